This design comes from an exercise in tuning for small area, a short achievable clock period and few clock cycles on the open sky130 flow, not from production work.
The RTL was checked by simulation tests, not by an equivalence proof against the original design.
Order is by start time. A run may have started before the one above it ended, and the first run may already hold edits.
The series may have gaps, and a smaller design here may also do less where the tests do not look.

===== flow/run.sh =====
#!/bin/bash
# synth_recipe.tcl (not shown) runs the flow's synth.tcl, then flattens the netlist and writes it again
# the make line also repeats each setting of config.mk as NAME=value (left out here)
make -C /OpenROAD-flow-scripts/flow DESIGN_CONFIG=/design/flow/config.mk WORK_HOME=/design/flow/orfs CLKGATE_MAP_FILE= SYNTH_SCRIPT=/design/flow/synth_recipe.tcl finish

===== flow/config.mk =====
export PLATFORM = sky130hd
export DESIGN_NAME = clap_stats
export DESIGN_NICKNAME = clap_stats
export VERILOG_FILES = /design/flow/design.v
export SDC_FILE = /design/flow/constraint.sdc
export NUM_CORES = 4
export LEC_CHECK = 0
export CAP_MARGIN = 20
export CORE_MARGIN = 2
export CORE_UTILIZATION = 40
export SLEW_MARGIN = 20

===== flow/constraint.sdc =====
create_clock -name core_clock -period 20.0 [get_ports {clk}]
set_input_delay 4.0000 -clock core_clock [delete_from_list [all_inputs] [get_ports {clk}]]
set_output_delay 4.0000 -clock core_clock [all_outputs]
set_load 0.01 [all_outputs]

===== flow/design.v =====
module clap_rec (
    input  wire        clk,
    input  wire        rst_n,
    input  wire        start,       
    input  wire        xfer,        
    input  wire        take_blk,    
    input  wire [24:0] n_blk,
    input  wire [24:0] rec_n,
    input  wire [55:0] s_in,
    input  wire [63:0] ts_in,
    input  wire [63:0] tc_in,
    input  wire [23:0] th_in,
    input  wire [2:0]  ch_in,
    output wire        idle,
    output wire        wait2,
    output reg         rec_valid,
    input  wire        rec_ready,
    output wire [31:0] mean,
    output wire [31:0] sd
);
    localparam [3:0] S_IDLE = 4'd0, S_W1 = 4'd1, S_W2 = 4'd2, S_RES = 4'd3,
                     S_VMUL = 4'd4, S_SQI = 4'd5, S_SQRT = 4'd6, S_FIN = 4'd7,
                     S_OUT = 4'd8;
    reg  [3:0]   st;
    reg  [5:0]   ctr;
    reg  signed [91:0] x1;       
    reg  [87:0]  x2;             
    reg  [23:0]  th;
    reg  [2:0]   ch;
    reg  [55:0]  sm;             
    reg  [65:0]  sq;             
    reg  [24:0]  nq;             
    reg          nprev, sprev;
    reg  [48:0]  dd;             
    reg  [24:0]  mrem;
    reg  [31:0]  mq;
    reg  [32:0]  tq;
    reg          bb;
    reg  [31:0]  sd_r;
    assign idle  = (st == S_IDLE);
    assign wait2 = (st == S_W2);
    assign mean  = mq;
    assign sd    = sd_r;
    function automatic signed [91:0] booth(input b1, input b0, input bm, input [87:0] v);
        begin
            case ({b1, b0, bm})
                3'b001, 3'b010: booth = $signed({4'd0, v});
                3'b011:         booth = $signed({3'd0, v, 1'b0});
                3'b100:         booth = -$signed({3'd0, v, 1'b0});
                3'b101, 3'b110: booth = -$signed({4'd0, v});
                default:        booth = 92'sd0;
            endcase
        end
    endfunction
    wire signed [91:0] opn  = booth(nq[1], nq[0], nprev, x2);
    wire signed [91:0] ops  = booth(sq[1], sq[0], sprev, {32'd0, sm});
    wire signed [91:0] vsum = x1 + opn - ops;
    wire [87:0]  t_res = {24'd0, x1[63:0]} + {24'd0, x2[63:0]} + {th + {21'd0, ch}, 64'd0};
    wire [87:0]  r4   = {x2[85:0], sq[65:64]};
    wire signed [89:0] diff = $signed({2'b00, r4}) - $signed({x1[86:0], 3'b000})
                            - $signed({39'd0, (bb ? dd : 49'd0), 2'b00}) - $signed({41'd0, dd});
    wire         ge   = ~diff[89];
    wire [24:0]  nm1   = rec_n - 25'd1;
    wire [25:0]  mtrial = {mrem, mq[31]} - {1'b0, rec_n};
    wire         mge   = ~mtrial[25];
    wire [25:0]  mround = {mrem, 1'b0} - {1'b0, rec_n};
    always @(posedge clk) begin
        if (!rst_n) begin
            st        <= S_IDLE;
            rec_valid <= 1'b0;
        end else begin
            case (st)
                S_IDLE: if (take_blk) st <= S_RES;
                        else if (start) st <= S_W1;
                S_W1:   st <= S_W2;
                S_W2:   st <= S_RES;
                S_RES:  begin st <= S_VMUL; ctr <= 6'd0; end
                S_VMUL: begin
                            ctr <= ctr + 6'd1;
                            if (ctr == 6'd32) st <= S_SQI;
                        end
                S_SQI:  begin st <= S_SQRT; ctr <= 6'd0; end
                S_SQRT: begin
                            ctr <= ctr + 6'd1;
                            if (ctr == 6'd32) st <= S_FIN;
                        end
                S_FIN:  begin st <= S_OUT; rec_valid <= 1'b1; end
                S_OUT:  if (rec_ready) begin st <= S_IDLE; rec_valid <= 1'b0; end
                default: st <= S_IDLE;
            endcase
        end
    end
    always @(posedge clk) begin
        if (xfer) begin
            x1   <= {28'd0, ts_in};
            x2   <= {24'd0, tc_in};
            th   <= th_in;
            ch   <= ch_in;
            sm   <= s_in;
            sq   <= {10'd0, s_in};
            dd   <= 49'd0;
            mrem <= {1'b0, s_in[55:32]};
            mq   <= s_in[31:0];
        end
        case (st)
            S_RES: begin
                x2    <= t_res;
                x1    <= 92'sd0;
                nq    <= rec_n;
                nprev <= 1'b0;
                sprev <= 1'b0;
            end
            S_VMUL: begin
                x1    <= vsum >>> 2;
                sq    <= {vsum[1:0], sq[65:2]};
                sprev <= sq[1];
                nq    <= {2'b00, nq[24:2]};
                nprev <= nq[1];
                if (ctr < 6'd25)
                    dd <= {dd[47:0], 1'b0} + (rec_n[24 - ctr[4:0]] ? {24'd0, nm1} : 49'd0);
                if (ctr < 6'd32) begin
                    mrem <= mge ? mtrial[24:0] : {mrem[23:0], mq[31]};
                    mq   <= {mq[30:0], mge};
                end else begin
                    mq   <= mq + {31'd0, ~mround[25]};
                end
            end
            S_SQI: begin
                x2 <= {x1[85:0], sq[65:64]};
                sq <= {sq[63:0], 2'b00};
                x1 <= 92'sd0;
                bb <= 1'b0;
                tq <= 33'd0;
            end
            S_SQRT: begin
                x2 <= ge ? diff[87:0] : r4;
                x1 <= {x1[90:0], 1'b0} + $signed({43'd0, (bb ? dd : 49'd0)});
                bb <= ge;
                tq <= {tq[31:0], ge};
                sq <= {sq[63:0], 2'b00};
            end
            S_FIN: begin
                sd_r <= (rec_n == 25'd1) ? 32'd0 : tq[32:1] + {31'd0, tq[0]};
            end
            default: ;
        endcase
    end
endmodule
module clap_sq (
    input  wire [31:0] x,
    input  wire [63:0] ps,
    input  wire [63:0] pc,
    output wire [65:0] s,
    output wire [65:0] c
);
    wire hs0 = (x[0] & x[21]) ^ (x[1] & x[20]);
    wire hc0 = (x[0] & x[21]) & (x[1] & x[20]);
    wire hs1 = (x[0] & x[22]) ^ (x[1] & x[21]);
    wire hc1 = (x[0] & x[22]) & (x[1] & x[21]);
    wire fs2 = (x[0] & x[23]) ^ (x[1] & x[22]) ^ (x[2] & x[21]);
    wire fc2 = ((x[0] & x[23]) & (x[1] & x[22])) | ((x[0] & x[23]) & (x[2] & x[21])) | ((x[1] & x[22]) & (x[2] & x[21]));
    wire hs3 = (x[3] & x[20]) ^ (x[4] & x[19]);
    wire hc3 = (x[3] & x[20]) & (x[4] & x[19]);
    wire fs4 = (x[0] & x[24]) ^ (x[1] & x[23]) ^ (x[2] & x[22]);
    wire fc4 = ((x[0] & x[24]) & (x[1] & x[23])) | ((x[0] & x[24]) & (x[2] & x[22])) | ((x[1] & x[23]) & (x[2] & x[22]));
    wire hs5 = (x[3] & x[21]) ^ (x[4] & x[20]);
    wire hc5 = (x[3] & x[21]) & (x[4] & x[20]);
    wire fs6 = (x[0] & x[25]) ^ (x[1] & x[24]) ^ (x[2] & x[23]);
    wire fc6 = ((x[0] & x[25]) & (x[1] & x[24])) | ((x[0] & x[25]) & (x[2] & x[23])) | ((x[1] & x[24]) & (x[2] & x[23]));
    wire fs7 = (x[3] & x[22]) ^ (x[4] & x[21]) ^ (x[5] & x[20]);
    wire fc7 = ((x[3] & x[22]) & (x[4] & x[21])) | ((x[3] & x[22]) & (x[5] & x[20])) | ((x[4] & x[21]) & (x[5] & x[20]));
    wire hs8 = (x[6] & x[19]) ^ (x[7] & x[18]);
    wire hc8 = (x[6] & x[19]) & (x[7] & x[18]);
    wire fs9 = (x[0] & x[26]) ^ (x[1] & x[25]) ^ (x[2] & x[24]);
    wire fc9 = ((x[0] & x[26]) & (x[1] & x[25])) | ((x[0] & x[26]) & (x[2] & x[24])) | ((x[1] & x[25]) & (x[2] & x[24]));
    wire fs10 = (x[3] & x[23]) ^ (x[4] & x[22]) ^ (x[5] & x[21]);
    wire fc10 = ((x[3] & x[23]) & (x[4] & x[22])) | ((x[3] & x[23]) & (x[5] & x[21])) | ((x[4] & x[22]) & (x[5] & x[21]));
    wire hs11 = (x[6] & x[20]) ^ (x[7] & x[19]);
    wire hc11 = (x[6] & x[20]) & (x[7] & x[19]);
    wire fs12 = (x[0] & x[27]) ^ (x[1] & x[26]) ^ (x[2] & x[25]);
    wire fc12 = ((x[0] & x[27]) & (x[1] & x[26])) | ((x[0] & x[27]) & (x[2] & x[25])) | ((x[1] & x[26]) & (x[2] & x[25]));
    wire fs13 = (x[3] & x[24]) ^ (x[4] & x[23]) ^ (x[5] & x[22]);
    wire fc13 = ((x[3] & x[24]) & (x[4] & x[23])) | ((x[3] & x[24]) & (x[5] & x[22])) | ((x[4] & x[23]) & (x[5] & x[22]));
    wire fs14 = (x[6] & x[21]) ^ (x[7] & x[20]) ^ (x[8] & x[19]);
    wire fc14 = ((x[6] & x[21]) & (x[7] & x[20])) | ((x[6] & x[21]) & (x[8] & x[19])) | ((x[7] & x[20]) & (x[8] & x[19]));
    wire hs15 = (x[9] & x[18]) ^ (x[10] & x[17]);
    wire hc15 = (x[9] & x[18]) & (x[10] & x[17]);
    wire fs16 = (x[0] & x[28]) ^ (x[1] & x[27]) ^ (x[2] & x[26]);
    wire fc16 = ((x[0] & x[28]) & (x[1] & x[27])) | ((x[0] & x[28]) & (x[2] & x[26])) | ((x[1] & x[27]) & (x[2] & x[26]));
    wire fs17 = (x[3] & x[25]) ^ (x[4] & x[24]) ^ (x[5] & x[23]);
    wire fc17 = ((x[3] & x[25]) & (x[4] & x[24])) | ((x[3] & x[25]) & (x[5] & x[23])) | ((x[4] & x[24]) & (x[5] & x[23]));
    wire fs18 = (x[6] & x[22]) ^ (x[7] & x[21]) ^ (x[8] & x[20]);
    wire fc18 = ((x[6] & x[22]) & (x[7] & x[21])) | ((x[6] & x[22]) & (x[8] & x[20])) | ((x[7] & x[21]) & (x[8] & x[20]));
    wire hs19 = (x[9] & x[19]) ^ (x[10] & x[18]);
    wire hc19 = (x[9] & x[19]) & (x[10] & x[18]);
    wire fs20 = (x[0] & x[29]) ^ (x[1] & x[28]) ^ (x[2] & x[27]);
    wire fc20 = ((x[0] & x[29]) & (x[1] & x[28])) | ((x[0] & x[29]) & (x[2] & x[27])) | ((x[1] & x[28]) & (x[2] & x[27]));
    wire fs21 = (x[3] & x[26]) ^ (x[4] & x[25]) ^ (x[5] & x[24]);
    wire fc21 = ((x[3] & x[26]) & (x[4] & x[25])) | ((x[3] & x[26]) & (x[5] & x[24])) | ((x[4] & x[25]) & (x[5] & x[24]));
    wire fs22 = (x[6] & x[23]) ^ (x[7] & x[22]) ^ (x[8] & x[21]);
    wire fc22 = ((x[6] & x[23]) & (x[7] & x[22])) | ((x[6] & x[23]) & (x[8] & x[21])) | ((x[7] & x[22]) & (x[8] & x[21]));
    wire fs23 = (x[9] & x[20]) ^ (x[10] & x[19]) ^ (x[11] & x[18]);
    wire fc23 = ((x[9] & x[20]) & (x[10] & x[19])) | ((x[9] & x[20]) & (x[11] & x[18])) | ((x[10] & x[19]) & (x[11] & x[18]));
    wire hs24 = (x[12] & x[17]) ^ (x[13] & x[16]);
    wire hc24 = (x[12] & x[17]) & (x[13] & x[16]);
    wire fs25 = (x[0] & x[30]) ^ (x[1] & x[29]) ^ (x[2] & x[28]);
    wire fc25 = ((x[0] & x[30]) & (x[1] & x[29])) | ((x[0] & x[30]) & (x[2] & x[28])) | ((x[1] & x[29]) & (x[2] & x[28]));
    wire fs26 = (x[3] & x[27]) ^ (x[4] & x[26]) ^ (x[5] & x[25]);
    wire fc26 = ((x[3] & x[27]) & (x[4] & x[26])) | ((x[3] & x[27]) & (x[5] & x[25])) | ((x[4] & x[26]) & (x[5] & x[25]));
    wire fs27 = (x[6] & x[24]) ^ (x[7] & x[23]) ^ (x[8] & x[22]);
    wire fc27 = ((x[6] & x[24]) & (x[7] & x[23])) | ((x[6] & x[24]) & (x[8] & x[22])) | ((x[7] & x[23]) & (x[8] & x[22]));
    wire fs28 = (x[9] & x[21]) ^ (x[10] & x[20]) ^ (x[11] & x[19]);
    wire fc28 = ((x[9] & x[21]) & (x[10] & x[20])) | ((x[9] & x[21]) & (x[11] & x[19])) | ((x[10] & x[20]) & (x[11] & x[19]));
    wire hs29 = (x[12] & x[18]) ^ (x[13] & x[17]);
    wire hc29 = (x[12] & x[18]) & (x[13] & x[17]);
    wire fs30 = (x[0] & x[31]) ^ (x[1] & x[30]) ^ (x[2] & x[29]);
    wire fc30 = ((x[0] & x[31]) & (x[1] & x[30])) | ((x[0] & x[31]) & (x[2] & x[29])) | ((x[1] & x[30]) & (x[2] & x[29]));
    wire fs31 = (x[3] & x[28]) ^ (x[4] & x[27]) ^ (x[5] & x[26]);
    wire fc31 = ((x[3] & x[28]) & (x[4] & x[27])) | ((x[3] & x[28]) & (x[5] & x[26])) | ((x[4] & x[27]) & (x[5] & x[26]));
    wire fs32 = (x[6] & x[25]) ^ (x[7] & x[24]) ^ (x[8] & x[23]);
    wire fc32 = ((x[6] & x[25]) & (x[7] & x[24])) | ((x[6] & x[25]) & (x[8] & x[23])) | ((x[7] & x[24]) & (x[8] & x[23]));
    wire fs33 = (x[9] & x[22]) ^ (x[10] & x[21]) ^ (x[11] & x[20]);
    wire fc33 = ((x[9] & x[22]) & (x[10] & x[21])) | ((x[9] & x[22]) & (x[11] & x[20])) | ((x[10] & x[21]) & (x[11] & x[20]));
    wire fs34 = (x[12] & x[19]) ^ (x[13] & x[18]) ^ (x[14] & x[17]);
    wire fc34 = ((x[12] & x[19]) & (x[13] & x[18])) | ((x[12] & x[19]) & (x[14] & x[17])) | ((x[13] & x[18]) & (x[14] & x[17]));
    wire hs35 = (x[15] & x[16]) ^ x[16];
    wire hc35 = (x[15] & x[16]) & x[16];
    wire fs36 = (x[1] & x[31]) ^ (x[2] & x[30]) ^ (x[3] & x[29]);
    wire fc36 = ((x[1] & x[31]) & (x[2] & x[30])) | ((x[1] & x[31]) & (x[3] & x[29])) | ((x[2] & x[30]) & (x[3] & x[29]));
    wire fs37 = (x[4] & x[28]) ^ (x[5] & x[27]) ^ (x[6] & x[26]);
    wire fc37 = ((x[4] & x[28]) & (x[5] & x[27])) | ((x[4] & x[28]) & (x[6] & x[26])) | ((x[5] & x[27]) & (x[6] & x[26]));
    wire fs38 = (x[7] & x[25]) ^ (x[8] & x[24]) ^ (x[9] & x[23]);
    wire fc38 = ((x[7] & x[25]) & (x[8] & x[24])) | ((x[7] & x[25]) & (x[9] & x[23])) | ((x[8] & x[24]) & (x[9] & x[23]));
    wire fs39 = (x[10] & x[22]) ^ (x[11] & x[21]) ^ (x[12] & x[20]);
    wire fc39 = ((x[10] & x[22]) & (x[11] & x[21])) | ((x[10] & x[22]) & (x[12] & x[20])) | ((x[11] & x[21]) & (x[12] & x[20]));
    wire fs40 = (x[13] & x[19]) ^ (x[14] & x[18]) ^ (x[15] & x[17]);
    wire fc40 = ((x[13] & x[19]) & (x[14] & x[18])) | ((x[13] & x[19]) & (x[15] & x[17])) | ((x[14] & x[18]) & (x[15] & x[17]));
    wire fs41 = (x[2] & x[31]) ^ (x[3] & x[30]) ^ (x[4] & x[29]);
    wire fc41 = ((x[2] & x[31]) & (x[3] & x[30])) | ((x[2] & x[31]) & (x[4] & x[29])) | ((x[3] & x[30]) & (x[4] & x[29]));
    wire fs42 = (x[5] & x[28]) ^ (x[6] & x[27]) ^ (x[7] & x[26]);
    wire fc42 = ((x[5] & x[28]) & (x[6] & x[27])) | ((x[5] & x[28]) & (x[7] & x[26])) | ((x[6] & x[27]) & (x[7] & x[26]));
    wire fs43 = (x[8] & x[25]) ^ (x[9] & x[24]) ^ (x[10] & x[23]);
    wire fc43 = ((x[8] & x[25]) & (x[9] & x[24])) | ((x[8] & x[25]) & (x[10] & x[23])) | ((x[9] & x[24]) & (x[10] & x[23]));
    wire fs44 = (x[11] & x[22]) ^ (x[12] & x[21]) ^ (x[13] & x[20]);
    wire fc44 = ((x[11] & x[22]) & (x[12] & x[21])) | ((x[11] & x[22]) & (x[13] & x[20])) | ((x[12] & x[21]) & (x[13] & x[20]));
    wire fs45 = (x[14] & x[19]) ^ (x[15] & x[18]) ^ (x[16] & x[17]);
    wire fc45 = ((x[14] & x[19]) & (x[15] & x[18])) | ((x[14] & x[19]) & (x[16] & x[17])) | ((x[15] & x[18]) & (x[16] & x[17]));
    wire fs46 = (x[3] & x[31]) ^ (x[4] & x[30]) ^ (x[5] & x[29]);
    wire fc46 = ((x[3] & x[31]) & (x[4] & x[30])) | ((x[3] & x[31]) & (x[5] & x[29])) | ((x[4] & x[30]) & (x[5] & x[29]));
    wire fs47 = (x[6] & x[28]) ^ (x[7] & x[27]) ^ (x[8] & x[26]);
    wire fc47 = ((x[6] & x[28]) & (x[7] & x[27])) | ((x[6] & x[28]) & (x[8] & x[26])) | ((x[7] & x[27]) & (x[8] & x[26]));
    wire fs48 = (x[9] & x[25]) ^ (x[10] & x[24]) ^ (x[11] & x[23]);
    wire fc48 = ((x[9] & x[25]) & (x[10] & x[24])) | ((x[9] & x[25]) & (x[11] & x[23])) | ((x[10] & x[24]) & (x[11] & x[23]));
    wire fs49 = (x[12] & x[22]) ^ (x[13] & x[21]) ^ (x[14] & x[20]);
    wire fc49 = ((x[12] & x[22]) & (x[13] & x[21])) | ((x[12] & x[22]) & (x[14] & x[20])) | ((x[13] & x[21]) & (x[14] & x[20]));
    wire fs50 = (x[4] & x[31]) ^ (x[5] & x[30]) ^ (x[6] & x[29]);
    wire fc50 = ((x[4] & x[31]) & (x[5] & x[30])) | ((x[4] & x[31]) & (x[6] & x[29])) | ((x[5] & x[30]) & (x[6] & x[29]));
    wire fs51 = (x[7] & x[28]) ^ (x[8] & x[27]) ^ (x[9] & x[26]);
    wire fc51 = ((x[7] & x[28]) & (x[8] & x[27])) | ((x[7] & x[28]) & (x[9] & x[26])) | ((x[8] & x[27]) & (x[9] & x[26]));
    wire fs52 = (x[10] & x[25]) ^ (x[11] & x[24]) ^ (x[12] & x[23]);
    wire fc52 = ((x[10] & x[25]) & (x[11] & x[24])) | ((x[10] & x[25]) & (x[12] & x[23])) | ((x[11] & x[24]) & (x[12] & x[23]));
    wire fs53 = (x[13] & x[22]) ^ (x[14] & x[21]) ^ (x[15] & x[20]);
    wire fc53 = ((x[13] & x[22]) & (x[14] & x[21])) | ((x[13] & x[22]) & (x[15] & x[20])) | ((x[14] & x[21]) & (x[15] & x[20]));
    wire fs54 = (x[5] & x[31]) ^ (x[6] & x[30]) ^ (x[7] & x[29]);
    wire fc54 = ((x[5] & x[31]) & (x[6] & x[30])) | ((x[5] & x[31]) & (x[7] & x[29])) | ((x[6] & x[30]) & (x[7] & x[29]));
    wire fs55 = (x[8] & x[28]) ^ (x[9] & x[27]) ^ (x[10] & x[26]);
    wire fc55 = ((x[8] & x[28]) & (x[9] & x[27])) | ((x[8] & x[28]) & (x[10] & x[26])) | ((x[9] & x[27]) & (x[10] & x[26]));
    wire fs56 = (x[11] & x[25]) ^ (x[12] & x[24]) ^ (x[13] & x[23]);
    wire fc56 = ((x[11] & x[25]) & (x[12] & x[24])) | ((x[11] & x[25]) & (x[13] & x[23])) | ((x[12] & x[24]) & (x[13] & x[23]));
    wire fs57 = (x[6] & x[31]) ^ (x[7] & x[30]) ^ (x[8] & x[29]);
    wire fc57 = ((x[6] & x[31]) & (x[7] & x[30])) | ((x[6] & x[31]) & (x[8] & x[29])) | ((x[7] & x[30]) & (x[8] & x[29]));
    wire fs58 = (x[9] & x[28]) ^ (x[10] & x[27]) ^ (x[11] & x[26]);
    wire fc58 = ((x[9] & x[28]) & (x[10] & x[27])) | ((x[9] & x[28]) & (x[11] & x[26])) | ((x[10] & x[27]) & (x[11] & x[26]));
    wire fs59 = (x[12] & x[25]) ^ (x[13] & x[24]) ^ (x[14] & x[23]);
    wire fc59 = ((x[12] & x[25]) & (x[13] & x[24])) | ((x[12] & x[25]) & (x[14] & x[23])) | ((x[13] & x[24]) & (x[14] & x[23]));
    wire fs60 = (x[7] & x[31]) ^ (x[8] & x[30]) ^ (x[9] & x[29]);
    wire fc60 = ((x[7] & x[31]) & (x[8] & x[30])) | ((x[7] & x[31]) & (x[9] & x[29])) | ((x[8] & x[30]) & (x[9] & x[29]));
    wire fs61 = (x[10] & x[28]) ^ (x[11] & x[27]) ^ (x[12] & x[26]);
    wire fc61 = ((x[10] & x[28]) & (x[11] & x[27])) | ((x[10] & x[28]) & (x[12] & x[26])) | ((x[11] & x[27]) & (x[12] & x[26]));
    wire fs62 = (x[8] & x[31]) ^ (x[9] & x[30]) ^ (x[10] & x[29]);
    wire fc62 = ((x[8] & x[31]) & (x[9] & x[30])) | ((x[8] & x[31]) & (x[10] & x[29])) | ((x[9] & x[30]) & (x[10] & x[29]));
    wire fs63 = (x[11] & x[28]) ^ (x[12] & x[27]) ^ (x[13] & x[26]);
    wire fc63 = ((x[11] & x[28]) & (x[12] & x[27])) | ((x[11] & x[28]) & (x[13] & x[26])) | ((x[12] & x[27]) & (x[13] & x[26]));
    wire fs64 = (x[9] & x[31]) ^ (x[10] & x[30]) ^ (x[11] & x[29]);
    wire fc64 = ((x[9] & x[31]) & (x[10] & x[30])) | ((x[9] & x[31]) & (x[11] & x[29])) | ((x[10] & x[30]) & (x[11] & x[29]));
    wire fs65 = (x[10] & x[31]) ^ (x[11] & x[30]) ^ (x[12] & x[29]);
    wire fc65 = ((x[10] & x[31]) & (x[11] & x[30])) | ((x[10] & x[31]) & (x[12] & x[29])) | ((x[11] & x[30]) & (x[12] & x[29]));
    wire hs66 = (x[0] & x[13]) ^ (x[1] & x[12]);
    wire hc66 = (x[0] & x[13]) & (x[1] & x[12]);
    wire hs67 = (x[0] & x[14]) ^ (x[1] & x[13]);
    wire hc67 = (x[0] & x[14]) & (x[1] & x[13]);
    wire fs68 = (x[0] & x[15]) ^ (x[1] & x[14]) ^ (x[2] & x[13]);
    wire fc68 = ((x[0] & x[15]) & (x[1] & x[14])) | ((x[0] & x[15]) & (x[2] & x[13])) | ((x[1] & x[14]) & (x[2] & x[13]));
    wire hs69 = (x[3] & x[12]) ^ (x[4] & x[11]);
    wire hc69 = (x[3] & x[12]) & (x[4] & x[11]);
    wire fs70 = (x[0] & x[16]) ^ (x[1] & x[15]) ^ (x[2] & x[14]);
    wire fc70 = ((x[0] & x[16]) & (x[1] & x[15])) | ((x[0] & x[16]) & (x[2] & x[14])) | ((x[1] & x[15]) & (x[2] & x[14]));
    wire hs71 = (x[3] & x[13]) ^ (x[4] & x[12]);
    wire hc71 = (x[3] & x[13]) & (x[4] & x[12]);
    wire fs72 = (x[0] & x[17]) ^ (x[1] & x[16]) ^ (x[2] & x[15]);
    wire fc72 = ((x[0] & x[17]) & (x[1] & x[16])) | ((x[0] & x[17]) & (x[2] & x[15])) | ((x[1] & x[16]) & (x[2] & x[15]));
    wire fs73 = (x[3] & x[14]) ^ (x[4] & x[13]) ^ (x[5] & x[12]);
    wire fc73 = ((x[3] & x[14]) & (x[4] & x[13])) | ((x[3] & x[14]) & (x[5] & x[12])) | ((x[4] & x[13]) & (x[5] & x[12]));
    wire hs74 = (x[6] & x[11]) ^ (x[7] & x[10]);
    wire hc74 = (x[6] & x[11]) & (x[7] & x[10]);
    wire fs75 = (x[0] & x[18]) ^ (x[1] & x[17]) ^ (x[2] & x[16]);
    wire fc75 = ((x[0] & x[18]) & (x[1] & x[17])) | ((x[0] & x[18]) & (x[2] & x[16])) | ((x[1] & x[17]) & (x[2] & x[16]));
    wire fs76 = (x[3] & x[15]) ^ (x[4] & x[14]) ^ (x[5] & x[13]);
    wire fc76 = ((x[3] & x[15]) & (x[4] & x[14])) | ((x[3] & x[15]) & (x[5] & x[13])) | ((x[4] & x[14]) & (x[5] & x[13]));
    wire hs77 = (x[6] & x[12]) ^ (x[7] & x[11]);
    wire hc77 = (x[6] & x[12]) & (x[7] & x[11]);
    wire fs78 = (x[0] & x[19]) ^ (x[1] & x[18]) ^ (x[2] & x[17]);
    wire fc78 = ((x[0] & x[19]) & (x[1] & x[18])) | ((x[0] & x[19]) & (x[2] & x[17])) | ((x[1] & x[18]) & (x[2] & x[17]));
    wire fs79 = (x[3] & x[16]) ^ (x[4] & x[15]) ^ (x[5] & x[14]);
    wire fc79 = ((x[3] & x[16]) & (x[4] & x[15])) | ((x[3] & x[16]) & (x[5] & x[14])) | ((x[4] & x[15]) & (x[5] & x[14]));
    wire fs80 = (x[6] & x[13]) ^ (x[7] & x[12]) ^ (x[8] & x[11]);
    wire fc80 = ((x[6] & x[13]) & (x[7] & x[12])) | ((x[6] & x[13]) & (x[8] & x[11])) | ((x[7] & x[12]) & (x[8] & x[11]));
    wire hs81 = (x[9] & x[10]) ^ x[10];
    wire hc81 = (x[9] & x[10]) & x[10];
    wire fs82 = (x[0] & x[20]) ^ (x[1] & x[19]) ^ (x[2] & x[18]);
    wire fc82 = ((x[0] & x[20]) & (x[1] & x[19])) | ((x[0] & x[20]) & (x[2] & x[18])) | ((x[1] & x[19]) & (x[2] & x[18]));
    wire fs83 = (x[3] & x[17]) ^ (x[4] & x[16]) ^ (x[5] & x[15]);
    wire fc83 = ((x[3] & x[17]) & (x[4] & x[16])) | ((x[3] & x[17]) & (x[5] & x[15])) | ((x[4] & x[16]) & (x[5] & x[15]));
    wire fs84 = (x[6] & x[14]) ^ (x[7] & x[13]) ^ (x[8] & x[12]);
    wire fc84 = ((x[6] & x[14]) & (x[7] & x[13])) | ((x[6] & x[14]) & (x[8] & x[12])) | ((x[7] & x[13]) & (x[8] & x[12]));
    wire hs85 = (x[9] & x[11]) ^ ps[21];
    wire hc85 = (x[9] & x[11]) & ps[21];
    wire fs86 = (x[2] & x[19]) ^ (x[3] & x[18]) ^ (x[4] & x[17]);
    wire fc86 = ((x[2] & x[19]) & (x[3] & x[18])) | ((x[2] & x[19]) & (x[4] & x[17])) | ((x[3] & x[18]) & (x[4] & x[17]));
    wire fs87 = (x[5] & x[16]) ^ (x[6] & x[15]) ^ (x[7] & x[14]);
    wire fc87 = ((x[5] & x[16]) & (x[6] & x[15])) | ((x[5] & x[16]) & (x[7] & x[14])) | ((x[6] & x[15]) & (x[7] & x[14]));
    wire fs88 = (x[8] & x[13]) ^ (x[9] & x[12]) ^ (x[10] & x[11]);
    wire fc88 = ((x[8] & x[13]) & (x[9] & x[12])) | ((x[8] & x[13]) & (x[10] & x[11])) | ((x[9] & x[12]) & (x[10] & x[11]));
    wire fs89 = x[11] ^ ps[22] ^ pc[22];
    wire fc89 = (x[11] & ps[22]) | (x[11] & pc[22]) | (ps[22] & pc[22]);
    wire fs90 = (x[2] & x[20]) ^ (x[3] & x[19]) ^ (x[4] & x[18]);
    wire fc90 = ((x[2] & x[20]) & (x[3] & x[19])) | ((x[2] & x[20]) & (x[4] & x[18])) | ((x[3] & x[19]) & (x[4] & x[18]));
    wire fs91 = (x[5] & x[17]) ^ (x[6] & x[16]) ^ (x[7] & x[15]);
    wire fc91 = ((x[5] & x[17]) & (x[6] & x[16])) | ((x[5] & x[17]) & (x[7] & x[15])) | ((x[6] & x[16]) & (x[7] & x[15]));
    wire fs92 = (x[8] & x[14]) ^ (x[9] & x[13]) ^ (x[10] & x[12]);
    wire fc92 = ((x[8] & x[14]) & (x[9] & x[13])) | ((x[8] & x[14]) & (x[10] & x[12])) | ((x[9] & x[13]) & (x[10] & x[12]));
    wire fs93 = ps[23] ^ pc[23] ^ hc0;
    wire fc93 = (ps[23] & pc[23]) | (ps[23] & hc0) | (pc[23] & hc0);
    wire fs94 = (x[5] & x[18]) ^ (x[6] & x[17]) ^ (x[7] & x[16]);
    wire fc94 = ((x[5] & x[18]) & (x[6] & x[17])) | ((x[5] & x[18]) & (x[7] & x[16])) | ((x[6] & x[17]) & (x[7] & x[16]));
    wire fs95 = (x[8] & x[15]) ^ (x[9] & x[14]) ^ (x[10] & x[13]);
    wire fc95 = ((x[8] & x[15]) & (x[9] & x[14])) | ((x[8] & x[15]) & (x[10] & x[13])) | ((x[9] & x[14]) & (x[10] & x[13]));
    wire fs96 = (x[11] & x[12]) ^ x[12] ^ ps[24];
    wire fc96 = ((x[11] & x[12]) & x[12]) | ((x[11] & x[12]) & ps[24]) | (x[12] & ps[24]);
    wire fs97 = pc[24] ^ hc1 ^ fs2;
    wire fc97 = (pc[24] & hc1) | (pc[24] & fs2) | (hc1 & fs2);
    wire fs98 = (x[5] & x[19]) ^ (x[6] & x[18]) ^ (x[7] & x[17]);
    wire fc98 = ((x[5] & x[19]) & (x[6] & x[18])) | ((x[5] & x[19]) & (x[7] & x[17])) | ((x[6] & x[18]) & (x[7] & x[17]));
    wire fs99 = (x[8] & x[16]) ^ (x[9] & x[15]) ^ (x[10] & x[14]);
    wire fc99 = ((x[8] & x[16]) & (x[9] & x[15])) | ((x[8] & x[16]) & (x[10] & x[14])) | ((x[9] & x[15]) & (x[10] & x[14]));
    wire fs100 = (x[11] & x[13]) ^ ps[25] ^ pc[25];
    wire fc100 = ((x[11] & x[13]) & ps[25]) | ((x[11] & x[13]) & pc[25]) | (ps[25] & pc[25]);
    wire fs101 = fc2 ^ hc3 ^ fs4;
    wire fc101 = (fc2 & hc3) | (fc2 & fs4) | (hc3 & fs4);
    wire fs102 = (x[8] & x[17]) ^ (x[9] & x[16]) ^ (x[10] & x[15]);
    wire fc102 = ((x[8] & x[17]) & (x[9] & x[16])) | ((x[8] & x[17]) & (x[10] & x[15])) | ((x[9] & x[16]) & (x[10] & x[15]));
    wire fs103 = (x[11] & x[14]) ^ (x[12] & x[13]) ^ x[13];
    wire fc103 = ((x[11] & x[14]) & (x[12] & x[13])) | ((x[11] & x[14]) & x[13]) | ((x[12] & x[13]) & x[13]);
    wire fs104 = ps[26] ^ pc[26] ^ fc4;
    wire fc104 = (ps[26] & pc[26]) | (ps[26] & fc4) | (pc[26] & fc4);
    wire fs105 = hc5 ^ fs6 ^ fs7;
    wire fc105 = (hc5 & fs6) | (hc5 & fs7) | (fs6 & fs7);
    wire fs106 = (x[8] & x[18]) ^ (x[9] & x[17]) ^ (x[10] & x[16]);
    wire fc106 = ((x[8] & x[18]) & (x[9] & x[17])) | ((x[8] & x[18]) & (x[10] & x[16])) | ((x[9] & x[17]) & (x[10] & x[16]));
    wire fs107 = (x[11] & x[15]) ^ (x[12] & x[14]) ^ ps[27];
    wire fc107 = ((x[11] & x[15]) & (x[12] & x[14])) | ((x[11] & x[15]) & ps[27]) | ((x[12] & x[14]) & ps[27]);
    wire fs108 = pc[27] ^ fc6 ^ fc7;
    wire fc108 = (pc[27] & fc6) | (pc[27] & fc7) | (fc6 & fc7);
    wire fs109 = hc8 ^ fs9 ^ fs10;
    wire fc109 = (hc8 & fs9) | (hc8 & fs10) | (fs9 & fs10);
    wire fs110 = (x[11] & x[16]) ^ (x[12] & x[15]) ^ (x[13] & x[14]);
    wire fc110 = ((x[11] & x[16]) & (x[12] & x[15])) | ((x[11] & x[16]) & (x[13] & x[14])) | ((x[12] & x[15]) & (x[13] & x[14]));
    wire fs111 = x[14] ^ ps[28] ^ pc[28];
    wire fc111 = (x[14] & ps[28]) | (x[14] & pc[28]) | (ps[28] & pc[28]);
    wire fs112 = fc9 ^ fc10 ^ hc11;
    wire fc112 = (fc9 & fc10) | (fc9 & hc11) | (fc10 & hc11);
    wire fs113 = fs12 ^ fs13 ^ fs14;
    wire fc113 = (fs12 & fs13) | (fs12 & fs14) | (fs13 & fs14);
    wire fs114 = (x[11] & x[17]) ^ (x[12] & x[16]) ^ (x[13] & x[15]);
    wire fc114 = ((x[11] & x[17]) & (x[12] & x[16])) | ((x[11] & x[17]) & (x[13] & x[15])) | ((x[12] & x[16]) & (x[13] & x[15]));
    wire fs115 = ps[29] ^ pc[29] ^ fc12;
    wire fc115 = (ps[29] & pc[29]) | (ps[29] & fc12) | (pc[29] & fc12);
    wire fs116 = fc13 ^ fc14 ^ hc15;
    wire fc116 = (fc13 & fc14) | (fc13 & hc15) | (fc14 & hc15);
    wire fs117 = fs16 ^ fs17 ^ fs18;
    wire fc117 = (fs16 & fs17) | (fs16 & fs18) | (fs17 & fs18);
    wire fs118 = (x[14] & x[15]) ^ x[15] ^ ps[30];
    wire fc118 = ((x[14] & x[15]) & x[15]) | ((x[14] & x[15]) & ps[30]) | (x[15] & ps[30]);
    wire fs119 = pc[30] ^ fc16 ^ fc17;
    wire fc119 = (pc[30] & fc16) | (pc[30] & fc17) | (fc16 & fc17);
    wire fs120 = fc18 ^ hc19 ^ fs20;
    wire fc120 = (fc18 & hc19) | (fc18 & fs20) | (hc19 & fs20);
    wire fs121 = fs21 ^ fs22 ^ fs23;
    wire fc121 = (fs21 & fs22) | (fs21 & fs23) | (fs22 & fs23);
    wire fs122 = (x[14] & x[16]) ^ ps[31] ^ pc[31];
    wire fc122 = ((x[14] & x[16]) & ps[31]) | ((x[14] & x[16]) & pc[31]) | (ps[31] & pc[31]);
    wire fs123 = fc20 ^ fc21 ^ fc22;
    wire fc123 = (fc20 & fc21) | (fc20 & fc22) | (fc21 & fc22);
    wire fs124 = fc23 ^ hc24 ^ fs25;
    wire fc124 = (fc23 & hc24) | (fc23 & fs25) | (hc24 & fs25);
    wire fs125 = fs26 ^ fs27 ^ fs28;
    wire fc125 = (fs26 & fs27) | (fs26 & fs28) | (fs27 & fs28);
    wire fs126 = ps[32] ^ pc[32] ^ fc25;
    wire fc126 = (ps[32] & pc[32]) | (ps[32] & fc25) | (pc[32] & fc25);
    wire fs127 = fc26 ^ fc27 ^ fc28;
    wire fc127 = (fc26 & fc27) | (fc26 & fc28) | (fc27 & fc28);
    wire fs128 = hc29 ^ fs30 ^ fs31;
    wire fc128 = (hc29 & fs30) | (hc29 & fs31) | (fs30 & fs31);
    wire fs129 = fs32 ^ fs33 ^ fs34;
    wire fc129 = (fs32 & fs33) | (fs32 & fs34) | (fs33 & fs34);
    wire fs130 = ps[33] ^ pc[33] ^ fc30;
    wire fc130 = (ps[33] & pc[33]) | (ps[33] & fc30) | (pc[33] & fc30);
    wire fs131 = fc31 ^ fc32 ^ fc33;
    wire fc131 = (fc31 & fc32) | (fc31 & fc33) | (fc32 & fc33);
    wire fs132 = fc34 ^ hc35 ^ fs36;
    wire fc132 = (fc34 & hc35) | (fc34 & fs36) | (hc35 & fs36);
    wire fs133 = fs37 ^ fs38 ^ fs39;
    wire fc133 = (fs37 & fs38) | (fs37 & fs39) | (fs38 & fs39);
    wire fs134 = x[17] ^ ps[34] ^ pc[34];
    wire fc134 = (x[17] & ps[34]) | (x[17] & pc[34]) | (ps[34] & pc[34]);
    wire fs135 = fc36 ^ fc37 ^ fc38;
    wire fc135 = (fc36 & fc37) | (fc36 & fc38) | (fc37 & fc38);
    wire fs136 = fc39 ^ fc40 ^ fs41;
    wire fc136 = (fc39 & fc40) | (fc39 & fs41) | (fc40 & fs41);
    wire fs137 = fs42 ^ fs43 ^ fs44;
    wire fc137 = (fs42 & fs43) | (fs42 & fs44) | (fs43 & fs44);
    wire fs138 = (x[15] & x[19]) ^ (x[16] & x[18]) ^ ps[35];
    wire fc138 = ((x[15] & x[19]) & (x[16] & x[18])) | ((x[15] & x[19]) & ps[35]) | ((x[16] & x[18]) & ps[35]);
    wire fs139 = pc[35] ^ fc41 ^ fc42;
    wire fc139 = (pc[35] & fc41) | (pc[35] & fc42) | (fc41 & fc42);
    wire fs140 = fc43 ^ fc44 ^ fc45;
    wire fc140 = (fc43 & fc44) | (fc43 & fc45) | (fc44 & fc45);
    wire fs141 = fs46 ^ fs47 ^ fs48;
    wire fc141 = (fs46 & fs47) | (fs46 & fs48) | (fs47 & fs48);
    wire fs142 = (x[16] & x[19]) ^ (x[17] & x[18]) ^ x[18];
    wire fc142 = ((x[16] & x[19]) & (x[17] & x[18])) | ((x[16] & x[19]) & x[18]) | ((x[17] & x[18]) & x[18]);
    wire fs143 = ps[36] ^ pc[36] ^ fc46;
    wire fc143 = (ps[36] & pc[36]) | (ps[36] & fc46) | (pc[36] & fc46);
    wire fs144 = fc47 ^ fc48 ^ fc49;
    wire fc144 = (fc47 & fc48) | (fc47 & fc49) | (fc48 & fc49);
    wire fs145 = fs50 ^ fs51 ^ fs52;
    wire fc145 = (fs50 & fs51) | (fs50 & fs52) | (fs51 & fs52);
    wire fs146 = (x[14] & x[22]) ^ (x[15] & x[21]) ^ (x[16] & x[20]);
    wire fc146 = ((x[14] & x[22]) & (x[15] & x[21])) | ((x[14] & x[22]) & (x[16] & x[20])) | ((x[15] & x[21]) & (x[16] & x[20]));
    wire fs147 = (x[17] & x[19]) ^ ps[37] ^ pc[37];
    wire fc147 = ((x[17] & x[19]) & ps[37]) | ((x[17] & x[19]) & pc[37]) | (ps[37] & pc[37]);
    wire fs148 = fc50 ^ fc51 ^ fc52;
    wire fc148 = (fc50 & fc51) | (fc50 & fc52) | (fc51 & fc52);
    wire fs149 = fc53 ^ fs54 ^ fs55;
    wire fc149 = (fc53 & fs54) | (fc53 & fs55) | (fs54 & fs55);
    wire fs150 = (x[15] & x[22]) ^ (x[16] & x[21]) ^ (x[17] & x[20]);
    wire fc150 = ((x[15] & x[22]) & (x[16] & x[21])) | ((x[15] & x[22]) & (x[17] & x[20])) | ((x[16] & x[21]) & (x[17] & x[20]));
    wire fs151 = (x[18] & x[19]) ^ x[19] ^ ps[38];
    wire fc151 = ((x[18] & x[19]) & x[19]) | ((x[18] & x[19]) & ps[38]) | (x[19] & ps[38]);
    wire fs152 = pc[38] ^ fc54 ^ fc55;
    wire fc152 = (pc[38] & fc54) | (pc[38] & fc55) | (fc54 & fc55);
    wire fs153 = fc56 ^ fs57 ^ fs58;
    wire fc153 = (fc56 & fs57) | (fc56 & fs58) | (fs57 & fs58);
    wire fs154 = (x[13] & x[25]) ^ (x[14] & x[24]) ^ (x[15] & x[23]);
    wire fc154 = ((x[13] & x[25]) & (x[14] & x[24])) | ((x[13] & x[25]) & (x[15] & x[23])) | ((x[14] & x[24]) & (x[15] & x[23]));
    wire fs155 = (x[16] & x[22]) ^ (x[17] & x[21]) ^ (x[18] & x[20]);
    wire fc155 = ((x[16] & x[22]) & (x[17] & x[21])) | ((x[16] & x[22]) & (x[18] & x[20])) | ((x[17] & x[21]) & (x[18] & x[20]));
    wire fs156 = ps[39] ^ pc[39] ^ fc57;
    wire fc156 = (ps[39] & pc[39]) | (ps[39] & fc57) | (pc[39] & fc57);
    wire fs157 = fc58 ^ fc59 ^ fs60;
    wire fc157 = (fc58 & fc59) | (fc58 & fs60) | (fc59 & fs60);
    wire fs158 = (x[14] & x[25]) ^ (x[15] & x[24]) ^ (x[16] & x[23]);
    wire fc158 = ((x[14] & x[25]) & (x[15] & x[24])) | ((x[14] & x[25]) & (x[16] & x[23])) | ((x[15] & x[24]) & (x[16] & x[23]));
    wire fs159 = (x[17] & x[22]) ^ (x[18] & x[21]) ^ (x[19] & x[20]);
    wire fc159 = ((x[17] & x[22]) & (x[18] & x[21])) | ((x[17] & x[22]) & (x[19] & x[20])) | ((x[18] & x[21]) & (x[19] & x[20]));
    wire fs160 = x[20] ^ ps[40] ^ pc[40];
    wire fc160 = (x[20] & ps[40]) | (x[20] & pc[40]) | (ps[40] & pc[40]);
    wire fs161 = fc60 ^ fc61 ^ fs62;
    wire fc161 = (fc60 & fc61) | (fc60 & fs62) | (fc61 & fs62);
    wire fs162 = (x[12] & x[28]) ^ (x[13] & x[27]) ^ (x[14] & x[26]);
    wire fc162 = ((x[12] & x[28]) & (x[13] & x[27])) | ((x[12] & x[28]) & (x[14] & x[26])) | ((x[13] & x[27]) & (x[14] & x[26]));
    wire fs163 = (x[15] & x[25]) ^ (x[16] & x[24]) ^ (x[17] & x[23]);
    wire fc163 = ((x[15] & x[25]) & (x[16] & x[24])) | ((x[15] & x[25]) & (x[17] & x[23])) | ((x[16] & x[24]) & (x[17] & x[23]));
    wire fs164 = (x[18] & x[22]) ^ (x[19] & x[21]) ^ ps[41];
    wire fc164 = ((x[18] & x[22]) & (x[19] & x[21])) | ((x[18] & x[22]) & ps[41]) | ((x[19] & x[21]) & ps[41]);
    wire fs165 = pc[41] ^ fc62 ^ fc63;
    wire fc165 = (pc[41] & fc62) | (pc[41] & fc63) | (fc62 & fc63);
    wire fs166 = (x[13] & x[28]) ^ (x[14] & x[27]) ^ (x[15] & x[26]);
    wire fc166 = ((x[13] & x[28]) & (x[14] & x[27])) | ((x[13] & x[28]) & (x[15] & x[26])) | ((x[14] & x[27]) & (x[15] & x[26]));
    wire fs167 = (x[16] & x[25]) ^ (x[17] & x[24]) ^ (x[18] & x[23]);
    wire fc167 = ((x[16] & x[25]) & (x[17] & x[24])) | ((x[16] & x[25]) & (x[18] & x[23])) | ((x[17] & x[24]) & (x[18] & x[23]));
    wire fs168 = (x[19] & x[22]) ^ (x[20] & x[21]) ^ x[21];
    wire fc168 = ((x[19] & x[22]) & (x[20] & x[21])) | ((x[19] & x[22]) & x[21]) | ((x[20] & x[21]) & x[21]);
    wire fs169 = ps[42] ^ pc[42] ^ fc64;
    wire fc169 = (ps[42] & pc[42]) | (ps[42] & fc64) | (pc[42] & fc64);
    wire fs170 = (x[11] & x[31]) ^ (x[12] & x[30]) ^ (x[13] & x[29]);
    wire fc170 = ((x[11] & x[31]) & (x[12] & x[30])) | ((x[11] & x[31]) & (x[13] & x[29])) | ((x[12] & x[30]) & (x[13] & x[29]));
    wire fs171 = (x[14] & x[28]) ^ (x[15] & x[27]) ^ (x[16] & x[26]);
    wire fc171 = ((x[14] & x[28]) & (x[15] & x[27])) | ((x[14] & x[28]) & (x[16] & x[26])) | ((x[15] & x[27]) & (x[16] & x[26]));
    wire fs172 = (x[17] & x[25]) ^ (x[18] & x[24]) ^ (x[19] & x[23]);
    wire fc172 = ((x[17] & x[25]) & (x[18] & x[24])) | ((x[17] & x[25]) & (x[19] & x[23])) | ((x[18] & x[24]) & (x[19] & x[23]));
    wire fs173 = (x[20] & x[22]) ^ ps[43] ^ pc[43];
    wire fc173 = ((x[20] & x[22]) & ps[43]) | ((x[20] & x[22]) & pc[43]) | (ps[43] & pc[43]);
    wire fs174 = (x[12] & x[31]) ^ (x[13] & x[30]) ^ (x[14] & x[29]);
    wire fc174 = ((x[12] & x[31]) & (x[13] & x[30])) | ((x[12] & x[31]) & (x[14] & x[29])) | ((x[13] & x[30]) & (x[14] & x[29]));
    wire fs175 = (x[15] & x[28]) ^ (x[16] & x[27]) ^ (x[17] & x[26]);
    wire fc175 = ((x[15] & x[28]) & (x[16] & x[27])) | ((x[15] & x[28]) & (x[17] & x[26])) | ((x[16] & x[27]) & (x[17] & x[26]));
    wire fs176 = (x[18] & x[25]) ^ (x[19] & x[24]) ^ (x[20] & x[23]);
    wire fc176 = ((x[18] & x[25]) & (x[19] & x[24])) | ((x[18] & x[25]) & (x[20] & x[23])) | ((x[19] & x[24]) & (x[20] & x[23]));
    wire fs177 = (x[21] & x[22]) ^ x[22] ^ ps[44];
    wire fc177 = ((x[21] & x[22]) & x[22]) | ((x[21] & x[22]) & ps[44]) | (x[22] & ps[44]);
    wire fs178 = (x[13] & x[31]) ^ (x[14] & x[30]) ^ (x[15] & x[29]);
    wire fc178 = ((x[13] & x[31]) & (x[14] & x[30])) | ((x[13] & x[31]) & (x[15] & x[29])) | ((x[14] & x[30]) & (x[15] & x[29]));
    wire fs179 = (x[16] & x[28]) ^ (x[17] & x[27]) ^ (x[18] & x[26]);
    wire fc179 = ((x[16] & x[28]) & (x[17] & x[27])) | ((x[16] & x[28]) & (x[18] & x[26])) | ((x[17] & x[27]) & (x[18] & x[26]));
    wire fs180 = (x[19] & x[25]) ^ (x[20] & x[24]) ^ (x[21] & x[23]);
    wire fc180 = ((x[19] & x[25]) & (x[20] & x[24])) | ((x[19] & x[25]) & (x[21] & x[23])) | ((x[20] & x[24]) & (x[21] & x[23]));
    wire fs181 = (x[14] & x[31]) ^ (x[15] & x[30]) ^ (x[16] & x[29]);
    wire fc181 = ((x[14] & x[31]) & (x[15] & x[30])) | ((x[14] & x[31]) & (x[16] & x[29])) | ((x[15] & x[30]) & (x[16] & x[29]));
    wire fs182 = (x[17] & x[28]) ^ (x[18] & x[27]) ^ (x[19] & x[26]);
    wire fc182 = ((x[17] & x[28]) & (x[18] & x[27])) | ((x[17] & x[28]) & (x[19] & x[26])) | ((x[18] & x[27]) & (x[19] & x[26]));
    wire fs183 = (x[20] & x[25]) ^ (x[21] & x[24]) ^ (x[22] & x[23]);
    wire fc183 = ((x[20] & x[25]) & (x[21] & x[24])) | ((x[20] & x[25]) & (x[22] & x[23])) | ((x[21] & x[24]) & (x[22] & x[23]));
    wire fs184 = (x[15] & x[31]) ^ (x[16] & x[30]) ^ (x[17] & x[29]);
    wire fc184 = ((x[15] & x[31]) & (x[16] & x[30])) | ((x[15] & x[31]) & (x[17] & x[29])) | ((x[16] & x[30]) & (x[17] & x[29]));
    wire fs185 = (x[18] & x[28]) ^ (x[19] & x[27]) ^ (x[20] & x[26]);
    wire fc185 = ((x[18] & x[28]) & (x[19] & x[27])) | ((x[18] & x[28]) & (x[20] & x[26])) | ((x[19] & x[27]) & (x[20] & x[26]));
    wire fs186 = (x[16] & x[31]) ^ (x[17] & x[30]) ^ (x[18] & x[29]);
    wire fc186 = ((x[16] & x[31]) & (x[17] & x[30])) | ((x[16] & x[31]) & (x[18] & x[29])) | ((x[17] & x[30]) & (x[18] & x[29]));
    wire fs187 = (x[19] & x[28]) ^ (x[20] & x[27]) ^ (x[21] & x[26]);
    wire fc187 = ((x[19] & x[28]) & (x[20] & x[27])) | ((x[19] & x[28]) & (x[21] & x[26])) | ((x[20] & x[27]) & (x[21] & x[26]));
    wire fs188 = (x[17] & x[31]) ^ (x[18] & x[30]) ^ (x[19] & x[29]);
    wire fc188 = ((x[17] & x[31]) & (x[18] & x[30])) | ((x[17] & x[31]) & (x[19] & x[29])) | ((x[18] & x[30]) & (x[19] & x[29]));
    wire fs189 = (x[18] & x[31]) ^ (x[19] & x[30]) ^ (x[20] & x[29]);
    wire fc189 = ((x[18] & x[31]) & (x[19] & x[30])) | ((x[18] & x[31]) & (x[20] & x[29])) | ((x[19] & x[30]) & (x[20] & x[29]));
    wire hs190 = (x[0] & x[7]) ^ (x[1] & x[6]);
    wire hc190 = (x[0] & x[7]) & (x[1] & x[6]);
    wire hs191 = (x[0] & x[8]) ^ (x[1] & x[7]);
    wire hc191 = (x[0] & x[8]) & (x[1] & x[7]);
    wire fs192 = (x[0] & x[9]) ^ (x[1] & x[8]) ^ (x[2] & x[7]);
    wire fc192 = ((x[0] & x[9]) & (x[1] & x[8])) | ((x[0] & x[9]) & (x[2] & x[7])) | ((x[1] & x[8]) & (x[2] & x[7]));
    wire hs193 = (x[3] & x[6]) ^ (x[4] & x[5]);
    wire hc193 = (x[3] & x[6]) & (x[4] & x[5]);
    wire fs194 = (x[0] & x[10]) ^ (x[1] & x[9]) ^ (x[2] & x[8]);
    wire fc194 = ((x[0] & x[10]) & (x[1] & x[9])) | ((x[0] & x[10]) & (x[2] & x[8])) | ((x[1] & x[9]) & (x[2] & x[8]));
    wire hs195 = (x[3] & x[7]) ^ (x[4] & x[6]);
    wire hc195 = (x[3] & x[7]) & (x[4] & x[6]);
    wire fs196 = (x[0] & x[11]) ^ (x[1] & x[10]) ^ (x[2] & x[9]);
    wire fc196 = ((x[0] & x[11]) & (x[1] & x[10])) | ((x[0] & x[11]) & (x[2] & x[9])) | ((x[1] & x[10]) & (x[2] & x[9]));
    wire fs197 = (x[3] & x[8]) ^ (x[4] & x[7]) ^ (x[5] & x[6]);
    wire fc197 = ((x[3] & x[8]) & (x[4] & x[7])) | ((x[3] & x[8]) & (x[5] & x[6])) | ((x[4] & x[7]) & (x[5] & x[6]));
    wire hs198 = x[6] ^ ps[12];
    wire hc198 = x[6] & ps[12];
    wire fs199 = (x[0] & x[12]) ^ (x[1] & x[11]) ^ (x[2] & x[10]);
    wire fc199 = ((x[0] & x[12]) & (x[1] & x[11])) | ((x[0] & x[12]) & (x[2] & x[10])) | ((x[1] & x[11]) & (x[2] & x[10]));
    wire fs200 = (x[3] & x[9]) ^ (x[4] & x[8]) ^ (x[5] & x[7]);
    wire fc200 = ((x[3] & x[9]) & (x[4] & x[8])) | ((x[3] & x[9]) & (x[5] & x[7])) | ((x[4] & x[8]) & (x[5] & x[7]));
    wire hs201 = ps[13] ^ pc[13];
    wire hc201 = ps[13] & pc[13];
    wire fs202 = (x[2] & x[11]) ^ (x[3] & x[10]) ^ (x[4] & x[9]);
    wire fc202 = ((x[2] & x[11]) & (x[3] & x[10])) | ((x[2] & x[11]) & (x[4] & x[9])) | ((x[3] & x[10]) & (x[4] & x[9]));
    wire fs203 = (x[5] & x[8]) ^ (x[6] & x[7]) ^ x[7];
    wire fc203 = ((x[5] & x[8]) & (x[6] & x[7])) | ((x[5] & x[8]) & x[7]) | ((x[6] & x[7]) & x[7]);
    wire fs204 = ps[14] ^ pc[14] ^ hs66;
    wire fc204 = (ps[14] & pc[14]) | (ps[14] & hs66) | (pc[14] & hs66);
    wire fs205 = (x[2] & x[12]) ^ (x[3] & x[11]) ^ (x[4] & x[10]);
    wire fc205 = ((x[2] & x[12]) & (x[3] & x[11])) | ((x[2] & x[12]) & (x[4] & x[10])) | ((x[3] & x[11]) & (x[4] & x[10]));
    wire fs206 = (x[5] & x[9]) ^ (x[6] & x[8]) ^ ps[15];
    wire fc206 = ((x[5] & x[9]) & (x[6] & x[8])) | ((x[5] & x[9]) & ps[15]) | ((x[6] & x[8]) & ps[15]);
    wire fs207 = pc[15] ^ hc66 ^ hs67;
    wire fc207 = (pc[15] & hc66) | (pc[15] & hs67) | (hc66 & hs67);
    wire fs208 = (x[5] & x[10]) ^ (x[6] & x[9]) ^ (x[7] & x[8]);
    wire fc208 = ((x[5] & x[10]) & (x[6] & x[9])) | ((x[5] & x[10]) & (x[7] & x[8])) | ((x[6] & x[9]) & (x[7] & x[8]));
    wire fs209 = x[8] ^ ps[16] ^ pc[16];
    wire fc209 = (x[8] & ps[16]) | (x[8] & pc[16]) | (ps[16] & pc[16]);
    wire fs210 = hc67 ^ fs68 ^ hs69;
    wire fc210 = (hc67 & fs68) | (hc67 & hs69) | (fs68 & hs69);
    wire fs211 = (x[5] & x[11]) ^ (x[6] & x[10]) ^ (x[7] & x[9]);
    wire fc211 = ((x[5] & x[11]) & (x[6] & x[10])) | ((x[5] & x[11]) & (x[7] & x[9])) | ((x[6] & x[10]) & (x[7] & x[9]));
    wire fs212 = ps[17] ^ pc[17] ^ fc68;
    wire fc212 = (ps[17] & pc[17]) | (ps[17] & fc68) | (pc[17] & fc68);
    wire fs213 = hc69 ^ fs70 ^ hs71;
    wire fc213 = (hc69 & fs70) | (hc69 & hs71) | (fs70 & hs71);
    wire fs214 = (x[8] & x[9]) ^ x[9] ^ ps[18];
    wire fc214 = ((x[8] & x[9]) & x[9]) | ((x[8] & x[9]) & ps[18]) | (x[9] & ps[18]);
    wire fs215 = pc[18] ^ fc70 ^ hc71;
    wire fc215 = (pc[18] & fc70) | (pc[18] & hc71) | (fc70 & hc71);
    wire fs216 = fs72 ^ fs73 ^ hs74;
    wire fc216 = (fs72 & fs73) | (fs72 & hs74) | (fs73 & hs74);
    wire fs217 = (x[8] & x[10]) ^ ps[19] ^ pc[19];
    wire fc217 = ((x[8] & x[10]) & ps[19]) | ((x[8] & x[10]) & pc[19]) | (ps[19] & pc[19]);
    wire fs218 = fc72 ^ fc73 ^ hc74;
    wire fc218 = (fc72 & fc73) | (fc72 & hc74) | (fc73 & hc74);
    wire fs219 = fs75 ^ fs76 ^ hs77;
    wire fc219 = (fs75 & fs76) | (fs75 & hs77) | (fs76 & hs77);
    wire fs220 = ps[20] ^ pc[20] ^ fc75;
    wire fc220 = (ps[20] & pc[20]) | (ps[20] & fc75) | (pc[20] & fc75);
    wire fs221 = fc76 ^ hc77 ^ fs78;
    wire fc221 = (fc76 & hc77) | (fc76 & fs78) | (hc77 & fs78);
    wire fs222 = fs79 ^ fs80 ^ hs81;
    wire fc222 = (fs79 & fs80) | (fs79 & hs81) | (fs80 & hs81);
    wire fs223 = pc[21] ^ fc78 ^ fc79;
    wire fc223 = (pc[21] & fc78) | (pc[21] & fc79) | (fc78 & fc79);
    wire fs224 = fc80 ^ hc81 ^ fs82;
    wire fc224 = (fc80 & hc81) | (fc80 & fs82) | (hc81 & fs82);
    wire fs225 = fs83 ^ fs84 ^ hs85;
    wire fc225 = (fs83 & fs84) | (fs83 & hs85) | (fs84 & hs85);
    wire fs226 = hs0 ^ fc82 ^ fc83;
    wire fc226 = (hs0 & fc82) | (hs0 & fc83) | (fc82 & fc83);
    wire fs227 = fc84 ^ hc85 ^ fs86;
    wire fc227 = (fc84 & hc85) | (fc84 & fs86) | (hc85 & fs86);
    wire fs228 = fs87 ^ fs88 ^ fs89;
    wire fc228 = (fs87 & fs88) | (fs87 & fs89) | (fs88 & fs89);
    wire fs229 = hs1 ^ fc86 ^ fc87;
    wire fc229 = (hs1 & fc86) | (hs1 & fc87) | (fc86 & fc87);
    wire fs230 = fc88 ^ fc89 ^ fs90;
    wire fc230 = (fc88 & fc89) | (fc88 & fs90) | (fc89 & fs90);
    wire fs231 = fs91 ^ fs92 ^ fs93;
    wire fc231 = (fs91 & fs92) | (fs91 & fs93) | (fs92 & fs93);
    wire fs232 = hs3 ^ fc90 ^ fc91;
    wire fc232 = (hs3 & fc90) | (hs3 & fc91) | (fc90 & fc91);
    wire fs233 = fc92 ^ fc93 ^ fs94;
    wire fc233 = (fc92 & fc93) | (fc92 & fs94) | (fc93 & fs94);
    wire fs234 = fs95 ^ fs96 ^ fs97;
    wire fc234 = (fs95 & fs96) | (fs95 & fs97) | (fs96 & fs97);
    wire fs235 = hs5 ^ fc94 ^ fc95;
    wire fc235 = (hs5 & fc94) | (hs5 & fc95) | (fc94 & fc95);
    wire fs236 = fc96 ^ fc97 ^ fs98;
    wire fc236 = (fc96 & fc97) | (fc96 & fs98) | (fc97 & fs98);
    wire fs237 = fs99 ^ fs100 ^ fs101;
    wire fc237 = (fs99 & fs100) | (fs99 & fs101) | (fs100 & fs101);
    wire fs238 = hs8 ^ fc98 ^ fc99;
    wire fc238 = (hs8 & fc98) | (hs8 & fc99) | (fc98 & fc99);
    wire fs239 = fc100 ^ fc101 ^ fs102;
    wire fc239 = (fc100 & fc101) | (fc100 & fs102) | (fc101 & fs102);
    wire fs240 = fs103 ^ fs104 ^ fs105;
    wire fc240 = (fs103 & fs104) | (fs103 & fs105) | (fs104 & fs105);
    wire fs241 = hs11 ^ fc102 ^ fc103;
    wire fc241 = (hs11 & fc102) | (hs11 & fc103) | (fc102 & fc103);
    wire fs242 = fc104 ^ fc105 ^ fs106;
    wire fc242 = (fc104 & fc105) | (fc104 & fs106) | (fc105 & fs106);
    wire fs243 = fs107 ^ fs108 ^ fs109;
    wire fc243 = (fs107 & fs108) | (fs107 & fs109) | (fs108 & fs109);
    wire fs244 = hs15 ^ fc106 ^ fc107;
    wire fc244 = (hs15 & fc106) | (hs15 & fc107) | (fc106 & fc107);
    wire fs245 = fc108 ^ fc109 ^ fs110;
    wire fc245 = (fc108 & fc109) | (fc108 & fs110) | (fc109 & fs110);
    wire fs246 = fs111 ^ fs112 ^ fs113;
    wire fc246 = (fs111 & fs112) | (fs111 & fs113) | (fs112 & fs113);
    wire fs247 = hs19 ^ fc110 ^ fc111;
    wire fc247 = (hs19 & fc110) | (hs19 & fc111) | (fc110 & fc111);
    wire fs248 = fc112 ^ fc113 ^ fs114;
    wire fc248 = (fc112 & fc113) | (fc112 & fs114) | (fc113 & fs114);
    wire fs249 = fs115 ^ fs116 ^ fs117;
    wire fc249 = (fs115 & fs116) | (fs115 & fs117) | (fs116 & fs117);
    wire fs250 = hs24 ^ fc114 ^ fc115;
    wire fc250 = (hs24 & fc114) | (hs24 & fc115) | (fc114 & fc115);
    wire fs251 = fc116 ^ fc117 ^ fs118;
    wire fc251 = (fc116 & fc117) | (fc116 & fs118) | (fc117 & fs118);
    wire fs252 = fs119 ^ fs120 ^ fs121;
    wire fc252 = (fs119 & fs120) | (fs119 & fs121) | (fs120 & fs121);
    wire fs253 = hs29 ^ fc118 ^ fc119;
    wire fc253 = (hs29 & fc118) | (hs29 & fc119) | (fc118 & fc119);
    wire fs254 = fc120 ^ fc121 ^ fs122;
    wire fc254 = (fc120 & fc121) | (fc120 & fs122) | (fc121 & fs122);
    wire fs255 = fs123 ^ fs124 ^ fs125;
    wire fc255 = (fs123 & fs124) | (fs123 & fs125) | (fs124 & fs125);
    wire fs256 = hs35 ^ fc122 ^ fc123;
    wire fc256 = (hs35 & fc122) | (hs35 & fc123) | (fc122 & fc123);
    wire fs257 = fc124 ^ fc125 ^ fs126;
    wire fc257 = (fc124 & fc125) | (fc124 & fs126) | (fc125 & fs126);
    wire fs258 = fs127 ^ fs128 ^ fs129;
    wire fc258 = (fs127 & fs128) | (fs127 & fs129) | (fs128 & fs129);
    wire fs259 = fs40 ^ fc126 ^ fc127;
    wire fc259 = (fs40 & fc126) | (fs40 & fc127) | (fc126 & fc127);
    wire fs260 = fc128 ^ fc129 ^ fs130;
    wire fc260 = (fc128 & fc129) | (fc128 & fs130) | (fc129 & fs130);
    wire fs261 = fs131 ^ fs132 ^ fs133;
    wire fc261 = (fs131 & fs132) | (fs131 & fs133) | (fs132 & fs133);
    wire fs262 = fs45 ^ fc130 ^ fc131;
    wire fc262 = (fs45 & fc130) | (fs45 & fc131) | (fc130 & fc131);
    wire fs263 = fc132 ^ fc133 ^ fs134;
    wire fc263 = (fc132 & fc133) | (fc132 & fs134) | (fc133 & fs134);
    wire fs264 = fs135 ^ fs136 ^ fs137;
    wire fc264 = (fs135 & fs136) | (fs135 & fs137) | (fs136 & fs137);
    wire fs265 = fs49 ^ fc134 ^ fc135;
    wire fc265 = (fs49 & fc134) | (fs49 & fc135) | (fc134 & fc135);
    wire fs266 = fc136 ^ fc137 ^ fs138;
    wire fc266 = (fc136 & fc137) | (fc136 & fs138) | (fc137 & fs138);
    wire fs267 = fs139 ^ fs140 ^ fs141;
    wire fc267 = (fs139 & fs140) | (fs139 & fs141) | (fs140 & fs141);
    wire fs268 = fs53 ^ fc138 ^ fc139;
    wire fc268 = (fs53 & fc138) | (fs53 & fc139) | (fc138 & fc139);
    wire fs269 = fc140 ^ fc141 ^ fs142;
    wire fc269 = (fc140 & fc141) | (fc140 & fs142) | (fc141 & fs142);
    wire fs270 = fs143 ^ fs144 ^ fs145;
    wire fc270 = (fs143 & fs144) | (fs143 & fs145) | (fs144 & fs145);
    wire fs271 = fs56 ^ fc142 ^ fc143;
    wire fc271 = (fs56 & fc142) | (fs56 & fc143) | (fc142 & fc143);
    wire fs272 = fc144 ^ fc145 ^ fs146;
    wire fc272 = (fc144 & fc145) | (fc144 & fs146) | (fc145 & fs146);
    wire fs273 = fs147 ^ fs148 ^ fs149;
    wire fc273 = (fs147 & fs148) | (fs147 & fs149) | (fs148 & fs149);
    wire fs274 = fs59 ^ fc146 ^ fc147;
    wire fc274 = (fs59 & fc146) | (fs59 & fc147) | (fc146 & fc147);
    wire fs275 = fc148 ^ fc149 ^ fs150;
    wire fc275 = (fc148 & fc149) | (fc148 & fs150) | (fc149 & fs150);
    wire fs276 = fs151 ^ fs152 ^ fs153;
    wire fc276 = (fs151 & fs152) | (fs151 & fs153) | (fs152 & fs153);
    wire fs277 = fs61 ^ fc150 ^ fc151;
    wire fc277 = (fs61 & fc150) | (fs61 & fc151) | (fc150 & fc151);
    wire fs278 = fc152 ^ fc153 ^ fs154;
    wire fc278 = (fc152 & fc153) | (fc152 & fs154) | (fc153 & fs154);
    wire fs279 = fs155 ^ fs156 ^ fs157;
    wire fc279 = (fs155 & fs156) | (fs155 & fs157) | (fs156 & fs157);
    wire fs280 = fs63 ^ fc154 ^ fc155;
    wire fc280 = (fs63 & fc154) | (fs63 & fc155) | (fc154 & fc155);
    wire fs281 = fc156 ^ fc157 ^ fs158;
    wire fc281 = (fc156 & fc157) | (fc156 & fs158) | (fc157 & fs158);
    wire fs282 = fs159 ^ fs160 ^ fs161;
    wire fc282 = (fs159 & fs160) | (fs159 & fs161) | (fs160 & fs161);
    wire fs283 = fs64 ^ fc158 ^ fc159;
    wire fc283 = (fs64 & fc158) | (fs64 & fc159) | (fc158 & fc159);
    wire fs284 = fc160 ^ fc161 ^ fs162;
    wire fc284 = (fc160 & fc161) | (fc160 & fs162) | (fc161 & fs162);
    wire fs285 = fs163 ^ fs164 ^ fs165;
    wire fc285 = (fs163 & fs164) | (fs163 & fs165) | (fs164 & fs165);
    wire fs286 = fs65 ^ fc162 ^ fc163;
    wire fc286 = (fs65 & fc162) | (fs65 & fc163) | (fc162 & fc163);
    wire fs287 = fc164 ^ fc165 ^ fs166;
    wire fc287 = (fc164 & fc165) | (fc164 & fs166) | (fc165 & fs166);
    wire fs288 = fs167 ^ fs168 ^ fs169;
    wire fc288 = (fs167 & fs168) | (fs167 & fs169) | (fs168 & fs169);
    wire fs289 = fc65 ^ fc166 ^ fc167;
    wire fc289 = (fc65 & fc166) | (fc65 & fc167) | (fc166 & fc167);
    wire fs290 = fc168 ^ fc169 ^ fs170;
    wire fc290 = (fc168 & fc169) | (fc168 & fs170) | (fc169 & fs170);
    wire fs291 = fs171 ^ fs172 ^ fs173;
    wire fc291 = (fs171 & fs172) | (fs171 & fs173) | (fs172 & fs173);
    wire fs292 = pc[44] ^ fc170 ^ fc171;
    wire fc292 = (pc[44] & fc170) | (pc[44] & fc171) | (fc170 & fc171);
    wire fs293 = fc172 ^ fc173 ^ fs174;
    wire fc293 = (fc172 & fc173) | (fc172 & fs174) | (fc173 & fs174);
    wire fs294 = fs175 ^ fs176 ^ fs177;
    wire fc294 = (fs175 & fs176) | (fs175 & fs177) | (fs176 & fs177);
    wire fs295 = ps[45] ^ pc[45] ^ fc174;
    wire fc295 = (ps[45] & pc[45]) | (ps[45] & fc174) | (pc[45] & fc174);
    wire fs296 = fc175 ^ fc176 ^ fc177;
    wire fc296 = (fc175 & fc176) | (fc175 & fc177) | (fc176 & fc177);
    wire fs297 = fs178 ^ fs179 ^ fs180;
    wire fc297 = (fs178 & fs179) | (fs178 & fs180) | (fs179 & fs180);
    wire fs298 = x[23] ^ ps[46] ^ pc[46];
    wire fc298 = (x[23] & ps[46]) | (x[23] & pc[46]) | (ps[46] & pc[46]);
    wire fs299 = fc178 ^ fc179 ^ fc180;
    wire fc299 = (fc178 & fc179) | (fc178 & fc180) | (fc179 & fc180);
    wire fs300 = fs181 ^ fs182 ^ fs183;
    wire fc300 = (fs181 & fs182) | (fs181 & fs183) | (fs182 & fs183);
    wire fs301 = (x[21] & x[25]) ^ (x[22] & x[24]) ^ ps[47];
    wire fc301 = ((x[21] & x[25]) & (x[22] & x[24])) | ((x[21] & x[25]) & ps[47]) | ((x[22] & x[24]) & ps[47]);
    wire fs302 = pc[47] ^ fc181 ^ fc182;
    wire fc302 = (pc[47] & fc181) | (pc[47] & fc182) | (fc181 & fc182);
    wire fs303 = fc183 ^ fs184 ^ fs185;
    wire fc303 = (fc183 & fs184) | (fc183 & fs185) | (fs184 & fs185);
    wire fs304 = (x[22] & x[25]) ^ (x[23] & x[24]) ^ x[24];
    wire fc304 = ((x[22] & x[25]) & (x[23] & x[24])) | ((x[22] & x[25]) & x[24]) | ((x[23] & x[24]) & x[24]);
    wire fs305 = ps[48] ^ pc[48] ^ fc184;
    wire fc305 = (ps[48] & pc[48]) | (ps[48] & fc184) | (pc[48] & fc184);
    wire fs306 = fc185 ^ fs186 ^ fs187;
    wire fc306 = (fc185 & fs186) | (fc185 & fs187) | (fs186 & fs187);
    wire fs307 = (x[20] & x[28]) ^ (x[21] & x[27]) ^ (x[22] & x[26]);
    wire fc307 = ((x[20] & x[28]) & (x[21] & x[27])) | ((x[20] & x[28]) & (x[22] & x[26])) | ((x[21] & x[27]) & (x[22] & x[26]));
    wire fs308 = (x[23] & x[25]) ^ ps[49] ^ pc[49];
    wire fc308 = ((x[23] & x[25]) & ps[49]) | ((x[23] & x[25]) & pc[49]) | (ps[49] & pc[49]);
    wire fs309 = fc186 ^ fc187 ^ fs188;
    wire fc309 = (fc186 & fc187) | (fc186 & fs188) | (fc187 & fs188);
    wire fs310 = (x[21] & x[28]) ^ (x[22] & x[27]) ^ (x[23] & x[26]);
    wire fc310 = ((x[21] & x[28]) & (x[22] & x[27])) | ((x[21] & x[28]) & (x[23] & x[26])) | ((x[22] & x[27]) & (x[23] & x[26]));
    wire fs311 = (x[24] & x[25]) ^ x[25] ^ ps[50];
    wire fc311 = ((x[24] & x[25]) & x[25]) | ((x[24] & x[25]) & ps[50]) | (x[25] & ps[50]);
    wire fs312 = pc[50] ^ fc188 ^ fs189;
    wire fc312 = (pc[50] & fc188) | (pc[50] & fs189) | (fc188 & fs189);
    wire fs313 = (x[19] & x[31]) ^ (x[20] & x[30]) ^ (x[21] & x[29]);
    wire fc313 = ((x[19] & x[31]) & (x[20] & x[30])) | ((x[19] & x[31]) & (x[21] & x[29])) | ((x[20] & x[30]) & (x[21] & x[29]));
    wire fs314 = (x[22] & x[28]) ^ (x[23] & x[27]) ^ (x[24] & x[26]);
    wire fc314 = ((x[22] & x[28]) & (x[23] & x[27])) | ((x[22] & x[28]) & (x[24] & x[26])) | ((x[23] & x[27]) & (x[24] & x[26]));
    wire fs315 = ps[51] ^ pc[51] ^ fc189;
    wire fc315 = (ps[51] & pc[51]) | (ps[51] & fc189) | (pc[51] & fc189);
    wire fs316 = (x[20] & x[31]) ^ (x[21] & x[30]) ^ (x[22] & x[29]);
    wire fc316 = ((x[20] & x[31]) & (x[21] & x[30])) | ((x[20] & x[31]) & (x[22] & x[29])) | ((x[21] & x[30]) & (x[22] & x[29]));
    wire fs317 = (x[23] & x[28]) ^ (x[24] & x[27]) ^ (x[25] & x[26]);
    wire fc317 = ((x[23] & x[28]) & (x[24] & x[27])) | ((x[23] & x[28]) & (x[25] & x[26])) | ((x[24] & x[27]) & (x[25] & x[26]));
    wire fs318 = x[26] ^ ps[52] ^ pc[52];
    wire fc318 = (x[26] & ps[52]) | (x[26] & pc[52]) | (ps[52] & pc[52]);
    wire fs319 = (x[21] & x[31]) ^ (x[22] & x[30]) ^ (x[23] & x[29]);
    wire fc319 = ((x[21] & x[31]) & (x[22] & x[30])) | ((x[21] & x[31]) & (x[23] & x[29])) | ((x[22] & x[30]) & (x[23] & x[29]));
    wire fs320 = (x[24] & x[28]) ^ (x[25] & x[27]) ^ ps[53];
    wire fc320 = ((x[24] & x[28]) & (x[25] & x[27])) | ((x[24] & x[28]) & ps[53]) | ((x[25] & x[27]) & ps[53]);
    wire fs321 = (x[22] & x[31]) ^ (x[23] & x[30]) ^ (x[24] & x[29]);
    wire fc321 = ((x[22] & x[31]) & (x[23] & x[30])) | ((x[22] & x[31]) & (x[24] & x[29])) | ((x[23] & x[30]) & (x[24] & x[29]));
    wire fs322 = (x[25] & x[28]) ^ (x[26] & x[27]) ^ x[27];
    wire fc322 = ((x[25] & x[28]) & (x[26] & x[27])) | ((x[25] & x[28]) & x[27]) | ((x[26] & x[27]) & x[27]);
    wire fs323 = (x[23] & x[31]) ^ (x[24] & x[30]) ^ (x[25] & x[29]);
    wire fc323 = ((x[23] & x[31]) & (x[24] & x[30])) | ((x[23] & x[31]) & (x[25] & x[29])) | ((x[24] & x[30]) & (x[25] & x[29]));
    wire fs324 = (x[24] & x[31]) ^ (x[25] & x[30]) ^ (x[26] & x[29]);
    wire fc324 = ((x[24] & x[31]) & (x[25] & x[30])) | ((x[24] & x[31]) & (x[26] & x[29])) | ((x[25] & x[30]) & (x[26] & x[29]));
    wire hs325 = (x[0] & x[3]) ^ (x[1] & x[2]);
    wire hc325 = (x[0] & x[3]) & (x[1] & x[2]);
    wire hs326 = (x[0] & x[4]) ^ (x[1] & x[3]);
    wire hc326 = (x[0] & x[4]) & (x[1] & x[3]);
    wire fs327 = (x[0] & x[5]) ^ (x[1] & x[4]) ^ (x[2] & x[3]);
    wire fc327 = ((x[0] & x[5]) & (x[1] & x[4])) | ((x[0] & x[5]) & (x[2] & x[3])) | ((x[1] & x[4]) & (x[2] & x[3]));
    wire hs328 = x[3] ^ ps[6];
    wire hc328 = x[3] & ps[6];
    wire fs329 = (x[0] & x[6]) ^ (x[1] & x[5]) ^ (x[2] & x[4]);
    wire fc329 = ((x[0] & x[6]) & (x[1] & x[5])) | ((x[0] & x[6]) & (x[2] & x[4])) | ((x[1] & x[5]) & (x[2] & x[4]));
    wire hs330 = ps[7] ^ pc[7];
    wire hc330 = ps[7] & pc[7];
    wire fs331 = (x[2] & x[5]) ^ (x[3] & x[4]) ^ x[4];
    wire fc331 = ((x[2] & x[5]) & (x[3] & x[4])) | ((x[2] & x[5]) & x[4]) | ((x[3] & x[4]) & x[4]);
    wire fs332 = ps[8] ^ pc[8] ^ hs190;
    wire fc332 = (ps[8] & pc[8]) | (ps[8] & hs190) | (pc[8] & hs190);
    wire fs333 = (x[2] & x[6]) ^ (x[3] & x[5]) ^ ps[9];
    wire fc333 = ((x[2] & x[6]) & (x[3] & x[5])) | ((x[2] & x[6]) & ps[9]) | ((x[3] & x[5]) & ps[9]);
    wire fs334 = pc[9] ^ hc190 ^ hs191;
    wire fc334 = (pc[9] & hc190) | (pc[9] & hs191) | (hc190 & hs191);
    wire fs335 = x[5] ^ ps[10] ^ pc[10];
    wire fc335 = (x[5] & ps[10]) | (x[5] & pc[10]) | (ps[10] & pc[10]);
    wire fs336 = hc191 ^ fs192 ^ hs193;
    wire fc336 = (hc191 & fs192) | (hc191 & hs193) | (fs192 & hs193);
    wire fs337 = ps[11] ^ pc[11] ^ fc192;
    wire fc337 = (ps[11] & pc[11]) | (ps[11] & fc192) | (pc[11] & fc192);
    wire fs338 = hc193 ^ fs194 ^ hs195;
    wire fc338 = (hc193 & fs194) | (hc193 & hs195) | (fs194 & hs195);
    wire fs339 = pc[12] ^ fc194 ^ hc195;
    wire fc339 = (pc[12] & fc194) | (pc[12] & hc195) | (fc194 & hc195);
    wire fs340 = fs196 ^ fs197 ^ hs198;
    wire fc340 = (fs196 & fs197) | (fs196 & hs198) | (fs197 & hs198);
    wire fs341 = fc196 ^ fc197 ^ hc198;
    wire fc341 = (fc196 & fc197) | (fc196 & hc198) | (fc197 & hc198);
    wire fs342 = fs199 ^ fs200 ^ hs201;
    wire fc342 = (fs199 & fs200) | (fs199 & hs201) | (fs200 & hs201);
    wire fs343 = fc199 ^ fc200 ^ hc201;
    wire fc343 = (fc199 & fc200) | (fc199 & hc201) | (fc200 & hc201);
    wire fs344 = fs202 ^ fs203 ^ fs204;
    wire fc344 = (fs202 & fs203) | (fs202 & fs204) | (fs203 & fs204);
    wire fs345 = fc202 ^ fc203 ^ fc204;
    wire fc345 = (fc202 & fc203) | (fc202 & fc204) | (fc203 & fc204);
    wire fs346 = fs205 ^ fs206 ^ fs207;
    wire fc346 = (fs205 & fs206) | (fs205 & fs207) | (fs206 & fs207);
    wire fs347 = fc205 ^ fc206 ^ fc207;
    wire fc347 = (fc205 & fc206) | (fc205 & fc207) | (fc206 & fc207);
    wire fs348 = fs208 ^ fs209 ^ fs210;
    wire fc348 = (fs208 & fs209) | (fs208 & fs210) | (fs209 & fs210);
    wire fs349 = fc208 ^ fc209 ^ fc210;
    wire fc349 = (fc208 & fc209) | (fc208 & fc210) | (fc209 & fc210);
    wire fs350 = fs211 ^ fs212 ^ fs213;
    wire fc350 = (fs211 & fs212) | (fs211 & fs213) | (fs212 & fs213);
    wire fs351 = fc211 ^ fc212 ^ fc213;
    wire fc351 = (fc211 & fc212) | (fc211 & fc213) | (fc212 & fc213);
    wire fs352 = fs214 ^ fs215 ^ fs216;
    wire fc352 = (fs214 & fs215) | (fs214 & fs216) | (fs215 & fs216);
    wire fs353 = fc214 ^ fc215 ^ fc216;
    wire fc353 = (fc214 & fc215) | (fc214 & fc216) | (fc215 & fc216);
    wire fs354 = fs217 ^ fs218 ^ fs219;
    wire fc354 = (fs217 & fs218) | (fs217 & fs219) | (fs218 & fs219);
    wire fs355 = fc217 ^ fc218 ^ fc219;
    wire fc355 = (fc217 & fc218) | (fc217 & fc219) | (fc218 & fc219);
    wire fs356 = fs220 ^ fs221 ^ fs222;
    wire fc356 = (fs220 & fs221) | (fs220 & fs222) | (fs221 & fs222);
    wire fs357 = fc220 ^ fc221 ^ fc222;
    wire fc357 = (fc220 & fc221) | (fc220 & fc222) | (fc221 & fc222);
    wire fs358 = fs223 ^ fs224 ^ fs225;
    wire fc358 = (fs223 & fs224) | (fs223 & fs225) | (fs224 & fs225);
    wire fs359 = fc223 ^ fc224 ^ fc225;
    wire fc359 = (fc223 & fc224) | (fc223 & fc225) | (fc224 & fc225);
    wire fs360 = fs226 ^ fs227 ^ fs228;
    wire fc360 = (fs226 & fs227) | (fs226 & fs228) | (fs227 & fs228);
    wire fs361 = fc226 ^ fc227 ^ fc228;
    wire fc361 = (fc226 & fc227) | (fc226 & fc228) | (fc227 & fc228);
    wire fs362 = fs229 ^ fs230 ^ fs231;
    wire fc362 = (fs229 & fs230) | (fs229 & fs231) | (fs230 & fs231);
    wire fs363 = fc229 ^ fc230 ^ fc231;
    wire fc363 = (fc229 & fc230) | (fc229 & fc231) | (fc230 & fc231);
    wire fs364 = fs232 ^ fs233 ^ fs234;
    wire fc364 = (fs232 & fs233) | (fs232 & fs234) | (fs233 & fs234);
    wire fs365 = fc232 ^ fc233 ^ fc234;
    wire fc365 = (fc232 & fc233) | (fc232 & fc234) | (fc233 & fc234);
    wire fs366 = fs235 ^ fs236 ^ fs237;
    wire fc366 = (fs235 & fs236) | (fs235 & fs237) | (fs236 & fs237);
    wire fs367 = fc235 ^ fc236 ^ fc237;
    wire fc367 = (fc235 & fc236) | (fc235 & fc237) | (fc236 & fc237);
    wire fs368 = fs238 ^ fs239 ^ fs240;
    wire fc368 = (fs238 & fs239) | (fs238 & fs240) | (fs239 & fs240);
    wire fs369 = fc238 ^ fc239 ^ fc240;
    wire fc369 = (fc238 & fc239) | (fc238 & fc240) | (fc239 & fc240);
    wire fs370 = fs241 ^ fs242 ^ fs243;
    wire fc370 = (fs241 & fs242) | (fs241 & fs243) | (fs242 & fs243);
    wire fs371 = fc241 ^ fc242 ^ fc243;
    wire fc371 = (fc241 & fc242) | (fc241 & fc243) | (fc242 & fc243);
    wire fs372 = fs244 ^ fs245 ^ fs246;
    wire fc372 = (fs244 & fs245) | (fs244 & fs246) | (fs245 & fs246);
    wire fs373 = fc244 ^ fc245 ^ fc246;
    wire fc373 = (fc244 & fc245) | (fc244 & fc246) | (fc245 & fc246);
    wire fs374 = fs247 ^ fs248 ^ fs249;
    wire fc374 = (fs247 & fs248) | (fs247 & fs249) | (fs248 & fs249);
    wire fs375 = fc247 ^ fc248 ^ fc249;
    wire fc375 = (fc247 & fc248) | (fc247 & fc249) | (fc248 & fc249);
    wire fs376 = fs250 ^ fs251 ^ fs252;
    wire fc376 = (fs250 & fs251) | (fs250 & fs252) | (fs251 & fs252);
    wire fs377 = fc250 ^ fc251 ^ fc252;
    wire fc377 = (fc250 & fc251) | (fc250 & fc252) | (fc251 & fc252);
    wire fs378 = fs253 ^ fs254 ^ fs255;
    wire fc378 = (fs253 & fs254) | (fs253 & fs255) | (fs254 & fs255);
    wire fs379 = fc253 ^ fc254 ^ fc255;
    wire fc379 = (fc253 & fc254) | (fc253 & fc255) | (fc254 & fc255);
    wire fs380 = fs256 ^ fs257 ^ fs258;
    wire fc380 = (fs256 & fs257) | (fs256 & fs258) | (fs257 & fs258);
    wire fs381 = fc256 ^ fc257 ^ fc258;
    wire fc381 = (fc256 & fc257) | (fc256 & fc258) | (fc257 & fc258);
    wire fs382 = fs259 ^ fs260 ^ fs261;
    wire fc382 = (fs259 & fs260) | (fs259 & fs261) | (fs260 & fs261);
    wire fs383 = fc259 ^ fc260 ^ fc261;
    wire fc383 = (fc259 & fc260) | (fc259 & fc261) | (fc260 & fc261);
    wire fs384 = fs262 ^ fs263 ^ fs264;
    wire fc384 = (fs262 & fs263) | (fs262 & fs264) | (fs263 & fs264);
    wire fs385 = fc262 ^ fc263 ^ fc264;
    wire fc385 = (fc262 & fc263) | (fc262 & fc264) | (fc263 & fc264);
    wire fs386 = fs265 ^ fs266 ^ fs267;
    wire fc386 = (fs265 & fs266) | (fs265 & fs267) | (fs266 & fs267);
    wire fs387 = fc265 ^ fc266 ^ fc267;
    wire fc387 = (fc265 & fc266) | (fc265 & fc267) | (fc266 & fc267);
    wire fs388 = fs268 ^ fs269 ^ fs270;
    wire fc388 = (fs268 & fs269) | (fs268 & fs270) | (fs269 & fs270);
    wire fs389 = fc268 ^ fc269 ^ fc270;
    wire fc389 = (fc268 & fc269) | (fc268 & fc270) | (fc269 & fc270);
    wire fs390 = fs271 ^ fs272 ^ fs273;
    wire fc390 = (fs271 & fs272) | (fs271 & fs273) | (fs272 & fs273);
    wire fs391 = fc271 ^ fc272 ^ fc273;
    wire fc391 = (fc271 & fc272) | (fc271 & fc273) | (fc272 & fc273);
    wire fs392 = fs274 ^ fs275 ^ fs276;
    wire fc392 = (fs274 & fs275) | (fs274 & fs276) | (fs275 & fs276);
    wire fs393 = fc274 ^ fc275 ^ fc276;
    wire fc393 = (fc274 & fc275) | (fc274 & fc276) | (fc275 & fc276);
    wire fs394 = fs277 ^ fs278 ^ fs279;
    wire fc394 = (fs277 & fs278) | (fs277 & fs279) | (fs278 & fs279);
    wire fs395 = fc277 ^ fc278 ^ fc279;
    wire fc395 = (fc277 & fc278) | (fc277 & fc279) | (fc278 & fc279);
    wire fs396 = fs280 ^ fs281 ^ fs282;
    wire fc396 = (fs280 & fs281) | (fs280 & fs282) | (fs281 & fs282);
    wire fs397 = fc280 ^ fc281 ^ fc282;
    wire fc397 = (fc280 & fc281) | (fc280 & fc282) | (fc281 & fc282);
    wire fs398 = fs283 ^ fs284 ^ fs285;
    wire fc398 = (fs283 & fs284) | (fs283 & fs285) | (fs284 & fs285);
    wire fs399 = fc283 ^ fc284 ^ fc285;
    wire fc399 = (fc283 & fc284) | (fc283 & fc285) | (fc284 & fc285);
    wire fs400 = fs286 ^ fs287 ^ fs288;
    wire fc400 = (fs286 & fs287) | (fs286 & fs288) | (fs287 & fs288);
    wire fs401 = fc286 ^ fc287 ^ fc288;
    wire fc401 = (fc286 & fc287) | (fc286 & fc288) | (fc287 & fc288);
    wire fs402 = fs289 ^ fs290 ^ fs291;
    wire fc402 = (fs289 & fs290) | (fs289 & fs291) | (fs290 & fs291);
    wire fs403 = fc289 ^ fc290 ^ fc291;
    wire fc403 = (fc289 & fc290) | (fc289 & fc291) | (fc290 & fc291);
    wire fs404 = fs292 ^ fs293 ^ fs294;
    wire fc404 = (fs292 & fs293) | (fs292 & fs294) | (fs293 & fs294);
    wire fs405 = fc292 ^ fc293 ^ fc294;
    wire fc405 = (fc292 & fc293) | (fc292 & fc294) | (fc293 & fc294);
    wire fs406 = fs295 ^ fs296 ^ fs297;
    wire fc406 = (fs295 & fs296) | (fs295 & fs297) | (fs296 & fs297);
    wire fs407 = fc295 ^ fc296 ^ fc297;
    wire fc407 = (fc295 & fc296) | (fc295 & fc297) | (fc296 & fc297);
    wire fs408 = fs298 ^ fs299 ^ fs300;
    wire fc408 = (fs298 & fs299) | (fs298 & fs300) | (fs299 & fs300);
    wire fs409 = fc298 ^ fc299 ^ fc300;
    wire fc409 = (fc298 & fc299) | (fc298 & fc300) | (fc299 & fc300);
    wire fs410 = fs301 ^ fs302 ^ fs303;
    wire fc410 = (fs301 & fs302) | (fs301 & fs303) | (fs302 & fs303);
    wire fs411 = fc301 ^ fc302 ^ fc303;
    wire fc411 = (fc301 & fc302) | (fc301 & fc303) | (fc302 & fc303);
    wire fs412 = fs304 ^ fs305 ^ fs306;
    wire fc412 = (fs304 & fs305) | (fs304 & fs306) | (fs305 & fs306);
    wire fs413 = fc304 ^ fc305 ^ fc306;
    wire fc413 = (fc304 & fc305) | (fc304 & fc306) | (fc305 & fc306);
    wire fs414 = fs307 ^ fs308 ^ fs309;
    wire fc414 = (fs307 & fs308) | (fs307 & fs309) | (fs308 & fs309);
    wire fs415 = fc307 ^ fc308 ^ fc309;
    wire fc415 = (fc307 & fc308) | (fc307 & fc309) | (fc308 & fc309);
    wire fs416 = fs310 ^ fs311 ^ fs312;
    wire fc416 = (fs310 & fs311) | (fs310 & fs312) | (fs311 & fs312);
    wire fs417 = fc310 ^ fc311 ^ fc312;
    wire fc417 = (fc310 & fc311) | (fc310 & fc312) | (fc311 & fc312);
    wire fs418 = fs313 ^ fs314 ^ fs315;
    wire fc418 = (fs313 & fs314) | (fs313 & fs315) | (fs314 & fs315);
    wire fs419 = fc313 ^ fc314 ^ fc315;
    wire fc419 = (fc313 & fc314) | (fc313 & fc315) | (fc314 & fc315);
    wire fs420 = fs316 ^ fs317 ^ fs318;
    wire fc420 = (fs316 & fs317) | (fs316 & fs318) | (fs317 & fs318);
    wire fs421 = pc[53] ^ fc316 ^ fc317;
    wire fc421 = (pc[53] & fc316) | (pc[53] & fc317) | (fc316 & fc317);
    wire fs422 = fc318 ^ fs319 ^ fs320;
    wire fc422 = (fc318 & fs319) | (fc318 & fs320) | (fs319 & fs320);
    wire fs423 = ps[54] ^ pc[54] ^ fc319;
    wire fc423 = (ps[54] & pc[54]) | (ps[54] & fc319) | (pc[54] & fc319);
    wire fs424 = fc320 ^ fs321 ^ fs322;
    wire fc424 = (fc320 & fs321) | (fc320 & fs322) | (fs321 & fs322);
    wire fs425 = (x[26] & x[28]) ^ ps[55] ^ pc[55];
    wire fc425 = ((x[26] & x[28]) & ps[55]) | ((x[26] & x[28]) & pc[55]) | (ps[55] & pc[55]);
    wire fs426 = fc321 ^ fc322 ^ fs323;
    wire fc426 = (fc321 & fc322) | (fc321 & fs323) | (fc322 & fs323);
    wire fs427 = (x[27] & x[28]) ^ x[28] ^ ps[56];
    wire fc427 = ((x[27] & x[28]) & x[28]) | ((x[27] & x[28]) & ps[56]) | (x[28] & ps[56]);
    wire fs428 = pc[56] ^ fc323 ^ fs324;
    wire fc428 = (pc[56] & fc323) | (pc[56] & fs324) | (fc323 & fs324);
    wire fs429 = (x[25] & x[31]) ^ (x[26] & x[30]) ^ (x[27] & x[29]);
    wire fc429 = ((x[25] & x[31]) & (x[26] & x[30])) | ((x[25] & x[31]) & (x[27] & x[29])) | ((x[26] & x[30]) & (x[27] & x[29]));
    wire fs430 = ps[57] ^ pc[57] ^ fc324;
    wire fc430 = (ps[57] & pc[57]) | (ps[57] & fc324) | (pc[57] & fc324);
    wire fs431 = (x[26] & x[31]) ^ (x[27] & x[30]) ^ (x[28] & x[29]);
    wire fc431 = ((x[26] & x[31]) & (x[27] & x[30])) | ((x[26] & x[31]) & (x[28] & x[29])) | ((x[27] & x[30]) & (x[28] & x[29]));
    wire fs432 = x[29] ^ ps[58] ^ pc[58];
    wire fc432 = (x[29] & ps[58]) | (x[29] & pc[58]) | (ps[58] & pc[58]);
    wire fs433 = (x[27] & x[31]) ^ (x[28] & x[30]) ^ ps[59];
    wire fc433 = ((x[27] & x[31]) & (x[28] & x[30])) | ((x[27] & x[31]) & ps[59]) | ((x[28] & x[30]) & ps[59]);
    wire fs434 = (x[28] & x[31]) ^ (x[29] & x[30]) ^ x[30];
    wire fc434 = ((x[28] & x[31]) & (x[29] & x[30])) | ((x[28] & x[31]) & x[30]) | ((x[29] & x[30]) & x[30]);
    wire hs435 = (x[0] & x[1]) ^ x[1];
    wire hc435 = (x[0] & x[1]) & x[1];
    wire hs436 = (x[0] & x[2]) ^ ps[3];
    wire hc436 = (x[0] & x[2]) & ps[3];
    wire fs437 = x[2] ^ ps[4] ^ pc[4];
    wire fc437 = (x[2] & ps[4]) | (x[2] & pc[4]) | (ps[4] & pc[4]);
    wire fs438 = ps[5] ^ pc[5] ^ hc325;
    wire fc438 = (ps[5] & pc[5]) | (ps[5] & hc325) | (pc[5] & hc325);
    wire fs439 = pc[6] ^ hc326 ^ fs327;
    wire fc439 = (pc[6] & hc326) | (pc[6] & fs327) | (hc326 & fs327);
    wire fs440 = fc327 ^ hc328 ^ fs329;
    wire fc440 = (fc327 & hc328) | (fc327 & fs329) | (hc328 & fs329);
    wire fs441 = fc329 ^ hc330 ^ fs331;
    wire fc441 = (fc329 & hc330) | (fc329 & fs331) | (hc330 & fs331);
    wire fs442 = fc331 ^ fc332 ^ fs333;
    wire fc442 = (fc331 & fc332) | (fc331 & fs333) | (fc332 & fs333);
    wire fs443 = fc333 ^ fc334 ^ fs335;
    wire fc443 = (fc333 & fc334) | (fc333 & fs335) | (fc334 & fs335);
    wire fs444 = fc335 ^ fc336 ^ fs337;
    wire fc444 = (fc335 & fc336) | (fc335 & fs337) | (fc336 & fs337);
    wire fs445 = fc337 ^ fc338 ^ fs339;
    wire fc445 = (fc337 & fc338) | (fc337 & fs339) | (fc338 & fs339);
    wire fs446 = fc339 ^ fc340 ^ fs341;
    wire fc446 = (fc339 & fc340) | (fc339 & fs341) | (fc340 & fs341);
    wire fs447 = fc341 ^ fc342 ^ fs343;
    wire fc447 = (fc341 & fc342) | (fc341 & fs343) | (fc342 & fs343);
    wire fs448 = fc343 ^ fc344 ^ fs345;
    wire fc448 = (fc343 & fc344) | (fc343 & fs345) | (fc344 & fs345);
    wire fs449 = fc345 ^ fc346 ^ fs347;
    wire fc449 = (fc345 & fc346) | (fc345 & fs347) | (fc346 & fs347);
    wire fs450 = fc347 ^ fc348 ^ fs349;
    wire fc450 = (fc347 & fc348) | (fc347 & fs349) | (fc348 & fs349);
    wire fs451 = fc349 ^ fc350 ^ fs351;
    wire fc451 = (fc349 & fc350) | (fc349 & fs351) | (fc350 & fs351);
    wire fs452 = fc351 ^ fc352 ^ fs353;
    wire fc452 = (fc351 & fc352) | (fc351 & fs353) | (fc352 & fs353);
    wire fs453 = fc353 ^ fc354 ^ fs355;
    wire fc453 = (fc353 & fc354) | (fc353 & fs355) | (fc354 & fs355);
    wire fs454 = fc355 ^ fc356 ^ fs357;
    wire fc454 = (fc355 & fc356) | (fc355 & fs357) | (fc356 & fs357);
    wire fs455 = fc357 ^ fc358 ^ fs359;
    wire fc455 = (fc357 & fc358) | (fc357 & fs359) | (fc358 & fs359);
    wire fs456 = fc359 ^ fc360 ^ fs361;
    wire fc456 = (fc359 & fc360) | (fc359 & fs361) | (fc360 & fs361);
    wire fs457 = fc361 ^ fc362 ^ fs363;
    wire fc457 = (fc361 & fc362) | (fc361 & fs363) | (fc362 & fs363);
    wire fs458 = fc363 ^ fc364 ^ fs365;
    wire fc458 = (fc363 & fc364) | (fc363 & fs365) | (fc364 & fs365);
    wire fs459 = fc365 ^ fc366 ^ fs367;
    wire fc459 = (fc365 & fc366) | (fc365 & fs367) | (fc366 & fs367);
    wire fs460 = fc367 ^ fc368 ^ fs369;
    wire fc460 = (fc367 & fc368) | (fc367 & fs369) | (fc368 & fs369);
    wire fs461 = fc369 ^ fc370 ^ fs371;
    wire fc461 = (fc369 & fc370) | (fc369 & fs371) | (fc370 & fs371);
    wire fs462 = fc371 ^ fc372 ^ fs373;
    wire fc462 = (fc371 & fc372) | (fc371 & fs373) | (fc372 & fs373);
    wire fs463 = fc373 ^ fc374 ^ fs375;
    wire fc463 = (fc373 & fc374) | (fc373 & fs375) | (fc374 & fs375);
    wire fs464 = fc375 ^ fc376 ^ fs377;
    wire fc464 = (fc375 & fc376) | (fc375 & fs377) | (fc376 & fs377);
    wire fs465 = fc377 ^ fc378 ^ fs379;
    wire fc465 = (fc377 & fc378) | (fc377 & fs379) | (fc378 & fs379);
    wire fs466 = fc379 ^ fc380 ^ fs381;
    wire fc466 = (fc379 & fc380) | (fc379 & fs381) | (fc380 & fs381);
    wire fs467 = fc381 ^ fc382 ^ fs383;
    wire fc467 = (fc381 & fc382) | (fc381 & fs383) | (fc382 & fs383);
    wire fs468 = fc383 ^ fc384 ^ fs385;
    wire fc468 = (fc383 & fc384) | (fc383 & fs385) | (fc384 & fs385);
    wire fs469 = fc385 ^ fc386 ^ fs387;
    wire fc469 = (fc385 & fc386) | (fc385 & fs387) | (fc386 & fs387);
    wire fs470 = fc387 ^ fc388 ^ fs389;
    wire fc470 = (fc387 & fc388) | (fc387 & fs389) | (fc388 & fs389);
    wire fs471 = fc389 ^ fc390 ^ fs391;
    wire fc471 = (fc389 & fc390) | (fc389 & fs391) | (fc390 & fs391);
    wire fs472 = fc391 ^ fc392 ^ fs393;
    wire fc472 = (fc391 & fc392) | (fc391 & fs393) | (fc392 & fs393);
    wire fs473 = fc393 ^ fc394 ^ fs395;
    wire fc473 = (fc393 & fc394) | (fc393 & fs395) | (fc394 & fs395);
    wire fs474 = fc395 ^ fc396 ^ fs397;
    wire fc474 = (fc395 & fc396) | (fc395 & fs397) | (fc396 & fs397);
    wire fs475 = fc397 ^ fc398 ^ fs399;
    wire fc475 = (fc397 & fc398) | (fc397 & fs399) | (fc398 & fs399);
    wire fs476 = fc399 ^ fc400 ^ fs401;
    wire fc476 = (fc399 & fc400) | (fc399 & fs401) | (fc400 & fs401);
    wire fs477 = fc401 ^ fc402 ^ fs403;
    wire fc477 = (fc401 & fc402) | (fc401 & fs403) | (fc402 & fs403);
    wire fs478 = fc403 ^ fc404 ^ fs405;
    wire fc478 = (fc403 & fc404) | (fc403 & fs405) | (fc404 & fs405);
    wire fs479 = fc405 ^ fc406 ^ fs407;
    wire fc479 = (fc405 & fc406) | (fc405 & fs407) | (fc406 & fs407);
    wire fs480 = fc407 ^ fc408 ^ fs409;
    wire fc480 = (fc407 & fc408) | (fc407 & fs409) | (fc408 & fs409);
    wire fs481 = fc409 ^ fc410 ^ fs411;
    wire fc481 = (fc409 & fc410) | (fc409 & fs411) | (fc410 & fs411);
    wire fs482 = fc411 ^ fc412 ^ fs413;
    wire fc482 = (fc411 & fc412) | (fc411 & fs413) | (fc412 & fs413);
    wire fs483 = fc413 ^ fc414 ^ fs415;
    wire fc483 = (fc413 & fc414) | (fc413 & fs415) | (fc414 & fs415);
    wire fs484 = fc415 ^ fc416 ^ fs417;
    wire fc484 = (fc415 & fc416) | (fc415 & fs417) | (fc416 & fs417);
    wire fs485 = fc417 ^ fc418 ^ fs419;
    wire fc485 = (fc417 & fc418) | (fc417 & fs419) | (fc418 & fs419);
    wire fs486 = fc419 ^ fc420 ^ fs421;
    wire fc486 = (fc419 & fc420) | (fc419 & fs421) | (fc420 & fs421);
    wire fs487 = fc421 ^ fc422 ^ fs423;
    wire fc487 = (fc421 & fc422) | (fc421 & fs423) | (fc422 & fs423);
    wire fs488 = fc423 ^ fc424 ^ fs425;
    wire fc488 = (fc423 & fc424) | (fc423 & fs425) | (fc424 & fs425);
    wire fs489 = fc425 ^ fc426 ^ fs427;
    wire fc489 = (fc425 & fc426) | (fc425 & fs427) | (fc426 & fs427);
    wire fs490 = fc427 ^ fc428 ^ fs429;
    wire fc490 = (fc427 & fc428) | (fc427 & fs429) | (fc428 & fs429);
    wire fs491 = fc429 ^ fc430 ^ fs431;
    wire fc491 = (fc429 & fc430) | (fc429 & fs431) | (fc430 & fs431);
    wire fs492 = pc[59] ^ fc431 ^ fc432;
    wire fc492 = (pc[59] & fc431) | (pc[59] & fc432) | (fc431 & fc432);
    wire fs493 = ps[60] ^ pc[60] ^ fc433;
    wire fc493 = (ps[60] & pc[60]) | (ps[60] & fc433) | (pc[60] & fc433);
    wire fs494 = (x[29] & x[31]) ^ ps[61] ^ pc[61];
    wire fc494 = ((x[29] & x[31]) & ps[61]) | ((x[29] & x[31]) & pc[61]) | (ps[61] & pc[61]);
    wire fs495 = (x[30] & x[31]) ^ x[31] ^ ps[62];
    wire fc495 = ((x[30] & x[31]) & x[31]) | ((x[30] & x[31]) & ps[62]) | (x[31] & ps[62]);
    wire hs496 = x[0] ^ ps[0];
    wire hc496 = x[0] & ps[0];
    wire hs497 = ps[1] ^ pc[1];
    wire hc497 = ps[1] & pc[1];
    wire fs498 = ps[2] ^ pc[2] ^ hs435;
    wire fc498 = (ps[2] & pc[2]) | (ps[2] & hs435) | (pc[2] & hs435);
    wire fs499 = pc[3] ^ hc435 ^ hs436;
    wire fc499 = (pc[3] & hc435) | (pc[3] & hs436) | (hc435 & hs436);
    wire fs500 = hs325 ^ hc436 ^ fs437;
    wire fc500 = (hs325 & hc436) | (hs325 & fs437) | (hc436 & fs437);
    wire fs501 = hs326 ^ fc437 ^ fs438;
    wire fc501 = (hs326 & fc437) | (hs326 & fs438) | (fc437 & fs438);
    wire fs502 = hs328 ^ fc438 ^ fs439;
    wire fc502 = (hs328 & fc438) | (hs328 & fs439) | (fc438 & fs439);
    wire fs503 = hs330 ^ fc439 ^ fs440;
    wire fc503 = (hs330 & fc439) | (hs330 & fs440) | (fc439 & fs440);
    wire fs504 = fs332 ^ fc440 ^ fs441;
    wire fc504 = (fs332 & fc440) | (fs332 & fs441) | (fc440 & fs441);
    wire fs505 = fs334 ^ fc441 ^ fs442;
    wire fc505 = (fs334 & fc441) | (fs334 & fs442) | (fc441 & fs442);
    wire fs506 = fs336 ^ fc442 ^ fs443;
    wire fc506 = (fs336 & fc442) | (fs336 & fs443) | (fc442 & fs443);
    wire fs507 = fs338 ^ fc443 ^ fs444;
    wire fc507 = (fs338 & fc443) | (fs338 & fs444) | (fc443 & fs444);
    wire fs508 = fs340 ^ fc444 ^ fs445;
    wire fc508 = (fs340 & fc444) | (fs340 & fs445) | (fc444 & fs445);
    wire fs509 = fs342 ^ fc445 ^ fs446;
    wire fc509 = (fs342 & fc445) | (fs342 & fs446) | (fc445 & fs446);
    wire fs510 = fs344 ^ fc446 ^ fs447;
    wire fc510 = (fs344 & fc446) | (fs344 & fs447) | (fc446 & fs447);
    wire fs511 = fs346 ^ fc447 ^ fs448;
    wire fc511 = (fs346 & fc447) | (fs346 & fs448) | (fc447 & fs448);
    wire fs512 = fs348 ^ fc448 ^ fs449;
    wire fc512 = (fs348 & fc448) | (fs348 & fs449) | (fc448 & fs449);
    wire fs513 = fs350 ^ fc449 ^ fs450;
    wire fc513 = (fs350 & fc449) | (fs350 & fs450) | (fc449 & fs450);
    wire fs514 = fs352 ^ fc450 ^ fs451;
    wire fc514 = (fs352 & fc450) | (fs352 & fs451) | (fc450 & fs451);
    wire fs515 = fs354 ^ fc451 ^ fs452;
    wire fc515 = (fs354 & fc451) | (fs354 & fs452) | (fc451 & fs452);
    wire fs516 = fs356 ^ fc452 ^ fs453;
    wire fc516 = (fs356 & fc452) | (fs356 & fs453) | (fc452 & fs453);
    wire fs517 = fs358 ^ fc453 ^ fs454;
    wire fc517 = (fs358 & fc453) | (fs358 & fs454) | (fc453 & fs454);
    wire fs518 = fs360 ^ fc454 ^ fs455;
    wire fc518 = (fs360 & fc454) | (fs360 & fs455) | (fc454 & fs455);
    wire fs519 = fs362 ^ fc455 ^ fs456;
    wire fc519 = (fs362 & fc455) | (fs362 & fs456) | (fc455 & fs456);
    wire fs520 = fs364 ^ fc456 ^ fs457;
    wire fc520 = (fs364 & fc456) | (fs364 & fs457) | (fc456 & fs457);
    wire fs521 = fs366 ^ fc457 ^ fs458;
    wire fc521 = (fs366 & fc457) | (fs366 & fs458) | (fc457 & fs458);
    wire fs522 = fs368 ^ fc458 ^ fs459;
    wire fc522 = (fs368 & fc458) | (fs368 & fs459) | (fc458 & fs459);
    wire fs523 = fs370 ^ fc459 ^ fs460;
    wire fc523 = (fs370 & fc459) | (fs370 & fs460) | (fc459 & fs460);
    wire fs524 = fs372 ^ fc460 ^ fs461;
    wire fc524 = (fs372 & fc460) | (fs372 & fs461) | (fc460 & fs461);
    wire fs525 = fs374 ^ fc461 ^ fs462;
    wire fc525 = (fs374 & fc461) | (fs374 & fs462) | (fc461 & fs462);
    wire fs526 = fs376 ^ fc462 ^ fs463;
    wire fc526 = (fs376 & fc462) | (fs376 & fs463) | (fc462 & fs463);
    wire fs527 = fs378 ^ fc463 ^ fs464;
    wire fc527 = (fs378 & fc463) | (fs378 & fs464) | (fc463 & fs464);
    wire fs528 = fs380 ^ fc464 ^ fs465;
    wire fc528 = (fs380 & fc464) | (fs380 & fs465) | (fc464 & fs465);
    wire fs529 = fs382 ^ fc465 ^ fs466;
    wire fc529 = (fs382 & fc465) | (fs382 & fs466) | (fc465 & fs466);
    wire fs530 = fs384 ^ fc466 ^ fs467;
    wire fc530 = (fs384 & fc466) | (fs384 & fs467) | (fc466 & fs467);
    wire fs531 = fs386 ^ fc467 ^ fs468;
    wire fc531 = (fs386 & fc467) | (fs386 & fs468) | (fc467 & fs468);
    wire fs532 = fs388 ^ fc468 ^ fs469;
    wire fc532 = (fs388 & fc468) | (fs388 & fs469) | (fc468 & fs469);
    wire fs533 = fs390 ^ fc469 ^ fs470;
    wire fc533 = (fs390 & fc469) | (fs390 & fs470) | (fc469 & fs470);
    wire fs534 = fs392 ^ fc470 ^ fs471;
    wire fc534 = (fs392 & fc470) | (fs392 & fs471) | (fc470 & fs471);
    wire fs535 = fs394 ^ fc471 ^ fs472;
    wire fc535 = (fs394 & fc471) | (fs394 & fs472) | (fc471 & fs472);
    wire fs536 = fs396 ^ fc472 ^ fs473;
    wire fc536 = (fs396 & fc472) | (fs396 & fs473) | (fc472 & fs473);
    wire fs537 = fs398 ^ fc473 ^ fs474;
    wire fc537 = (fs398 & fc473) | (fs398 & fs474) | (fc473 & fs474);
    wire fs538 = fs400 ^ fc474 ^ fs475;
    wire fc538 = (fs400 & fc474) | (fs400 & fs475) | (fc474 & fs475);
    wire fs539 = fs402 ^ fc475 ^ fs476;
    wire fc539 = (fs402 & fc475) | (fs402 & fs476) | (fc475 & fs476);
    wire fs540 = fs404 ^ fc476 ^ fs477;
    wire fc540 = (fs404 & fc476) | (fs404 & fs477) | (fc476 & fs477);
    wire fs541 = fs406 ^ fc477 ^ fs478;
    wire fc541 = (fs406 & fc477) | (fs406 & fs478) | (fc477 & fs478);
    wire fs542 = fs408 ^ fc478 ^ fs479;
    wire fc542 = (fs408 & fc478) | (fs408 & fs479) | (fc478 & fs479);
    wire fs543 = fs410 ^ fc479 ^ fs480;
    wire fc543 = (fs410 & fc479) | (fs410 & fs480) | (fc479 & fs480);
    wire fs544 = fs412 ^ fc480 ^ fs481;
    wire fc544 = (fs412 & fc480) | (fs412 & fs481) | (fc480 & fs481);
    wire fs545 = fs414 ^ fc481 ^ fs482;
    wire fc545 = (fs414 & fc481) | (fs414 & fs482) | (fc481 & fs482);
    wire fs546 = fs416 ^ fc482 ^ fs483;
    wire fc546 = (fs416 & fc482) | (fs416 & fs483) | (fc482 & fs483);
    wire fs547 = fs418 ^ fc483 ^ fs484;
    wire fc547 = (fs418 & fc483) | (fs418 & fs484) | (fc483 & fs484);
    wire fs548 = fs420 ^ fc484 ^ fs485;
    wire fc548 = (fs420 & fc484) | (fs420 & fs485) | (fc484 & fs485);
    wire fs549 = fs422 ^ fc485 ^ fs486;
    wire fc549 = (fs422 & fc485) | (fs422 & fs486) | (fc485 & fs486);
    wire fs550 = fs424 ^ fc486 ^ fs487;
    wire fc550 = (fs424 & fc486) | (fs424 & fs487) | (fc486 & fs487);
    wire fs551 = fs426 ^ fc487 ^ fs488;
    wire fc551 = (fs426 & fc487) | (fs426 & fs488) | (fc487 & fs488);
    wire fs552 = fs428 ^ fc488 ^ fs489;
    wire fc552 = (fs428 & fc488) | (fs428 & fs489) | (fc488 & fs489);
    wire fs553 = fs430 ^ fc489 ^ fs490;
    wire fc553 = (fs430 & fc489) | (fs430 & fs490) | (fc489 & fs490);
    wire fs554 = fs432 ^ fc490 ^ fs491;
    wire fc554 = (fs432 & fc490) | (fs432 & fs491) | (fc490 & fs491);
    wire fs555 = fs433 ^ fc491 ^ fs492;
    wire fc555 = (fs433 & fc491) | (fs433 & fs492) | (fc491 & fs492);
    wire fs556 = fs434 ^ fc492 ^ fs493;
    wire fc556 = (fs434 & fc492) | (fs434 & fs493) | (fc492 & fs493);
    wire fs557 = fc434 ^ fc493 ^ fs494;
    wire fc557 = (fc434 & fc493) | (fc434 & fs494) | (fc493 & fs494);
    wire fs558 = pc[62] ^ fc494 ^ fs495;
    wire fc558 = (pc[62] & fc494) | (pc[62] & fs495) | (fc494 & fs495);
    wire fs559 = ps[63] ^ pc[63] ^ fc495;
    wire fc559 = (ps[63] & pc[63]) | (ps[63] & fc495) | (pc[63] & fc495);
    assign s[0] = pc[0];
    assign c[0] = hs496;
    assign s[1] = hc496;
    assign c[1] = hs497;
    assign s[2] = hc497;
    assign c[2] = fs498;
    assign s[3] = fc498;
    assign c[3] = fs499;
    assign s[4] = fc499;
    assign c[4] = fs500;
    assign s[5] = fc500;
    assign c[5] = fs501;
    assign s[6] = fc501;
    assign c[6] = fs502;
    assign s[7] = fc502;
    assign c[7] = fs503;
    assign s[8] = fc503;
    assign c[8] = fs504;
    assign s[9] = fc504;
    assign c[9] = fs505;
    assign s[10] = fc505;
    assign c[10] = fs506;
    assign s[11] = fc506;
    assign c[11] = fs507;
    assign s[12] = fc507;
    assign c[12] = fs508;
    assign s[13] = fc508;
    assign c[13] = fs509;
    assign s[14] = fc509;
    assign c[14] = fs510;
    assign s[15] = fc510;
    assign c[15] = fs511;
    assign s[16] = fc511;
    assign c[16] = fs512;
    assign s[17] = fc512;
    assign c[17] = fs513;
    assign s[18] = fc513;
    assign c[18] = fs514;
    assign s[19] = fc514;
    assign c[19] = fs515;
    assign s[20] = fc515;
    assign c[20] = fs516;
    assign s[21] = fc516;
    assign c[21] = fs517;
    assign s[22] = fc517;
    assign c[22] = fs518;
    assign s[23] = fc518;
    assign c[23] = fs519;
    assign s[24] = fc519;
    assign c[24] = fs520;
    assign s[25] = fc520;
    assign c[25] = fs521;
    assign s[26] = fc521;
    assign c[26] = fs522;
    assign s[27] = fc522;
    assign c[27] = fs523;
    assign s[28] = fc523;
    assign c[28] = fs524;
    assign s[29] = fc524;
    assign c[29] = fs525;
    assign s[30] = fc525;
    assign c[30] = fs526;
    assign s[31] = fc526;
    assign c[31] = fs527;
    assign s[32] = fc527;
    assign c[32] = fs528;
    assign s[33] = fc528;
    assign c[33] = fs529;
    assign s[34] = fc529;
    assign c[34] = fs530;
    assign s[35] = fc530;
    assign c[35] = fs531;
    assign s[36] = fc531;
    assign c[36] = fs532;
    assign s[37] = fc532;
    assign c[37] = fs533;
    assign s[38] = fc533;
    assign c[38] = fs534;
    assign s[39] = fc534;
    assign c[39] = fs535;
    assign s[40] = fc535;
    assign c[40] = fs536;
    assign s[41] = fc536;
    assign c[41] = fs537;
    assign s[42] = fc537;
    assign c[42] = fs538;
    assign s[43] = fc538;
    assign c[43] = fs539;
    assign s[44] = fc539;
    assign c[44] = fs540;
    assign s[45] = fc540;
    assign c[45] = fs541;
    assign s[46] = fc541;
    assign c[46] = fs542;
    assign s[47] = fc542;
    assign c[47] = fs543;
    assign s[48] = fc543;
    assign c[48] = fs544;
    assign s[49] = fc544;
    assign c[49] = fs545;
    assign s[50] = fc545;
    assign c[50] = fs546;
    assign s[51] = fc546;
    assign c[51] = fs547;
    assign s[52] = fc547;
    assign c[52] = fs548;
    assign s[53] = fc548;
    assign c[53] = fs549;
    assign s[54] = fc549;
    assign c[54] = fs550;
    assign s[55] = fc550;
    assign c[55] = fs551;
    assign s[56] = fc551;
    assign c[56] = fs552;
    assign s[57] = fc552;
    assign c[57] = fs553;
    assign s[58] = fc553;
    assign c[58] = fs554;
    assign s[59] = fc554;
    assign c[59] = fs555;
    assign s[60] = fc555;
    assign c[60] = fs556;
    assign s[61] = fc556;
    assign c[61] = fs557;
    assign s[62] = fc557;
    assign c[62] = fs558;
    assign s[63] = fc558;
    assign c[63] = fs559;
    assign s[64] = fc559;
    assign c[64] = 1'b0;
    assign s[65] = 1'b0;
    assign c[65] = 1'b0;
endmodule
module clap_stats (
    input  wire        clk,
    input  wire        rst_n,
    input  wire [24:0] n_cfg,
    input  wire        in_valid,
    output reg         in_ready,
    input  wire        in_ok,
    input  wire [31:0] in_value,
    output wire        rec_valid,
    input  wire        rec_ready,
    output reg  [24:0] rec_n,
    output reg  [31:0] rec_missed,
    output wire [31:0] rec_mean,
    output reg  [31:0] rec_min,
    output reg  [31:0] rec_max,
    output wire [31:0] rec_sd
);
    reg         started;
    reg  [24:0] n_lat;
    reg  [24:0] cnt;
    reg  [31:0] missed;
    reg         blocked;     
    reg  [31:0] x_r;
    reg         xv_r;        
    reg         last_r;      
    wire        fire  = in_valid & in_ready;
    wire [24:0] n_use = started ? n_lat : n_cfg;
    wire        last  = fire & in_ok & (cnt + 25'd1 == n_use);
    wire        cu_idle;
    wire        cu_wait2;
    wire        take_blk = cu_idle & blocked & ~last_r;
    wire        xfer     = cu_wait2 | take_blk;    
    always @(posedge clk) begin
        if (!rst_n) begin
            started  <= 1'b0;
            cnt      <= 25'd0;
            missed   <= 32'd0;
            blocked  <= 1'b0;
            in_ready <= 1'b1;
            xv_r     <= 1'b0;
            last_r   <= 1'b0;
        end else begin
            xv_r   <= fire & in_ok;
            last_r <= last;
            if (fire) begin
                if (!started) begin
                    started <= 1'b1;
                    n_lat   <= n_cfg;
                end
                if (in_ok)
                    cnt <= cnt + 25'd1;
                else if (missed != 32'hffff_ffff)
                    missed <= missed + 32'd1;
                if (last) begin
                    started <= 1'b0;
                    cnt     <= 25'd0;
                    if (cu_idle) begin
                        rec_n      <= n_use;
                        rec_missed <= missed;
                        missed     <= 32'd0;
                    end else begin
                        blocked  <= 1'b1;
                        in_ready <= 1'b0;
                    end
                end
            end
            if (take_blk) begin
                rec_n      <= n_lat;
                rec_missed <= missed;
                missed     <= 32'd0;
                blocked    <= 1'b0;
                in_ready   <= 1'b1;
            end
        end
    end
    always @(posedge clk)
        if (fire) x_r <= in_value;
    reg         a_empty;
    reg  [31:0] a_sl;        
    reg         a_sc;        
    reg  [23:0] a_sh;        
    reg  [63:0] a_ts, a_tc;  
    reg  [2:0]  a_ch;        
    reg  [23:0] a_th;        
    reg  [31:0] a_min, a_max;
    wire        a_init = a_empty | xfer;
    wire [65:0] sq_s, sq_c;
    clap_sq u_sq (
        .x  (x_r),
        .ps (a_init ? 64'd0 : a_ts),
        .pc (a_init ? 64'd0 : a_tc),
        .s  (sq_s),
        .c  (sq_c)
    );
    wire [32:0] sl_next = {1'b0, (a_init ? 32'd0 : a_sl)} + {1'b0, x_r};
    always @(posedge clk) begin
        if (!rst_n) begin
            a_empty <= 1'b1;
        end else begin
            if (xv_r)
                a_empty <= 1'b0;
            else if (xfer)
                a_empty <= 1'b1;
        end
    end
    always @(posedge clk) begin
        if (xv_r) begin
            a_ts <= sq_s[63:0];
            a_tc <= sq_c[63:0];
            a_ch <= {1'b0, sq_s[65:64]} + {1'b0, sq_c[65:64]};
            a_th <= a_init ? 24'd0 : a_th + {21'd0, a_ch};
            a_sl <= sl_next[31:0];
            a_sc <= sl_next[32];
            a_sh <= a_init ? 24'd0 : a_sh + {23'd0, a_sc};
            if (a_init || x_r < a_min) a_min <= x_r;
            if (a_init || x_r > a_max) a_max <= x_r;
        end else begin
            a_ch <= 3'd0;
            a_th <= a_th + {21'd0, a_ch};
            a_sc <= 1'b0;
            a_sh <= a_sh + {23'd0, a_sc};
        end
    end
    always @(posedge clk)
        if (xfer) begin
            rec_min <= a_min;
            rec_max <= a_max;
        end
    clap_rec u_rec (
        .clk       (clk),
        .rst_n     (rst_n),
        .start     (last & cu_idle),
        .xfer      (xfer),
        .take_blk  (take_blk),
        .n_blk     (n_lat),
        .rec_n     (rec_n),
        .s_in      ({a_sh + {23'd0, a_sc}, a_sl}),
        .ts_in     (a_ts),
        .tc_in     (a_tc),
        .th_in     (a_th),
        .ch_in     (a_ch),
        .idle      (cu_idle),
        .wait2     (cu_wait2),
        .rec_valid (rec_valid),
        .rec_ready (rec_ready),
        .mean      (rec_mean),
        .sd        (rec_sd)
    );
endmodule

==> reports/results.ini, run 1 <==
[flow_run]
cap_violations=0

[global_routing]
grt_pass1_vias=85240
overflow=0
antenna_found_initial=20
grt_pass1_wl_um=575000
grt_usage_pct=30.49
grt_start_max_net_pins=145

[min_path]
min_path_type=flip-flop to flip-flop

[clock_tree]
clock_sinks=1052
ctsResizeCount=0
h-tree-depth=4
clk_pin_slew_ns=0.06
clk_path_buf_depth=3
cts_tree=done
cts_made_buffers=136
clk_latency_ns=0.85
root_buffer=clkbuf_16
cts_hold_buf=0
post-cts-setup-buffers=0

[sta]
fin_tns_setup_ns=0
period_share_pct=44.68
finalSetupViolations=0
relSlewSlack_pct=20.44
fin_skew_ns=0.05730
max_freq_ghz=0.1119
hold_violations=0
rsz0062_at_grt=no
slew_viol_final=0
timing.hold.ws_ns=0.4131
tightest_slew_ns=1.181
min_period_ns=8.937

[critical_path]
critical_path.startpoint_type=flip-flop
r2r_cells=20
worstSetupEndpoint=u_rec.x1[90]
worst-setup-path-type=flip-flop to flip-flop
crit_path_frequent_cell=o21ai_0
critPathSlowestCell=o41ai_1
worstPathRequired_ns=20.67
rrSetupSlack_ns=11.06
worst_ep_arrival_time_ns=9.60
worst_setup_path_end_kind=flip-flop
worstReg2RegStart=u_rec.sm[40]
critPathMaxStageDelay_ns=1.14
critPathMaxFanout=6
r2r_end=u_rec.x1[90]
critPathLaunch=u_rec.sm[40]
cp_cell_sequence=or4_1 -> nor3_1 -> nand2_1 -> o41ai_1 -> xnor2_1 -> a22oi_1 -> o21ai_0 -> fa_1 -> inv_1 -> ha_1 -> nand4_1 -> nor4_1 -> nand3_1 -> o221ai_1 -> a31oi_1 -> o2bb2ai_1 -> a221o_1 -> o21ai_0 -> a211o_1 -> o211ai_1

[synthesis]
yosysWarnings=2
netlist_instances=11100
yosysTopAreaCell=edfxtp_1
synthesis.area_um2=99810
yosysSeqAreaShare_pct=29.73
ys_ff_latch=1052
yosys.area.top_type_share_pct=25.88
synth_edf_count=860
synthDistinctLibCells=108
synth_fp_nets=12440
synthTopCellsByArea=edfxtp_1, fa_1, ha_1
synth_ff_type=edfxtp_1
async_reset_ff_share_pct=0
avgSynthCellArea_um2=8.996

[cells_and_area]
layout.nets=12420
areaGrowthSynthToFinish_pct=10.71
mostFrequentLayoutCell=inv_1
final_layout_size_suffix_gt1_share_pct=5.107
seq_area_um2=29670
fillers=24190
multi_input_area_um2=63440
final_cell_mix=inv_1, nand2_1, edfxtp_1

[die]
initial_utilization_pct=40.17
die_area_um2=253500
dieHeight_um=503.5
die_w_um=503.5
ios=249
rows=183
coreArea_um2=248400

[routing]
vias=86670
drt_drc_violations_left=0
dr.first_iter.drc_count=9966
wl_per_cell_um=27.18
firstDrtPassIters=7
wl_um=394600
postRouteAntennaNets=0
vias_per_cell=5.969

[placement]
hpwl_um=301500
io_buffer_count=248
globalplace.congestion=1.026

[outcome]
run_status=finished clean

state kept, by name, summed over array words and instances (netlist names), 25 cells and up:
name,count
a_max,32
a_min,32
a_sl,32
a_tc,64
a_ts,64
cnt,25
missed,32
n_lat,25
rec_max,32
rec_min,32
rec_missed,32
rec_n,25
u_rec.dd,49
u_rec.mq,32
u_rec.mrem,25
u_rec.nq,25
u_rec.sd_r,32
u_rec.sm,56
u_rec.sq,66
u_rec.tq,33
u_rec.x1,92
u_rec.x2,88
x_r,32
cell usage after synthesis (229+ instances only):
cell type / n
clkbuf_1: 494
a21oi_1: 658
a21o_1: 264
and2_1: 560
nor2_1: 719
nand2_1: 990
xnor2_1: 464
fa_1: 703
nand3_1: 229
ha_1: 581
xor2_1: 295
inv_1: 1275
o21ai_0: 674
edfxtp_1: 860
metrics by stage:
step | utilization, % | area, um2 | instances | setup slack, ns
2_1_floorplan | - | 99810 | 11100 | 9.070
3_3_place_gp | 42.55 | 105700 | 14260 | 11.62
3_5_place_dp | 42.55 | 105700 | 14260 | 11.50
4_1_cts | 44.43 | 110400 | 14510 | 11.45
5_1_grt | 44.47 | 110500 | 14510 | 10.83
6_report | 44.48 | 110500 | 14520 | 11.06
cells by family after synthesis:
| logic type | count (synthesis) | share of synthesized area (%) |
|---|---|---|
| mux | 85 | 0.9916 |
| flops | 1052 | 29.73 |
| fa+ha+maj | 1284 | 21.38 |
| compound gates | 2593 | 16.80 |
| buf+inv | 1842 | 7.009 |
| simple gates | 3479 | 17.41 |
| xor+xnor | 760 | 6.677 |
layout make-up:
class                           count  area share (%)
Clock buffer                      165           3.271
Antenna cell                        8         0.01812
Clock inverter                     83          0.9512
Inverter                         1278           4.348
Timing Repair Buffer              402           3.372
Multi-Input combinational cell   8201           57.42
Sequential cell                  1052           26.85
Tap cell                         3330           3.771
metal layers:
layer / track usage (%) / routed length [um]
met1: 41.78 / 168400
met2: 46.18 / 171200
met4: 13.95 / 20690
met5: 0 / 55
met3: 6.243 / 34250
worst max-delay path: cells and delay by family, from the launching register on:
family,cells,cell delay (ns)
buffers and inverters,1,0.07
AO/OA/AOI/OAI,10,3.92
XOR/XNOR,1,0.23
flip-flops,1,0.63
adder cells (fa/ha/maj),2,0.87
AND/OR/NAND/NOR,6,3.00
how the worst min path moves through the flow:
stage	from	to	slack, ns	cells past startpoint
floorplan	a_th[0]	u_rec.th[0]	0.41	0
global placement	a_th[0]	u_rec.th[0]	0.43	0
detailed placement	a_th[23]	u_rec.th[23]	0.43	0
CTS	a_max[31]	rec_max[31]	0.41	0
global route	a_max[31]	rec_max[31]	0.44	0
finish	a_max[31]	rec_max[31]	0.41	0
Testbench counts, summed over its fixed seeds: cycles 80,323.
Power of run 1 is not shown: the default activity estimate is doubtful for this run.
==> run 2, diff against run 1 <==
--- a/flow/design.v
+++ b/flow/design.v
@@ -6,3 +6,2 @@
     input  wire        take_blk,    
-    input  wire [24:0] n_blk,
     input  wire [24:0] rec_n,
@@ -12,3 +11,2 @@
     input  wire [23:0] th_in,
-    input  wire [2:0]  ch_in,
     output wire        idle,
@@ -25,7 +23,4 @@
     reg  [5:0]   ctr;
-    reg  signed [91:0] x1;       
+    reg  [91:0]  x1;             
     reg  [87:0]  x2;             
-    reg  [23:0]  th;
-    reg  [2:0]   ch;
-    reg  [55:0]  sm;             
     reg  [65:0]  sq;             
@@ -34,7 +29,8 @@
     reg  [48:0]  dd;             
-    reg  [24:0]  mrem;
-    reg  [31:0]  mq;
-    reg  [32:0]  tq;
-    reg          bb;
-    reg  [31:0]  sd_r;
+    reg  [24:0]  mrem;           
+    reg  [31:0]  mq;             
+    reg  [32:0]  tq;             
+    reg          bb;             
+    wire         in_res  = (st == S_RES);
+    wire         in_sqrt = (st == S_SQRT);
     assign idle  = (st == S_IDLE);
@@ -42,25 +38,28 @@
     assign mean  = mq;
-    assign sd    = sd_r;
-    function automatic signed [91:0] booth(input b1, input b0, input bm, input [87:0] v);
-        begin
-            case ({b1, b0, bm})
-                3'b001, 3'b010: booth = $signed({4'd0, v});
-                3'b011:         booth = $signed({3'd0, v, 1'b0});
-                3'b100:         booth = -$signed({3'd0, v, 1'b0});
-                3'b101, 3'b110: booth = -$signed({4'd0, v});
-                default:        booth = 92'sd0;
-            endcase
-        end
-    endfunction
-    wire signed [91:0] opn  = booth(nq[1], nq[0], nprev, x2);
-    wire signed [91:0] ops  = booth(sq[1], sq[0], sprev, {32'd0, sm});
-    wire signed [91:0] vsum = x1 + opn - ops;
-    wire [87:0]  t_res = {24'd0, x1[63:0]} + {24'd0, x2[63:0]} + {th + {21'd0, ch}, 64'd0};
-    wire [87:0]  r4   = {x2[85:0], sq[65:64]};
-    wire signed [89:0] diff = $signed({2'b00, r4}) - $signed({x1[86:0], 3'b000})
-                            - $signed({39'd0, (bb ? dd : 49'd0), 2'b00}) - $signed({41'd0, dd});
-    wire         ge   = ~diff[89];
-    wire [24:0]  nm1   = rec_n - 25'd1;
+    assign sd    = tq[31:0];
+    wire [55:0]  s_val = {mrem[23:0], mq};
+    wire [2:0]   bn = in_res ? 3'b010 : {nq[1], nq[0], nprev};
+    wire [2:0]   bs = in_res ? 3'b000 : {sq[1], sq[0], sprev};
+    wire         n_one = (bn[1] ^ bn[0]);
+    wire         n_two = (bn == 3'b011) | (bn == 3'b100);
+    wire         n_neg = bn[2] & ~(bn[1] & bn[0]);
+    wire         s_one = (bs[1] ^ bs[0]);
+    wire         s_two = (bs == 3'b011) | (bs == 3'b100);
+    wire         s_pos = ~bs[2] & (bs[1] | bs[0]);    
+    wire [92:0]  n_mag = n_one ? {5'd0, x2} : n_two ? {4'd0, x2, 1'b0} : 93'd0;
+    wire [92:0]  s_mag = s_one ? {37'd0, s_val} : s_two ? {36'd0, s_val, 1'b0} : 93'd0;
+    wire [87:0]  r4    = {x2[85:0], sq[65:64]};
+    wire [48:0]  bd    = bb ? dd : 49'd0;
+    wire [92:0]  op_a = in_sqrt ? {5'd0, r4} : {x1[91], x1};
+    wire [92:0]  op_b = in_sqrt ? ~{x1[89:0], 3'b000} : (n_neg ? ~n_mag : n_mag);
+    wire [92:0]  op_c = in_sqrt ? ~{42'd0, bd, 2'b00} : (s_pos ? ~s_mag : s_mag);
+    wire [92:0]  op_e = in_sqrt ? ~{44'd0, dd} : 93'd0;
+    wire [1:0]   op_k = in_sqrt ? 2'd3 : {1'b0, n_neg} + {1'b0, s_pos};
+    wire [92:0]  wsum = op_a + op_b + op_c + op_e + {91'd0, op_k};
+    wire         ge   = ~wsum[92];
+    wire [49:0]  p_lo = {1'b0, x1[47:0], 1'b0} + {1'b0, bd};
+    wire [32:0]  p_hi = x1[80:48] + {32'd0, p_lo[49]};
+    wire [24:0]  nm1    = rec_n - 25'd1;
     wire [25:0]  mtrial = {mrem, mq[31]} - {1'b0, rec_n};
-    wire         mge   = ~mtrial[25];
+    wire         mge    = ~mtrial[25];
     wire [25:0]  mround = {mrem, 1'b0} - {1'b0, rec_n};
@@ -79,3 +78,3 @@
                             ctr <= ctr + 6'd1;
-                            if (ctr == 6'd32) st <= S_SQI;
+                            if (ctr == 6'd28) st <= S_SQI;
                         end
@@ -94,7 +93,4 @@
         if (xfer) begin
-            x1   <= {28'd0, ts_in};
+            x1   <= {4'd0, th_in, ts_in};
             x2   <= {24'd0, tc_in};
-            th   <= th_in;
-            ch   <= ch_in;
-            sm   <= s_in;
             sq   <= {10'd0, s_in};
@@ -106,4 +102,4 @@
             S_RES: begin
-                x2    <= t_res;
-                x1    <= 92'sd0;
+                x2    <= wsum[87:0];
+                x1    <= 92'd0;
                 nq    <= rec_n;
@@ -113,4 +109,4 @@
             S_VMUL: begin
-                x1    <= vsum >>> 2;
-                sq    <= {vsum[1:0], sq[65:2]};
+                x1    <= {wsum[92], wsum[92:2]};
+                sq    <= {wsum[1:0], sq[65:2]};
                 sprev <= sq[1];
@@ -120,13 +116,7 @@
                     dd <= {dd[47:0], 1'b0} + (rec_n[24 - ctr[4:0]] ? {24'd0, nm1} : 49'd0);
-                if (ctr < 6'd32) begin
-                    mrem <= mge ? mtrial[24:0] : {mrem[23:0], mq[31]};
-                    mq   <= {mq[30:0], mge};
-                end else begin
-                    mq   <= mq + {31'd0, ~mround[25]};
-                end
             end
             S_SQI: begin
-                x2 <= {x1[85:0], sq[65:64]};
-                sq <= {sq[63:0], 2'b00};
-                x1 <= 92'sd0;
+                x2 <= {2'b00, x1[91:6]};
+                sq <= {x1[5:0], sq[65:8], 2'b00};
+                x1 <= 92'd0;
                 bb <= 1'b0;
@@ -135,4 +125,4 @@
             S_SQRT: begin
-                x2 <= ge ? diff[87:0] : r4;
-                x1 <= {x1[90:0], 1'b0} + $signed({43'd0, (bb ? dd : 49'd0)});
+                x2 <= ge ? wsum[87:0] : r4;
+                x1 <= {10'd0, p_hi, p_lo[48:0]};
                 bb <= ge;
@@ -140,5 +130,11 @@
                 sq <= {sq[63:0], 2'b00};
+                if (ctr < 6'd32) begin
+                    mrem <= mge ? mtrial[24:0] : {mrem[23:0], mq[31]};
+                    mq   <= {mq[30:0], mge};
+                end else begin
+                    mq   <= mq + {31'd0, ~mround[25]};
+                end
             end
             S_FIN: begin
-                sd_r <= (rec_n == 25'd1) ? 32'd0 : tq[32:1] + {31'd0, tq[0]};
+                tq <= (rec_n == 25'd1) ? 33'd0 : {1'b0, tq[32:1] + {31'd0, tq[0]}};
             end
@@ -1426,4 +1422,5 @@
     reg         started;
-    reg  [24:0] n_lat;
-    reg  [24:0] cnt;
+    reg  [24:0] n_lat;       
+    reg  [24:0] cnt;         
+    reg         one_left;    
     reg  [31:0] missed;
@@ -1432,6 +1429,7 @@
     reg         xv_r;        
+    reg         nok_r;       
     reg         last_r;      
-    wire        fire  = in_valid & in_ready;
-    wire [24:0] n_use = started ? n_lat : n_cfg;
-    wire        last  = fire & in_ok & (cnt + 25'd1 == n_use);
+    reg         took_r;      
+    wire        fire = in_valid & in_ready;
+    wire        last = fire & in_ok & (started ? one_left : (n_cfg == 25'd1));
     wire        cu_idle;
@@ -1443,3 +1441,2 @@
             started  <= 1'b0;
-            cnt      <= 25'd0;
             missed   <= 32'd0;
@@ -1448,39 +1445,43 @@
             xv_r     <= 1'b0;
+            nok_r    <= 1'b0;
             last_r   <= 1'b0;
+            took_r   <= 1'b0;
         end else begin
             xv_r   <= fire & in_ok;
+            nok_r  <= fire & ~in_ok;
             last_r <= last;
+            took_r <= last & cu_idle;
             if (fire) begin
-                if (!started) begin
-                    started <= 1'b1;
-                    n_lat   <= n_cfg;
-                end
-                if (in_ok)
-                    cnt <= cnt + 25'd1;
-                else if (missed != 32'hffff_ffff)
-                    missed <= missed + 32'd1;
-                if (last) begin
-                    started <= 1'b0;
-                    cnt     <= 25'd0;
-                    if (cu_idle) begin
-                        rec_n      <= n_use;
-                        rec_missed <= missed;
-                        missed     <= 32'd0;
-                    end else begin
-                        blocked  <= 1'b1;
-                        in_ready <= 1'b0;
-                    end
+                started <= ~last;
+                if (started) begin
+                    cnt      <= cnt + {24'd0, in_ok};
+                    if (in_ok) one_left <= (cnt + 25'd2 == n_lat);
+                end else begin
+                    cnt      <= {24'd0, in_ok};
+                    one_left <= in_ok ? (n_cfg == 25'd2) : (n_cfg == 25'd1);
                 end
             end
+            if (last & ~cu_idle) begin
+                blocked  <= 1'b1;
+                in_ready <= 1'b0;
+            end
             if (take_blk) begin
-                rec_n      <= n_lat;
-                rec_missed <= missed;
-                missed     <= 32'd0;
-                blocked    <= 1'b0;
-                in_ready   <= 1'b1;
+                blocked  <= 1'b0;
+                in_ready <= 1'b1;
             end
+            if (took_r | take_blk)
+                missed <= 32'd0;
+            else if (nok_r && missed != 32'hffff_ffff)
+                missed <= missed + 32'd1;
+        end
+    end
+    always @(posedge clk) begin
+        x_r <= in_value;
+        if (!started && !blocked)
+            n_lat <= n_cfg;
+        if (took_r | take_blk) begin
+            rec_n      <= n_lat;
+            rec_missed <= missed;
         end
     end
-    always @(posedge clk)
-        if (fire) x_r <= in_value;
     reg         a_empty;
@@ -1542,3 +1543,2 @@
         .take_blk  (take_blk),
-        .n_blk     (n_lat),
         .rec_n     (rec_n),
@@ -1547,4 +1547,3 @@
         .tc_in     (a_tc),
-        .th_in     (a_th),
-        .ch_in     (a_ch),
+        .th_in     (a_th + {21'd0, a_ch}),
         .idle      (cu_idle),
==> run 2 against run 1 <==
  * First-iteration DRC count down 31%
  * Critical path depth is 6 higher
  * Highest routed layer unchanged
  * Critical path type unchanged
  * Synthesized cell count shrank 21%
  * Largest cell class unchanged
  * Setup slack lost 1.7 ns
  * Clock skew shrank 0.00065 ns
  * Register-to-register slack worse by 1.7 ns
  * Design area down 18%
==> reports/results.ini, run 2 <==
[sta]
relSlewSlack_pct=16.43
hold_violations=0
max_freq_ghz=0.09431
slew_viol_final=0
rsz0062_at_grt=no
fin_ws_ns=9.396
tightest_slew_ns=1.254
period_share_pct=53.02
fin_skew_ns=0.05666
finalSetupViolations=0
min_period_ns=10.60
fin_tns_setup_ns=0

[synthesis]
avgSynthCellArea_um2=9.331
async_reset_ff_share_pct=0
synth_fp_nets=9915
yosysWarnings=2
synthTopCellsByArea=edfxtp_1, fa_1, ha_1
synth_most_common_cell=inv_1
synth_ff_type=edfxtp_1
yosys.area.top_type_share_pct=27.04
synthesis.area_um2=82190
yosysSeqAreaShare_pct=31.93
yosysTopAreaCell=edfxtp_1
yosys-top-cells-count=inv_1, nand2_1, edfxtp_1, fa_1, and2_1
ys_ff_latch=941
synthDistinctLibCells=92
netlist_instances=8808
synth_edf_count=740

[critical_path]
critPathMaxStageDelay_ns=0.88
crit_path_frequent_cell=buf_4
r2r_end=u_rec.x1[75]
worst_ep_arrival_time_ns=11.05
worst-setup-path-type=flip-flop to flip-flop
worst_setup_path_end_kind=flip-flop
worstPathRequired_ns=20.45
critical_path_depth=26
crit_family=compound AO/OA/AOI/OAI gates
critPathMaxFanout=89
critPathLaunch=u_rec.st[0]
critPathBufInv=7
critPathSlowestCell=dfxtp_4
critical_path.startpoint_type=flip-flop
rrSetupSlack_ns=9.40
worstReg2RegStart=u_rec.st[0]
r2r_cells=26
worstSetupEndpoint=u_rec.x1[75]

[clock_tree]
cts_hold_buf=0
clk_pin_slew_ns=0.06
clk_path_buf_depth=3
ctsResizeCount=0
root_buffer=clkbuf_16
cts_made_buffers=114
clk_latency_ns=0.80
post-cts-setup-buffers=0
clock_sinks=941
h-tree-depth=3
cts_tree=done

[placement]
hpwl_um=203100
io_buffer_count=248
dp_slack_ns=9.384
globalplace.congestion=0.9575

[global_routing]
antenna_found_initial=10
grt_pass1_wl_um=415400
overflow=0
grt_pass1_vias=65680
grt_start_max_net_pins=138
grt_usage_pct=25.83

[routing]
dr.first_iter.drc_count=6834
firstDrtPassIters=9
wl_um=275100
vias=66270
drt_drc_violations_left=0
vias_per_cell=5.751
wl_per_cell_um=23.87
postRouteAntennaNets=0

[cells_and_area]
final_layout_size_suffix_gt1_share_pct=4.427
fin_util_pct=44.38
layout.nets=9838
max_flop_register=u_rec.x1
final_cell_mix=inv_1, nand2_1, edfxtp_1
reg_top3=u_rec.x1 (91), u_rec.x2 (88), u_rec.sq (66)
areaGrowthSynthToFinish_pct=10.37
mostFrequentLayoutCell=inv_1
largest_register_ffs=91

[die]
ios=249
die_area_um2=209100
rows=166
die_w_um=457.3
dieHeight_um=457.3
coreArea_um2=204400
initial_utilization_pct=40.21

[outcome]
run_status=finished clean

[min_path]
min_path_type=flip-flop to flip-flop

[flow_run]
cap_violations=0

run 2: cell count changes after synthesis, moves of 107 or more:
cell	before	now
a21o_1	264	120
a21oi_1	658	419
edfxtp_1	860	740
ha_1	581	389
inv_1	1275	930
mux2i_1	37	144
nand2_1	990	857
nor2_1	719	543
o21ai_0	674	543
run 2: metal layers:
| layer | track usage (%) | wire, um | up-vias |
|---|---|---|---|
| met3 | 4.624 | 22200 | 493 |
| met2 | 40.35 | 123300 | 2869 |
| met4 | 9.562 | 10490 | 10 |
| met1 | 35.73 | 119100 | 32980 |
| met5 | 0 | 51 | - |
| li1 | - | - | 29920 |
run 2: worst reg2reg max path: stages (launching register included):
cell and delay [ns]:
dfxtp_4 0.88, buf_4 0.65, nor4bb_4 0.40, buf_4 0.36
nor2_1 0.14, ha_4 0.46, a21oi_4 0.25, buf_4 0.44
buf_4 0.64, a22oi_1 0.22, xnor2_1 0.19, nand2_1 0.09
o21ai_0 0.12, fa_1 0.53, inv_1 0.05, fa_1 0.53
inv_1 0.04, ha_1 0.46, nand4_1 0.33, or3_1 0.53
nor4b_2 0.39, inv_2 0.11, a2111oi_1 0.70, nor3_1 0.34
o31ai_2 0.39, xnor2_1 0.27, o41ai_1 0.73
run 2: cells by family (layout without fill, tap and decap cells):
| logic type | after synthesis | in the layout | share of synthesized area, % |
|---|---|---|---|
| AND/OR/NAND/NOR | 2710 | 2710 | 16.11 |
| AO/OA/AOI/OAI | 1883 | 1883 | 14.65 |
| buffers and inverters | 1476 | 1501 | 6.977 |
| adder cells (fa/ha/maj) | 1045 | 1045 | 21.90 |
| flip-flops | 941 | 941 | 31.93 |
| XOR/XNOR | 587 | 587 | 6.272 |
| multiplexers | 166 | 166 | 2.151 |
| other | 0 | 3 | 0 |
run 2: worst min path at each step:
stage              start  slack, ns           to  cells after the start
2_1_floorplan  a_max[10]       0.43  rec_max[10]                      0
3_3_place_gp   a_max[16]       0.43  rec_max[16]                      0
3_5_place_dp    a_min[5]       0.43   rec_min[5]                      0
4_1_cts        a_min[29]       0.43  rec_min[29]                      0
5_1_grt        a_min[29]       0.44  rec_min[29]                      0
6_report       a_min[29]       0.42  rec_min[29]                      0
run 2: final cells by class:
cell class / instances / area, um2
fillers: 19740 / 113700
multi-input cells: 6391 / 50450
flip-flops and latches: 941 / 26270
inverters: 934 / 3512
well taps: 2688 / 3363
repair buffers: 349 / 3281
clock buffers: 159 / 3278
clock inverters: 59 / 548.0
diodes: 3 / 7.507
run 2: metrics by stage:
| step | hold slack, ns | std cells | area [um2] |
|---|---|---|---|
| final | 0.4172 | 11520 | 90710 |
| after global routing | 0.4444 | 11520 | 90710 |
| after CTS | 0.4250 | 11520 | 90660 |
| after detailed placement | 0.4339 | 11300 | 86830 |
| after global placement | 0.4329 | 11300 | 86810 |
| after floorplan | 0.4264 | 8808 | 82190 |
Testbench counts for the RTL of run 2, summed over its fixed seeds: cycles 79,824.
Power of run 2 is not shown: the default activity estimate is doubtful for this run.
==> run 3, diff against run 2 <==
--- a/flow/design.v
+++ b/flow/design.v
@@ -4,4 +4,6 @@
     input  wire        start,       
-    input  wire        xfer,        
-    input  wire        take_blk,    
+    input  wire        blocked,     
+    output reg         xfer,        
+    output wire        xfer_next,   
+    output wire        take_blk,    
     input  wire [24:0] rec_n,
@@ -12,3 +14,2 @@
     output wire        idle,
-    output wire        wait2,
     output reg         rec_valid,
@@ -20,5 +21,6 @@
                      S_VMUL = 4'd4, S_SQI = 4'd5, S_SQRT = 4'd6, S_FIN = 4'd7,
-                     S_OUT = 4'd8;
+                     S_OUT = 4'd8, S_BW = 4'd9;
     reg  [3:0]   st;
     reg  [5:0]   ctr;
+    reg          ph_sqrt;        
     reg  [91:0]  x1;             
@@ -27,3 +29,2 @@
     reg  [24:0]  nq;             
-    reg          nprev, sprev;
     reg  [48:0]  dd;             
@@ -31,19 +32,11 @@
     reg  [31:0]  mq;             
-    reg  [32:0]  tq;             
     reg          bb;             
-    wire         in_res  = (st == S_RES);
-    wire         in_sqrt = (st == S_SQRT);
-    assign idle  = (st == S_IDLE);
-    assign wait2 = (st == S_W2);
+    reg          n_one, n_two, n_neg;    
+    reg          s_one, s_two, s_pos;    
+    assign idle      = (st == S_IDLE);
+    assign take_blk  = (st == S_BW);
+    assign xfer_next = (st == S_W1) | ((st == S_IDLE) & blocked);
     assign mean  = mq;
-    assign sd    = tq[31:0];
+    assign sd    = sq[31:0];
     wire [55:0]  s_val = {mrem[23:0], mq};
-    wire [2:0]   bn = in_res ? 3'b010 : {nq[1], nq[0], nprev};
-    wire [2:0]   bs = in_res ? 3'b000 : {sq[1], sq[0], sprev};
-    wire         n_one = (bn[1] ^ bn[0]);
-    wire         n_two = (bn == 3'b011) | (bn == 3'b100);
-    wire         n_neg = bn[2] & ~(bn[1] & bn[0]);
-    wire         s_one = (bs[1] ^ bs[0]);
-    wire         s_two = (bs == 3'b011) | (bs == 3'b100);
-    wire         s_pos = ~bs[2] & (bs[1] | bs[0]);    
     wire [92:0]  n_mag = n_one ? {5'd0, x2} : n_two ? {4'd0, x2, 1'b0} : 93'd0;
@@ -52,11 +45,10 @@
     wire [48:0]  bd    = bb ? dd : 49'd0;
-    wire [92:0]  op_a = in_sqrt ? {5'd0, r4} : {x1[91], x1};
-    wire [92:0]  op_b = in_sqrt ? ~{x1[89:0], 3'b000} : (n_neg ? ~n_mag : n_mag);
-    wire [92:0]  op_c = in_sqrt ? ~{42'd0, bd, 2'b00} : (s_pos ? ~s_mag : s_mag);
-    wire [92:0]  op_e = in_sqrt ? ~{44'd0, dd} : 93'd0;
-    wire [1:0]   op_k = in_sqrt ? 2'd3 : {1'b0, n_neg} + {1'b0, s_pos};
-    wire [92:0]  wsum = op_a + op_b + op_c + op_e + {91'd0, op_k};
+    wire [92:0]  op_a = ph_sqrt ? {5'd0, r4}              : {x1[91], x1};
+    wire [92:0]  op_b = ph_sqrt ? ~{7'd0, x1[85:0]}       : (n_neg ? ~n_mag : n_mag);
+    wire [92:0]  op_c = ph_sqrt ? ~{42'd0, bd, 2'b00}     : (s_pos ? ~s_mag : s_mag);
+    wire [1:0]   op_k = ph_sqrt ? 2'd2 : {1'b0, n_neg} + {1'b0, s_pos};
+    wire [92:0]  wsum = op_a + op_b + op_c + {91'd0, op_k};
     wire         ge   = ~wsum[92];
-    wire [49:0]  p_lo = {1'b0, x1[47:0], 1'b0} + {1'b0, bd};
-    wire [32:0]  p_hi = x1[80:48] + {32'd0, p_lo[49]};
+    wire [54:0]  y_lo = {2'b00, x1[51:0], 1'b0} + {3'd0, bd, 3'b000} - {6'd0, dd};
+    wire [33:0]  y_hi = x1[85:52] + {{32{y_lo[54]}}, y_lo[54:53]};
     wire [24:0]  nm1    = rec_n - 25'd1;
@@ -65,2 +57,9 @@
     wire [25:0]  mround = {mrem, 1'b0} - {1'b0, rec_n};
+    wire [32:0]  troot;
+    genvar gi;
+    generate
+        for (gi = 0; gi < 33; gi = gi + 1) begin : g_root
+            assign troot[gi] = sq[2 * gi + 1];
+        end
+    endgenerate
     always @(posedge clk) begin
@@ -68,7 +67,11 @@
             st        <= S_IDLE;
+            ph_sqrt   <= 1'b0;
+            xfer      <= 1'b0;
             rec_valid <= 1'b0;
         end else begin
+            xfer <= xfer_next;
             case (st)
-                S_IDLE: if (take_blk) st <= S_RES;
+                S_IDLE: if (blocked) st <= S_BW;
                         else if (start) st <= S_W1;
+                S_BW:   st <= S_RES;
                 S_W1:   st <= S_W2;
@@ -80,6 +83,6 @@
                         end
-                S_SQI:  begin st <= S_SQRT; ctr <= 6'd0; end
+                S_SQI:  begin st <= S_SQRT; ctr <= 6'd0; ph_sqrt <= 1'b1; end
                 S_SQRT: begin
                             ctr <= ctr + 6'd1;
-                            if (ctr == 6'd32) st <= S_FIN;
+                            if (ctr == 6'd32) begin st <= S_FIN; ph_sqrt <= 1'b0; end
                         end
@@ -87,3 +90,3 @@
                 S_OUT:  if (rec_ready) begin st <= S_IDLE; rec_valid <= 1'b0; end
-                default: st <= S_IDLE;
+                default: begin st <= S_IDLE; ph_sqrt <= 1'b0; end
             endcase
@@ -91,2 +94,16 @@
     end
+    task automatic set_n(input b1, input b0, input bm);
+        begin
+            n_one <= b0 ^ bm;
+            n_two <= (b1 & ~b0 & ~bm) | (~b1 & b0 & bm);
+            n_neg <= b1 & ~(b0 & bm);
+        end
+    endtask
+    task automatic set_s(input b1, input b0, input bm);
+        begin
+            s_one <= b0 ^ bm;
+            s_two <= (b1 & ~b0 & ~bm) | (~b1 & b0 & bm);
+            s_pos <= ~b1 & (b0 | bm);
+        end
+    endtask
     always @(posedge clk) begin
@@ -99,2 +116,4 @@
             mq   <= s_in[31:0];
+            n_one <= 1'b1; n_two <= 1'b0; n_neg <= 1'b0;
+            s_one <= 1'b0; s_two <= 1'b0; s_pos <= 1'b0;
         end
@@ -102,14 +121,14 @@
             S_RES: begin
-                x2    <= wsum[87:0];
-                x1    <= 92'd0;
-                nq    <= rec_n;
-                nprev <= 1'b0;
-                sprev <= 1'b0;
+                x2 <= wsum[87:0];
+                x1 <= 92'd0;
+                nq <= rec_n;
+                set_n(rec_n[1], rec_n[0], 1'b0);
+                set_s(sq[1], sq[0], 1'b0);
             end
             S_VMUL: begin
-                x1    <= {wsum[92], wsum[92:2]};
-                sq    <= {wsum[1:0], sq[65:2]};
-                sprev <= sq[1];
-                nq    <= {2'b00, nq[24:2]};
-                nprev <= nq[1];
+                x1 <= {wsum[92], wsum[92:2]};
+                sq <= {wsum[1:0], sq[65:2]};
+                nq <= {2'b00, nq[24:2]};
+                set_n(nq[3], nq[2], nq[1]);
+                set_s(sq[3], sq[2], sq[1]);
                 if (ctr < 6'd25)
@@ -120,5 +139,4 @@
                 sq <= {x1[5:0], sq[65:8], 2'b00};
-                x1 <= 92'd0;
+                x1 <= {43'd0, dd};
                 bb <= 1'b0;
-                tq <= 33'd0;
             end
@@ -126,6 +144,5 @@
                 x2 <= ge ? wsum[87:0] : r4;
-                x1 <= {10'd0, p_hi, p_lo[48:0]};
+                x1 <= {6'd0, y_hi[32:0], y_lo[52:0]};
                 bb <= ge;
-                tq <= {tq[31:0], ge};
-                sq <= {sq[63:0], 2'b00};
+                sq <= {sq[63:0], ge, 1'b0};
                 if (ctr < 6'd32) begin
@@ -138,3 +155,3 @@
             S_FIN: begin
-                tq <= (rec_n == 25'd1) ? 33'd0 : {1'b0, tq[32:1] + {31'd0, tq[0]}};
+                sq[31:0] <= (rec_n == 25'd1) ? 32'd0 : troot[32:1] + {31'd0, troot[0]};
             end
@@ -1435,5 +1452,5 @@
     wire        cu_idle;
-    wire        cu_wait2;
-    wire        take_blk = cu_idle & blocked & ~last_r;
-    wire        xfer     = cu_wait2 | take_blk;    
+    wire        xfer;                   
+    wire        xfer_next;              
+    wire        take_blk;               
     always @(posedge clk) begin
@@ -1456,4 +1473,6 @@
                 if (started) begin
-                    cnt      <= cnt + {24'd0, in_ok};
-                    if (in_ok) one_left <= (cnt + 25'd2 == n_lat);
+                    if (in_ok) begin
+                        cnt      <= cnt + 25'd1;
+                        one_left <= (cnt + 25'd2 == n_lat);
+                    end
                 end else begin
@@ -1487,2 +1506,3 @@
     reg         a_empty;
+    reg         a_init;      
     reg  [31:0] a_sl;        
@@ -1494,3 +1514,2 @@
     reg  [31:0] a_min, a_max;
-    wire        a_init = a_empty | xfer;
     wire [65:0] sq_s, sq_c;
@@ -1507,2 +1526,3 @@
             a_empty <= 1'b1;
+            a_init  <= 1'b1;
         end else begin
@@ -1512,2 +1532,3 @@
                 a_empty <= 1'b1;
+            a_init <= (~xv_r & (a_empty | xfer)) | xfer_next;
         end
@@ -1541,3 +1562,5 @@
         .start     (last & cu_idle),
+        .blocked   (blocked & ~last_r),
         .xfer      (xfer),
+        .xfer_next (xfer_next),
         .take_blk  (take_blk),
@@ -1549,3 +1572,2 @@
         .idle      (cu_idle),
-        .wait2     (cu_wait2),
         .rec_valid (rec_valid),
==> flow/flow/run.sh (new file) <==
#!/bin/bash
# Standard layout, with the timing repair steps aiming for setup slack well
# above zero so that they shorten the critical paths (the clock period and
# all constraints stay as given).
set -euo pipefail
bash standard.sh SETUP_SLACK_MARGIN=13 finish > make_finish.log 2>&1
==> flow/standard.sh (new file) <==
#!/bin/bash
# synth_recipe.tcl (not shown) runs the flow's synth.tcl, then flattens the netlist and writes it again
# the make line also repeats each setting of config.mk as NAME=value (left out here)
make -C /OpenROAD-flow-scripts/flow DESIGN_CONFIG=/design/flow/config.mk WORK_HOME=/design/flow/orfs CLKGATE_MAP_FILE= SYNTH_SCRIPT=/design/flow/synth_recipe.tcl "${@:-finish}"
removed: flow/run.sh
==> run 3 against run 2 <==
  * First-iteration DRC count increased by 9.9%
  * Design area is 2.2% higher
  * Critical path depth up 3
  * Final cell count is 0.34% lower
  * Non-clock buffer count up 41
==> reports/results.ini, run 3 <==
[outcome]
run_status=finished clean

[routing]
firstDrtPassIters=10
dr.first_iter.drc_count=7512
wl_per_cell_um=25.94
vias=67650
vias_per_cell=5.890
drt_drc_violations_left=0
postRouteAntennaNets=0
wl_um=297900

[cells_and_area]
seq_area_um2=25450
max_flop_register=u_rec.x1
final_layout_size_suffix_gt1_share_pct=7.006
mostFrequentLayoutCell=inv_1
reg_top3=u_rec.x1 (91), u_rec.x2 (88), u_rec.sq (66)
layout.nets=9870
fillers=19610
instances_no_fill=11490
final_cell_mix=inv_1, edfxtp_1, fa_1
largest_register_ffs=91
multi_input_area_um2=52710
areaGrowthSynthToFinish_pct=11.72

[placement]
globalplace.congestion=0.9734
dp_cells=11230
io_buffer_count=248
hpwl_um=218300
dp_slack_ns=11.31

[synthesis]
yosysWarnings=2
synthTopCellsByArea=edfxtp_1, fa_1, ha_1
async_reset_ff_share_pct=0
yosysSeqAreaShare_pct=30.62
synth_ff_type=edfxtp_1
yosysTopAreaCell=edfxtp_1
synth_most_common_cell=inv_1
yosys.area.top_type_share_pct=25.70
avgSynthCellArea_um2=9.533
netlist_instances=8702
synthDistinctLibCells=108
yosys-top-cells-count=inv_1, edfxtp_1, fa_1, nand2_1, nor2_1
synth_fp_nets=9892
ys_ff_latch=914
synth_edf_count=710
synthesis.area_um2=82950

[critical_path]
worstPathRequired_ns=20.51
critPathMaxFanout=12
worst-setup-path-type=flip-flop to flip-flop
r2r_end=u_rec.x1[85]
critPathMaxStageDelay_ns=0.51
worst_ep_arrival_time_ns=7.57
rrSetupSlack_ns=12.94
worstReg2RegStart=u_rec.bb
critical_path.startpoint_type=flip-flop
crit_path_frequent_cell=buf_4
r2r_cells=29
critPathSlowestCell=fa_1
worst_setup_path_end_kind=flip-flop

[clock_tree]
cts_tree=done
root_buffer=clkbuf_16
clock_sinks=914
cts_made_buffers=110
h-tree-depth=3
clk_latency_ns=0.81
clk_pin_slew_ns=0.07
cts_hold_buf=0
clk_path_buf_depth=3

[min_path]
min_to=rec_max[15]
hold_depth=0
hp-start=a_max[15]
min_path_type=flip-flop to flip-flop

[sta]
hold_violations=0
rsz0062_at_grt=yes
tightest_slew_ns=1.175
fin_skew_ns=0.06735
finalSetupViolations=0
min_period_ns=7.062
period_share_pct=35.31
max_freq_ghz=0.1416
slew_viol_final=0
fin_tns_setup_ns=0
relSlewSlack_pct=21.13
fin_ws_ns=12.94

[die]
die_area_um2=211000
coreArea_um2=206700
dieHeight_um=459.4
initial_utilization_pct=40.14
rows=167
die_w_um=459.4
ios=249

[global_routing]
grt_pass1_vias=66690
grt_pass1_wl_um=440400
grt_start_max_net_pins=96
antenna_found_initial=14
grt_usage_pct=27.72
overflow=0

[flow_run]
cap_violations=0

run 3: cell types whose count changed in the layout (fill, tap and decap cells not counted), sizes merged, moves of 68 or more:
cell,delta
nand2,-235
nand2b,+75
ha,+84
and2,-136
xor2,+95
nor2b,+144
mux2,+68
o21ai,-148
a221oi,+86
xnor2,-105
run 3: cells by family after synthesis:
kind of cell	Yosys count	share of synthesized area, %
flops	914	30.62
mux	260	3.377
xor+xnor	577	6.109
buf+inv	1424	6.665
fa+ha+maj	1128	22.94
simple gates	2545	15.57
compound gates	1854	14.71
run 3: area by class of cell:
cell class	count	share of cell area (%)
Antenna cell	3	0.008101
Timing Repair Buffer	390	4.187
Sequential cell	914	27.46
Inverter	899	3.641
Clock inverter	79	0.9316
Multi-Input combinational cell	6365	56.88
Tap cell	2704	3.651
Clock buffer	131	3.247
run 3: per-stage QoR:
step / utilization [%] / hold WS [ns] / area, um2
after floorplan: - / 0.4211 / 82950
after global placement: 42.39 / 0.4300 / 87600
after detailed placement: 42.39 / 0.4336 / 87600
after CTS: 44.56 / 0.4466 / 92080
after global routing: 44.84 / 0.4527 / 92670
final: 44.85 / 0.4440 / 92680
run 3: timing repair:
| action | in CTS | in global routing |
|---|---|---|
| cloned | 4 | 2 |
| gates resized for setup | 73 | 78 |
| setup endpoints to repair | 141 | 124 |
| setup buffers | 21 | 14 |
| pin swaps | 24 | 18 |
run 3: how the worst max path moves through the flow:
stage,depth (start not counted),endpoint,start
after floorplan,27,u_rec.x1[85],u_rec.bb
after global placement,29,u_rec.x1[85],u_rec.bb
after detailed placement,29,u_rec.x1[85],u_rec.bb
after CTS,32,u_rec.x1[85],u_rec.bb
after global routing,32,u_rec.x1[85],u_rec.bb
final,29,u_rec.x1[85],u_rec.bb
run 3: critical path, delay by kind of cell (launching register included):
kind	cells	cell delay [ns]
compound gates	16	3.15
xor+xnor	1	0.22
fa+ha+maj	3	0.99
buf+inv	6	1.13
flops	1	0.42
simple gates	3	0.83
run 3: layer usage:
| layer | routed length, um | GRT usage [%] | vias to the layer above | part of all wire, % |
|---|---|---|---|---|
| met4 | 10590 | 9.246 | 2 | 3.6 |
| met1 | 130700 | 40.06 | 33990 | 44 |
| met3 | 31940 | 6.582 | 438 | 11 |
| li1 | - | - | 30040 | - |
| met2 | 124600 | 40.46 | 3178 | 42 |
| met5 | 13 | 0 | - | 0.0044 |
Testbench counts for the RTL of run 3, summed over its fixed seeds: cycles 79,940.
Power of run 3 is not shown: the default activity estimate is doubtful for this run.
==> run 4, diff against run 3 <==
--- a/flow/design.v
+++ b/flow/design.v
@@ -13,2 +13,3 @@
     input  wire [23:0] th_in,
+    input  wire [2:0]  ch_in,
     output wire        idle,
@@ -25,2 +26,4 @@
     reg          ph_sqrt;        
+    reg          ph_res;         
+    reg  [2:0]   ch;             
     reg  [91:0]  x1;             
@@ -47,3 +50,3 @@
     wire [92:0]  op_b = ph_sqrt ? ~{7'd0, x1[85:0]}       : (n_neg ? ~n_mag : n_mag);
-    wire [92:0]  op_c = ph_sqrt ? ~{42'd0, bd, 2'b00}     : (s_pos ? ~s_mag : s_mag);
+    wire [92:0]  op_c = ph_sqrt ? ~{42'd0, bd, 2'b00}     : (s_pos ? ~s_mag : s_mag) | {26'd0, (ph_res ? ch : 3'd0), 64'd0};
     wire [1:0]   op_k = ph_sqrt ? 2'd2 : {1'b0, n_neg} + {1'b0, s_pos};
@@ -52,7 +55,8 @@
     wire [54:0]  y_lo = {2'b00, x1[51:0], 1'b0} + {3'd0, bd, 3'b000} - {6'd0, dd};
-    wire [33:0]  y_hi = x1[85:52] + {{32{y_lo[54]}}, y_lo[54:53]};
+    wire [33:0]  x1h  = x1[85:52];
+    wire [33:0]  y_hi = ~y_lo[53] ? x1h : y_lo[54] ? x1h - 34'd1 : x1h + 34'd1;
     wire [24:0]  nm1    = rec_n - 25'd1;
-    wire [25:0]  mtrial = {mrem, mq[31]} - {1'b0, rec_n};
+    wire         mround = (ctr == 6'd32);      
+    wire [25:0]  mtrial = {mrem, mq[31] & ~mround} - {1'b0, rec_n};
     wire         mge    = ~mtrial[25];
-    wire [25:0]  mround = {mrem, 1'b0} - {1'b0, rec_n};
     wire [32:0]  troot;
@@ -64,2 +68,8 @@
     endgenerate
+    wire [31:0]  inc_in  = ph_sqrt ? mq  : troot[32:1];
+    wire         inc_b   = ph_sqrt ? mge : troot[0];
+    wire [31:0]  inc_out = inc_in + {31'd0, inc_b};
+    wire [24:0]  d_add  = rec_n[24 - ctr[4:0]] ? nm1 : 25'd0;
+    wire [25:0]  d_lo   = {1'b0, dd[23:0], 1'b0} + {1'b0, d_add};
+    wire [23:0]  d_hi   = dd[47:24] + {23'd0, d_lo[25]};
     always @(posedge clk) begin
@@ -68,2 +78,3 @@
             ph_sqrt   <= 1'b0;
+            ph_res    <= 1'b0;
             xfer      <= 1'b0;
@@ -71,3 +82,4 @@
         end else begin
-            xfer <= xfer_next;
+            xfer   <= xfer_next;
+            ph_res <= xfer;
             case (st)
@@ -111,2 +123,3 @@
             x1   <= {4'd0, th_in, ts_in};
+            ch   <= ch_in;
             x2   <= {24'd0, tc_in};
@@ -134,3 +147,3 @@
                 if (ctr < 6'd25)
-                    dd <= {dd[47:0], 1'b0} + (rec_n[24 - ctr[4:0]] ? {24'd0, nm1} : 49'd0);
+                    dd <= {d_hi, d_lo[24:0]};
             end
@@ -147,3 +160,3 @@
                 sq <= {sq[63:0], ge, 1'b0};
-                if (ctr < 6'd32) begin
+                if (!mround) begin
                     mrem <= mge ? mtrial[24:0] : {mrem[23:0], mq[31]};
@@ -151,3 +164,3 @@
                 end else begin
-                    mq   <= mq + {31'd0, ~mround[25]};
+                    mq   <= inc_out;
                 end
@@ -155,3 +168,3 @@
             S_FIN: begin
-                sq[31:0] <= (rec_n == 25'd1) ? 32'd0 : troot[32:1] + {31'd0, troot[0]};
+                sq[31:0] <= (rec_n == 25'd1) ? 32'd0 : inc_out;
             end
@@ -1570,3 +1583,4 @@
         .tc_in     (a_tc),
-        .th_in     (a_th + {21'd0, a_ch}),
+        .th_in     (a_th),
+        .ch_in     (a_ch),
         .idle      (cu_idle),
==> run 4 against run 3 <==
  * Synthesized area is 0.90% higher
  * Fmax is 20% lower
  * Wire length is 0.63% lower
  * Design area is 2.8% higher
  * Clock skew is 0.0055 ns lower
  * Largest cell class unchanged
  * Critical path type unchanged
==> reports/results.ini, run 4 <==
[critical_path]
worst_setup_path_end_kind=flip-flop
worstReg2RegStart=u_rec.bb
r2r_cells=48
critPathMaxFanout=6
critPathLaunch=u_rec.bb
rrSetupSlack_ns=11.14
critPathSlowestCell=edfxtp_1
critPathMaxStageDelay_ns=0.43
r2r_end=u_rec.x1[84]
worstSetupEndpoint=u_rec.x1[84]
critical_path.startpoint_type=flip-flop
worstPathRequired_ns=20.54
worst_ep_arrival_time_ns=9.39
worst-setup-path-type=flip-flop to flip-flop

[clock_tree]
cts_hold_buf=0
cts_made_buffers=111
root_buffer=clkbuf_16
clk_path_buf_depth=3
cts_tree=done
h-tree-depth=3
clock_sinks=916
clk_latency_ns=0.81
clk_pin_slew_ns=0.06

[flow_run]
cap_violations=0

[routing]
wl_per_cell_um=25.18
vias=68590
drt_drc_violations_left=0
wl_um=296000
dr.first_iter.drc_count=7210
firstDrtPassIters=7
postRouteAntennaNets=0
vias_per_cell=5.835

[sta]
max_freq_ghz=0.1129
slew_viol_final=0
hold_violations=0
period_share_pct=44.29
fin_skew_ns=0.06186
finalSetupViolations=0
relSlewSlack_pct=23.93
rsz0062_at_grt=yes
min_period_ns=8.858
tightest_slew_ns=1.133
fin_tns_setup_ns=0

[global_routing]
grt_usage_pct=27.17
grt_start_max_net_pins=93
grt_pass1_vias=67800
antenna_found_initial=7
grt_pass1_wl_um=438400
overflow=0

[cells_and_area]
reg_top3=u_rec.x1 (91), u_rec.x2 (88), u_rec.sq (66)
mostFrequentLayoutCell=inv_1
final_cell_mix=inv_1, edfxtp_1, nand2_1
largest_register_ffs=91
areaGrowthSynthToFinish_pct=13.81
layout.nets=10050
seq_area_um2=25490
fillers=19570
final_layout_size_suffix_gt1_share_pct=9.571
multi_input_area_um2=54480
max_flop_register=u_rec.x1

[die]
ios=249
die_w_um=461.4
die_area_um2=212900
coreArea_um2=207500
rows=167
initial_utilization_pct=40.34
dieHeight_um=461.4

[synthesis]
synth_fp_nets=9947
synthTopCellsByArea=edfxtp_1, fa_1, ha_1
synth_most_common_cell=inv_1
synth_edf_count=711
async_reset_ff_share_pct=0
synthesis.area_um2=83700
synth_ff_type=edfxtp_1
yosys.area.top_type_share_pct=25.51
yosys-top-cells-count=inv_1, edfxtp_1, nand2_1, fa_1
avgSynthCellArea_um2=9.550
yosysTopAreaCell=edfxtp_1
yosysSeqAreaShare_pct=30.41
yosysWarnings=2
ys_ff_latch=916
synthDistinctLibCells=97
netlist_instances=8764

[min_path]
min_path_type=flip-flop to flip-flop
hp-start=a_min[10]

[placement]
io_buffer_count=248
globalplace.congestion=0.9732
hpwl_um=213400

[outcome]
run_status=finished clean

[run 4: cell types whose count changed in the layout (fill, tap and decap cells not counted), sizes merged, moves of 27 or more]
cell | before | now
a21oi | 458 | 418
or3 | 54 | 27
ha | 473 | 511
buf | 135 | 234
fa | 655 | 610
a21o | 167 | 198
inv | 908 | 853
mux2i | 170 | 203
xor2 | 295 | 327
and2 | 445 | 478
mux2 | 83 | 139
[run 4: what timing repair did]
action	CTS	global route
pin swaps	65	90
resized for setup	167	142
hold endpoints to repair	0	0
gates cloned	10	6
setup buffers	74	53
endpoints found under the setup margin	215	142
[run 4: critical path, delay by kind of cell, from the launching register on]
family / cells / cell delay (ns)
compound gates: 27 / 5.08
mux: 1 / 0.12
flops: 1 / 0.43
fa+ha+maj: 4 / 1.04
xor+xnor: 2 / 0.31
simple gates: 5 / 0.49
buf+inv: 9 / 1.09
[run 4: cell type report]
cell class,instances,area share [%]
Clock inverter,63,0.6948
Sequential cell,916,26.76
Tap cell,2788,3.662
Antenna cell,1,0.002627
Inverter,848,3.347
Clock buffer,147,3.222
Multi-Input combinational cell,6499,57.19
Timing Repair Buffer,492,5.119
[run 4: how the worst min path moves through the flow]
stage	end	slack [ns]	cells past startpoint
6_report	rec_min[10]	0.42	0
5_1_grt	rec_missed[17]	0.45	0
4_1_cts	rec_min[10]	0.43	0
3_5_place_dp	rec_missed[17]	0.42	0
3_3_place_gp	u_rec.ch[0]	0.43	0
2_1_floorplan	rec_missed[17]	0.41	0
[run 4: kinds of logic (layout without fill, tap and decap cells)]
logic type,count (synthesis),count (layout),share of synthesized area [%]
buf+inv,1354,1550,6.261
simple gates,2539,2543,15.37
fa+ha+maj,1121,1121,22.23
compound gates,1852,1853,14.62
other cells,0,1,0
xor+xnor,633,633,6.624
mux,349,349,4.486
flops,916,916,30.41
[run 4: stage by stage]
| stage | instance area (um2) | setup WS, ns | hold WS, ns | instances | util [%] |
|---|---|---|---|---|---|
| floorplan | 83820 | 10.65 | 0.4082 | 8764 | - |
| global placement | 88730 | 9.986 | 0.4289 | 11400 | 42.77 |
| detailed placement | 88740 | 9.883 | 0.4248 | 11400 | 42.77 |
| CTS | 94070 | 11.03 | 0.4275 | 11690 | 45.34 |
| global route | 95250 | 10.68 | 0.4510 | 11750 | 45.91 |
| finish | 95260 | 11.14 | 0.4226 | 11750 | 45.91 |
[run 4: per-layer routing]
metal / global-route usage, % / part of all wire (%) / vias up
met4: 10.40 / 4.0 / 6
met5: 0 / 0.013 / -
met1: 37.69 / 43 / 34460
met2: 42.59 / 45 / 3100
li1: - / - / 30590
met3: 4.116 / 8.1 / 433
Testbench counts for the RTL of run 4, summed over its fixed seeds: cycles 79,940.
Power of run 4 is not shown: the default activity estimate is doubtful for this run.
==> run 5, diff against run 4 <==
--- a/flow/design.v
+++ b/flow/design.v
@@ -35,3 +35,4 @@
     reg  [31:0]  mq;             
-    reg          bb;             
+    reg          sgn;            
+    reg          pend;           
     reg          n_one, n_two, n_neg;    
@@ -46,13 +47,16 @@
     wire [92:0]  s_mag = s_one ? {37'd0, s_val} : s_two ? {36'd0, s_val, 1'b0} : 93'd0;
-    wire [87:0]  r4    = {x2[85:0], sq[65:64]};
-    wire [48:0]  bd    = bb ? dd : 49'd0;
-    wire [92:0]  op_a = ph_sqrt ? {5'd0, r4}              : {x1[91], x1};
-    wire [92:0]  op_b = ph_sqrt ? ~{7'd0, x1[85:0]}       : (n_neg ? ~n_mag : n_mag);
-    wire [92:0]  op_c = ph_sqrt ? ~{42'd0, bd, 2'b00}     : (s_pos ? ~s_mag : s_mag) | {26'd0, (ph_res ? ch : 3'd0), 64'd0};
-    wire [1:0]   op_k = ph_sqrt ? 2'd2 : {1'b0, n_neg} + {1'b0, s_pos};
-    wire [92:0]  wsum = op_a + op_b + op_c + {91'd0, op_k};
+    wire [92:0]  r4    = {{3{x2[87]}}, x2, sq[65:64]};      
+    wire [48:0]  bd    = pend ? dd : 49'd0;
+    wire [92:0]  p8    = {4'd0, x1[85:0], 3'b000};
+    wire [92:0]  q_c   = sgn ? ~{42'd0, bd, 2'b00} : {43'd0, dd, 1'b0};
+    wire [92:0]  q_e   = sgn ? ~{44'd0, dd} : {44'd0, dd};
+    wire [92:0]  op_a = ph_sqrt ? r4                      : {x1[91], x1};
+    wire [92:0]  op_b = ph_sqrt ? (sgn ? ~p8 : p8)        : (n_neg ? ~n_mag : n_mag);
+    wire [92:0]  op_c = ph_sqrt ? q_c                     : (s_pos ? ~s_mag : s_mag) | {26'd0, (ph_res ? ch : 3'd0), 64'd0};
+    wire [92:0]  op_e = ph_sqrt ? q_e                     : 93'd0;
+    wire [1:0]   op_k = ph_sqrt ? {sgn, sgn} : {1'b0, n_neg} + {1'b0, s_pos};
+    wire [92:0]  wsum = op_a + op_b + op_c + op_e + {91'd0, op_k};
     wire         ge   = ~wsum[92];
-    wire [54:0]  y_lo = {2'b00, x1[51:0], 1'b0} + {3'd0, bd, 3'b000} - {6'd0, dd};
-    wire [33:0]  x1h  = x1[85:52];
-    wire [33:0]  y_hi = ~y_lo[53] ? x1h : y_lo[54] ? x1h - 34'd1 : x1h + 34'd1;
+    wire [49:0]  p_lo = {1'b0, x1[47:0], 1'b0} + {1'b0, bd};
+    wire [32:0]  p_hi = x1[80:48] + {32'd0, p_lo[49]};
     wire [24:0]  nm1    = rec_n - 25'd1;
@@ -152,9 +156,11 @@
                 sq <= {x1[5:0], sq[65:8], 2'b00};
-                x1 <= {43'd0, dd};
-                bb <= 1'b0;
+                x1 <= 92'd0;
+                sgn  <= 1'b1;
+                pend <= 1'b0;
             end
             S_SQRT: begin
-                x2 <= ge ? wsum[87:0] : r4;
-                x1 <= {6'd0, y_hi[32:0], y_lo[52:0]};
-                bb <= ge;
+                x2 <= wsum[87:0];
+                x1 <= {10'd0, p_hi, p_lo[48:0]};
+                sgn  <= ge;
+                pend <= ge;
                 sq <= {sq[63:0], ge, 1'b0};
--- a/flow/flow/run.sh
+++ b/flow/flow/run.sh
@@ -5,2 +5,2 @@
 set -euo pipefail
-bash standard.sh SETUP_SLACK_MARGIN=13 finish > make_finish.log 2>&1
+bash standard.sh SETUP_SLACK_MARGIN=14 finish > make_finish.log 2>&1
==> run 5 against run 4 <==
  * Still clean on timing, DRC and antenna
  * Utilization shrank 0.11 points
  * Critical path depth shrank 14
  * Register-to-register slack gained 2.9 ns
  * Synthesized area shrank 2.1%
  * Sequential share of layout area grew 0.53 points
  * Hold slack gained 0.022 ns
  * Count of clock-buffer cells in the layout grew 1
  * Non-clock buffer count grew 11
  * Highest routed layer unchanged
==> reports/results.ini, run 5 <==
[critical_path]
critical_path.startpoint_type=flip-flop
worst_setup_path_end_kind=flip-flop
critPathMaxFanout=4
worst-setup-path-type=flip-flop to flip-flop
worst_ep_arrival_time_ns=6.67
worstPathRequired_ns=20.68
r2r_cells=34
crit_path_frequent_cell=buf_4
worstReg2RegStart=u_rec.ctr[0]
r2r_end=u_rec.dd[31]
rrSetupSlack_ns=14.01
critPathMaxStageDelay_ns=0.55
critPathSlowestCell=mux4_2

[placement]
io_buffer_count=248
globalplace.congestion=0.9459
hpwl_um=206600

[die]
dieHeight_um=456.6
ios=249
rows=166
die_w_um=456.6
coreArea_um2=204200
die_area_um2=208400
initial_utilization_pct=40.13

[routing]
drt_drc_violations_left=0
wl_um=291700
vias_per_cell=5.832
wl_per_cell_um=25.46
dr.first_iter.drc_count=6687
firstDrtPassIters=5
postRouteAntennaNets=0
vias=66800

[global_routing]
antenna_found_initial=15
overflow=0
grt_pass1_vias=66940
grt_start_max_net_pins=142
grt_usage_pct=27.01
grt_pass1_wl_um=429400

[flow_run]
cap_violations=0

[cells_and_area]
layout.nets=9766
final_cell_mix=inv_1, edfxtp_1, nand2_1
max_flop_register=u_rec.x1
reg_top3=u_rec.x1 (91), u_rec.x2 (88), u_rec.sq (66)
mostFrequentLayoutCell=inv_1
final_layout_size_suffix_gt1_share_pct=8.973
largest_register_ffs=91
areaGrowthSynthToFinish_pct=14.15

[sta]
max_freq_ghz=0.1671
hold_violations=0
rsz0062_at_grt=yes
fin_tns_setup_ns=0
relSlewSlack_pct=28.31
finalSetupViolations=0
fin_skew_ns=0.09263
period_share_pct=29.93
min_period_ns=5.986
tightest_slew_ns=1.072
slew_viol_final=0

[synthesis]
synth_fp_nets=9702
synthesis.area_um2=81920
ys_ff_latch=917
yosysSeqAreaShare_pct=31.11
yosysWarnings=2
yosys.area.top_type_share_pct=26.10
yosysTopAreaCell=edfxtp_1
yosys-top-cells-count=inv_1, edfxtp_1, nand2_1, fa_1, o21ai_0
synth_most_common_cell=inv_1
avgSynthCellArea_um2=9.527
netlist_instances=8599
synth_ff_type=edfxtp_1
synthDistinctLibCells=106
synthTopCellsByArea=edfxtp_1, fa_1, ha_1
synth_edf_count=712
async_reset_ff_share_pct=0

[outcome]
run_status=finished clean

[clock_tree]
h-tree-depth=3
cts_hold_buf=0
cts_made_buffers=110
cts_tree=done
clk_pin_slew_ns=0.06
root_buffer=clkbuf_16
clk_path_buf_depth=3
clock_sinks=917
clk_latency_ns=0.80

[min_path]
hp-start=a_min[26]
min_to=rec_min[26]
hold_depth=0
min_path_type=flip-flop to flip-flop

[run 5: cell types whose count changed after synthesis, sizes merged, moves of 61 or more]
cell,previous run,this run
mux2,139,67
a221oi,115,54
nand2,631,709
fa,610,691
a21o,198,125
xnor2,306,434
ha,511,350
o21ai,414,513
mux2i,203,93
[run 5: through the flow]
| stage | hold WS, ns | instances | utilization (%) | setup WS, ns | instance area (um2) |
|---|---|---|---|---|---|
| floorplan | 0.4148 | 8599 | - | 13.88 | 82010 |
| global placement | 0.4291 | 11080 | 42.32 | 12.03 | 86410 |
| detailed placement | 0.4340 | 11080 | 42.35 | 11.98 | 86470 |
| CTS | 0.4452 | 11400 | 45.13 | 13.92 | 92140 |
| global route | 0.4570 | 11450 | 45.79 | 13.78 | 93500 |
| finish | 0.4447 | 11460 | 45.80 | 14.01 | 93510 |
[run 5: cell type report]
cell class,count,area [um2]
fillers,19270,110700
clock inverters,61,912.1
inverters,791,2992
clock buffers,148,3027
well taps,2688,3363
diodes,7,17.52
flip-flops and latches,917,25520
multi-input cells,6340,52540
repair buffers,503,5146
[run 5: cells by family after synthesis]
logic type	share of synthesized area [%]
DFF	31.11
xor gates and xnor gates	7.676
adders and majority gates	22.23
AOI/OAI and AO/OA	14.35
and+or+nand+nor	15.87
muxes	2.250
buffers and inverters	6.515
[run 5: worst max-delay path, delay by kind of cell, from the launching register on]
kind                       cells  cell delay (ns)
AOI/OAI and AO/OA              8             1.33
and+or+nand+nor               10             1.04
DFF                            1             0.46
adders and majority gates      4             0.79
muxes                          2             1.06
buffers and inverters          9             1.07
xor gates and xnor gates       1             0.12
[run 5: worst max path at each step]
stage | startpoint | endpoint | slack [ns]
floorplan | u_rec.ph_sqrt | u_rec.x1[75] | 13.88
global placement | u_rec.ph_sqrt | u_rec.x1[51] | 12.03
detailed placement | u_rec.ph_sqrt | u_rec.x1[51] | 11.98
CTS | u_rec.ctr[0] | u_rec.dd[23] | 13.92
global route | u_rec.ctr[0] | u_rec.dd[43] | 13.78
finish | u_rec.ctr[0] | u_rec.dd[31] | 14.01
[run 5: what timing repair did]
item	in CTS	in global routing
cloned	7	11
resized for setup	195	199
endpoints found under the setup margin	277	174
setup buffers	98	39
pin swaps	36	47
hold endpoints to repair	0	0
[run 5: routing by layer]
layer,global-route usage (%),vias up,wire [um]
met5,0,-,62
met4,10.36,10,11910
met2,43.75,2885,134600
li1,-,29610,-
met1,36.43,33770,123200
met3,4.029,539,21860
Testbench counts for the RTL of run 5, summed over its fixed seeds: cycles 79,940.
Power of run 5 is not shown: the default activity estimate is doubtful for this run.
==> run 6, diff against run 5 <==
--- a/flow/design.v
+++ b/flow/design.v
@@ -22,3 +22,3 @@
                      S_VMUL = 4'd4, S_SQI = 4'd5, S_SQRT = 4'd6, S_FIN = 4'd7,
-                     S_OUT = 4'd8, S_BW = 4'd9;
+                     S_OUT = 4'd8, S_BW = 4'd9, S_FIN2 = 4'd10;
     reg  [3:0]   st;
@@ -32,2 +32,3 @@
     reg  [24:0]  nq;             
+    reg  [24:0]  nd;             
     reg  [48:0]  dd;             
@@ -35,2 +36,3 @@
     reg  [31:0]  mq;             
+    reg          mrnd;           
     reg          sgn;            
@@ -47,5 +49,5 @@
     wire [92:0]  s_mag = s_one ? {37'd0, s_val} : s_two ? {36'd0, s_val, 1'b0} : 93'd0;
-    wire [92:0]  r4    = {{3{x2[87]}}, x2, sq[65:64]};      
+    wire [92:0]  r4    = {x1[89], x1[89:0], sq[65:64]};     
     wire [48:0]  bd    = pend ? dd : 49'd0;
-    wire [92:0]  p8    = {4'd0, x1[85:0], 3'b000};
+    wire [92:0]  p8    = {4'd0, x2[85:0], 3'b000};
     wire [92:0]  q_c   = sgn ? ~{42'd0, bd, 2'b00} : {43'd0, dd, 1'b0};
@@ -59,4 +61,4 @@
     wire         ge   = ~wsum[92];
-    wire [49:0]  p_lo = {1'b0, x1[47:0], 1'b0} + {1'b0, bd};
-    wire [32:0]  p_hi = x1[80:48] + {32'd0, p_lo[49]};
+    wire [49:0]  p_lo = {1'b0, x2[47:0], 1'b0} + {1'b0, bd};
+    wire [32:0]  p_hi = x2[80:48] + {32'd0, p_lo[49]};
     wire [24:0]  nm1    = rec_n - 25'd1;
@@ -72,8 +74,10 @@
     endgenerate
-    wire [31:0]  inc_in  = ph_sqrt ? mq  : troot[32:1];
-    wire         inc_b   = ph_sqrt ? mge : troot[0];
+    wire         in_fin  = (st == S_FIN);
+    wire [31:0]  inc_in  = in_fin ? mq   : troot[32:1];
+    wire         inc_b   = in_fin ? mrnd : troot[0];
     wire [31:0]  inc_out = inc_in + {31'd0, inc_b};
-    wire [24:0]  d_add  = rec_n[24 - ctr[4:0]] ? nm1 : 25'd0;
+    wire [24:0]  d_add  = nd[24] ? nm1 : 25'd0;
     wire [25:0]  d_lo   = {1'b0, dd[23:0], 1'b0} + {1'b0, d_add};
-    wire [23:0]  d_hi   = dd[47:24] + {23'd0, d_lo[25]};
+    wire [23:0]  d_hp1  = dd[47:24] + 24'd1;
+    wire [23:0]  d_hi   = d_lo[25] ? d_hp1 : dd[47:24];
     always @(posedge clk) begin
@@ -97,5 +101,4 @@
                             ctr <= ctr + 6'd1;
-                            if (ctr == 6'd28) st <= S_SQI;
+                            if (ctr == 6'd31) begin st <= S_SQRT; ctr <= 6'd0; ph_sqrt <= 1'b1; end
                         end
-                S_SQI:  begin st <= S_SQRT; ctr <= 6'd0; ph_sqrt <= 1'b1; end
                 S_SQRT: begin
@@ -104,3 +107,4 @@
                         end
-                S_FIN:  begin st <= S_OUT; rec_valid <= 1'b1; end
+                S_FIN:  st <= S_FIN2;
+                S_FIN2: begin st <= S_OUT; rec_valid <= 1'b1; end
                 S_OUT:  if (rec_ready) begin st <= S_IDLE; rec_valid <= 1'b0; end
@@ -141,2 +145,3 @@
                 nq <= rec_n;
+                nd <= rec_n;
                 set_n(rec_n[1], rec_n[0], 1'b0);
@@ -150,15 +155,14 @@
                 set_s(sq[3], sq[2], sq[1]);
+                nd <= {nd[23:0], 1'b0};
                 if (ctr < 6'd25)
                     dd <= {d_hi, d_lo[24:0]};
-            end
-            S_SQI: begin
-                x2 <= {2'b00, x1[91:6]};
-                sq <= {x1[5:0], sq[65:8], 2'b00};
-                x1 <= 92'd0;
-                sgn  <= 1'b1;
-                pend <= 1'b0;
+                if (ctr == 6'd31) begin
+                    x2   <= 88'd0;
+                    sgn  <= 1'b1;
+                    pend <= 1'b0;
+                end
             end
             S_SQRT: begin
-                x2 <= wsum[87:0];
-                x1 <= {10'd0, p_hi, p_lo[48:0]};
+                x1 <= wsum[91:0];
+                x2 <= {6'd0, p_hi, p_lo[48:0]};
                 sgn  <= ge;
@@ -170,3 +174,3 @@
                 end else begin
-                    mq   <= inc_out;
+                    mrnd <= mge;
                 end
@@ -174,2 +178,5 @@
             S_FIN: begin
+                mq <= inc_out;
+            end
+            S_FIN2: begin
                 sq[31:0] <= (rec_n == 25'd1) ? 32'd0 : inc_out;
--- a/flow/flow/run.sh
+++ b/flow/flow/run.sh
@@ -5,2 +5,2 @@
 set -euo pipefail
-bash standard.sh SETUP_SLACK_MARGIN=14 finish > make_finish.log 2>&1
+bash standard.sh SETUP_SLACK_MARGIN=14.5 finish > make_finish.log 2>&1
==> run 6 against run 5 <==
  * Still clean
  * Clock skew increased by 0.0040 ns
  * Via count decreased by 0.76%
  * Global-route usage decreased by 0.16 points
  * Hold slack improved by 0.0046 ns
  * Critical path type unchanged
  * Critical endpoint is now u_rec.x1[79]
  * Highest routed layer unchanged
==> reports/results.ini, run 6 <==
[clock_tree]
h-tree-depth=3
root_buffer=clkbuf_16
cts_made_buffers=111
clk_pin_slew_ns=0.06
clock_sinks=944
clk_path_buf_depth=3
clk_latency_ns=0.82
cts_tree=done

[synthesis]
ys_ff_latch=944
synth_edf_count=619
synthesis.area_um2=81410
netlist_instances=8502
synth_ff_type=edfxtp_1
yosys.area.top_type_share_pct=22.83
yosysTopAreaCell=edfxtp_1
synth_fp_nets=9605
synthDistinctLibCells=114
yosysSeqAreaShare_pct=30.83
synth_most_common_cell=nand2_1
async_reset_ff_share_pct=0
yosys-top-cells-count=nand2_1, inv_1, fa_1, edfxtp_1, and2_1
avgSynthCellArea_um2=9.575
yosysWarnings=2
synthTopCellsByArea=edfxtp_1, fa_1, dfxtp_1

[cells_and_area]
seq_area_um2=25240
largest_register_ffs=92
final_cell_mix=nand2_1, inv_1, fa_1
reg_top3=u_rec.x1 (92), u_rec.x2 (88), u_rec.sq (66)
fillers=18810
areaGrowthSynthToFinish_pct=18.09
multi_input_area_um2=54580
final_area_um2=96130
final_layout_size_suffix_gt1_share_pct=15.57
mostFrequentLayoutCell=nand2_1
max_flop_register=u_rec.x1
layout.nets=9799

[critical_path]
r2r_cells=23
critPathMaxFanout=12
worst_setup_path_end_kind=flip-flop
worst-setup-path-type=flip-flop to flip-flop
worstPathRequired_ns=20.47
crit_family=compound AO/OA/AOI/OAI gates
critical_path.startpoint_type=flip-flop
critical_path_depth=23
critPathSlowestCell=fa_1
critPathMaxStageDelay_ns=0.57
critPathBufInv=5
cp_cell_sequence=buf_12 -> nor2b_4 -> buf_12 -> buf_6 -> buf_16 -> a22oi_1 -> xor2_1 -> o21ai_1 -> fa_1 -> fa_1 -> ha_4 -> clkbuf_2 -> a21oi_4 -> o21bai_1 -> a21oi_2 -> a31oi_1 -> a211oi_2 -> o31ai_4 -> a31o_4 -> a21oi_4 -> o21ai_2 -> xnor2_2 -> o221ai_1
worst_ep_arrival_time_ns=6.09

[global_routing]
overflow=0
grt_start_max_net_pins=141
grt_usage_pct=26.85
antenna_found_initial=9
grt_pass1_wl_um=422800
grt_pass1_vias=66180

[sta]
max_freq_ghz=0.1780
rsz0062_at_grt=yes
fin_skew_ns=0.09663
hold_violations=0
fin_tns_setup_ns=0
tightest_slew_ns=1.183
finalSetupViolations=0
period_share_pct=28.09
min_period_ns=5.618
relSlewSlack_pct=21.15
slew_viol_final=0

[die]
ios=249
die_area_um2=207100
initial_utilization_pct=40.24
rows=165
coreArea_um2=202300
dieHeight_um=455.1
die_w_um=455.1

[routing]
firstDrtPassIters=9
vias=66300
wl_per_cell_um=24.87
postRouteAntennaNets=0
drt_drc_violations_left=0
dr.first_iter.drc_count=6246
wl_um=285400
vias_per_cell=5.778

[outcome]
run_status=finished clean

[min_path]
min_path_type=flip-flop to flip-flop
hold_depth=0

[flow_run]
cap_violations=0

[placement]
hpwl_um=195900
placed_cell_area_um2=85950
globalplace.congestion=0.9464
io_buffer_count=248

==> run 6: kinds of logic after synthesis <==
logic type / synth area share [%]
AO/OA/AOI/OAI: 14.39
XOR/XNOR: 7.775
adder cells (fa/ha/maj): 22.38
buffers and inverters: 6.142
flip-flops: 30.83
multiplexers: 3.086
AND/OR/NAND/NOR: 15.40
==> run 6: stage by stage <==
step | util, % | hold slack, ns | std cells | worst slack, ns
global route | 47.51 | 0.4554 | 11470 | 14.26
floorplan | - | 0.4148 | 8502 | 14.07
global placement | 42.48 | 0.4315 | 10950 | 12.98
CTS | 46.31 | 0.4478 | 11370 | 14.37
detailed placement | 42.48 | 0.4338 | 10950 | 12.86
finish | 47.52 | 0.4493 | 11470 | 14.38
==> run 6: what timing repair did <==
item	4_1_cts	5_1_grt
setup buffers	182	93
setup endpoints to repair	377	153
gates cloned	24	4
endpoints found under the hold margin	0	0
pin swaps	112	171
hold buffers	0	0
gates resized for setup	1087	360
==> run 6: area by class of cell <==
type / instances / area share, %
flip-flops and latches: 944 / 26.25
inverters: 725 / 2.850
multi-input cells: 6267 / 56.77
repair buffers: 647 / 6.531
diodes: 7 / 0.01822
clock inverters: 69 / 0.8941
clock buffers: 143 / 3.206
well taps: 2672 / 3.478
==> run 6: path summary, 6_finish.rpt <==
| path | from | end | slack [ns] |
|---|---|---|---|
| worst max register to register | u_rec.n_one | u_rec.x1[79] | 14.38 |
| worst min register to register | a_min[7] | rec_min[7] | 0.45 |
| worst min-delay path | a_min[7] | rec_min[7] | 0.45 |
| worst max-delay path | u_rec.n_one | u_rec.x1[79] | 14.38 |
==> run 6: per-layer routing <==
layer  vias to the layer above  share of wire, %  GRT usage [%]
li1                      29600                 -              -
met1                     33510                42          36.48
met2                      2600                46          43.30
met3                       586               7.0          3.688
met4                         4               4.4          10.59
met5                         -            0.0084              0
Testbench counts for the RTL of run 6, summed over its fixed seeds: cycles 80,314.
Power of run 6 is not shown: the default activity estimate is doubtful for this run.
==> run 7, diff against run 6 <==
--- a/flow/design.v
+++ b/flow/design.v
@@ -31,5 +31,3 @@
     reg  [65:0]  sq;             
-    reg  [24:0]  nq;             
-    reg  [24:0]  nd;             
-    reg  [48:0]  dd;             
+    reg  [51:0]  dd;             
     reg  [24:0]  mrem;           
@@ -50,6 +48,7 @@
     wire [92:0]  r4    = {x1[89], x1[89:0], sq[65:64]};     
-    wire [48:0]  bd    = pend ? dd : 49'd0;
+    wire [48:0]  dv    = dd[48:0];
+    wire [48:0]  bd    = pend ? dv : 49'd0;
     wire [92:0]  p8    = {4'd0, x2[85:0], 3'b000};
-    wire [92:0]  q_c   = sgn ? ~{42'd0, bd, 2'b00} : {43'd0, dd, 1'b0};
-    wire [92:0]  q_e   = sgn ? ~{44'd0, dd} : {44'd0, dd};
+    wire [92:0]  q_c   = sgn ? ~{42'd0, bd, 2'b00} : {43'd0, dv, 1'b0};
+    wire [92:0]  q_e   = sgn ? ~{44'd0, dv} : {44'd0, dv};
     wire [92:0]  op_a = ph_sqrt ? r4                      : {x1[91], x1};
@@ -78,6 +77,4 @@
     wire [31:0]  inc_out = inc_in + {31'd0, inc_b};
-    wire [24:0]  d_add  = nd[24] ? nm1 : 25'd0;
-    wire [25:0]  d_lo   = {1'b0, dd[23:0], 1'b0} + {1'b0, d_add};
-    wire [23:0]  d_hp1  = dd[47:24] + 24'd1;
-    wire [23:0]  d_hi   = d_lo[25] ? d_hp1 : dd[47:24];
+    wire [27:0]  d_mag  = n_one ? {3'd0, nm1} : n_two ? {2'd0, nm1, 1'b0} : 28'd0;
+    wire [27:0]  d_sum  = {{2{dd[51]}}, dd[51:26]} + (n_neg ? ~d_mag : d_mag) + {27'd0, n_neg};
     always @(posedge clk) begin
@@ -134,3 +131,2 @@
             sq   <= {10'd0, s_in};
-            dd   <= 49'd0;
             mrem <= {1'b0, s_in[55:32]};
@@ -144,4 +140,3 @@
                 x1 <= 92'd0;
-                nq <= rec_n;
-                nd <= rec_n;
+                dd <= {27'd0, rec_n};
                 set_n(rec_n[1], rec_n[0], 1'b0);
@@ -152,8 +147,9 @@
                 sq <= {wsum[1:0], sq[65:2]};
-                nq <= {2'b00, nq[24:2]};
-                set_n(nq[3], nq[2], nq[1]);
+                if (ctr < 6'd12)
+                    set_n(dd[3], dd[2], dd[1]);
+                else
+                    set_n(1'b0, 1'b0, 1'b0);
                 set_s(sq[3], sq[2], sq[1]);
-                nd <= {nd[23:0], 1'b0};
-                if (ctr < 6'd25)
-                    dd <= {d_hi, d_lo[24:0]};
+                if (ctr < 6'd13)
+                    dd <= {d_sum[27:2], d_sum[1:0], dd[25:2]};
                 if (ctr == 6'd31) begin
==> run 7 against run 6 <==
  * Clock skew fell by 0.028 ns
  * Critical path depth is the same
  * Critical endpoint is now u_rec.x1[91]
  * Still clean
  * Count of clock-buffer cells in the layout rose by 12
  * Setup slack lost 0.039 ns
==> reports/results.ini, run 7 <==
[cells_and_area]
areaGrowthSynthToFinish_pct=17.73
reg_top3=u_rec.x1 (92), u_rec.x2 (88), u_rec.sq (66)
mostFrequentLayoutCell=inv_1
largest_register_ffs=92
layout.nets=9525
final_cell_mix=inv_1, fa_1, nand2_1
max_flop_register=u_rec.x1
final_layout_size_suffix_gt1_share_pct=14.40

[sta]
slew_viol_final=0
rsz0062_at_grt=yes
relSlewSlack_pct=22.78
max_freq_ghz=0.1768
min_period_ns=5.658
period_share_pct=28.29
fin_tns_setup_ns=0
tightest_slew_ns=1.158
finalSetupViolations=0
hold_violations=0
fin_skew_ns=0.06866

[synthesis]
yosysTopAreaCell=edfxtp_1
ys_ff_latch=898
yosys-top-cells-count=inv_1, fa_1, nand2_1, edfxtp_1, o21ai_0
avgSynthCellArea_um2=9.649
yosysSeqAreaShare_pct=30.55
netlist_instances=8211
synthDistinctLibCells=90
yosysWarnings=2
synth_most_common_cell=inv_1
synth_fp_nets=9315
synthTopCellsByArea=edfxtp_1, fa_1, dfxtp_1
yosys.area.top_type_share_pct=23.58
synth_ff_type=edfxtp_1
async_reset_ff_share_pct=0
synthesis.area_um2=79230
synth_edf_count=622

[die]
dieHeight_um=449.1
die_w_um=449.1
coreArea_um2=197000
initial_utilization_pct=40.21
die_area_um2=201600
rows=163
ios=249

[clock_tree]
clock_sinks=898
clk_path_buf_depth=3
root_buffer=clkbuf_16
clk_latency_ns=0.80
cts_tree=done
clk_pin_slew_ns=0.07
h-tree-depth=3
cts_made_buffers=107

[critical_path]
worst-setup-path-type=flip-flop to flip-flop
worst_ep_arrival_time_ns=6.16
worstPathRequired_ns=20.50
critPathMaxFanout=6
critical_path.startpoint_type=flip-flop
rrSetupSlack_ns=14.34
worst_setup_path_end_kind=flip-flop

[flow_run]
cap_violations=0

[routing]
wl_um=278100
vias_per_cell=5.786
dr.first_iter.drc_count=6614
vias=64540
firstDrtPassIters=6
wl_per_cell_um=24.93
postRouteAntennaNets=0
drt_drc_violations_left=0

[global_routing]
grt_pass1_wl_um=414500
grt_pass1_vias=65440
grt_usage_pct=26.79
overflow=0
grt_start_max_net_pins=153
antenna_found_initial=7

[placement]
io_buffer_count=248
globalplace.congestion=0.9639
hpwl_um=190700

[min_path]
min_path_type=flip-flop to flip-flop

[outcome]
run_status=finished clean

## run 7: cell types whose count changed after synthesis, sizes merged, moves of 30 or more
cell,delta
a21oi,-60
dfxtp,-49
nand2,-120
nand3b,-49
xor2,+30
## run 7: worst paths after layout
check	start	cells past startpoint	endpoint
setup / recovery	u_rec.n_two	23	u_rec.x1[91]
hold / removal	a_min[8]	0	rec_min[8]
setup reg to reg	u_rec.n_two	23	u_rec.x1[91]
hold reg to reg	a_min[8]	0	rec_min[8]
## run 7: metal layers
metal	track usage, %	up-vias	part of all wire (%)
met5	0	-	0.014
met4	12.11	6	5.2
met3	4.194	618	7.3
met2	43.65	2690	46
met1	35.06	32550	41
li1	-	28680	-
## run 7: logic make-up (layout without fill, tap and decap cells)
family / Yosys count / count (layout) / share of synthesized area [%]
buffers and inverters: 1246 / 1543 / 6.083
other: 0 / 2 / 0
AO/OA/AOI/OAI: 1714 / 1714 / 14.33
AND/OR/NAND/NOR: 2324 / 2328 / 14.60
flip-flops: 898 / 898 / 30.55
adder cells (fa/ha/maj): 1042 / 1042 / 23.01
multiplexers: 239 / 239 / 3.132
XOR/XNOR: 748 / 748 / 8.293
## run 7: timing repair
item	CTS	global route
resized for setup	912	344
endpoints found under the setup margin	365	160
cloned	19	4
hold endpoints to repair	0	0
hold buffers	0	0
pin swaps	88	118
setup buffers	191	72
## run 7: area by class of cell
cell class                 count  area (um2)
antenna                        2       5.005
clock buffer                 155        3122
clock inverter                45       551.8
fill                       18380      103700
inverter                     717        2710
multi-input combinational   6071       53340
sequential                   898       24360
tap                         2640        3303
timing repair buffer         625        5882
timing repair inverter         1       5.005
## run 7: metrics by stage
stage	std cells	util (%)	cell area (um2)	setup slack (ns)	hold slack, ns
finish	11150	47.34	93270	14.34	0.4434
global route	11150	47.34	93270	14.21	0.4547
CTS	11080	46.35	91310	14.32	0.4470
detailed placement	10670	42.61	83950	12.08	0.4325
global placement	10660	42.60	83920	12.15	0.4307
floorplan	8211	-	79390	14.12	0.4148
## run 7: worst max-delay path, cell delays in order (launching register included)
cell and delay, ns:
edfxtp_1 0.46, nor2b_4 0.18, buf_12 0.13, buf_16 0.14, buf_4 0.17, a22oi_1 0.19
xor2_1 0.21, o21ai_2 0.10, fa_1 0.56, fa_1 0.46, ha_4 0.34, a21oi_1 0.14
o21ai_1 0.22, a21o_1 0.20, a211oi_1 0.07, o31a_1 0.33, a21o_4 0.25, o31a_1 0.33
buf_12 0.15, o31ai_4 0.21, a21oi_2 0.10, xnor2_2 0.15, buf_6 0.14, o2bb2ai_1 0.12
Testbench counts for the RTL of run 7, summed over its fixed seeds: cycles 80,314.
Power of run 7 is not shown: the default activity estimate is doubtful for this run.
==> run 8, diff against run 7 <==
--- a/flow/flow/run.sh
+++ b/flow/flow/run.sh
@@ -5,2 +5,2 @@
 set -euo pipefail
-bash standard.sh SETUP_SLACK_MARGIN=14.5 finish > make_finish.log 2>&1
+bash standard.sh SETUP_SLACK_MARGIN=14.4 finish > make_finish.log 2>&1
--- a/flow/config.mk
+++ b/flow/config.mk
@@ -10,2 +10,3 @@
 export CORE_UTILIZATION = 40
+export PLACE_DENSITY = 0.7
 export SLEW_MARGIN = 20
==> run 8 against run 7 <==
  * Still clean
  * Design area down 0.86%
  * Final cell count down 0.65%
  * Hold slack better by 0.00096 ns
  * Fmax down 0.56%
  * First-iteration DRC count up 5.0%
  * Non-clock buffer count down 60
  * Critical path depth down 2
==> reports/results.ini, run 8 <==
[outcome]
run_status=finished clean

[sta]
finalSetupViolations=0
period_share_pct=28.45
max_freq_ghz=0.1758
slew_viol_final=0
tightest_slew_ns=1.155
fin_tns_setup_ns=0
fin_skew_ns=0.07471
hold_violations=0
rsz0062_at_grt=yes
relSlewSlack_pct=23.01
min_period_ns=5.690

[global_routing]
overflow=0
grt_pass1_wl_um=409900
antenna_found_initial=9
grt_pass1_vias=66350
grt_start_max_net_pins=95
grt_usage_pct=26.36

[critical_path]
r2r_cells=21
worst-setup-path-type=flip-flop to flip-flop
critPathMaxFanout=7
rrSetupSlack_ns=14.31
worst_ep_arrival_time_ns=6.16
worst_setup_path_end_kind=flip-flop
worstPathRequired_ns=20.47
worstReg2RegStart=u_rec.s_one
critical_path.startpoint_type=flip-flop
r2r_end=u_rec.x1[78]

[clock_tree]
cts_made_buffers=102
clk_pin_slew_ns=0.07
clk_path_buf_depth=3
clk_latency_ns=0.78
root_buffer=clkbuf_16
h-tree-depth=3
cts_tree=done
clock_sinks=898
cts_hold_buf=0

[synthesis]
synth_edf_count=622
synth_ff_type=edfxtp_1
synthTopCellsByArea=edfxtp_1, fa_1, dfxtp_1
ys_ff_latch=898
netlist_instances=8211
avgSynthCellArea_um2=9.649
synthesis.area_um2=79230
async_reset_ff_share_pct=0
synthDistinctLibCells=90
synth_fp_nets=9315
yosys.area.top_type_share_pct=23.58
synth_most_common_cell=inv_1
yosysTopAreaCell=edfxtp_1
yosysSeqAreaShare_pct=30.55
yosys-top-cells-count=inv_1, fa_1, nand2_1, edfxtp_1, o21ai_0
yosysWarnings=2

[cells_and_area]
reg_top3=u_rec.x1 (92), u_rec.x2 (88), u_rec.sq (66)
mostFrequentLayoutCell=inv_1
fillers=18120
max_flop_register=u_rec.x1
instances_no_fill=11080
areaGrowthSynthToFinish_pct=16.71
layout.nets=9457
final_cell_mix=inv_1, fa_1, nand2_1
final_layout_size_suffix_gt1_share_pct=12.87
largest_register_ffs=92
fin_util_pct=46.94
final_area_um2=92470

[placement]
placed_cell_area_um2=83900
io_buffer_count=248
dp_cells=10670
hpwl_um=189000
globalplace.congestion=0.9745

[min_path]
min_to=rec_max[4]
hp-start=a_max[4]
hold_depth=0
min_path_type=flip-flop to flip-flop

[die]
die_w_um=449.1
initial_utilization_pct=40.21
rows=163
die_area_um2=201600
dieHeight_um=449.1
coreArea_um2=197000
ios=249

[routing]
vias_per_cell=5.898
postRouteAntennaNets=0
wl_per_cell_um=24.78
firstDrtPassIters=8
drt_drc_violations_left=0
dr.first_iter.drc_count=6946
vias=65360
wl_um=274500

[flow_run]
cap_violations=0

run 8: routing by layer:
metal | track usage [%] | part of all wire (%) | vias up
li1 | - | - | 28540
met1 | 33.45 | 38 | 32660
met2 | 42.19 | 46 | 3342
met3 | 4.854 | 8.9 | 818
met4 | 15.06 | 6.8 | 2
met5 | 0 | 0.0036 | -
run 8: critical path, cell delays in order (launching register included):
cell and delay (ns):
edfxtp_1 0.44, buf_12 0.16, nor2b_4 0.17, buf_6 0.15, buf_16 0.14, a22oi_2 0.07, xnor2_1 0.16, o21ai_1 0.22
fa_1 0.47, fa_2 0.60, ha_4 0.22, o211ai_1 0.23, a21oi_2 0.08, o41a_1 0.45, or3b_1 0.39, a41o_4 0.29
o2111ai_4 0.31, nand2_2 0.13, a21oi_4 0.24, o21bai_4 0.09, xnor2_2 0.21, o221ai_1 0.15
run 8: layout make-up:
class	count	area (um2)	area share (%)
Antenna cell	1	2.502	0.002706
Clock buffer	126	2776	3.003
Clock inverter	65	726.9	0.7861
Inverter	717	2710	2.931
Multi-Input combinational cell	6068	53030	57.35
Sequential cell	898	24340	26.32
Tap cell	2640	3303	3.572
Timing Repair Buffer	565	5577	6.031
Timing Repair inverter	1	5.005	0.005412
run 8: logic make-up (layout without fill, tap and decap cells):
logic type	Yosys count	in the layout	synth area share (%)
AOI/OAI and AO/OA	1714	1714	14.33
xor gates and xnor gates	748	748	8.293
adders and majority gates	1042	1042	23.01
buffers and inverters	1246	1474	6.083
DFF	898	898	30.55
muxes	239	239	3.132
other	0	1	0
and+or+nand+nor	2324	2325	14.60
run 8: worst max-delay path by stage:
| stage | from | endpoint | slack (ns) | depth (start not counted) |
|---|---|---|---|---|
| global placement | u_rec.sgn | u_rec.sq[1] | 12.27 | 20 |
| floorplan | u_rec.sgn | u_rec.x1[87] | 14.15 | 18 |
| detailed placement | u_rec.sgn | u_rec.sq[1] | 12.15 | 20 |
| finish | u_rec.s_one | u_rec.x1[78] | 14.31 | 21 |
| CTS | u_rec.s_one | u_rec.x1[83] | 14.27 | 21 |
| global route | u_rec.n_one | u_rec.x1[78] | 14.22 | 21 |
run 8: timing repair:
item | in CTS | in global routing
pin swaps | 53 | 148
gates cloned | 24 | 4
setup buffers | 118 | 71
endpoints found under the setup margin | 359 | 126
gates resized for setup | 578 | 400
run 8: stage by stage:
step | setup slack (ns) | hold slack [ns]
global route | 14.22 | 0.4481
floorplan | 14.15 | 0.4148
finish | 14.31 | 0.4444
detailed placement | 12.15 | 0.4332
CTS | 14.27 | 0.4449
global placement | 12.27 | 0.4333
Power of run 8 is not shown: the default activity estimate is doubtful for this run.
==> run 9, diff against run 8 <==
--- a/flow/config.mk
+++ b/flow/config.mk
@@ -9,4 +9,3 @@
 export CORE_MARGIN = 2
-export CORE_UTILIZATION = 40
-export PLACE_DENSITY = 0.7
+export CORE_UTILIZATION = 55
 export SLEW_MARGIN = 20
==> run 9 against run 8 <==
  * Synthesized area did not move
  * Count of clock-buffer cells in the layout rose by 15
  * Design area rose by 0.18%
  * Sequential share of layout area barely moved
  * Critical path type unchanged
  * Non-clock buffer count rose by 7
==> reports/results.ini, run 9 <==
[outcome]
run_status=finished clean

[cells_and_area]
final_layout_size_suffix_gt1_share_pct=13.36
layout.nets=9468
largest_register_ffs=92
fillers=11770
final_area_um2=92640
reg_top3=u_rec.x1 (92), u_rec.x2 (88), u_rec.sq (66)
areaGrowthSynthToFinish_pct=16.93
mostFrequentLayoutCell=inv_1
antenna_cells=0
final_cell_mix=inv_1, fa_1, nand2_1
max_flop_register=u_rec.x1

[routing]
wl_met2_um=126800
met1_length_um=110700
drt_drc_violations_left=0
vias=64810
vias_per_cell=6.255
dr.first_iter.drc_count=5998
postRouteAntennaNets=0
dr.max_layer_used=met5
wl_um=274700
wl_per_cell_um=26.51
wl_met3_um=22860
firstDrtPassIters=9

[clock_tree]
clk_pin_slew_ns=0.06
cts_hold_buf=0
clk_path_buf_depth=3
clock_sinks=898
h-tree-depth=3
cts_made_buffers=106
clk_latency_ns=0.77
root_buffer=clkbuf_16
cts_tree=done

[placement]
io_buffer_count=248
dp_slack_ns=11.99
globalplace.congestion=0.9708
hpwl_um=188100
placed_cell_area_um2=83020

[die]
rows=139
die_w_um=383.5
ios=249
dieHeight_um=383.5
coreArea_um2=143300
die_area_um2=147100
initial_utilization_pct=55.28

[synthesis]
avgSynthCellArea_um2=9.649
synth_fp_nets=9315
yosysTopAreaCell=edfxtp_1
yosys.area.top_type_share_pct=23.58
netlist_instances=8211
synth_edf_count=622
synthDistinctLibCells=90
synthTopCellsByArea=edfxtp_1, fa_1, dfxtp_1
synth_most_common_cell=inv_1
yosysSeqAreaShare_pct=30.55
yosys-top-cells-count=inv_1, fa_1, nand2_1, edfxtp_1, o21ai_0
ys_ff_latch=898
yosysWarnings=2
synthesis.area_um2=79230
async_reset_ff_share_pct=0
synth_ff_type=edfxtp_1

[global_routing]
grt_start_max_net_pins=154
overflow=0
grt_pass1_vias=64540
grt_pass1_wl_um=406600
grt_usage_pct=36.57
antenna_found_initial=5

[critical_path]
worst_setup_path_end_kind=flip-flop
worst_ep_arrival_time_ns=6.24
cp_cell_sequence=buf_12 -> nor2b_4 -> buf_6 -> buf_12 -> a22oi_2 -> xnor2_1 -> nand2_1 -> o21ai_2 -> fa_1 -> fa_1 -> ha_1 -> nor2b_4 -> o31a_1 -> o311ai_4 -> a2111oi_4 -> buf_6 -> o2111ai_4 -> nand2_4 -> a41o_4 -> a21o_4 -> a2111oi_4 -> nor3_2 -> a221o_1
critPathBufInv=4
critPathMaxFanout=6
critPathMaxStageDelay_ns=0.57
critical_path.startpoint_type=flip-flop
crit_family=compound AO/OA/AOI/OAI gates
critPathSlowestCell=fa_1
worst-setup-path-type=flip-flop to flip-flop
worstPathRequired_ns=20.48

[sta]
hold_violations=0
relSlewSlack_pct=24.73
rsz0062_at_grt=yes
max_freq_ghz=0.1738
tightest_slew_ns=1.126
period_share_pct=28.76
fin_ws_ns=14.25
finalSetupViolations=0
fin_tns_setup_ns=0
fin_skew_ns=0.05927
min_period_ns=5.752
slew_viol_final=0

[flow_run]
cap_violations=0

[min_path]
min_path_type=flip-flop to flip-flop

[run 9: metal layers]
| metal | vias to the layer above | track usage, % |
|---|---|---|
| li1 | 28570 | - |
| met1 | 32490 | 49.20 |
| met2 | 3065 | 58.49 |
| met3 | 682 | 6.114 |
| met4 | 2 | 15.67 |
| met5 | - | 0 |
[run 9: cells by family (layout without fill, tap and decap cells)]
| kind of cell | Yosys count | after routing | synth area share, % |
|---|---|---|---|
| DFF | 898 | 898 | 30.55 |
| and+or+nand+nor | 2324 | 2325 | 14.60 |
| muxes | 239 | 239 | 3.132 |
| adders and majority gates | 1042 | 1042 | 23.01 |
| AOI/OAI and AO/OA | 1714 | 1714 | 14.33 |
| buffers and inverters | 1246 | 1492 | 6.083 |
| xor gates and xnor gates | 748 | 748 | 8.293 |
[run 9: layout make-up]
type	count	area, um2	area share (%)
multi-input combinational	6068	53570	57.82
sequential	898	24340	26.27
timing repair buffer	572	5839	6.303
clock buffer	141	3064	3.308
inverter	717	2705	2.920
tap	1903	2381	2.570
clock inverter	61	739.5	0.7982
timing repair inverter	1	5.005	0.005403
[run 9: path summary, 6_finish.rpt]
path | from | to | slack, ns | cells after the start
worst max-delay path | u_rec.s_one | u_rec.x1[87] | 14.25 | 23
worst min-delay path | a_min[31] | rec_min[31] | 0.44 | 0
worst max register to register | u_rec.s_one | u_rec.x1[87] | 14.25 | 23
worst min register to register | a_min[31] | rec_min[31] | 0.44 | 0
[run 9: through the flow]
stage | hold slack [ns] | instances | utilization (%)
2_1_floorplan | 0.4148 | 8211 | -
3_3_place_gp | 0.4304 | 9928 | 57.90
3_5_place_dp | 0.4317 | 9929 | 57.93
4_1_cts | 0.4406 | 10280 | 62.69
5_1_grt | 0.4488 | 10360 | 64.64
6_report | 0.4421 | 10360 | 64.64
[run 9: what timing repair did]
item,4_1_cts,5_1_grt
gates resized for setup,618,420
cloned,21,8
pin swaps,55,128
setup endpoints to repair,363,125
hold endpoints to repair,0,0
setup buffers,124,76
Power of run 9 is not shown: the default activity estimate is doubtful for this run.
==> run 10, diff against run 9 <==
--- a/flow/config.mk
+++ b/flow/config.mk
@@ -7,5 +7,6 @@
 export LEC_CHECK = 0
-export CAP_MARGIN = 20
+export CAP_MARGIN = 5
 export CORE_MARGIN = 2
-export CORE_UTILIZATION = 55
-export SLEW_MARGIN = 20
+export CORE_UTILIZATION = 40
+export PLACE_DENSITY = 0.7
+export SLEW_MARGIN = 5
==> run 10 against run 9 <==
  * Via count rose by 0.64%
  * Design area fell by 0.48%
  * Setup slack improved by 0.064 ns
  * Clock skew rose by 0.011 ns
  * Wire length fell by 0.24%
  * Register-to-register slack improved by 0.06 ns
  * Fmax rose by 1.1%
  * Critical path type unchanged
  * Critical endpoint is now u_rec.x1[78]
  * Largest cell class unchanged
  * Highest routed layer is now met4
==> reports/results.ini, run 10 <==
[die]
initial_utilization_pct=40.21
coreArea_um2=197000
die_area_um2=201600
rows=163
ios=249
dieHeight_um=449.1
die_w_um=449.1

[synthesis]
yosysSeqAreaShare_pct=30.55
ys_ff_latch=898
synth_edf_count=622
yosysTopAreaCell=edfxtp_1
synthTopCellsByArea=edfxtp_1, fa_1, dfxtp_1
yosysWarnings=2
synthesis.area_um2=79230
synth_most_common_cell=inv_1
netlist_instances=8211
avgSynthCellArea_um2=9.649
synth_fp_nets=9315
async_reset_ff_share_pct=0
yosys.area.top_type_share_pct=23.58
yosys-top-cells-count=inv_1, fa_1, nand2_1, edfxtp_1, o21ai_0
synth_ff_type=edfxtp_1
synthDistinctLibCells=90

[min_path]
min_path_type=flip-flop to flip-flop
hp-start=a_max[4]

[sta]
min_period_ns=5.688
fin_tns_setup_ns=0
period_share_pct=28.44
slew_viol_final=0
hold_violations=0
tightest_slew_ns=1.186
max_freq_ghz=0.1758
relSlewSlack_pct=20.92
fin_skew_ns=0.07042
finalSetupViolations=0
rsz0062_at_grt=yes

[clock_tree]
cts_made_buffers=102
clk_pin_slew_ns=0.07
clk_path_buf_depth=3
clk_latency_ns=0.78
root_buffer=clkbuf_16
h-tree-depth=3
cts_tree=done
cts_hold_buf=0
clock_sinks=898

[cells_and_area]
fin_util_pct=46.80
largest_register_ffs=92
final_cell_mix=inv_1, fa_1, nand2_1
mostFrequentLayoutCell=inv_1
final_layout_size_suffix_gt1_share_pct=12.53
max_flop_register=u_rec.x1
reg_top3=u_rec.x1 (92), u_rec.x2 (88), u_rec.sq (66)
areaGrowthSynthToFinish_pct=16.37
final_area_um2=92200
fillers=18160
layout.nets=9442

[critical_path]
critPathLaunch=u_rec.s_one
critPathMaxStageDelay_ns=0.60
worst_ep_arrival_time_ns=6.15
worstReg2RegStart=u_rec.s_one
cp_cell_sequence=buf_12 -> nor2b_4 -> buf_6 -> buf_16 -> a22oi_2 -> xnor2_1 -> o21ai_1 -> fa_1 -> fa_2 -> ha_4 -> o211ai_1 -> a21oi_2 -> o41a_1 -> or3b_1 -> a41o_4 -> o2111ai_4 -> nand2_2 -> a21oi_4 -> o21bai_4 -> xnor2_2 -> o221ai_1
worst-setup-path-type=flip-flop to flip-flop
critical_path.startpoint_type=flip-flop
critPathMaxFanout=7
worst_setup_path_end_kind=flip-flop
critPathSlowestCell=fa_2
worstPathRequired_ns=20.47

[routing]
dr.first_iter.drc_count=6720
vias_per_cell=5.893
wl_um=274000
vias=65230
drt_drc_violations_left=0
firstDrtPassIters=8
postRouteAntennaNets=0
wl_per_cell_um=24.76

[placement]
globalplace.congestion=0.9745
io_buffer_count=248
placed_cell_area_um2=83900
hpwl_um=189000

[global_routing]
overflow=0
grt_pass1_wl_um=409900
grt_pass1_vias=66350
grt_usage_pct=26.36
grt_start_max_net_pins=95
antenna_found_initial=8

[outcome]
run_status=finished clean

[flow_run]
cap_violations=0

[run 10: cells by family (layout without fill, tap and decap cells)]
kind of cell | Yosys count | in the layout | synth area share (%)
compound gates | 1714 | 1714 | 14.33
xor+xnor | 748 | 748 | 8.293
fa+ha+maj | 1042 | 1042 | 23.01
buf+inv | 1246 | 1459 | 6.083
flops | 898 | 898 | 30.55
mux | 239 | 239 | 3.132
other cells | 0 | 3 | 0
simple gates | 2324 | 2325 | 14.60
[run 10: timing repair]
action / 4_1_cts / 5_1_grt
pin swaps: 53 / 112
setup buffers: 118 / 58
gates resized for setup: 578 / 377
cloned: 24 / 3
setup endpoints to repair: 359 / 126
endpoints found under the hold margin: 0 / 0
[run 10: metal layers]
layer  track usage [%]  share of wire (%)
met1             33.45                 38
met2             42.19                 46
met3             4.854                8.9
met4             15.06                6.9
met5                 0                  0
[run 10: layout make-up]
cell class	count	area [um2]	area share [%]
well taps	2640	3303	3.583
repair buffers	550	5419	5.878
flip-flops and latches	898	24340	26.40
multi-input cells	6068	52910	57.39
inverters	717	2710	2.940
clock buffers	126	2776	3.011
repair inverters	1	5.005	0.005428
clock inverters	65	726.9	0.7885
diodes	3	7.507	0.008143
[run 10: critical path, delay by kind of cell, from the launching register on]
family / cells / cell delay, ns
compound gates: 10 / 2.10
fa+ha+maj: 3 / 1.30
simple gates: 3 / 0.69
buf+inv: 3 / 0.45
flops: 1 / 0.44
xor+xnor: 2 / 0.37
[run 10: path summary, 6_finish.rpt]
path	cells after the start	endpoint	slack, ns
max	21	u_rec.x1[78]	14.31
min reg2reg	0	rec_max[4]	0.44
max reg2reg	21	u_rec.x1[78]	14.31
min	0	rec_max[4]	0.44
[run 10: metrics by stage]
step	std cells	hold slack, ns	setup WS [ns]
floorplan	8211	0.4148	14.15
global placement	10670	0.4333	12.27
detailed placement	10670	0.4332	12.15
CTS	11000	0.4449	14.27
global route	11070	0.4487	14.19
finish	11070	0.4424	14.31
Power of run 10 is not shown: the default activity estimate is doubtful for this run.

## afterwards: timing with drivers on the ports
Ports are ideal in the flow. The routed layouts listed here were re-timed in OpenROAD. Step 1: set_driving_cell puts a clkbuf_16 on clk and a buf_2 on each other input, an assumption about the parent block. Step 2 also shifts input and output timing later by t, the mid clock arrival at the registers, as if the neighbouring blocks saw the same clock. Slacks: no drivers / after step 1 / after step 2; pairs: no drivers / after step 1.
run | t (ns) | slack for setup (ns) | slew at the worst register clock pin (ns) | worst slew at a driven data input, ns | cell pins on the clock port's net
run 1 | 0.928 | 11.063 / 11.063 / 11.063 | 0.07 / 0.07 | 0.07 | 1
run 2 | 0.863 | 9.396 / 9.396 / 9.396 | 0.07 / 0.07 | 0.07 | 1
run 3 | 0.867 | 12.939 / 12.939 / 12.939 | 0.07 / 0.07 | 0.06 | 1
run 4 | 0.873 | 11.142 / 11.142 / 11.142 | 0.07 / 0.07 | 0.06 | 1
run 5 | 0.843 | 14.014 / 13.950 / 13.580 | 0.08 / 0.08 | 0.06 | 1
run 6 | 0.855 | 14.381 / 14.381 / 13.778 | 0.08 / 0.08 | 0.07 | 1
run 7 | 0.861 | 14.342 / 14.342 / 13.803 | 0.07 / 0.07 | 0.05 | 1
run 8 | 0.838 | 14.310 / 14.310 / 13.703 | 0.07 / 0.07 | 0.05 | 1
run 9 | 0.834 | 14.247 / 14.247 / 13.719 | 0.07 / 0.07 | 0.06 | 1
run 10 | 0.835 | 14.312 / 14.312 / 13.678 | 0.07 / 0.07 | 0.05 | 1
After both steps setup and hold are still met in every run listed. For run 10, which loses most, drivers alone change the setup slack by 0.000 ns; drivers and shift together by -0.634 ns.
